What follows belongs to an exercise in optimizing a design on an open flow for small area, a short achievable clock period and few clock cycles per item; a production flow would make more cautious choices. Only simulation tests tie the RTL to the original design; equivalence was not proved. The runs stand in the order in which they began. Some may have run side by side, so a run need not build on the results above it, and the first need not be the original design. The series may have gaps, and a smaller design here may also do less where the tests do not look.

## design/flow/design.v

```verilog
module aes_sbox (
    input  wire [7:0] a,
    output reg  [7:0] y
);
    always @(*) begin
        case (a)
            8'h00: y = 8'h63;
            8'h01: y = 8'h7c;
            8'h02: y = 8'h77;
            8'h03: y = 8'h7b;
            8'h04: y = 8'hf2;
            8'h05: y = 8'h6b;
            8'h06: y = 8'h6f;
            8'h07: y = 8'hc5;
            8'h08: y = 8'h30;
            8'h09: y = 8'h01;
            8'h0a: y = 8'h67;
            8'h0b: y = 8'h2b;
            8'h0c: y = 8'hfe;
            8'h0d: y = 8'hd7;
            8'h0e: y = 8'hab;
            8'h0f: y = 8'h76;
            8'h10: y = 8'hca;
            8'h11: y = 8'h82;
            8'h12: y = 8'hc9;
            8'h13: y = 8'h7d;
            8'h14: y = 8'hfa;
            8'h15: y = 8'h59;
            8'h16: y = 8'h47;
            8'h17: y = 8'hf0;
            8'h18: y = 8'had;
            8'h19: y = 8'hd4;
            8'h1a: y = 8'ha2;
            8'h1b: y = 8'haf;
            8'h1c: y = 8'h9c;
            8'h1d: y = 8'ha4;
            8'h1e: y = 8'h72;
            8'h1f: y = 8'hc0;
            8'h20: y = 8'hb7;
            8'h21: y = 8'hfd;
            8'h22: y = 8'h93;
            8'h23: y = 8'h26;
            8'h24: y = 8'h36;
            8'h25: y = 8'h3f;
            8'h26: y = 8'hf7;
            8'h27: y = 8'hcc;
            8'h28: y = 8'h34;
            8'h29: y = 8'ha5;
            8'h2a: y = 8'he5;
            8'h2b: y = 8'hf1;
            8'h2c: y = 8'h71;
            8'h2d: y = 8'hd8;
            8'h2e: y = 8'h31;
            8'h2f: y = 8'h15;
            8'h30: y = 8'h04;
            8'h31: y = 8'hc7;
            8'h32: y = 8'h23;
            8'h33: y = 8'hc3;
            8'h34: y = 8'h18;
            8'h35: y = 8'h96;
            8'h36: y = 8'h05;
            8'h37: y = 8'h9a;
            8'h38: y = 8'h07;
            8'h39: y = 8'h12;
            8'h3a: y = 8'h80;
            8'h3b: y = 8'he2;
            8'h3c: y = 8'heb;
            8'h3d: y = 8'h27;
            8'h3e: y = 8'hb2;
            8'h3f: y = 8'h75;
            8'h40: y = 8'h09;
            8'h41: y = 8'h83;
            8'h42: y = 8'h2c;
            8'h43: y = 8'h1a;
            8'h44: y = 8'h1b;
            8'h45: y = 8'h6e;
            8'h46: y = 8'h5a;
            8'h47: y = 8'ha0;
            8'h48: y = 8'h52;
            8'h49: y = 8'h3b;
            8'h4a: y = 8'hd6;
            8'h4b: y = 8'hb3;
            8'h4c: y = 8'h29;
            8'h4d: y = 8'he3;
            8'h4e: y = 8'h2f;
            8'h4f: y = 8'h84;
            8'h50: y = 8'h53;
            8'h51: y = 8'hd1;
            8'h52: y = 8'h00;
            8'h53: y = 8'hed;
            8'h54: y = 8'h20;
            8'h55: y = 8'hfc;
            8'h56: y = 8'hb1;
            8'h57: y = 8'h5b;
            8'h58: y = 8'h6a;
            8'h59: y = 8'hcb;
            8'h5a: y = 8'hbe;
            8'h5b: y = 8'h39;
            8'h5c: y = 8'h4a;
            8'h5d: y = 8'h4c;
            8'h5e: y = 8'h58;
            8'h5f: y = 8'hcf;
            8'h60: y = 8'hd0;
            8'h61: y = 8'hef;
            8'h62: y = 8'haa;
            8'h63: y = 8'hfb;
            8'h64: y = 8'h43;
            8'h65: y = 8'h4d;
            8'h66: y = 8'h33;
            8'h67: y = 8'h85;
            8'h68: y = 8'h45;
            8'h69: y = 8'hf9;
            8'h6a: y = 8'h02;
            8'h6b: y = 8'h7f;
            8'h6c: y = 8'h50;
            8'h6d: y = 8'h3c;
            8'h6e: y = 8'h9f;
            8'h6f: y = 8'ha8;
            8'h70: y = 8'h51;
            8'h71: y = 8'ha3;
            8'h72: y = 8'h40;
            8'h73: y = 8'h8f;
            8'h74: y = 8'h92;
            8'h75: y = 8'h9d;
            8'h76: y = 8'h38;
            8'h77: y = 8'hf5;
            8'h78: y = 8'hbc;
            8'h79: y = 8'hb6;
            8'h7a: y = 8'hda;
            8'h7b: y = 8'h21;
            8'h7c: y = 8'h10;
            8'h7d: y = 8'hff;
            8'h7e: y = 8'hf3;
            8'h7f: y = 8'hd2;
            8'h80: y = 8'hcd;
            8'h81: y = 8'h0c;
            8'h82: y = 8'h13;
            8'h83: y = 8'hec;
            8'h84: y = 8'h5f;
            8'h85: y = 8'h97;
            8'h86: y = 8'h44;
            8'h87: y = 8'h17;
            8'h88: y = 8'hc4;
            8'h89: y = 8'ha7;
            8'h8a: y = 8'h7e;
            8'h8b: y = 8'h3d;
            8'h8c: y = 8'h64;
            8'h8d: y = 8'h5d;
            8'h8e: y = 8'h19;
            8'h8f: y = 8'h73;
            8'h90: y = 8'h60;
            8'h91: y = 8'h81;
            8'h92: y = 8'h4f;
            8'h93: y = 8'hdc;
            8'h94: y = 8'h22;
            8'h95: y = 8'h2a;
            8'h96: y = 8'h90;
            8'h97: y = 8'h88;
            8'h98: y = 8'h46;
            8'h99: y = 8'hee;
            8'h9a: y = 8'hb8;
            8'h9b: y = 8'h14;
            8'h9c: y = 8'hde;
            8'h9d: y = 8'h5e;
            8'h9e: y = 8'h0b;
            8'h9f: y = 8'hdb;
            8'ha0: y = 8'he0;
            8'ha1: y = 8'h32;
            8'ha2: y = 8'h3a;
            8'ha3: y = 8'h0a;
            8'ha4: y = 8'h49;
            8'ha5: y = 8'h06;
            8'ha6: y = 8'h24;
            8'ha7: y = 8'h5c;
            8'ha8: y = 8'hc2;
            8'ha9: y = 8'hd3;
            8'haa: y = 8'hac;
            8'hab: y = 8'h62;
            8'hac: y = 8'h91;
            8'had: y = 8'h95;
            8'hae: y = 8'he4;
            8'haf: y = 8'h79;
            8'hb0: y = 8'he7;
            8'hb1: y = 8'hc8;
            8'hb2: y = 8'h37;
            8'hb3: y = 8'h6d;
            8'hb4: y = 8'h8d;
            8'hb5: y = 8'hd5;
            8'hb6: y = 8'h4e;
            8'hb7: y = 8'ha9;
            8'hb8: y = 8'h6c;
            8'hb9: y = 8'h56;
            8'hba: y = 8'hf4;
            8'hbb: y = 8'hea;
            8'hbc: y = 8'h65;
            8'hbd: y = 8'h7a;
            8'hbe: y = 8'hae;
            8'hbf: y = 8'h08;
            8'hc0: y = 8'hba;
            8'hc1: y = 8'h78;
            8'hc2: y = 8'h25;
            8'hc3: y = 8'h2e;
            8'hc4: y = 8'h1c;
            8'hc5: y = 8'ha6;
            8'hc6: y = 8'hb4;
            8'hc7: y = 8'hc6;
            8'hc8: y = 8'he8;
            8'hc9: y = 8'hdd;
            8'hca: y = 8'h74;
            8'hcb: y = 8'h1f;
            8'hcc: y = 8'h4b;
            8'hcd: y = 8'hbd;
            8'hce: y = 8'h8b;
            8'hcf: y = 8'h8a;
            8'hd0: y = 8'h70;
            8'hd1: y = 8'h3e;
            8'hd2: y = 8'hb5;
            8'hd3: y = 8'h66;
            8'hd4: y = 8'h48;
            8'hd5: y = 8'h03;
            8'hd6: y = 8'hf6;
            8'hd7: y = 8'h0e;
            8'hd8: y = 8'h61;
            8'hd9: y = 8'h35;
            8'hda: y = 8'h57;
            8'hdb: y = 8'hb9;
            8'hdc: y = 8'h86;
            8'hdd: y = 8'hc1;
            8'hde: y = 8'h1d;
            8'hdf: y = 8'h9e;
            8'he0: y = 8'he1;
            8'he1: y = 8'hf8;
            8'he2: y = 8'h98;
            8'he3: y = 8'h11;
            8'he4: y = 8'h69;
            8'he5: y = 8'hd9;
            8'he6: y = 8'h8e;
            8'he7: y = 8'h94;
            8'he8: y = 8'h9b;
            8'he9: y = 8'h1e;
            8'hea: y = 8'h87;
            8'heb: y = 8'he9;
            8'hec: y = 8'hce;
            8'hed: y = 8'h55;
            8'hee: y = 8'h28;
            8'hef: y = 8'hdf;
            8'hf0: y = 8'h8c;
            8'hf1: y = 8'ha1;
            8'hf2: y = 8'h89;
            8'hf3: y = 8'h0d;
            8'hf4: y = 8'hbf;
            8'hf5: y = 8'he6;
            8'hf6: y = 8'h42;
            8'hf7: y = 8'h68;
            8'hf8: y = 8'h41;
            8'hf9: y = 8'h99;
            8'hfa: y = 8'h2d;
            8'hfb: y = 8'h0f;
            8'hfc: y = 8'hb0;
            8'hfd: y = 8'h54;
            8'hfe: y = 8'hbb;
            8'hff: y = 8'h16;
            default: y = 8'h00;
        endcase
    end
endmodule
module aes_inv_sbox (
    input  wire [7:0] a,
    output reg  [7:0] y
);
    always @(*) begin
        case (a)
            8'h00: y = 8'h52;
            8'h01: y = 8'h09;
            8'h02: y = 8'h6a;
            8'h03: y = 8'hd5;
            8'h04: y = 8'h30;
            8'h05: y = 8'h36;
            8'h06: y = 8'ha5;
            8'h07: y = 8'h38;
            8'h08: y = 8'hbf;
            8'h09: y = 8'h40;
            8'h0a: y = 8'ha3;
            8'h0b: y = 8'h9e;
            8'h0c: y = 8'h81;
            8'h0d: y = 8'hf3;
            8'h0e: y = 8'hd7;
            8'h0f: y = 8'hfb;
            8'h10: y = 8'h7c;
            8'h11: y = 8'he3;
            8'h12: y = 8'h39;
            8'h13: y = 8'h82;
            8'h14: y = 8'h9b;
            8'h15: y = 8'h2f;
            8'h16: y = 8'hff;
            8'h17: y = 8'h87;
            8'h18: y = 8'h34;
            8'h19: y = 8'h8e;
            8'h1a: y = 8'h43;
            8'h1b: y = 8'h44;
            8'h1c: y = 8'hc4;
            8'h1d: y = 8'hde;
            8'h1e: y = 8'he9;
            8'h1f: y = 8'hcb;
            8'h20: y = 8'h54;
            8'h21: y = 8'h7b;
            8'h22: y = 8'h94;
            8'h23: y = 8'h32;
            8'h24: y = 8'ha6;
            8'h25: y = 8'hc2;
            8'h26: y = 8'h23;
            8'h27: y = 8'h3d;
            8'h28: y = 8'hee;
            8'h29: y = 8'h4c;
            8'h2a: y = 8'h95;
            8'h2b: y = 8'h0b;
            8'h2c: y = 8'h42;
            8'h2d: y = 8'hfa;
            8'h2e: y = 8'hc3;
            8'h2f: y = 8'h4e;
            8'h30: y = 8'h08;
            8'h31: y = 8'h2e;
            8'h32: y = 8'ha1;
            8'h33: y = 8'h66;
            8'h34: y = 8'h28;
            8'h35: y = 8'hd9;
            8'h36: y = 8'h24;
            8'h37: y = 8'hb2;
            8'h38: y = 8'h76;
            8'h39: y = 8'h5b;
            8'h3a: y = 8'ha2;
            8'h3b: y = 8'h49;
            8'h3c: y = 8'h6d;
            8'h3d: y = 8'h8b;
            8'h3e: y = 8'hd1;
            8'h3f: y = 8'h25;
            8'h40: y = 8'h72;
            8'h41: y = 8'hf8;
            8'h42: y = 8'hf6;
            8'h43: y = 8'h64;
            8'h44: y = 8'h86;
            8'h45: y = 8'h68;
            8'h46: y = 8'h98;
            8'h47: y = 8'h16;
            8'h48: y = 8'hd4;
            8'h49: y = 8'ha4;
            8'h4a: y = 8'h5c;
            8'h4b: y = 8'hcc;
            8'h4c: y = 8'h5d;
            8'h4d: y = 8'h65;
            8'h4e: y = 8'hb6;
            8'h4f: y = 8'h92;
            8'h50: y = 8'h6c;
            8'h51: y = 8'h70;
            8'h52: y = 8'h48;
            8'h53: y = 8'h50;
            8'h54: y = 8'hfd;
            8'h55: y = 8'hed;
            8'h56: y = 8'hb9;
            8'h57: y = 8'hda;
            8'h58: y = 8'h5e;
            8'h59: y = 8'h15;
            8'h5a: y = 8'h46;
            8'h5b: y = 8'h57;
            8'h5c: y = 8'ha7;
            8'h5d: y = 8'h8d;
            8'h5e: y = 8'h9d;
            8'h5f: y = 8'h84;
            8'h60: y = 8'h90;
            8'h61: y = 8'hd8;
            8'h62: y = 8'hab;
            8'h63: y = 8'h00;
            8'h64: y = 8'h8c;
            8'h65: y = 8'hbc;
            8'h66: y = 8'hd3;
            8'h67: y = 8'h0a;
            8'h68: y = 8'hf7;
            8'h69: y = 8'he4;
            8'h6a: y = 8'h58;
            8'h6b: y = 8'h05;
            8'h6c: y = 8'hb8;
            8'h6d: y = 8'hb3;
            8'h6e: y = 8'h45;
            8'h6f: y = 8'h06;
            8'h70: y = 8'hd0;
            8'h71: y = 8'h2c;
            8'h72: y = 8'h1e;
            8'h73: y = 8'h8f;
            8'h74: y = 8'hca;
            8'h75: y = 8'h3f;
            8'h76: y = 8'h0f;
            8'h77: y = 8'h02;
            8'h78: y = 8'hc1;
            8'h79: y = 8'haf;
            8'h7a: y = 8'hbd;
            8'h7b: y = 8'h03;
            8'h7c: y = 8'h01;
            8'h7d: y = 8'h13;
            8'h7e: y = 8'h8a;
            8'h7f: y = 8'h6b;
            8'h80: y = 8'h3a;
            8'h81: y = 8'h91;
            8'h82: y = 8'h11;
            8'h83: y = 8'h41;
            8'h84: y = 8'h4f;
            8'h85: y = 8'h67;
            8'h86: y = 8'hdc;
            8'h87: y = 8'hea;
            8'h88: y = 8'h97;
            8'h89: y = 8'hf2;
            8'h8a: y = 8'hcf;
            8'h8b: y = 8'hce;
            8'h8c: y = 8'hf0;
            8'h8d: y = 8'hb4;
            8'h8e: y = 8'he6;
            8'h8f: y = 8'h73;
            8'h90: y = 8'h96;
            8'h91: y = 8'hac;
            8'h92: y = 8'h74;
            8'h93: y = 8'h22;
            8'h94: y = 8'he7;
            8'h95: y = 8'had;
            8'h96: y = 8'h35;
            8'h97: y = 8'h85;
            8'h98: y = 8'he2;
            8'h99: y = 8'hf9;
            8'h9a: y = 8'h37;
            8'h9b: y = 8'he8;
            8'h9c: y = 8'h1c;
            8'h9d: y = 8'h75;
            8'h9e: y = 8'hdf;
            8'h9f: y = 8'h6e;
            8'ha0: y = 8'h47;
            8'ha1: y = 8'hf1;
            8'ha2: y = 8'h1a;
            8'ha3: y = 8'h71;
            8'ha4: y = 8'h1d;
            8'ha5: y = 8'h29;
            8'ha6: y = 8'hc5;
            8'ha7: y = 8'h89;
            8'ha8: y = 8'h6f;
            8'ha9: y = 8'hb7;
            8'haa: y = 8'h62;
            8'hab: y = 8'h0e;
            8'hac: y = 8'haa;
            8'had: y = 8'h18;
            8'hae: y = 8'hbe;
            8'haf: y = 8'h1b;
            8'hb0: y = 8'hfc;
            8'hb1: y = 8'h56;
            8'hb2: y = 8'h3e;
            8'hb3: y = 8'h4b;
            8'hb4: y = 8'hc6;
            8'hb5: y = 8'hd2;
            8'hb6: y = 8'h79;
            8'hb7: y = 8'h20;
            8'hb8: y = 8'h9a;
            8'hb9: y = 8'hdb;
            8'hba: y = 8'hc0;
            8'hbb: y = 8'hfe;
            8'hbc: y = 8'h78;
            8'hbd: y = 8'hcd;
            8'hbe: y = 8'h5a;
            8'hbf: y = 8'hf4;
            8'hc0: y = 8'h1f;
            8'hc1: y = 8'hdd;
            8'hc2: y = 8'ha8;
            8'hc3: y = 8'h33;
            8'hc4: y = 8'h88;
            8'hc5: y = 8'h07;
            8'hc6: y = 8'hc7;
            8'hc7: y = 8'h31;
            8'hc8: y = 8'hb1;
            8'hc9: y = 8'h12;
            8'hca: y = 8'h10;
            8'hcb: y = 8'h59;
            8'hcc: y = 8'h27;
            8'hcd: y = 8'h80;
            8'hce: y = 8'hec;
            8'hcf: y = 8'h5f;
            8'hd0: y = 8'h60;
            8'hd1: y = 8'h51;
            8'hd2: y = 8'h7f;
            8'hd3: y = 8'ha9;
            8'hd4: y = 8'h19;
            8'hd5: y = 8'hb5;
            8'hd6: y = 8'h4a;
            8'hd7: y = 8'h0d;
            8'hd8: y = 8'h2d;
            8'hd9: y = 8'he5;
            8'hda: y = 8'h7a;
            8'hdb: y = 8'h9f;
            8'hdc: y = 8'h93;
            8'hdd: y = 8'hc9;
            8'hde: y = 8'h9c;
            8'hdf: y = 8'hef;
            8'he0: y = 8'ha0;
            8'he1: y = 8'he0;
            8'he2: y = 8'h3b;
            8'he3: y = 8'h4d;
            8'he4: y = 8'hae;
            8'he5: y = 8'h2a;
            8'he6: y = 8'hf5;
            8'he7: y = 8'hb0;
            8'he8: y = 8'hc8;
            8'he9: y = 8'heb;
            8'hea: y = 8'hbb;
            8'heb: y = 8'h3c;
            8'hec: y = 8'h83;
            8'hed: y = 8'h53;
            8'hee: y = 8'h99;
            8'hef: y = 8'h61;
            8'hf0: y = 8'h17;
            8'hf1: y = 8'h2b;
            8'hf2: y = 8'h04;
            8'hf3: y = 8'h7e;
            8'hf4: y = 8'hba;
            8'hf5: y = 8'h77;
            8'hf6: y = 8'hd6;
            8'hf7: y = 8'h26;
            8'hf8: y = 8'he1;
            8'hf9: y = 8'h69;
            8'hfa: y = 8'h14;
            8'hfb: y = 8'h63;
            8'hfc: y = 8'h55;
            8'hfd: y = 8'h21;
            8'hfe: y = 8'h0c;
            8'hff: y = 8'h7d;
            default: y = 8'h00;
        endcase
    end
endmodule
module aes128_engine (
    input  wire         clk,
    input  wire         rst,         
    input  wire         in_valid,
    output wire         in_ready,
    input  wire         in_decrypt,  
    input  wire [127:0] in_key,
    input  wire [127:0] in_block,
    output reg          out_valid,
    output wire [127:0] out_block
);
    localparam [1:0] S_IDLE = 2'd0,
                     S_ENC  = 2'd1,
                     S_KEXP = 2'd2,
                     S_DEC  = 2'd3;
    reg [1:0]   fsm;
    reg [3:0]   round;
    reg [127:0] state;
    reg [127:0] rk;
    assign in_ready  = (fsm == S_IDLE) && !out_valid;
    assign out_block = state;
    reg [7:0] rcon;
    always @(*) begin
        case (round)
            4'd1:    rcon = 8'h01;
            4'd2:    rcon = 8'h02;
            4'd3:    rcon = 8'h04;
            4'd4:    rcon = 8'h08;
            4'd5:    rcon = 8'h10;
            4'd6:    rcon = 8'h20;
            4'd7:    rcon = 8'h40;
            4'd8:    rcon = 8'h80;
            4'd9:    rcon = 8'h1b;
            4'd10:   rcon = 8'h36;
            default: rcon = 8'h00;
        endcase
    end
    wire [31:0] w0 = rk[127:96];
    wire [31:0] w1 = rk[95:64];
    wire [31:0] w2 = rk[63:32];
    wire [31:0] w3 = rk[31:0];
    wire        key_back = (fsm == S_DEC);
    wire [31:0] pw3      = w3 ^ w2;
    wire [31:0] sw_in    = key_back ? pw3 : w3;
    wire [31:0] sw_rot   = {sw_in[23:0], sw_in[31:24]};
    wire [31:0] sw_out;
    genvar i;
    generate
        for (i = 0; i < 4; i = i + 1) begin : g_ksbox
            aes_sbox u_sbox (.a(sw_rot[8*i +: 8]), .y(sw_out[8*i +: 8]));
        end
    endgenerate
    wire [31:0] t = sw_out ^ {rcon, 24'h000000};
    wire [31:0] nw0 = w0 ^ t;
    wire [31:0] nw1 = w1 ^ nw0;
    wire [31:0] nw2 = w2 ^ nw1;
    wire [31:0] nw3 = w3 ^ nw2;
    wire [127:0] rk_fwd = {nw0, nw1, nw2, nw3};
    wire [31:0] pw0 = w0 ^ t;
    wire [31:0] pw1 = w1 ^ w0;
    wire [31:0] pw2 = w2 ^ w1;
    wire [127:0] rk_bwd = {pw0, pw1, pw2, pw3};
    function [7:0] xt;   
        input [7:0] b;
        xt = {b[6:0], 1'b0} ^ (b[7] ? 8'h1b : 8'h00);
    endfunction
    function [31:0] mixcol;
        input [31:0] c;   
        reg [7:0] s0, s1, s2, s3;
        begin
            s0 = c[31:24]; s1 = c[23:16]; s2 = c[15:8]; s3 = c[7:0];
            mixcol[31:24] = xt(s0) ^ (xt(s1) ^ s1) ^ s2 ^ s3;
            mixcol[23:16] = s0 ^ xt(s1) ^ (xt(s2) ^ s2) ^ s3;
            mixcol[15:8]  = s0 ^ s1 ^ xt(s2) ^ (xt(s3) ^ s3);
            mixcol[7:0]   = (xt(s0) ^ s0) ^ s1 ^ s2 ^ xt(s3);
        end
    endfunction
    function [31:0] inv_mixcol;
        input [31:0] c;
        reg [7:0] s0, s1, s2, s3;
        reg [7:0] a0, a1, a2, a3, b0, b1, b2, b3, d0, d1, d2, d3;
        begin
            s0 = c[31:24]; s1 = c[23:16]; s2 = c[15:8]; s3 = c[7:0];
            a0 = xt(s0); a1 = xt(s1); a2 = xt(s2); a3 = xt(s3);   
            b0 = xt(a0); b1 = xt(a1); b2 = xt(a2); b3 = xt(a3);   
            d0 = xt(b0); d1 = xt(b1); d2 = xt(b2); d3 = xt(b3);   
            inv_mixcol[31:24] = (d0^b0^a0) ^ (d1^a1^s1) ^ (d2^b2^s2) ^ (d3^s3);
            inv_mixcol[23:16] = (d0^s0) ^ (d1^b1^a1) ^ (d2^a2^s2) ^ (d3^b3^s3);
            inv_mixcol[15:8]  = (d0^b0^s0) ^ (d1^s1) ^ (d2^b2^a2) ^ (d3^a3^s3);
            inv_mixcol[7:0]   = (d0^a0^s0) ^ (d1^b1^s1) ^ (d2^s2) ^ (d3^b3^a3);
        end
    endfunction
    wire [127:0] sb;      
    wire [127:0] isb;     
    wire [127:0] isr;     
    wire [127:0] sr;      
    generate
        for (i = 0; i < 16; i = i + 1) begin : g_sbox
            aes_sbox     u_sbox (.a(state[127-8*i -: 8]), .y(sb[127-8*i -: 8]));
            aes_inv_sbox u_isbx (.a(isr[127-8*i -: 8]),   .y(isb[127-8*i -: 8]));
        end
    endgenerate
    genvar r, c;
    generate
        for (c = 0; c < 4; c = c + 1) begin : g_col
            for (r = 0; r < 4; r = r + 1) begin : g_row
                assign sr[127-8*(4*c+r) -: 8]  = sb[127-8*(4*((c+r)%4)+r) -: 8];
                assign isr[127-8*(4*c+r) -: 8] = state[127-8*(4*((c+4-r)%4)+r) -: 8];
            end
        end
    endgenerate
    wire [127:0] mc;
    wire [127:0] dec_ark;
    wire [127:0] imc;
    assign dec_ark = isb ^ rk_bwd;
    generate
        for (c = 0; c < 4; c = c + 1) begin : g_mix
            assign mc[127-32*c -: 32]  = mixcol(sr[127-32*c -: 32]);
            assign imc[127-32*c -: 32] = inv_mixcol(dec_ark[127-32*c -: 32]);
        end
    endgenerate
    wire         last_round = (round == 4'd10);
    wire [127:0] enc_next   = (last_round ? sr : mc) ^ rk_fwd;
    wire [127:0] dec_next   = (round == 4'd1) ? dec_ark : imc;
    always @(posedge clk) begin
        if (rst) begin
            fsm       <= S_IDLE;
            round     <= 4'd0;
            out_valid <= 1'b0;
        end else begin
            out_valid <= 1'b0;
            case (fsm)
                S_IDLE: begin
                    if (in_valid && in_ready) begin
                        rk    <= in_key;
                        round <= 4'd1;
                        if (in_decrypt) begin
                            state <= in_block;
                            fsm   <= S_KEXP;
                        end else begin
                            state <= in_block ^ in_key;
                            fsm   <= S_ENC;
                        end
                    end
                end
                S_ENC: begin
                    state <= enc_next;
                    rk    <= rk_fwd;
                    if (last_round) begin
                        fsm       <= S_IDLE;
                        out_valid <= 1'b1;
                    end else begin
                        round <= round + 4'd1;
                    end
                end
                S_KEXP: begin
                    rk <= rk_fwd;
                    if (last_round) begin
                        state <= state ^ rk_fwd;
                        fsm   <= S_DEC;
                    end else begin
                        round <= round + 4'd1;
                    end
                end
                S_DEC: begin
                    state <= dec_next;
                    rk    <= rk_bwd;
                    if (round == 4'd1) begin
                        fsm       <= S_IDLE;
                        out_valid <= 1'b1;
                    end else begin
                        round <= round - 4'd1;
                    end
                end
                default: fsm <= S_IDLE;
            endcase
        end
    end
endmodule
```

## design/flow/run.sh

```bash
#!/bin/bash
# synth_recipe.tcl (not shown) runs the flow's synth.tcl, then flattens the netlist and writes it again
# the make line also repeats each setting of config.mk as NAME=value (left out here)
make -C /OpenROAD-flow-scripts/flow DESIGN_CONFIG=/design/flow/config.mk WORK_HOME=/design/flow/orfs CLKGATE_MAP_FILE= SYNTH_SCRIPT=/design/flow/synth_recipe.tcl finish
```

## design/flow/config.mk

```make
export PLATFORM = sky130hd
export DESIGN_NAME = aes128_engine
export DESIGN_NICKNAME = aes128_engine
export VERILOG_FILES = /design/flow/design.v
export SDC_FILE = /design/flow/constraint.sdc
export NUM_CORES = 8
export LEC_CHECK = 0
export CAP_MARGIN = 30
export CORE_MARGIN = 2
export CORE_UTILIZATION = 20
export PLACE_DENSITY = 0.25
export SLEW_MARGIN = 20
```

## design/flow/constraint.sdc

```tcl
create_clock -name core_clock -period 15.0 [get_ports {clk}]
set_input_delay 3.0000 -clock core_clock [delete_from_list [all_inputs] [get_ports {clk}]]
set_output_delay 3.0000 -clock core_clock [all_outputs]
set_load 0.01 [all_outputs]
```

==> results.json, run 1 <==
{
  "status": "finished clean",
  "cp-end-kind": "flip-flop",
  "drv_slew": 0,
  "ys.flop_type": "dfxtp_1",
  "clock_latency_ns": 0.96,
  "start_util": 0.201,
  "hold_buffers": 0,
  "synthCells": 23500,
  "cts_root_buffer": "clkbuf_16",
  "synthMuxAreaShare": 0.0200,
  "cap_violations": 0,
  "die_w_um": 875,
  "synthSimpleGateAreaFrac": 0.226,
  "ioPinCount": 390,
  "dr.pass1.iters": 8,
  "tns_ns": 0,
  "overflow": 0,
  "syn_nets": 24100,
  "worstMarginPinSlew_ns": 1.25,
  "via_per_inst": 6.47,
  "coreArea_um2": 755000,
  "max_stage_delay_ns": 0.87,
  "critical-path-slowest-cell": "ha_1",
  "worstPathMaxFanout": 87,
  "synthDistinctLibCells": 130,
  "cts_buffer_depth": 4,
  "final_common_cell": "nand2_1",
  "grt_usage": 0.374,
  "grt_pass1_wl_um": 1990000,
  "clkTransAtPathRegs_ns": 0.06,
  "synth_seq_area_share": 0.0865,
  "syn_avg_cell_area_um2": 6.46,
  "worstPathRequired_ns": 15.75,
  "syn_to_final_growth_pct": 14.7,
  "yosys_register_bits": 527,
  "multi_input_comb_area_um2": 129000,
  "routed.top_layer": "met5",
  "hold_viol_final": 0,
  "die_height_um": 875,
  "cp_data_arrival_time_ns": 13.37,
  "fin_crit_ns": 12.62,
  "drt_iter0_markers": 33400,
  "crit_type": "flip-flop to flip-flop",
  "ys_warn_count": 3,
  "synthArstFlopShare": 0,
  "grt_max_degree": 137,
  "ant_nets": 0,
  "fillCellCount": 86200,
  "setup_violations": 0,
  "synth_comb_area_leader": "compound AO/OA/AOI/OAI gates",
  "synth_top_cell_by_area": "o21ai_0",
  "cts_tree": "done",
  "syn_area_um2": 152000,
  "antenna_found_initial": 120,
  "place_congestion": 1.02,
  "register_area_um2": 13100,
  "synth_fa_ha_area_frac": 0.0336,
  "grt_pass1_vias": 199000,
  "rows": 319,
  "hold_ws_ns": 0.571,
  "fmax_mhz": 79.3,
  "dp_hpwl_um": 1150000,
  "drc": 0,
  "final_area_um2": 174000,
  "numCtsBuffers": 104,
  "cp_num_buf_inv": 6,
  "portBuffers": 389,
  "drt-total-wl_um": 1520000,
  "drive_above_1_share": 0.0890,
  "synth_top_area_frac": 0.0789,
  "nNetsFinal": 23400,
  "synth_edf_count": 256,
  "grt_setup_unrepaired": "no",
  "wl_met1_um": 629000,
  "layout_common_cells": "2726 x nand2_1, 2366 x o21ai_0, 2341 x a21oi_1",
  "wl_met3_um": 132000,
  "wl_per_cell_um": 46.0,
  "final_util": 0.230,
  "hold_path.class": "flip-flop to flip-flop",
  "ctsResizeCount": 0,
  "die-area_um2": 765000,
  "cts_setup_buffers": 0,
  "start_kind": "flip-flop",
  "synth-compound-area-share": 0.430,
  "post-route-period-util": 0.841,
  "routed-wl-met2_um": 655000,
  "num_vias": 213000,
  "fin_skew_ns": 0.0766,
  "cts_max_level": 3,
  "synth_xor_area_frac": 0.129,
  "cp_top_family": "compound AO/OA/AOI/OAI gates",
  "post_dp_cell_area_um2": 170000,
  "slew_headroom": 0.169,
  "yosys-top-cells-area": "o21ai_0 7.9%, xnor2_1 7.8%, a21oi_1 7.8%",
  "cts.sinks": 527
}
## registers in the layout (all words and copies together) (netlist names)
register,flops
rk,128
g_sbox.u_isbx.y,128
state,128
out_valid,1
rcon,8
round,4
g_sbox.u_sbox.y,128
fsm,2
## cell usage after synthesis, drive strengths merged (311+ instances only)
cell and number:
ha 407, o211ai 512, buf 751, o311ai 348, a21oi 2361, nand3 786, o21ai 2445, a31oi 565
clkbuf 1778, a221oi 311, nand2 2747, xor2 466, nor3 708, nor2 2098, a211oi 583, a311oi 362
xnor2 1376, o22ai 367
## cell type report
cell class | instances | area share
Sequential cell | 527 | 0.0754
Clock inverter | 42 | 0.00293
Multi-Input combinational cell | 20200 | 0.743
Antenna cell | 74 | 0.00107
Inverter | 212 | 0.00484
Clock buffer | 148 | 0.0170
Timing Repair Buffer | 1667 | 0.0828
Tap cell | 10100 | 0.0728
## path summary, 6_finish.rpt
path	end	cells past startpoint	slack (ns)	start
worst max-delay path	g_sbox[15].u_isbx.y[3]	30	2.38	fsm[1]
worst min-delay path	fsm[1]	2	0.57	fsm[1]
worst max register to register	g_sbox[15].u_isbx.y[3]	30	2.38	fsm[1]
worst min register to register	fsm[1]	2	0.57	fsm[1]
## per-layer routing
metal / up-vias / global-route usage
li1: 87300 / -
met1: 109000 / 0.492
met2: 14300 / 0.577
met3: 2792 / 0.0730
met4: 44 / 0.195
met5: - / 0
## stage by stage
| step | std cells | setup WS, ns |
|---|---|---|
| after floorplan | 23500 | 0.413 |
| after global placement | 32600 | 2.05 |
| after detailed placement | 32700 | 2.91 |
| after CTS | 32900 | 2.88 |
| after global routing | 32900 | 2.45 |
| final | 33000 | 2.38 |
## kinds of logic after synthesis
family          count (synthesis)
compound gates               9936
mux                           249
buf+inv                      2741
fa+ha+maj                     407
flops                         527
xor+xnor                     1977
simple gates                 7631
## worst reg2reg max path, delay by kind of cell (launching register included)
kind,cells,cell delay [ns]
flops,1,0.47
simple gates,6,2.53
xor+xnor,4,2.14
compound gates,11,3.46
fa+ha+maj,3,1.86
buf+inv,6,1.94
Testbench counts, summed over its fixed seeds: cycles 17,610, items 1,280.
Power of run 1 is not shown: default switching activity piles up to over one toggle a cycle in this logic, so the estimate is an artifact.
==> run 2, diff against run 1 <==
==> design/flow/design.v (replaced) <==
module aes_sbox (input wire [7:0] a, output wire [7:0] y);
    wire T1, T2, T3, T4, T5, T6, T7, T8, T9, T10, T11, T12, T13, T14, T15, T16, T17, T18, T19, T20, T21, T22, T23, T24, T25, T26, T27, M1, M2, M3, M4, M5, M6, M7, M8, M9, M10, M11, M12, M13, M14, M15, M16, M17, M18, M19, M20, M21, M22, M23, M24, M25, M26, M27, M28, M29, M30, M31, M32, M33, M34, M35, M36, M37, M38, M39, M40, M41, M42, M43, M44, M45, M46, M47, M48, M49, M50, M51, M52, M53, M54, M55, M56, M57, M58, M59, M60, M61, M62, M63, L0, L1, L2, L3, L4, L5, L6, L7, L8, L9, L10, L11, L12, L13, L14, L15, L16, L17, L18, L19, L20, L21, L22, L23, L24, L25, L26, L27, L28, L29, S0, S1, S2, S3, S4, S5, S6, S7;
    wire U0 = a[7], U1 = a[6], U2 = a[5], U3 = a[4], U4 = a[3], U5 = a[2], U6 = a[1], U7 = a[0];
    assign T1 = U0 ^ U3;
    assign T2 = U0 ^ U5;
    assign T3 = U0 ^ U6;
    assign T4 = U3 ^ U5;
    assign T5 = U4 ^ U6;
    assign T6 = T1 ^ T5;
    assign T7 = U1 ^ U2;
    assign T8 = U7 ^ T6;
    assign T9 = U7 ^ T7;
    assign T10 = T6 ^ T7;
    assign T11 = U1 ^ U5;
    assign T12 = U2 ^ U5;
    assign T13 = T3 ^ T4;
    assign T14 = T6 ^ T11;
    assign T15 = T5 ^ T11;
    assign T16 = T5 ^ T12;
    assign T17 = T9 ^ T16;
    assign T18 = U3 ^ U7;
    assign T19 = T7 ^ T18;
    assign T20 = T1 ^ T19;
    assign T21 = U6 ^ U7;
    assign T22 = T7 ^ T21;
    assign T23 = T2 ^ T22;
    assign T24 = T2 ^ T10;
    assign T25 = T20 ^ T17;
    assign T26 = T3 ^ T16;
    assign T27 = T1 ^ T12;
    assign M1 = T13 & T6;
    assign M2 = T23 & T8;
    assign M3 = T14 ^ M1;
    assign M4 = T19 & U7;
    assign M5 = M4 ^ M1;
    assign M6 = T3 & T16;
    assign M7 = T22 & T9;
    assign M8 = T26 ^ M6;
    assign M9 = T20 & T17;
    assign M10 = M9 ^ M6;
    assign M11 = T1 & T15;
    assign M12 = T4 & T27;
    assign M13 = M12 ^ M11;
    assign M14 = T2 & T10;
    assign M15 = M14 ^ M11;
    assign M16 = M3 ^ M2;
    assign M17 = M5 ^ T24;
    assign M18 = M8 ^ M7;
    assign M19 = M10 ^ M15;
    assign M20 = M16 ^ M13;
    assign M21 = M17 ^ M15;
    assign M22 = M18 ^ M13;
    assign M23 = M19 ^ T25;
    assign M24 = M22 ^ M23;
    assign M25 = M22 & M20;
    assign M26 = M21 ^ M25;
    assign M27 = M20 ^ M21;
    assign M28 = M23 ^ M25;
    assign M29 = M28 & M27;
    assign M30 = M26 & M24;
    assign M31 = M20 & M23;
    assign M32 = M27 & M31;
    assign M33 = M27 ^ M25;
    assign M34 = M21 & M22;
    assign M35 = M24 & M34;
    assign M36 = M24 ^ M25;
    assign M37 = M21 ^ M29;
    assign M38 = M32 ^ M33;
    assign M39 = M23 ^ M30;
    assign M40 = M35 ^ M36;
    assign M41 = M38 ^ M40;
    assign M42 = M37 ^ M39;
    assign M43 = M37 ^ M38;
    assign M44 = M39 ^ M40;
    assign M45 = M42 ^ M41;
    assign M46 = M44 & T6;
    assign M47 = M40 & T8;
    assign M48 = M39 & U7;
    assign M49 = M43 & T16;
    assign M50 = M38 & T9;
    assign M51 = M37 & T17;
    assign M52 = M42 & T15;
    assign M53 = M45 & T27;
    assign M54 = M41 & T10;
    assign M55 = M44 & T13;
    assign M56 = M40 & T23;
    assign M57 = M39 & T19;
    assign M58 = M43 & T3;
    assign M59 = M38 & T22;
    assign M60 = M37 & T20;
    assign M61 = M42 & T1;
    assign M62 = M45 & T4;
    assign M63 = M41 & T2;
    assign L0 = M61 ^ M62;
    assign L1 = M50 ^ M56;
    assign L2 = M46 ^ M48;
    assign L3 = M47 ^ M55;
    assign L4 = M54 ^ M58;
    assign L5 = M49 ^ M61;
    assign L6 = M62 ^ L5;
    assign L7 = M46 ^ L3;
    assign L8 = M51 ^ M59;
    assign L9 = M52 ^ M53;
    assign L10 = M53 ^ L4;
    assign L11 = M60 ^ L2;
    assign L12 = M48 ^ M51;
    assign L13 = M50 ^ L0;
    assign L14 = M52 ^ M61;
    assign L15 = M55 ^ L1;
    assign L16 = M56 ^ L0;
    assign L17 = M57 ^ L1;
    assign L18 = M58 ^ L8;
    assign L19 = M63 ^ L4;
    assign L20 = L0 ^ L1;
    assign L21 = L1 ^ L7;
    assign L22 = L3 ^ L12;
    assign L23 = L18 ^ L2;
    assign L24 = L15 ^ L9;
    assign L25 = L6 ^ L10;
    assign L26 = L7 ^ L9;
    assign L27 = L8 ^ L10;
    assign L28 = L11 ^ L14;
    assign L29 = L11 ^ L17;
    assign S0 = L6 ^ L24;
    assign S1 = ~(L16 ^ L26);
    assign S2 = ~(L19 ^ L28);
    assign S3 = L6 ^ L21;
    assign S4 = L20 ^ L22;
    assign S5 = L25 ^ L29;
    assign S6 = ~(L13 ^ L27);
    assign S7 = ~(L6 ^ L23);
    assign y = {S0, S1, S2, S3, S4, S5, S6, S7};
endmodule
module aes_sbox_ed (input wire [7:0] a, output wire [7:0] y, input wire dec);
        wire [7:0] te, td, t, u, ye, yd;
        assign te = {a[5] ^ a[7], a[1] ^ a[2] ^ a[3] ^ a[4] ^ a[5] ^ a[6], a[2] ^ a[3] ^ a[5] ^ a[7], a[1], a[3] ^ a[4], a[3] ^ a[4] ^ a[5] ^ a[6] ^ a[7], a[2] ^ a[3] ^ a[4] ^ a[5] ^ a[6] ^ a[7], a[0] ^ a[2] ^ a[3] ^ a[4] ^ a[5] ^ a[7]};
        assign td = {a[1] ^ a[2] ^ a[6] ^ a[7], ~(a[0] ^ a[3]), ~(a[0] ^ a[4] ^ a[5] ^ a[6]), a[0] ^ a[3] ^ a[6], a[0] ^ a[1] ^ a[2] ^ a[3] ^ a[5] ^ a[6], a[7], ~(a[1] ^ a[4]), a[0] ^ a[1] ^ a[2] ^ a[3] ^ a[4] ^ a[7]};
        assign t = dec ? td : te;
        function [1:0] m4; input [1:0] p, q; reg hh, ll, mm; begin
            hh = p[1] & q[1]; ll = p[0] & q[0]; mm = (p[1]^p[0]) & (q[1]^q[0]);
            m4 = {mm ^ ll, hh ^ ll}; end endfunction
        function [3:0] m16; input [3:0] p, q; reg [1:0] h, l, m; begin
            h = m4(p[3:2], q[3:2]); l = m4(p[1:0], q[1:0]); m = m4(p[3:2]^p[1:0], q[3:2]^q[1:0]);
            m16 = {m ^ l, {h[0], h[0] ^ h[1]} ^ l}; end endfunction
        function [3:0] inv16; input [3:0] p; begin case (p)
            4'd0: inv16 = 4'd0;
            4'd1: inv16 = 4'd1;
            4'd2: inv16 = 4'd3;
            4'd3: inv16 = 4'd2;
            4'd4: inv16 = 4'd10;
            4'd5: inv16 = 4'd8;
            4'd6: inv16 = 4'd14;
            4'd7: inv16 = 4'd13;
            4'd8: inv16 = 4'd5;
            4'd9: inv16 = 4'd11;
            4'd10: inv16 = 4'd4;
            4'd11: inv16 = 4'd9;
            4'd12: inv16 = 4'd15;
            4'd13: inv16 = 4'd7;
            4'd14: inv16 = 4'd6;
            4'd15: inv16 = 4'd12;
            endcase end endfunction
        wire [3:0] a1 = t[7:4], a0 = t[3:0];
        wire [3:0] dd = {a1[0] ^ a1[2], a1[1] ^ a1[3], a1[1] ^ a1[2], a1[0] ^ a1[1] ^ a1[3]} ^ m16(a1, a0) ^ {a0[3], a0[2] ^ a0[3], a0[1] ^ a0[2] ^ a0[3], a0[0] ^ a0[1] ^ a0[2]};
        wire [3:0] di = inv16(dd);
        assign u = {m16(a1, di), m16(a1 ^ a0, di)};
        assign ye = {u[2], ~(u[4] ^ u[6]), ~(u[2] ^ u[3] ^ u[6] ^ u[7]), u[0] ^ u[4] ^ u[7], u[0] ^ u[2] ^ u[3] ^ u[5] ^ u[6], u[0] ^ u[1] ^ u[2] ^ u[6], ~(u[0] ^ u[1] ^ u[4] ^ u[7]), ~(u[0] ^ u[2] ^ u[3] ^ u[5])};
        assign yd = {u[1] ^ u[4] ^ u[6], u[2] ^ u[3] ^ u[7], u[1] ^ u[4] ^ u[6] ^ u[7], u[1] ^ u[2] ^ u[3] ^ u[5] ^ u[7], u[1] ^ u[2] ^ u[5] ^ u[7], u[1] ^ u[2], u[4], u[0] ^ u[1] ^ u[2] ^ u[3] ^ u[7]};
        assign y = dec ? yd : ye;
endmodule
module aes128_engine (
    input  wire         clk,
    input  wire         rst,         
    input  wire         in_valid,
    output wire         in_ready,
    input  wire         in_decrypt,  
    input  wire [127:0] in_key,
    input  wire [127:0] in_block,
    output reg          out_valid,
    output wire [127:0] out_block
);
    localparam [1:0] S_IDLE = 2'd0,
                     S_ENC  = 2'd1,
                     S_KEXP = 2'd2,
                     S_DEC  = 2'd3;
    reg [1:0]   fsm;
    reg [3:0]   round;
    reg [127:0] state;
    reg [127:0] rk;
    assign in_ready  = (fsm == S_IDLE);
    assign out_block = state;
    wire accept   = in_valid && (fsm == S_IDLE);
    wire key_back = (fsm == S_DEC);
    wire dec      = fsm[1];           
    reg [7:0] rcon;
    always @(*) begin
        case (round)
            4'd1:    rcon = 8'h01;
            4'd2:    rcon = 8'h02;
            4'd3:    rcon = 8'h04;
            4'd4:    rcon = 8'h08;
            4'd5:    rcon = 8'h10;
            4'd6:    rcon = 8'h20;
            4'd7:    rcon = 8'h40;
            4'd8:    rcon = 8'h80;
            4'd9:    rcon = 8'h1b;
            4'd10:   rcon = 8'h36;
            default: rcon = 8'h00;
        endcase
    end
    wire [31:0] w0 = rk[127:96];
    wire [31:0] w1 = rk[95:64];
    wire [31:0] w2 = rk[63:32];
    wire [31:0] w3 = rk[31:0];
    wire [31:0] pw3      = w3 ^ w2;
    wire [31:0] sw_in    = key_back ? pw3 : w3;
    wire [31:0] sw_rot   = {sw_in[23:0], sw_in[31:24]};
    wire [31:0] sw_out;
    genvar i;
    generate
        for (i = 0; i < 4; i = i + 1) begin : g_ksbox
            aes_sbox u_sbox (.a(sw_rot[8*i +: 8]), .y(sw_out[8*i +: 8]));
        end
    endgenerate
    wire [31:0] t = sw_out ^ {rcon, 24'h000000};
    wire [31:0] nw0 = w0 ^ t;
    wire [31:0] nw1 = w1 ^ nw0;
    wire [31:0] nw2 = w2 ^ nw1;
    wire [31:0] nw3 = w3 ^ nw2;
    wire [127:0] rk_fwd = {nw0, nw1, nw2, nw3};
    wire [31:0] pw0 = w0 ^ t;
    wire [31:0] pw1 = w1 ^ w0;
    wire [31:0] pw2 = w2 ^ w1;
    wire [127:0] rk_bwd = {pw0, pw1, pw2, pw3};
    function [7:0] xt;   
        input [7:0] b;
        xt = {b[6:0], 1'b0} ^ (b[7] ? 8'h1b : 8'h00);
    endfunction
    function [31:0] mixcol;
        input [31:0] c;   
        reg [7:0] s0, s1, s2, s3;
        begin
            s0 = c[31:24]; s1 = c[23:16]; s2 = c[15:8]; s3 = c[7:0];
            mixcol[31:24] = xt(s0 ^ s1) ^ s1 ^ s2 ^ s3;
            mixcol[23:16] = xt(s1 ^ s2) ^ s2 ^ s3 ^ s0;
            mixcol[15:8]  = xt(s2 ^ s3) ^ s3 ^ s0 ^ s1;
            mixcol[7:0]   = xt(s3 ^ s0) ^ s0 ^ s1 ^ s2;
        end
    endfunction
    function [31:0] inv_mixcol;
        input [31:0] c;
        reg [7:0] s0, s1, s2, s3;
        reg [7:0] a0, a1, a2, a3, b0, b1, b2, b3, d0, d1, d2, d3;
        begin
            s0 = c[31:24]; s1 = c[23:16]; s2 = c[15:8]; s3 = c[7:0];
            a0 = xt(s0); a1 = xt(s1); a2 = xt(s2); a3 = xt(s3);   
            b0 = xt(a0); b1 = xt(a1); b2 = xt(a2); b3 = xt(a3);   
            d0 = xt(b0); d1 = xt(b1); d2 = xt(b2); d3 = xt(b3);   
            inv_mixcol[31:24] = (d0^b0^a0) ^ (d1^a1^s1) ^ (d2^b2^s2) ^ (d3^s3);
            inv_mixcol[23:16] = (d0^s0) ^ (d1^b1^a1) ^ (d2^a2^s2) ^ (d3^b3^s3);
            inv_mixcol[15:8]  = (d0^b0^s0) ^ (d1^s1) ^ (d2^b2^a2) ^ (d3^a3^s3);
            inv_mixcol[7:0]   = (d0^a0^s0) ^ (d1^b1^s1) ^ (d2^s2) ^ (d3^b3^a3);
        end
    endfunction
    wire [127:0] shr;     
    wire [127:0] sb;      
    genvar r, c;
    generate
        for (c = 0; c < 4; c = c + 1) begin : g_col
            for (r = 0; r < 4; r = r + 1) begin : g_row
                assign shr[127-8*(4*c+r) -: 8] = dec
                    ? state[127-8*(4*((c+4-r)%4)+r) -: 8]
                    : state[127-8*(4*((c+r)%4)+r) -: 8];
            end
        end
        for (i = 0; i < 16; i = i + 1) begin : g_sbox
            aes_sbox_ed u_sbox (.a(shr[127-8*i -: 8]), .dec(dec),
                                .y(sb[127-8*i -: 8]));
        end
    endgenerate
    wire [127:0] mc;
    wire [127:0] dec_ark = sb ^ rk_bwd;
    wire [127:0] imc;
    generate
        for (c = 0; c < 4; c = c + 1) begin : g_mix
            assign mc[127-32*c -: 32]  = mixcol(sb[127-32*c -: 32]);
            assign imc[127-32*c -: 32] = inv_mixcol(dec_ark[127-32*c -: 32]);
        end
    endgenerate
    wire         enc_last = (round == 4'd10);
    wire         dec_last = (round == 4'd1);
    wire [127:0] enc_next = (enc_last ? sb : mc) ^ rk_fwd;
    wire [127:0] dec_next = dec_last ? dec_ark : imc;
    always @(posedge clk) begin
        if (rst) begin
            fsm       <= S_IDLE;
            round     <= 4'd0;
            out_valid <= 1'b0;
        end else begin
            out_valid <= 1'b0;
            case (fsm)
                S_IDLE: begin
                    if (accept) begin
                        round <= 4'd1;
                        fsm   <= in_decrypt ? S_KEXP : S_ENC;
                    end
                end
                S_ENC: begin
                    if (enc_last) begin
                        fsm       <= S_IDLE;
                        out_valid <= 1'b1;
                    end else begin
                        round <= round + 4'd1;
                    end
                end
                S_KEXP: begin
                    if (enc_last) fsm   <= S_DEC;
                    else          round <= round + 4'd1;
                end
                S_DEC: begin
                    if (dec_last) begin
                        fsm       <= S_IDLE;
                        out_valid <= 1'b1;
                    end else begin
                        round <= round - 4'd1;
                    end
                end
                default: fsm <= S_IDLE;
            endcase
        end
    end
    always @(posedge clk) begin
        case (fsm)
            S_IDLE: begin
                state <= in_block ^ in_key;
                rk    <= in_key;
            end
            S_ENC: begin
                state <= enc_next;
                rk    <= rk_fwd;
            end
            S_KEXP: begin
                state <= state ^ rk ^ rk_fwd;
                rk    <= rk_fwd;
            end
            default: begin
                state <= dec_next;
                rk    <= rk_bwd;
            end
        endcase
    end
endmodule
--- a/design/flow/config.mk
+++ b/design/flow/config.mk
@@ -5,8 +5,9 @@
 export SDC_FILE = /design/flow/constraint.sdc
 export NUM_CORES = 8
 export LEC_CHECK = 0
+export ABC_AREA = 1
 export CAP_MARGIN = 30
 export CORE_MARGIN = 2
-export CORE_UTILIZATION = 20
-export PLACE_DENSITY = 0.25
+export CORE_UTILIZATION = 45
+export PLACE_DENSITY = 0.6
 export SLEW_MARGIN = 20
==> run 2 against run 1 <==
  * Wire length is 68% lower
  * Synthesized area shrank 40%
  * Synthesized cell count down 23%
  * Sequential share of layout area decreased by 2.1 points
  * Fmax rose by 38%
  * Clock-buffer cell count fell by 91
==> results.json, run 2 <==
{
  "ctsResizeCount": 0,
  "clock_latency_ns": 0.76,
  "grt_setup_unrepaired": "no",
  "drt_iter0_markers": 16200,
  "min_path_cells": 3,
  "status": "finished clean",
  "antenna_found_initial": 28,
  "fin_crit_ns": 9.11,
  "cap_violations": 0,
  "setup_violations": 0,
  "cts_setup_buffers": 0,
  "drive_above_1_share": 0.0696,
  "ys_warn_count": 2,
  "synth_common_cells": "8429 x nand2_1, 3121 x nand3_1, 1591 x inv_1",
  "synth_top_area_frac": 0.348,
  "drc": 0,
  "syn_area_um2": 91000,
  "ys.flop_type": "dfxtp_1",
  "critPathMostFrequentCell": "nand2_1",
  "nNetsFinal": 18600,
  "dp_hpwl_um": 404000,
  "layout_common_cells": "8429 x nand2_1, 3120 x nand3_1, 1587 x inv_1",
  "fin_skew_ns": 0.0696,
  "syn_avg_cell_area_um2": 5.05,
  "rr_startpoint": "fsm[1]",
  "critical-path-slowest-cell": "dfxtp_4",
  "synthDistinctLibCells": 68,
  "drv_slew": 0,
  "cts_tree": "done",
  "grt_pass1_wl_um": 685000,
  "yosys_register_bits": 271,
  "grt_max_degree": 135,
  "rows": 165,
  "final_util": 0.492,
  "cts_root_buffer": "clkbuf_16",
  "cts_max_level": 2,
  "synth_top_cell_by_area": "nand2_1",
  "max_stage_delay_ns": 0.79,
  "clkTransAtPathRegs_ns": 0.07,
  "rr_worst_depth": 55,
  "start_util": 0.451,
  "syn_nets": 18400,
  "cp_data_arrival_time_ns": 9.71,
  "grt_usage": 0.448,
  "worstPathRequired_ns": 15.60,
  "die-area_um2": 206000,
  "worstMarginPinSlew_ns": 1.20,
  "post-route-period-util": 0.608,
  "die_w_um": 454,
  "die_height_um": 454,
  "via_per_inst": 5.71,
  "cts_buffer_depth": 3,
  "ioPinCount": 390,
  "dr.pass1.iters": 7,
  "slew_headroom": 0.203,
  "worstPathMaxFanout": 78,
  "grt_pass1_vias": 101000,
  "overflow": 0,
  "min-delay-start": "rk[13]",
  "hold_viol_final": 0,
  "place_congestion": 1.10,
  "coreArea_um2": 202000,
  "yosys-top-cells-area": "nand2_1 35%, nand3_1 17%, xor2_1 8.3%",
  "wl_per_cell_um": 23.1,
  "final_common_cell": "nand2_1",
  "tns_ns": 0,
  "multi_input_comb_area_um2": 77200,
  "fmax_mhz": 110,
  "portBuffers": 389,
  "synth_seq_area_share": 0.0596,
  "crit_type": "flip-flop to flip-flop",
  "hold_path.class": "flip-flop to flip-flop",
  "fillCellCount": 22700,
  "ant_nets": 0,
  "start_kind": "flip-flop",
  "hold_buffers": 0,
  "startpoint": "fsm[1]",
  "synthArstFlopShare": 0,
  "syn_to_final_growth_pct": 8.96,
  "drt-total-wl_um": 485000,
  "num_vias": 120000,
  "yosysMostFrequentCell": "nand2_1",
  "synth_edf_count": 0,
  "synthCells": 18000,
  "cp-end-kind": "flip-flop",
  "register_area_um2": 5430,
  "cts.sinks": 271,
  "numCtsBuffers": 47
}
-- run 2: area by class of cell --
type / instances / share of cell area
sequential: 271 / 0.0547
clock buffer: 57 / 0.0129
timing repair buffer: 497 / 0.0483
antenna: 20 / 0.000505
tap: 2672 / 0.0337
multi-input combinational: 15700 / 0.779
clock inverter: 28 / 0.00408
inverter: 1753 / 0.0669
-- run 2: layer usage --
| layer | vias to the layer above | track usage | routed length (um) |
|---|---|---|---|
| met1 | 54100 | 0.592 | 195000 |
| li1 | 57900 | - | - |
| met4 | 10 | 0.323 | 42400 |
| met3 | 1212 | 0.0930 | 55700 |
| met2 | 6580 | 0.642 | 192000 |
| met5 | - | 0 | 62 |
-- run 2: path summary, 6_finish.rpt --
check               to  slack, ns
max reg2reg  state[12]       5.89
min             rk[13]       0.67
min reg2reg     rk[13]       0.67
max          state[12]       5.89
-- run 2: kinds of logic after synthesis --
group / after synthesis / synth area share
simple gates: 13000 / 0.617
buf+inv: 2068 / 0.0932
xor+xnor: 1359 / 0.139
compound gates: 1185 / 0.0756
flops: 271 / 0.0596
fa+ha+maj: 116 / 0.0159
-- run 2: critical path: cells and delay by family, from the launching register on --
kind,cells,cell delay (ns)
buffers and inverters,8,1.12
adders and majority gates,2,0.47
xor gates and xnor gates,2,0.38
AOI/OAI and AO/OA,2,1.15
and+or+nand+nor,41,4.88
DFF,1,0.79
-- run 2: metrics by stage --
stage	instances	area [um^2]	hold WS, ns	setup WS, ns
after floorplan	18000	91000	0.495	8.96
after global placement	20800	97200	0.645	6.19
after detailed placement	20900	97300	0.650	6.30
after CTS	20900	99000	0.659	6.23
after global routing	21000	99100	0.686	5.28
final	21000	99200	0.669	5.89
Testbench counts for the RTL of run 2, summed over its fixed seeds: cycles 16,338, items 1,280.
Power of run 2 is left out for the same reason.
==> run 3, diff against run 2 <==
==> design/flow/design.v (replaced) <==
module aes_sbox (input wire [7:0] a, output wire [7:0] y);
    wire T1, T2, T3, T4, T5, T6, T7, T8, T9, T10, T11, T12, T13, T14, T15, T16, T17, T18, T19, T20, T21, T22, T23, T24, T25, T26, T27, M1, M2, M3, M4, M5, M6, M7, M8, M9, M10, M11, M12, M13, M14, M15, M16, M17, M18, M19, M20, M21, M22, M23, M24, M25, M26, M27, M28, M29, M30, M31, M32, M33, M34, M35, M36, M37, M38, M39, M40, M41, M42, M43, M44, M45, M46, M47, M48, M49, M50, M51, M52, M53, M54, M55, M56, M57, M58, M59, M60, M61, M62, M63, L0, L1, L2, L3, L4, L5, L6, L7, L8, L9, L10, L11, L12, L13, L14, L15, L16, L17, L18, L19, L20, L21, L22, L23, L24, L25, L26, L27, L28, L29, S0, S1, S2, S3, S4, S5, S6, S7;
    wire U0 = a[7], U1 = a[6], U2 = a[5], U3 = a[4], U4 = a[3], U5 = a[2], U6 = a[1], U7 = a[0];
    assign T1 = U0 ^ U3;
    assign T2 = U0 ^ U5;
    assign T3 = U0 ^ U6;
    assign T4 = U3 ^ U5;
    assign T5 = U4 ^ U6;
    assign T6 = T1 ^ T5;
    assign T7 = U1 ^ U2;
    assign T8 = U7 ^ T6;
    assign T9 = U7 ^ T7;
    assign T10 = T6 ^ T7;
    assign T11 = U1 ^ U5;
    assign T12 = U2 ^ U5;
    assign T13 = T3 ^ T4;
    assign T14 = T6 ^ T11;
    assign T15 = T5 ^ T11;
    assign T16 = T5 ^ T12;
    assign T17 = T9 ^ T16;
    assign T18 = U3 ^ U7;
    assign T19 = T7 ^ T18;
    assign T20 = T1 ^ T19;
    assign T21 = U6 ^ U7;
    assign T22 = T7 ^ T21;
    assign T23 = T2 ^ T22;
    assign T24 = T2 ^ T10;
    assign T25 = T20 ^ T17;
    assign T26 = T3 ^ T16;
    assign T27 = T1 ^ T12;
    assign M1 = T13 & T6;
    assign M2 = T23 & T8;
    assign M3 = T14 ^ M1;
    assign M4 = T19 & U7;
    assign M5 = M4 ^ M1;
    assign M6 = T3 & T16;
    assign M7 = T22 & T9;
    assign M8 = T26 ^ M6;
    assign M9 = T20 & T17;
    assign M10 = M9 ^ M6;
    assign M11 = T1 & T15;
    assign M12 = T4 & T27;
    assign M13 = M12 ^ M11;
    assign M14 = T2 & T10;
    assign M15 = M14 ^ M11;
    assign M16 = M3 ^ M2;
    assign M17 = M5 ^ T24;
    assign M18 = M8 ^ M7;
    assign M19 = M10 ^ M15;
    assign M20 = M16 ^ M13;
    assign M21 = M17 ^ M15;
    assign M22 = M18 ^ M13;
    assign M23 = M19 ^ T25;
    assign M24 = M22 ^ M23;
    assign M25 = M22 & M20;
    assign M26 = M21 ^ M25;
    assign M27 = M20 ^ M21;
    assign M28 = M23 ^ M25;
    assign M29 = M28 & M27;
    assign M30 = M26 & M24;
    assign M31 = M20 & M23;
    assign M32 = M27 & M31;
    assign M33 = M27 ^ M25;
    assign M34 = M21 & M22;
    assign M35 = M24 & M34;
    assign M36 = M24 ^ M25;
    assign M37 = M21 ^ M29;
    assign M38 = M32 ^ M33;
    assign M39 = M23 ^ M30;
    assign M40 = M35 ^ M36;
    assign M41 = M38 ^ M40;
    assign M42 = M37 ^ M39;
    assign M43 = M37 ^ M38;
    assign M44 = M39 ^ M40;
    assign M45 = M42 ^ M41;
    assign M46 = M44 & T6;
    assign M47 = M40 & T8;
    assign M48 = M39 & U7;
    assign M49 = M43 & T16;
    assign M50 = M38 & T9;
    assign M51 = M37 & T17;
    assign M52 = M42 & T15;
    assign M53 = M45 & T27;
    assign M54 = M41 & T10;
    assign M55 = M44 & T13;
    assign M56 = M40 & T23;
    assign M57 = M39 & T19;
    assign M58 = M43 & T3;
    assign M59 = M38 & T22;
    assign M60 = M37 & T20;
    assign M61 = M42 & T1;
    assign M62 = M45 & T4;
    assign M63 = M41 & T2;
    assign L0 = M61 ^ M62;
    assign L1 = M50 ^ M56;
    assign L2 = M46 ^ M48;
    assign L3 = M47 ^ M55;
    assign L4 = M54 ^ M58;
    assign L5 = M49 ^ M61;
    assign L6 = M62 ^ L5;
    assign L7 = M46 ^ L3;
    assign L8 = M51 ^ M59;
    assign L9 = M52 ^ M53;
    assign L10 = M53 ^ L4;
    assign L11 = M60 ^ L2;
    assign L12 = M48 ^ M51;
    assign L13 = M50 ^ L0;
    assign L14 = M52 ^ M61;
    assign L15 = M55 ^ L1;
    assign L16 = M56 ^ L0;
    assign L17 = M57 ^ L1;
    assign L18 = M58 ^ L8;
    assign L19 = M63 ^ L4;
    assign L20 = L0 ^ L1;
    assign L21 = L1 ^ L7;
    assign L22 = L3 ^ L12;
    assign L23 = L18 ^ L2;
    assign L24 = L15 ^ L9;
    assign L25 = L6 ^ L10;
    assign L26 = L7 ^ L9;
    assign L27 = L8 ^ L10;
    assign L28 = L11 ^ L14;
    assign L29 = L11 ^ L17;
    assign S0 = L6 ^ L24;
    assign S1 = ~(L16 ^ L26);
    assign S2 = ~(L19 ^ L28);
    assign S3 = L6 ^ L21;
    assign S4 = L20 ^ L22;
    assign S5 = L25 ^ L29;
    assign S6 = ~(L13 ^ L27);
    assign S7 = ~(L6 ^ L23);
    assign y = {S0, S1, S2, S3, S4, S5, S6, S7};
endmodule
module aes_ginv (input wire [7:0] a, output wire [7:0] y);
    wire [7:0] u;
    wire [7:0] t;
    assign t = {a[5] ^ a[7], a[1] ^ a[2] ^ a[3] ^ a[4] ^ a[5] ^ a[6], a[2] ^ a[3] ^ a[5] ^ a[7], a[1], a[1] ^ a[3] ^ a[6] ^ a[7], a[2] ^ a[5], a[2] ^ a[3] ^ a[5], a[0] ^ a[1] ^ a[2] ^ a[3] ^ a[6] ^ a[7]};
    function [1:0] m4; input [1:0] p, q; reg hh, ll, mm; begin
        hh = p[1] & q[1]; ll = p[0] & q[0]; mm = (p[1]^p[0]) & (q[1]^q[0]);
        m4 = {mm ^ ll, hh ^ ll}; end endfunction
    function [3:0] m16; input [3:0] p, q; reg [1:0] h, l, m; begin
        h = m4(p[3:2], q[3:2]); l = m4(p[1:0], q[1:0]); m = m4(p[3:2]^p[1:0], q[3:2]^q[1:0]);
        m16 = {m ^ l, {h[0], h[0] ^ h[1]} ^ l}; end endfunction
    function [3:0] inv16; input [3:0] p; begin case (p)
        4'd0: inv16 = 4'd0;
        4'd1: inv16 = 4'd1;
        4'd2: inv16 = 4'd3;
        4'd3: inv16 = 4'd2;
        4'd4: inv16 = 4'd10;
        4'd5: inv16 = 4'd8;
        4'd6: inv16 = 4'd14;
        4'd7: inv16 = 4'd13;
        4'd8: inv16 = 4'd5;
        4'd9: inv16 = 4'd11;
        4'd10: inv16 = 4'd4;
        4'd11: inv16 = 4'd9;
        4'd12: inv16 = 4'd15;
        4'd13: inv16 = 4'd7;
        4'd14: inv16 = 4'd6;
        4'd15: inv16 = 4'd12;
        endcase end endfunction
    wire [3:0] a1 = t[7:4], a0 = t[3:0];
    wire [3:0] dd = {a1[0], a1[1], a1[0] ^ a1[1] ^ a1[2] ^ a1[3], a1[0] ^ a1[2]} ^ m16(a1, a0) ^ {a0[3], a0[2] ^ a0[3], a0[1] ^ a0[2] ^ a0[3], a0[0] ^ a0[1] ^ a0[2]};
    wire [3:0] di = inv16(dd);
    assign u = {m16(a1, di), m16(a1 ^ a0, di)};
    assign y = {u[1] ^ u[5], u[2] ^ u[3] ^ u[4] ^ u[5], u[1] ^ u[5] ^ u[7], u[1] ^ u[2] ^ u[3] ^ u[5] ^ u[6], u[1] ^ u[2], u[1] ^ u[2] ^ u[5] ^ u[7], u[4], u[0] ^ u[1] ^ u[2] ^ u[3] ^ u[5] ^ u[7]};
endmodule
module aes128_engine (
    input  wire         clk,
    input  wire         rst,         
    input  wire         in_valid,
    output wire         in_ready,
    input  wire         in_decrypt,  
    input  wire [127:0] in_key,
    input  wire [127:0] in_block,
    output reg          out_valid,
    output wire [127:0] out_block
);
    reg [127:0] st_r;       
    reg [127:0] st_p;       
    reg [127:0] key_r;      
    reg [127:0] key_p;      
    reg [127:0] key_x;      
    reg [127:0] out_q;      
    reg         v_r, v_p;   
    reg         dec_r, dec_p;
    reg [7:0]   rc_r, rc_p;   
    reg [1:0]   kx_st;      
    reg [7:0]   kx_rc;        
    reg         rdy_q;      
    reg         dec_q;      
    localparam [1:0] KX_IDLE = 2'd0,
                     KX_RUN  = 2'd1,
                     KX_DONE = 2'd2;
    assign in_ready  = rdy_q;
    assign out_block = out_q;
    wire acc = in_valid && rdy_q;
    function [7:0] xt_inv;   
        input [7:0] b;
        xt_inv = {1'b0, b[7:1]} ^ (b[0] ? 8'h8d : 8'h00);
    endfunction
    function [127:0] shift_rows;
        input [127:0] s;
        integer r, c;
        begin
            for (c = 0; c < 4; c = c + 1)
                for (r = 0; r < 4; r = r + 1)
                    shift_rows[127-8*(4*c+r) -: 8] = s[127-8*(4*((c+r)%4)+r) -: 8];
        end
    endfunction
    function [127:0] inv_shift_rows;
        input [127:0] s;
        integer r, c;
        begin
            for (c = 0; c < 4; c = c + 1)
                for (r = 0; r < 4; r = r + 1)
                    inv_shift_rows[127-8*(4*c+r) -: 8] = s[127-8*(4*((c+4-r)%4)+r) -: 8];
        end
    endfunction
    function [127:0] pre;
        input [127:0] s;
        integer n;
        reg [7:0] b;
        begin
            for (n = 0; n < 16; n = n + 1) begin
                b = s[8*n +: 8];
                pre[8*n +: 8] = {b[6:0], b[7]} ^ {b[4:0], b[7:5]} ^ {b[1:0], b[7:2]}
                                ^ 8'h05;
            end
        end
    endfunction
    function [127:0] aff;
        input [127:0] s;
        integer n;
        reg [7:0] b;
        begin
            for (n = 0; n < 16; n = n + 1) begin
                b = s[8*n +: 8];
                aff[8*n +: 8] = b ^ {b[6:0], b[7]} ^ {b[5:0], b[7:6]} ^ {b[4:0], b[7:5]}
                                ^ {b[3:0], b[7:4]} ^ 8'h63;
            end
        end
    endfunction
    function [7:0] xt;   
        input [7:0] b;
        xt = {b[6:0], 1'b0} ^ (b[7] ? 8'h1b : 8'h00);
    endfunction
    function [31:0] mixcol;
        input [31:0] c;   
        reg [7:0] s0, s1, s2, s3;
        begin
            s0 = c[31:24]; s1 = c[23:16]; s2 = c[15:8]; s3 = c[7:0];
            mixcol[31:24] = xt(s0 ^ s1) ^ s1 ^ s2 ^ s3;
            mixcol[23:16] = xt(s1 ^ s2) ^ s2 ^ s3 ^ s0;
            mixcol[15:8]  = xt(s2 ^ s3) ^ s3 ^ s0 ^ s1;
            mixcol[7:0]   = xt(s3 ^ s0) ^ s0 ^ s1 ^ s2;
        end
    endfunction
    function [31:0] qcol;
        input [31:0] c;
        reg [7:0] s0, s1, s2, s3, u, v;
        begin
            s0 = c[31:24]; s1 = c[23:16]; s2 = c[15:8]; s3 = c[7:0];
            u = xt(xt(s0 ^ s2));
            v = xt(xt(s1 ^ s3));
            qcol = {s0 ^ u, s1 ^ v, s2 ^ u, s3 ^ v};
        end
    endfunction
    genvar i;
    wire [127:0] sb;      
    generate
        for (i = 0; i < 16; i = i + 1) begin : g_sbox
            aes_ginv u_ginv (.a(st_r[127-8*i -: 8]), .y(sb[127-8*i -: 8]));
        end
    endgenerate
    wire [31:0] w0 = key_r[127:96];
    wire [31:0] w1 = key_r[95:64];
    wire [31:0] w2 = key_r[63:32];
    wire [31:0] w3 = key_r[31:0];
    wire [31:0] ks_rot = {w3[23:0], w3[31:24]};
    wire [31:0] ks_out;
    generate
        for (i = 0; i < 4; i = i + 1) begin : g_ksbox
            aes_sbox u_sbox (.a(ks_rot[8*i +: 8]), .y(ks_out[8*i +: 8]));
        end
    endgenerate
    wire [31:0]  kt     = ks_out ^ {rc_r, 24'h000000};
    wire [31:0]  nw0    = w0 ^ kt;
    wire [31:0]  nw1    = (w0 ^ w1) ^ kt;
    wire [31:0]  nw2    = (w0 ^ w1 ^ w2) ^ kt;
    wire [31:0]  nw3    = (w0 ^ w1 ^ w2 ^ w3) ^ kt;
    wire [127:0] k_next = dec_r ? {nw0, w1 ^ w0, w2 ^ w1, w3 ^ w2 ^ w1}
                                : {nw0, nw1, nw2, nw3};
    wire [127:0] rkey = {key_p[127:32], key_p[31:0] ^ (dec_p ? key_p[63:32] : 32'h0)};
    wire [127:0] sbe  = aff(st_p);           
    wire [127:0] yk   = st_p ^ rkey;         
    wire [127:0] q;
    wire [127:0] m_in;
    wire [127:0] mc;
    generate
        for (i = 0; i < 4; i = i + 1) begin : g_mix
            assign q[127-32*i -: 32]  = qcol(yk[127-32*i -: 32]);
            assign mc[127-32*i -: 32] = mixcol(m_in[127-32*i -: 32]);
        end
    endgenerate
    assign m_in = dec_p ? q : sbe;
    wire         last_p  = dec_p ? (rc_p == 8'h01) : (rc_p == 8'h36);
    wire         last_r  = dec_r ? (rc_r == 8'h01) : (rc_r == 8'h36);
    wire [127:0] enc_mid = shift_rows(mc ^ rkey);
    wire [127:0] dec_mid = pre(inv_shift_rows(mc));
    wire [127:0] st_next = dec_p ? dec_mid : enc_mid;
    wire [31:0] x0 = key_x[127:96];
    wire [31:0] x1 = key_x[95:64];
    wire [31:0] x2 = key_x[63:32];
    wire [31:0] x3 = key_x[31:0];
    wire [31:0] xs_rot = {x3[23:0], x3[31:24]};
    wire [31:0] xs_out;
    generate
        for (i = 0; i < 4; i = i + 1) begin : g_xsbox
            aes_sbox u_sbox (.a(xs_rot[8*i +: 8]), .y(xs_out[8*i +: 8]));
        end
    endgenerate
    wire [31:0]  xt0    = xs_out ^ {kx_rc, 24'h000000};
    wire [31:0]  nx0    = x0 ^ xt0;
    wire [31:0]  nx1    = (x0 ^ x1) ^ xt0;
    wire [31:0]  nx2    = (x0 ^ x1 ^ x2) ^ xt0;
    wire [31:0]  nx3    = (x0 ^ x1 ^ x2 ^ x3) ^ xt0;
    wire [1:0] kx_st_next =
        (kx_st == KX_IDLE) ? ((in_valid && in_decrypt) ? KX_RUN : KX_IDLE) :
        (kx_st == KX_RUN)  ? ((kx_rc == 8'h36) ? KX_DONE : KX_RUN) :
                             ((acc) ? KX_IDLE : KX_DONE);
    always @(posedge clk) begin
        if (rst) begin
            v_r       <= 1'b0;
            v_p       <= 1'b0;
            out_valid <= 1'b0;
            rdy_q     <= 1'b0;
            kx_st     <= KX_IDLE;
        end else begin
            v_p       <= v_r;
            out_valid <= v_p && last_p;
            kx_st     <= kx_st_next;
            rdy_q     <= (!v_r || last_r) && !acc && in_valid
                         && (!in_decrypt || kx_st_next == KX_DONE);
            if (acc)
                v_r <= 1'b1;
            else
                v_r <= v_p && !last_p;
        end
    end
    always @(posedge clk) begin
        dec_q <= in_decrypt;
        dec_p <= dec_r;
        rc_p  <= rc_r;
        if (rdy_q) begin
            dec_r <= dec_q;
            rc_r  <= dec_q ? 8'h36 : 8'h01;
        end else begin
            dec_r <= dec_p;
            rc_r  <= dec_p ? xt_inv(rc_p) : xt(rc_p);
        end
        if (kx_st == KX_RUN)
            kx_rc <= xt(kx_rc);
        else
            kx_rc <= 8'h01;
    end
    always @(posedge clk) begin
        st_p  <= sb;
        key_p <= k_next;
        out_q <= (dec_p ? st_p : sbe) ^ rkey;
        if (rdy_q) begin
            st_r  <= dec_q ? pre(inv_shift_rows(in_block ^ key_x))
                           : shift_rows(in_block ^ in_key);
            key_r <= dec_q ? {key_x[127:32], key_x[31:0] ^ key_x[63:32]} : in_key;
        end else begin
            st_r  <= st_next;
            key_r <= key_p;
        end
        case (kx_st)
            KX_IDLE: key_x <= in_key;
            KX_RUN:  key_x <= {nx0, nx1, nx2, nx3};
            default: key_x <= key_x;
        endcase
    end
endmodule
==> design/flow/flow/run.sh (new file) <==
#!/bin/bash
# Own layout flow: the standard ORFS flow, with two changes:
#  1. synthesis is the standard synthesis script, except that ABC maps
#     the logic with the script in flow/map.abc (instead of ORFS's
#     abc_speed/abc_area script); registers, their names and cell types
#     are untouched;
#  2. timing repair (repair_timing in floorplan, CTS and global route)
#     aims at a setup slack margin of flow/margin.txt ns, which makes it
#     work towards a shorter achieved period than the 15 ns clock.
# Each tool's full output goes to a log file of its own in this folder.
set -euo pipefail
here=$(pwd)
margin=$(cat flow/margin.txt)

sed 's|log_cmd abc {\*}\$abc_args|log_cmd abc -script $::env(OWN_ABC_SCRIPT) {*}[lrange $abc_args 2 end]|' \
    "$FLOW_HOME/scripts/synth.tcl" > own_synth_core.tcl
grep -q 'OWN_ABC_SCRIPT' own_synth_core.tcl
sed "s|source \$::env(SCRIPTS_DIR)/synth.tcl|source $here/own_synth_core.tcl|" \
    synth_recipe.tcl > own_synth.tcl
grep -q 'own_synth_core.tcl' own_synth.tcl
export OWN_ABC_SCRIPT=$here/flow/map.abc

bash standard.sh SYNTH_SCRIPT=$here/own_synth.tcl synth > synth.log 2>&1
bash standard.sh SYNTH_SCRIPT=$here/own_synth.tcl SETUP_SLACK_MARGIN=$margin > layout.log 2>&1
test -s out/final.def
==> design/flow/flow/map.abc (new file) <==
&get -n
&st
&dch
&nf
&put
buffer -c
topo
stime -c
upsize -c
dnsize -c
==> design/flow/flow/margin.txt (new file) <==
10
==> design/flow/standard.sh (new file) <==
#!/bin/bash
# synth_recipe.tcl (not shown) runs the flow's synth.tcl, then flattens the netlist and writes it again
# the make line also repeats each setting of config.mk as NAME=value (left out here)
make -C /OpenROAD-flow-scripts/flow DESIGN_CONFIG=/design/flow/config.mk WORK_HOME=/design/flow/orfs CLKGATE_MAP_FILE= SYNTH_SCRIPT=/design/flow/synth_recipe.tcl "${@:-finish}"
--- a/design/flow/config.mk
+++ b/design/flow/config.mk
@@ -5,7 +5,6 @@
 export SDC_FILE = /design/flow/constraint.sdc
 export NUM_CORES = 8
 export LEC_CHECK = 0
-export ABC_AREA = 1
 export CAP_MARGIN = 30
 export CORE_MARGIN = 2
 export CORE_UTILIZATION = 45
removed: design/flow/run.sh
==> run 3 against run 2 <==
  * Final cell count is 43% lower
  * Critical endpoint is now st_r[89]
  * Global-route usage down 11 points
  * Via count fell by 46%
  * First-iteration DRC count is 56% lower
  * Utilization grew 5.9 points
  * Die area decreased by 12%
  * Wire length decreased by 34%
  * Synthesized cell count down 50%
  * Clock-buffer cell count grew 82
  * Still clean
  * Fmax up 82%
  * Non-clock buffer count increased by 282
  * Flip-flop and latch count rose by 530
==> results.json, run 3 <==
{
  "status": "finished clean",
  "syn_to_final_growth_pct": 21.5,
  "overflow": 0,
  "portBuffers": 389,
  "die-area_um2": 181000,
  "clock_latency_ns": 0.75,
  "multi_input_comb_area_um2": 65300,
  "syn_avg_cell_area_um2": 8.93,
  "fin_crit_ns": 5.02,
  "path_cells": "clkdlybuf4s50_1 > xor2_1 > xnor2_1 > xnor2_1 > nand2_1 > o211ai_1 > o21ai_0",
  "synthArstFlopShare": 0,
  "critical-path-slowest-cell": "clkdlybuf4s50_1",
  "worstPathRequired_ns": 15.49,
  "synth_edf_count": 128,
  "cp_data_arrival_time_ns": 5.51,
  "grt_use_met1": 0.466,
  "num_vias": 65100,
  "slew_headroom": 0.211,
  "cap_violations": 0,
  "setup_violations": 0,
  "fillCellCount": 15800,
  "setup_slack_ns": 9.98,
  "cp-end-kind": "flip-flop",
  "synth_seq_area_share": 0.217,
  "grt_setup_unrepaired": "yes",
  "clkTransAtPathRegs_ns": 0.06,
  "hold_buffers": 0,
  "fin_skew_ns": 0.0550,
  "tns_ns": 0,
  "start_util": 0.453,
  "yosys-top-cells-area": "xnor2_1 27%, dfxtp_1 17%, xor2_1 14%",
  "worstMarginPinSlew_ns": 1.18,
  "grt_max_degree": 235,
  "cts_tree": "done",
  "post-route-period-util": 0.335,
  "drt-total-wl_um": 321000,
  "hold_path.class": "flip-flop to flip-flop",
  "crit_type": "input port to flip-flop",
  "dr.pass1.iters": 5,
  "dp_slack_ns": 8.54,
  "layout_common_cells": "2179 x xnor2_1, 1146 x xor2_1, 676 x nand2_1",
  "cp_top_family": "compound AO/OA/AOI/OAI gates",
  "ys.flop_type": "dfxtp_1",
  "dp_hpwl_um": 263000,
  "use_met3": 0.0648,
  "worstPathMaxFanout": 4,
  "final_common_cell": "xnor2_1",
  "nNetsFinal": 9815,
  "ioPinCount": 390,
  "drive_above_1_share": 0.161,
  "hold_viol_final": 0,
  "ant_nets": 0,
  "grt_pass1_vias": 61900,
  "cts_max_level": 3,
  "fmax_mhz": 199,
  "yosysMostFrequentCell": "xnor2_1",
  "cts_buffer_depth": 3,
  "synthDistinctLibCells": 88,
  "gr-usage-met2": 0.513,
  "syn_nets": 9324,
  "coreArea_um2": 176000,
  "place_congestion": 1.05,
  "drv_slew": 0,
  "syn_area_um2": 79900,
  "drt_iter0_markers": 7112,
  "antenna_found_initial": 38,
  "busiest_layer": "met2",
  "grt_pass1_wl_um": 445000,
  "grt_usage": 0.341,
  "start_kind": "input port",
  "die_w_um": 425,
  "via_per_inst": 5.48,
  "cts_root_buffer": "clkbuf_16",
  "rows": 154,
  "max_stage_delay_ns": 0.73,
  "die_height_um": 425,
  "wl_per_cell_um": 27.1,
  "critPathMostFrequentCell": "xnor2_1",
  "synth_top_cell_by_area": "xnor2_1",
  "cts.sinks": 801,
  "synth_top_area_frac": 0.271,
  "cp_num_buf_inv": 1,
  "post_dp_cell_area_um2": 85900,
  "ys_warn_count": 2,
  "register_area_um2": 17600,
  "synth_common_cells": "2472 x xnor2_1, 1266 x xor2_1, 680 x nand2_1",
  "synthCells": 8952,
  "final_area_um2": 97100,
  "numCtsBuffers": 96,
  "yosys_register_bits": 801,
  "drc": 0
}
## run 3: timing repair
action / 4_1_cts / 5_1_grt
cloned: 0 / 3
gates resized for setup: 479 / 449
setup buffers: 80 / 215
hold endpoints to repair: 0 / 0
pin swaps: 51 / 185
endpoints found under the setup margin: 457 / 363
## run 3: worst register-to-register path, cell delays in order, from the launching register on
cell,delay [ns]
dfxtp_4,0.59
buf_16,0.35
nand2_1,0.38
xnor2_4,0.44
xnor3_1,0.59
xnor2_2,0.33
xnor2_1,0.12
a21oi_2,0.47
xor2_1,0.38
xor2_1,0.17
xnor2_2,0.44
xor2_1,0.21
xnor2_1,0.13
a21oi_1,0.08
o21ai_0,0.19
## run 3: worst paths after layout
kind	startpoint	endpoint	slack (ns)	cells past startpoint
worst max-delay path	in_block[94]	st_r[89]	9.98	7
worst min-delay path	rc_r[1]	rc_p[1]	0.39	0
worst max register to register	dec_p	st_r[117]	10.00	14
worst min register to register	rc_r[1]	rc_p[1]	0.39	0
## run 3: kinds of logic after synthesis
logic type | after synthesis | synth area share
compound gates | 1460 | 0.105
xor+xnor | 4151 | 0.519
fa+ha+maj | 112 | 0.0175
buf+inv | 614 | 0.0304
flops | 801 | 0.217
mux | 186 | 0.0267
simple gates | 1628 | 0.0849
## run 3: metal layers
| metal | share of wire | wire length, um | vias to the layer above |
|---|---|---|---|
| met5 | 0.00023 | 74 | - |
| met4 | 0.056 | 17900 | 12 |
| met3 | 0.086 | 27500 | 556 |
| met2 | 0.43 | 139000 | 2810 |
| met1 | 0.43 | 137000 | 31700 |
| li1 | - | - | 30100 |
## run 3: final cells by class
| cell class | count | area share |
|---|---|---|
| well taps | 2340 | 0.0301 |
| clock inverters | 41 | 0.00532 |
| multi-input cells | 7540 | 0.672 |
| flip-flops and latches | 801 | 0.181 |
| clock buffers | 139 | 0.0299 |
| diodes | 14 | 0.000361 |
| repair buffers | 779 | 0.0723 |
| inverters | 225 | 0.00882 |
## run 3: stage by stage
step                hold slack (ns)  std cells  utilization
global placement              0.374      11400        0.487
global route                  0.388      11900        0.551
finish                        0.386      11900        0.551
floorplan                     0.329       8952            -
CTS                           0.385      11600        0.526
detailed placement            0.376      11400        0.487
Testbench counts for the RTL of run 3, summed over its fixed seeds: cycles 13,290, items 1,280.
Power of run 3 is left out for the same reason.
==> run 4, diff against run 3 <==
--- a/design/flow/design.v
+++ b/design/flow/design.v
@@ -132,38 +132,106 @@
     assign y = {S0, S1, S2, S3, S4, S5, S6, S7};
 endmodule
 module aes_ginv (input wire [7:0] a, output wire [7:0] y);
-    wire [7:0] u;
-    wire [7:0] t;
-    assign t = {a[5] ^ a[7], a[1] ^ a[2] ^ a[3] ^ a[4] ^ a[5] ^ a[6], a[2] ^ a[3] ^ a[5] ^ a[7], a[1], a[1] ^ a[3] ^ a[6] ^ a[7], a[2] ^ a[5], a[2] ^ a[3] ^ a[5], a[0] ^ a[1] ^ a[2] ^ a[3] ^ a[6] ^ a[7]};
-    function [1:0] m4; input [1:0] p, q; reg hh, ll, mm; begin
-        hh = p[1] & q[1]; ll = p[0] & q[0]; mm = (p[1]^p[0]) & (q[1]^q[0]);
-        m4 = {mm ^ ll, hh ^ ll}; end endfunction
-    function [3:0] m16; input [3:0] p, q; reg [1:0] h, l, m; begin
-        h = m4(p[3:2], q[3:2]); l = m4(p[1:0], q[1:0]); m = m4(p[3:2]^p[1:0], q[3:2]^q[1:0]);
-        m16 = {m ^ l, {h[0], h[0] ^ h[1]} ^ l}; end endfunction
-    function [3:0] inv16; input [3:0] p; begin case (p)
-        4'd0: inv16 = 4'd0;
-        4'd1: inv16 = 4'd1;
-        4'd2: inv16 = 4'd3;
-        4'd3: inv16 = 4'd2;
-        4'd4: inv16 = 4'd10;
-        4'd5: inv16 = 4'd8;
-        4'd6: inv16 = 4'd14;
-        4'd7: inv16 = 4'd13;
-        4'd8: inv16 = 4'd5;
-        4'd9: inv16 = 4'd11;
-        4'd10: inv16 = 4'd4;
-        4'd11: inv16 = 4'd9;
-        4'd12: inv16 = 4'd15;
-        4'd13: inv16 = 4'd7;
-        4'd14: inv16 = 4'd6;
-        4'd15: inv16 = 4'd12;
-        endcase end endfunction
-    wire [3:0] a1 = t[7:4], a0 = t[3:0];
-    wire [3:0] dd = {a1[0], a1[1], a1[0] ^ a1[1] ^ a1[2] ^ a1[3], a1[0] ^ a1[2]} ^ m16(a1, a0) ^ {a0[3], a0[2] ^ a0[3], a0[1] ^ a0[2] ^ a0[3], a0[0] ^ a0[1] ^ a0[2]};
-    wire [3:0] di = inv16(dd);
-    assign u = {m16(a1, di), m16(a1 ^ a0, di)};
-    assign y = {u[1] ^ u[5], u[2] ^ u[3] ^ u[4] ^ u[5], u[1] ^ u[5] ^ u[7], u[1] ^ u[2] ^ u[3] ^ u[5] ^ u[6], u[1] ^ u[2], u[1] ^ u[2] ^ u[5] ^ u[7], u[4], u[0] ^ u[1] ^ u[2] ^ u[3] ^ u[5] ^ u[7]};
+    wire T1, T2, T3, T4, T5, T6, T7, T8, T9, T10, T11, T12, T13, T14, T15, T16, T17, T18, T19, T20, T21, T22, T23, T24, T25, T26, T27, M1, M2, M3, M4, M5, M6, M7, M8, M9, M10, M11, M12, M13, M14, M15, M16, M17, M18, M19, M20, M21, M22, M23, M24, M25, M26, M27, M28, M29, M30, M31, M32, M33, M34, M35, M36, M37, M38, M39, M40, M41, M42, M43, M44, M45, M46, M47, M48, M49, M50, M51, M52, M53, M54, M55, M56, M57, M58, M59, M60, M61, M62, M63;
+    wire U0 = a[7], U1 = a[6], U2 = a[5], U3 = a[4], U4 = a[3], U5 = a[2], U6 = a[1], U7 = a[0];
+    assign T1 = U0 ^ U3;
+    assign T2 = U0 ^ U5;
+    assign T3 = U0 ^ U6;
+    assign T4 = U3 ^ U5;
+    assign T5 = U4 ^ U6;
+    assign T6 = T1 ^ T5;
+    assign T7 = U1 ^ U2;
+    assign T8 = U7 ^ T6;
+    assign T9 = U7 ^ T7;
+    assign T10 = T6 ^ T7;
+    assign T11 = U1 ^ U5;
+    assign T12 = U2 ^ U5;
+    assign T13 = T3 ^ T4;
+    assign T14 = T6 ^ T11;
+    assign T15 = T5 ^ T11;
+    assign T16 = T5 ^ T12;
+    assign T17 = T9 ^ T16;
+    assign T18 = U3 ^ U7;
+    assign T19 = T7 ^ T18;
+    assign T20 = T1 ^ T19;
+    assign T21 = U6 ^ U7;
+    assign T22 = T7 ^ T21;
+    assign T23 = T2 ^ T22;
+    assign T24 = T2 ^ T10;
+    assign T25 = T20 ^ T17;
+    assign T26 = T3 ^ T16;
+    assign T27 = T1 ^ T12;
+    assign M1 = T13 & T6;
+    assign M2 = T23 & T8;
+    assign M3 = T14 ^ M1;
+    assign M4 = T19 & U7;
+    assign M5 = M4 ^ M1;
+    assign M6 = T3 & T16;
+    assign M7 = T22 & T9;
+    assign M8 = T26 ^ M6;
+    assign M9 = T20 & T17;
+    assign M10 = M9 ^ M6;
+    assign M11 = T1 & T15;
+    assign M12 = T4 & T27;
+    assign M13 = M12 ^ M11;
+    assign M14 = T2 & T10;
+    assign M15 = M14 ^ M11;
+    assign M16 = M3 ^ M2;
+    assign M17 = M5 ^ T24;
+    assign M18 = M8 ^ M7;
+    assign M19 = M10 ^ M15;
+    assign M20 = M16 ^ M13;
+    assign M21 = M17 ^ M15;
+    assign M22 = M18 ^ M13;
+    assign M23 = M19 ^ T25;
+    assign M24 = M22 ^ M23;
+    assign M25 = M22 & M20;
+    assign M26 = M21 ^ M25;
+    assign M27 = M20 ^ M21;
+    assign M28 = M23 ^ M25;
+    assign M29 = M28 & M27;
+    assign M30 = M26 & M24;
+    assign M31 = M20 & M23;
+    assign M32 = M27 & M31;
+    assign M33 = M27 ^ M25;
+    assign M34 = M21 & M22;
+    assign M35 = M24 & M34;
+    assign M36 = M24 ^ M25;
+    assign M37 = M21 ^ M29;
+    assign M38 = M32 ^ M33;
+    assign M39 = M23 ^ M30;
+    assign M40 = M35 ^ M36;
+    assign M41 = M38 ^ M40;
+    assign M42 = M37 ^ M39;
+    assign M43 = M37 ^ M38;
+    assign M44 = M39 ^ M40;
+    assign M45 = M42 ^ M41;
+    assign M46 = M44 & T6;
+    assign M47 = M40 & T8;
+    assign M48 = M39 & U7;
+    assign M49 = M43 & T16;
+    assign M50 = M38 & T9;
+    assign M51 = M37 & T17;
+    assign M52 = M42 & T15;
+    assign M53 = M45 & T27;
+    assign M54 = M41 & T10;
+    assign M55 = M44 & T13;
+    assign M56 = M40 & T23;
+    assign M57 = M39 & T19;
+    assign M58 = M43 & T3;
+    assign M59 = M38 & T22;
+    assign M60 = M37 & T20;
+    assign M61 = M42 & T1;
+    assign M62 = M45 & T4;
+    assign M63 = M41 & T2;
+    assign y[0] = M55 ^ M57 ^ M61 ^ M63;
+    assign y[1] = M49 ^ M50 ^ M52 ^ M53 ^ M58 ^ M59 ^ M61 ^ M62;
+    assign y[2] = M46 ^ M47 ^ M50 ^ M51 ^ M52 ^ M54 ^ M58 ^ M59 ^ M61 ^ M62;
+    assign y[3] = M46 ^ M48 ^ M50 ^ M51 ^ M52 ^ M53 ^ M56 ^ M57 ^ M58 ^ M59 ^ M61 ^ M63;
+    assign y[4] = M46 ^ M48 ^ M52 ^ M54 ^ M58 ^ M59 ^ M61 ^ M62;
+    assign y[5] = M47 ^ M48 ^ M49 ^ M50 ^ M52 ^ M54 ^ M56 ^ M57 ^ M58 ^ M60 ^ M61 ^ M62;
+    assign y[6] = M47 ^ M48 ^ M49 ^ M50 ^ M52 ^ M54 ^ M55 ^ M56 ^ M59 ^ M60 ^ M61 ^ M63;
+    assign y[7] = M49 ^ M51 ^ M52 ^ M54 ^ M58 ^ M59 ^ M61 ^ M62;
 endmodule
 module aes128_engine (
     input  wire         clk,
@@ -188,6 +256,7 @@
     reg [1:0]   kx_st;      
     reg [7:0]   kx_rc;        
     reg         rdy_q;      
+    reg         ld_q;       
     reg         dec_q;      
     localparam [1:0] KX_IDLE = 2'd0,
                      KX_RUN  = 2'd1,
@@ -256,14 +325,19 @@
             mixcol[7:0]   = xt(s3 ^ s0) ^ s0 ^ s1 ^ s2;
         end
     endfunction
-    function [31:0] qcol;
+    function [7:0] pre_lin8;
+        input [7:0] b;
+        pre_lin8 = {b[6:0], b[7]} ^ {b[4:0], b[7:5]} ^ {b[1:0], b[7:2]};
+    endfunction
+    function [31:0] pre_q;
         input [31:0] c;
         reg [7:0] s0, s1, s2, s3, u, v;
         begin
             s0 = c[31:24]; s1 = c[23:16]; s2 = c[15:8]; s3 = c[7:0];
-            u = xt(xt(s0 ^ s2));
-            v = xt(xt(s1 ^ s3));
-            qcol = {s0 ^ u, s1 ^ v, s2 ^ u, s3 ^ v};
+            u = pre_lin8(xt(xt(s0 ^ s2)));
+            v = pre_lin8(xt(xt(s1 ^ s3)));
+            pre_q = {pre_lin8(s0) ^ u, pre_lin8(s1) ^ v,
+                     pre_lin8(s2) ^ u, pre_lin8(s3) ^ v} ^ {4{8'h05}};
         end
     endfunction
     genvar i;
@@ -294,20 +368,19 @@
     wire [127:0] rkey = {key_p[127:32], key_p[31:0] ^ (dec_p ? key_p[63:32] : 32'h0)};
     wire [127:0] sbe  = aff(st_p);           
     wire [127:0] yk   = st_p ^ rkey;         
-    wire [127:0] q;
-    wire [127:0] m_in;
+    wire [127:0] m_in = dec_p ? yk : sbe;
     wire [127:0] mc;
+    wire [127:0] pq;
     generate
         for (i = 0; i < 4; i = i + 1) begin : g_mix
-            assign q[127-32*i -: 32]  = qcol(yk[127-32*i -: 32]);
             assign mc[127-32*i -: 32] = mixcol(m_in[127-32*i -: 32]);
+            assign pq[127-32*i -: 32] = pre_q(mc[127-32*i -: 32]);
         end
     endgenerate
-    assign m_in = dec_p ? q : sbe;
     wire         last_p  = dec_p ? (rc_p == 8'h01) : (rc_p == 8'h36);
     wire         last_r  = dec_r ? (rc_r == 8'h01) : (rc_r == 8'h36);
     wire [127:0] enc_mid = shift_rows(mc ^ rkey);
-    wire [127:0] dec_mid = pre(inv_shift_rows(mc));
+    wire [127:0] dec_mid = inv_shift_rows(pq);
     wire [127:0] st_next = dec_p ? dec_mid : enc_mid;
     wire [31:0] x0 = key_x[127:96];
     wire [31:0] x1 = key_x[95:64];
@@ -329,6 +402,8 @@
         (kx_st == KX_IDLE) ? ((in_valid && in_decrypt) ? KX_RUN : KX_IDLE) :
         (kx_st == KX_RUN)  ? ((kx_rc == 8'h36) ? KX_DONE : KX_RUN) :
                              ((acc) ? KX_IDLE : KX_DONE);
+    wire ld_next = (!v_r || last_r) && !acc
+                   && (!in_decrypt || kx_st_next == KX_DONE);
     always @(posedge clk) begin
         if (rst) begin
             v_r       <= 1'b0;
@@ -340,8 +415,7 @@
             v_p       <= v_r;
             out_valid <= v_p && last_p;
             kx_st     <= kx_st_next;
-            rdy_q     <= (!v_r || last_r) && !acc && in_valid
-                         && (!in_decrypt || kx_st_next == KX_DONE);
+            rdy_q     <= ld_next && in_valid;
             if (acc)
                 v_r <= 1'b1;
             else
@@ -349,10 +423,11 @@
         end
     end
     always @(posedge clk) begin
+        ld_q  <= ld_next;
         dec_q <= in_decrypt;
         dec_p <= dec_r;
         rc_p  <= rc_r;
-        if (rdy_q) begin
+        if (ld_q) begin
             dec_r <= dec_q;
             rc_r  <= dec_q ? 8'h36 : 8'h01;
         end else begin
@@ -368,7 +443,7 @@
         st_p  <= sb;
         key_p <= k_next;
         out_q <= (dec_p ? st_p : sbe) ^ rkey;
-        if (rdy_q) begin
+        if (ld_q) begin
             st_r  <= dec_q ? pre(inv_shift_rows(in_block ^ key_x))
                            : shift_rows(in_block ^ in_key);
             key_r <= dec_q ? {key_x[127:32], key_x[31:0] ^ key_x[63:32]} : in_key;
--- a/design/flow/flow/run.sh
+++ b/design/flow/flow/run.sh
@@ -1,12 +1,14 @@
 #!/bin/bash
-# Own layout flow: the standard ORFS flow, with two changes:
+# Own layout flow: the standard ORFS flow, with three changes:
 #  1. synthesis is the standard synthesis script, except that ABC maps
 #     the logic with the script in flow/map.abc (instead of ORFS's
 #     abc_speed/abc_area script); registers, their names and cell types
 #     are untouched;
 #  2. timing repair (repair_timing in floorplan, CTS and global route)
 #     aims at a setup slack margin of flow/margin.txt ns, which makes it
-#     work towards a shorter achieved period than the 15 ns clock.
+#     work towards a shorter achieved period than the 15 ns clock;
+#  3. the port buffers that placement inserts on every input and output
+#     are sky130_fd_sc_hd__buf_2 cells.
 # Each tool's full output goes to a log file of its own in this folder.
 set -euo pipefail
 here=$(pwd)
@@ -21,5 +23,6 @@
 export OWN_ABC_SCRIPT=$here/flow/map.abc
 
 bash standard.sh SYNTH_SCRIPT=$here/own_synth.tcl synth > synth.log 2>&1
-bash standard.sh SYNTH_SCRIPT=$here/own_synth.tcl SETUP_SLACK_MARGIN=$margin > layout.log 2>&1
+bash standard.sh SYNTH_SCRIPT=$here/own_synth.tcl SETUP_SLACK_MARGIN=$margin \
+    "BUFFER_PORTS_ARGS=-buffer_cell sky130_fd_sc_hd__buf_2" > layout.log 2>&1
 test -s out/final.def
==> run 4 against run 3 <==
  * Still clean on timing, DRC and antenna
  * First-iteration DRC count is 1.6% lower
  * Highest routed layer unchanged
  * Via count is 2.7% lower
  * Largest cell class unchanged
  * Flip-flop and latch count is 1 higher
  * Critical path type is now flip-flop to flip-flop
  * Cell area is 7.9% lower
==> results.json, run 4 <==
{
  "coreArea_um2": 169000,
  "layout_common_cells": "2471 x xnor2_1, 1131 x xor2_1, 651 x nor2_1",
  "hold_buffers": 0,
  "via_per_inst": 5.63,
  "cts_buffer_depth": 3,
  "grt_pass1_wl_um": 466000,
  "die_w_um": 417,
  "die_height_um": 417,
  "yosys_register_bits": 802,
  "cts_tree": "done",
  "cap_violations": 0,
  "synth_edf_count": 128,
  "syn_area_um2": 76600,
  "cp_top_family": "XOR/XNOR gates",
  "place_congestion": 1.08,
  "synthCells": 8459,
  "synthMuxAreaShare": 0.00955,
  "clkTransAtPathRegs_ns": 0.07,
  "start_kind": "flip-flop",
  "grt_setup_unrepaired": "yes",
  "antenna_found_initial": 25,
  "worstPathRequired_ns": 15.60,
  "tns_ns": 0,
  "critPathMostFrequentCell": "xor2_1",
  "nNetsFinal": 9238,
  "synthSimpleGateAreaFrac": 0.0830,
  "wl_per_cell_um": 30.2,
  "setup_violations": 0,
  "numCtsBuffers": 99,
  "die-area_um2": 174000,
  "yosys-top-cells-area": "xnor2_1 30%, dfxtp_1 18%, xor2_1 14%",
  "overflow": 0,
  "syn_avg_cell_area_um2": 9.06,
  "dp_hpwl_um": 276000,
  "portBuffers": 389,
  "syn_to_final_growth_pct": 16.7,
  "crit_type": "flip-flop to flip-flop",
  "worstPathMaxFanout": 56,
  "synth_fa_ha_area_frac": 0.00784,
  "dr.pass1.iters": 6,
  "syn_nets": 8767,
  "critical-path-slowest-cell": "dfxtp_4",
  "cp-end-kind": "flip-flop",
  "synth_seq_area_share": 0.226,
  "synth-compound-area-share": 0.123,
  "rows": 151,
  "synth_xor_area_frac": 0.529,
  "ys_warn_count": 1,
  "post-route-period-util": 0.339,
  "fmax_mhz": 196,
  "synth_common_cells": "2661 x xnor2_1, 1204 x xor2_1, 674 x dfxtp_1",
  "drive_above_1_share": 0.164,
  "fin_skew_ns": 0.0643,
  "grt_pass1_vias": 60500,
  "clock_latency_ns": 0.79,
  "ant_nets": 0,
  "path_cells": "inv_8 > buf_16 > o21ai_0 > a2bb2oi_2 > xnor2_2 > xor2_1 > xnor2_1 > xor2_2 > xor2_1 > xnor2_2 > xor2_1 > xnor2_1 > o21ai_0 > nand3_1",
  "drv_slew": 0,
  "fin_crit_ns": 5.09,
  "cp_num_buf_inv": 2,
  "synth_top_area_frac": 0.304,
  "ys.flop_type": "dfxtp_1",
  "cp_data_arrival_time_ns": 5.69,
  "synthDistinctLibCells": 88,
  "synth_comb_area_leader": "XOR/XNOR gates",
  "dp_slack_ns": 8.57,
  "grt_max_degree": 123,
  "final_util": 0.528,
  "setup_slack_ns": 9.91,
  "max_stage_delay_ns": 0.61,
  "status": "finished clean",
  "synthArstFlopShare": 0,
  "ioPinCount": 390,
  "hold_viol_final": 0,
  "cts.sinks": 802,
  "fillCellCount": 15600,
  "final_common_cell": "xnor2_1",
  "num_vias": 63400,
  "drc": 0,
  "start_util": 0.453,
  "drt-total-wl_um": 340000,
  "grt_usage": 0.379,
  "synth_top_cell_by_area": "xnor2_1",
  "worstMarginPinSlew_ns": 1.14,
  "drt_iter0_markers": 7000,
  "cts_max_level": 3,
  "hold_path.class": "flip-flop to flip-flop",
  "cts_root_buffer": "clkbuf_16",
  "slew_headroom": 0.235,
  "yosysMostFrequentCell": "xnor2_1"
}
==> run 4: changes by cell type in the layout (fill, tap and decap cells not counted), moves of 53 or more <==
cell             before   now
xnor2_2             301   212
mux2i_1             107    42
dfxtp_1             550   646
dfxtp_2              75    22
nand2_1             676   378
buf_2                 0   396
a221o_1               1   129
a31oi_1             100     6
buf_4               371   268
nor2b_1              62   167
inv_1               216    63
xnor2_1            2179  2471
clkdlybuf4s50_1     389     0
==> run 4: layout make-up <==
cell class	count	area [um^2]	area share
Multi-Input combinational cell	7271	61000	0.682
Sequential cell	802	17400	0.194
Inverter	66	260	0.00291
Clock buffer	121	2690	0.0301
Tap cell	2218	2780	0.0310
Timing Repair Buffer	690	4540	0.0508
Clock inverter	65	779	0.00872
Antenna cell	16	40.0	0.000448
==> run 4: cell families (layout without fill, tap and decap cells) <==
| family | count (synthesis) | after routing |
|---|---|---|
| xor gates and xnor gates | 4180 | 4182 |
| AOI/OAI and AO/OA | 1537 | 1537 |
| and+or+nand+nor | 1433 | 1433 |
| DFF | 802 | 802 |
| buffers and inverters | 388 | 942 |
| muxes | 71 | 71 |
| adders and majority gates | 48 | 48 |
| other | 0 | 16 |
==> run 4: final timing paths <==
| kind | to | slack, ns | start | cells past startpoint |
|---|---|---|---|---|
| worst max-delay path | st_r[108] | 9.91 | dec_p | 14 |
| worst min register to register | rc_p[7] | 0.44 | rc_r[7] | 0 |
| worst min-delay path | rc_p[7] | 0.44 | rc_r[7] | 0 |
| worst max register to register | st_r[108] | 9.91 | dec_p | 14 |
==> run 4: repair_timing <==
item	4_1_cts	5_1_grt
endpoints found under the hold margin	0	0
setup buffers	71	94
setup endpoints to repair	334	259
pin swaps	28	90
cloned	3	2
gates resized for setup	224	285
==> run 4: routing by layer <==
layer / track usage / vias up / part of all wire
met5: 0 / - / 0.00013
met3: 0.0619 / 734 / 0.074
li1: - / 28800 / -
met4: 0.297 / 6 / 0.094
met2: 0.581 / 2823 / 0.44
met1: 0.474 / 31000 / 0.40
==> run 4: metrics by stage <==
step                      cell area (um^2)  hold WS [ns]  instances
after floorplan                      76600         0.345       8459
final                                89400         0.438      11200
after global placement               81000         0.418      10900
after global routing                 89400         0.439      11200
after detailed placement             81100         0.421      10900
after CTS                            86800         0.432      11100
Testbench counts for the RTL of run 4, summed over its fixed seeds: cycles 13,290, items 1,280.
Power of run 4 is left out for the same reason.
==> run 5, diff against run 4 <==
--- a/design/flow/design.v
+++ b/design/flow/design.v
@@ -252,6 +252,10 @@
     reg [127:0] out_q;      
     reg         v_r, v_p;   
     reg         dec_r, dec_p;
+    reg         encm_p;     
+    reg         decm_p;     
+    reg         encl_p;     
+    reg         decl_p;     
     reg [7:0]   rc_r, rc_p;   
     reg [1:0]   kx_st;      
     reg [7:0]   kx_rc;        
@@ -363,9 +367,9 @@
     wire [31:0]  nw1    = (w0 ^ w1) ^ kt;
     wire [31:0]  nw2    = (w0 ^ w1 ^ w2) ^ kt;
     wire [31:0]  nw3    = (w0 ^ w1 ^ w2 ^ w3) ^ kt;
-    wire [127:0] k_next = dec_r ? {nw0, w1 ^ w0, w2 ^ w1, w3 ^ w2 ^ w1}
+    wire [127:0] k_next = dec_r ? {nw0, w1 ^ w0, w2 ^ w1, w3}
                                 : {nw0, nw1, nw2, nw3};
-    wire [127:0] rkey = {key_p[127:32], key_p[31:0] ^ (dec_p ? key_p[63:32] : 32'h0)};
+    wire [127:0] rkey = key_p;
     wire [127:0] sbe  = aff(st_p);           
     wire [127:0] yk   = st_p ^ rkey;         
     wire [127:0] m_in = dec_p ? yk : sbe;
@@ -377,11 +381,11 @@
             assign pq[127-32*i -: 32] = pre_q(mc[127-32*i -: 32]);
         end
     endgenerate
-    wire         last_p  = dec_p ? (rc_p == 8'h01) : (rc_p == 8'h36);
+    wire         last_p  = encl_p || decl_p;
     wire         last_r  = dec_r ? (rc_r == 8'h01) : (rc_r == 8'h36);
     wire [127:0] enc_mid = shift_rows(mc ^ rkey);
     wire [127:0] dec_mid = inv_shift_rows(pq);
-    wire [127:0] st_next = dec_p ? dec_mid : enc_mid;
+    wire [127:0] st_next = ({128{encm_p}} & enc_mid) | ({128{decm_p}} & dec_mid);
     wire [31:0] x0 = key_x[127:96];
     wire [31:0] x1 = key_x[95:64];
     wire [31:0] x2 = key_x[63:32];
@@ -426,6 +430,10 @@
         ld_q  <= ld_next;
         dec_q <= in_decrypt;
         dec_p <= dec_r;
+        encm_p <= v_r && !dec_r && (rc_r != 8'h36);
+        decm_p <= v_r && dec_r && (rc_r != 8'h01);
+        encl_p <= !dec_r && (rc_r == 8'h36);
+        decl_p <= dec_r && (rc_r == 8'h01);
         rc_p  <= rc_r;
         if (ld_q) begin
             dec_r <= dec_q;
@@ -442,15 +450,14 @@
     always @(posedge clk) begin
         st_p  <= sb;
         key_p <= k_next;
-        out_q <= (dec_p ? st_p : sbe) ^ rkey;
-        if (ld_q) begin
-            st_r  <= dec_q ? pre(inv_shift_rows(in_block ^ key_x))
-                           : shift_rows(in_block ^ in_key);
+        out_q <= m_in ^ (rkey & {128{encl_p}});
+        st_r <= ({128{ld_q}} & (dec_q ? pre(inv_shift_rows(in_block ^ key_x))
+                                      : shift_rows(in_block ^ in_key)))
+                | st_next;
+        if (ld_q)
             key_r <= dec_q ? {key_x[127:32], key_x[31:0] ^ key_x[63:32]} : in_key;
-        end else begin
-            st_r  <= st_next;
-            key_r <= key_p;
-        end
+        else
+            key_r <= {key_p[127:32], key_p[31:0] ^ (decm_p ? key_p[63:32] : 32'h0)};
         case (kx_st)
             KX_IDLE: key_x <= in_key;
             KX_RUN:  key_x <= {nx0, nx1, nx2, nx3};
==> run 5 against run 4 <==
  * Cell area down 2.0%
  * Register-to-register slack better by 0.15 ns
  * Critical endpoint is now key_x[5]
  * Worst hold slack got worse by 0.030 ns
  * Via count decreased by 1.6%
  * Setup slack gained 0.15 ns
  * Final cell count up 0.20%
  * Die area fell by 1.2%
  * Synthesized cell count shrank 0.50%
  * Fmax is 3.0% higher
  * Sequential share of layout area increased by 0.49 points
==> results.json, run 5 <==
{
  "grt_usage": 0.355,
  "cts_tree": "done",
  "crit_type": "flip-flop to flip-flop",
  "die-area_um2": 171000,
  "syn_to_final_growth_pct": 15.8,
  "syn_nets": 8725,
  "synthArstFlopShare": 0,
  "worstPathMaxFanout": 6,
  "path_cells": "buf_4 > xnor2_2 > xor2_2 > xnor2_2 > ha_1 > xor2_1 > xnor2_1 > xnor2_2 > a21boi_0 > a22o_2 > buf_4 > or2_2 > xor2_2 > xnor2_2 > xor3_2 > xnor2_2 > xor2_1 > a21oi_1",
  "grt_max_degree": 119,
  "critPathMostFrequentCell": "xnor2_2",
  "grt_pass1_vias": 59400,
  "final_util": 0.525,
  "synth_top_cell_by_area": "xnor2_1",
  "place_congestion": 1.04,
  "die_height_um": 414,
  "setup_violations": 0,
  "cts_root_buffer": "clkbuf_16",
  "yosysMostFrequentCell": "xnor2_1",
  "clock_latency_ns": 0.78,
  "fin_crit_ns": 4.94,
  "yosys_register_bits": 806,
  "post_dp_cell_area_um2": 80300,
  "ant_nets": 0,
  "worstPathRequired_ns": 15.49,
  "numCtsBuffers": 98,
  "drive_above_1_share": 0.151,
  "antenna_found_initial": 86,
  "dr.pass1.iters": 6,
  "ys.flop_type": "dfxtp_1",
  "die_w_um": 414,
  "max_stage_delay_ns": 0.48,
  "nNetsFinal": 9233,
  "yosys-top-cells-area": "xnor2_1 32%, dfxtp_1 18%, xor2_1 15%",
  "synth_seq_area_share": 0.230,
  "cts_buffer_depth": 3,
  "synth_edf_count": 128,
  "cts.sinks": 806,
  "start_kind": "flip-flop",
  "synthDistinctLibCells": 87,
  "final_common_cell": "xnor2_1",
  "fin_skew_ns": 0.0515,
  "synth_common_cells": "2778 x xnor2_1, 1292 x xor2_1, 678 x dfxtp_1",
  "use_met3": 0.0587,
  "drt-total-wl_um": 317000,
  "synth_top_area_frac": 0.322,
  "overflow": 0,
  "cts_max_level": 3,
  "dp_hpwl_um": 259000,
  "grt_use_met1": 0.435,
  "status": "finished clean",
  "via_per_inst": 5.53,
  "drt_iter0_markers": 6343,
  "cap_violations": 0,
  "tns_ns": 0,
  "num_vias": 62400,
  "dp_slack_ns": 9.04,
  "rows": 150,
  "hold_buffers": 0,
  "fillCellCount": 15600,
  "synthCells": 8417,
  "clkTransAtPathRegs_ns": 0.07,
  "start_util": 0.453,
  "layout_common_cells": "2639 x xnor2_1, 1225 x xor2_1, 648 x dfxtp_1",
  "cp-end-kind": "flip-flop",
  "worstMarginPinSlew_ns": 1.17,
  "gr-usage-met2": 0.546,
  "critical-path-slowest-cell": "edfxtp_1",
  "fmax_mhz": 202,
  "ioPinCount": 390,
  "coreArea_um2": 167000,
  "cp_data_arrival_time_ns": 5.43,
  "hold_path.class": "flip-flop to flip-flop",
  "portBuffers": 389,
  "post-route-period-util": 0.329,
  "ys_warn_count": 1,
  "final_area_um2": 87600,
  "setup_slack_ns": 10.06,
  "busiest_layer": "met2",
  "syn_avg_cell_area_um2": 8.99,
  "grt_pass1_wl_um": 440000,
  "grt_setup_unrepaired": "yes",
  "wl_per_cell_um": 28.1,
  "slew_headroom": 0.213,
  "syn_area_um2": 75700,
  "drc": 0,
  "drv_slew": 0,
  "hold_viol_final": 0
}
==> run 5: cell types whose count changed after synthesis, sizes merged, moves of 56 or more <==
cell / change
nor2: -74
xnor2: +89
nand2: +166
a21oi: -56
a22oi: +58
xor2: +86
==> run 5: stage by stage <==
stage	hold WS [ns]	std cells
after global placement	0.391	10800
after CTS	0.397	11100
after detailed placement	0.391	10900
after global routing	0.412	11300
after floorplan	0.329	8417
final	0.408	11300
==> run 5: area by class of cell <==
| type | instances | area [um^2] | share of cell area |
|---|---|---|---|
| antenna | 58 | 145 | 0.00166 |
| clock inverter | 54 | 470 | 0.00537 |
| multi-input combinational | 7277 | 59300 | 0.677 |
| inverter | 52 | 205 | 0.00234 |
| tap | 2204 | 2760 | 0.0315 |
| clock buffer | 130 | 2810 | 0.0321 |
| sequential | 806 | 17500 | 0.199 |
| timing repair buffer | 690 | 4440 | 0.0506 |
==> run 5: worst max-delay path, delay by kind of cell (launching register included) <==
| kind | cells | cell delay [ns] |
|---|---|---|
| XOR/XNOR | 11 | 2.72 |
| AND/OR/NAND/NOR | 1 | 0.31 |
| adder cells (fa/ha/maj) | 1 | 0.26 |
| AO/OA/AOI/OAI | 3 | 0.56 |
| flip-flops | 1 | 0.48 |
| buffers and inverters | 2 | 0.35 |
==> run 5: cells by family (layout without fill, tap and decap cells) <==
logic type / Yosys count / count (layout) / share of synthesized area
AOI/OAI and AO/OA: 1371 / 1371 / 0.110
DFF: 806 / 806 / 0.230
and+or+nand+nor: 1504 / 1505 / 0.0868
muxes: 33 / 33 / 0.00461
other: 0 / 58 / 0
buffers and inverters: 335 / 926 / 0.0178
adders and majority gates: 48 / 48 / 0.00794
xor gates and xnor gates: 4320 / 4320 / 0.542
==> run 5: timing repair <==
item	4_1_cts	5_1_grt
pin swaps	33	86
resized for setup	140	258
gates cloned	0	1
setup buffers	68	99
endpoints found under the setup margin	289	276
==> run 5: per-layer routing <==
| metal | routed length, um | share of wire |
|---|---|---|
| met5 | 105 | 0.00033 |
| met4 | 31400 | 0.099 |
| met3 | 24200 | 0.076 |
| met2 | 138000 | 0.44 |
| met1 | 123000 | 0.39 |
==> run 5: final timing paths <==
check	startpoint	to	slack, ns	cells after the start
worst max-delay path	key_x[29]	key_x[5]	10.06	18
worst min-delay path	rc_r[1]	rc_p[1]	0.41	0
worst max register to register	key_x[29]	key_x[5]	10.06	18
worst min register to register	rc_r[1]	rc_p[1]	0.41	0
Testbench counts for the RTL of run 5, summed over its fixed seeds: cycles 13,290, items 1,280.
Power of run 5 is left out for the same reason.
==> run 6, diff against run 5 <==
--- a/design/flow/design.v
+++ b/design/flow/design.v
@@ -1,5 +1,5 @@
 module aes_sbox (input wire [7:0] a, output wire [7:0] y);
-    wire T1, T2, T3, T4, T5, T6, T7, T8, T9, T10, T11, T12, T13, T14, T15, T16, T17, T18, T19, T20, T21, T22, T23, T24, T25, T26, T27, M1, M2, M3, M4, M5, M6, M7, M8, M9, M10, M11, M12, M13, M14, M15, M16, M17, M18, M19, M20, M21, M22, M23, M24, M25, M26, M27, M28, M29, M30, M31, M32, M33, M34, M35, M36, M37, M38, M39, M40, M41, M42, M43, M44, M45, M46, M47, M48, M49, M50, M51, M52, M53, M54, M55, M56, M57, M58, M59, M60, M61, M62, M63, L0, L1, L2, L3, L4, L5, L6, L7, L8, L9, L10, L11, L12, L13, L14, L15, L16, L17, L18, L19, L20, L21, L22, L23, L24, L25, L26, L27, L28, L29, S0, S1, S2, S3, S4, S5, S6, S7;
+    wire T1, T2, T3, T4, T5, T6, T7, T8, T9, T10, T11, T12, T13, T14, T15, T16, T17, T18, T19, T20, T21, T22, T23, T24, T25, T26, T27, M1, M2, M3, M4, M5, M6, M7, M8, M9, M10, M11, M12, M13, M14, M15, M16, M17, M18, M19, M20, M21, M22, M23, M24, M25, M26, M27, M28, M29, M30, M31, M32, M33, M34, M35, M36, M37, M38, M39, M40, M41, M42, M43, M44, M45, M46, M47, M48, M49, M50, M51, M52, M53, M54, M55, M56, M57, M58, M59, M60, M61, M62, M63;
     wire U0 = a[7], U1 = a[6], U2 = a[5], U3 = a[4], U4 = a[3], U5 = a[2], U6 = a[1], U7 = a[0];
     assign T1 = U0 ^ U3;
     assign T2 = U0 ^ U5;
@@ -91,45 +91,48 @@
     assign M61 = M42 & T1;
     assign M62 = M45 & T4;
     assign M63 = M41 & T2;
-    assign L0 = M61 ^ M62;
-    assign L1 = M50 ^ M56;
-    assign L2 = M46 ^ M48;
-    assign L3 = M47 ^ M55;
-    assign L4 = M54 ^ M58;
-    assign L5 = M49 ^ M61;
-    assign L6 = M62 ^ L5;
-    assign L7 = M46 ^ L3;
-    assign L8 = M51 ^ M59;
-    assign L9 = M52 ^ M53;
-    assign L10 = M53 ^ L4;
-    assign L11 = M60 ^ L2;
-    assign L12 = M48 ^ M51;
-    assign L13 = M50 ^ L0;
-    assign L14 = M52 ^ M61;
-    assign L15 = M55 ^ L1;
-    assign L16 = M56 ^ L0;
-    assign L17 = M57 ^ L1;
-    assign L18 = M58 ^ L8;
-    assign L19 = M63 ^ L4;
-    assign L20 = L0 ^ L1;
-    assign L21 = L1 ^ L7;
-    assign L22 = L3 ^ L12;
-    assign L23 = L18 ^ L2;
-    assign L24 = L15 ^ L9;
-    assign L25 = L6 ^ L10;
-    assign L26 = L7 ^ L9;
-    assign L27 = L8 ^ L10;
-    assign L28 = L11 ^ L14;
-    assign L29 = L11 ^ L17;
-    assign S0 = L6 ^ L24;
-    assign S1 = ~(L16 ^ L26);
-    assign S2 = ~(L19 ^ L28);
-    assign S3 = L6 ^ L21;
-    assign S4 = L20 ^ L22;
-    assign S5 = L25 ^ L29;
-    assign S6 = ~(L13 ^ L27);
-    assign S7 = ~(L6 ^ L23);
-    assign y = {S0, S1, S2, S3, S4, S5, S6, S7};
+    wire B18 = M61 ^ M62;
+    wire B19 = M56 ^ B18;
+    wire B20 = M48 ^ M58;
+    wire B21 = M47 ^ M55;
+    wire B22 = M46 ^ M49;
+    wire B23 = M50 ^ M53;
+    wire B24 = M54 ^ M60;
+    wire B25 = M46 ^ M52;
+    wire B26 = M51 ^ M59;
+    wire B27 = B20 ^ B22;
+    wire B28 = M50 ^ B21;
+    wire B29 = B18 ^ B26;
+    wire B30 = B19 ^ B23;
+    wire B31 = B19 ^ B28;
+    wire B32 = B27 ^ B29;
+    wire B33 = M54 ^ M58;
+    wire B34 = B33 ^ B23;
+    wire B35 = B34 ^ B29;
+    wire B36 = M57 ^ B24;
+    wire B37 = B36 ^ B27;
+    wire B38 = B37 ^ B30;
+    wire B39 = M48 ^ M51;
+    wire B40 = B39 ^ B31;
+    wire B41 = B22 ^ B31;
+    wire B42 = M61 ^ M63;
+    wire B43 = B20 ^ B24;
+    wire B44 = B25 ^ B42;
+    wire B45 = B43 ^ B44;
+    wire B46 = M53 ^ B21;
+    wire B47 = B25 ^ B19;
+    wire B48 = B46 ^ B47;
+    wire B49 = M49 ^ M52;
+    wire B50 = M55 ^ B49;
+    wire B51 = B50 ^ B30;
+    assign y[0] = ~B32;
+    assign y[1] = ~B35;
+    assign y[2] = B38;
+    assign y[3] = B40;
+    assign y[4] = B41;
+    assign y[5] = ~B45;
+    assign y[6] = ~B48;
+    assign y[7] = B51;
 endmodule
 module aes_ginv (input wire [7:0] a, output wire [7:0] y);
     wire T1, T2, T3, T4, T5, T6, T7, T8, T9, T10, T11, T12, T13, T14, T15, T16, T17, T18, T19, T20, T21, T22, T23, T24, T25, T26, T27, M1, M2, M3, M4, M5, M6, M7, M8, M9, M10, M11, M12, M13, M14, M15, M16, M17, M18, M19, M20, M21, M22, M23, M24, M25, M26, M27, M28, M29, M30, M31, M32, M33, M34, M35, M36, M37, M38, M39, M40, M41, M42, M43, M44, M45, M46, M47, M48, M49, M50, M51, M52, M53, M54, M55, M56, M57, M58, M59, M60, M61, M62, M63;
@@ -224,14 +227,49 @@
     assign M61 = M42 & T1;
     assign M62 = M45 & T4;
     assign M63 = M41 & T2;
-    assign y[0] = M55 ^ M57 ^ M61 ^ M63;
-    assign y[1] = M49 ^ M50 ^ M52 ^ M53 ^ M58 ^ M59 ^ M61 ^ M62;
-    assign y[2] = M46 ^ M47 ^ M50 ^ M51 ^ M52 ^ M54 ^ M58 ^ M59 ^ M61 ^ M62;
-    assign y[3] = M46 ^ M48 ^ M50 ^ M51 ^ M52 ^ M53 ^ M56 ^ M57 ^ M58 ^ M59 ^ M61 ^ M63;
-    assign y[4] = M46 ^ M48 ^ M52 ^ M54 ^ M58 ^ M59 ^ M61 ^ M62;
-    assign y[5] = M47 ^ M48 ^ M49 ^ M50 ^ M52 ^ M54 ^ M56 ^ M57 ^ M58 ^ M60 ^ M61 ^ M62;
-    assign y[6] = M47 ^ M48 ^ M49 ^ M50 ^ M52 ^ M54 ^ M55 ^ M56 ^ M59 ^ M60 ^ M61 ^ M63;
-    assign y[7] = M49 ^ M51 ^ M52 ^ M54 ^ M58 ^ M59 ^ M61 ^ M62;
+    wire B18 = M52 ^ M61;
+    wire B19 = M59 ^ B18;
+    wire B20 = M58 ^ M62;
+    wire B21 = M47 ^ M50;
+    wire B22 = M54 ^ B20;
+    wire B23 = M48 ^ M56;
+    wire B24 = M57 ^ M63;
+    wire B25 = M50 ^ M53;
+    wire B26 = M46 ^ M51;
+    wire B27 = M49 ^ M60;
+    wire B28 = B21 ^ B27;
+    wire B29 = B19 ^ B22;
+    wire B30 = B23 ^ B28;
+    wire B31 = B19 ^ B25;
+    wire B32 = M55 ^ M61;
+    wire B33 = B32 ^ B24;
+    wire B34 = M49 ^ B20;
+    wire B35 = B34 ^ B31;
+    wire B36 = B21 ^ B26;
+    wire B37 = B36 ^ B29;
+    wire B38 = M58 ^ B23;
+    wire B39 = B24 ^ B26;
+    wire B40 = B38 ^ B39;
+    wire B41 = B40 ^ B31;
+    wire B42 = M46 ^ M48;
+    wire B43 = B42 ^ B29;
+    wire B44 = M57 ^ B18;
+    wire B45 = B22 ^ B44;
+    wire B46 = B45 ^ B30;
+    wire B47 = M54 ^ M55;
+    wire B48 = M63 ^ B47;
+    wire B49 = B48 ^ B19;
+    wire B50 = B49 ^ B30;
+    wire B51 = M49 ^ M51;
+    wire B52 = B51 ^ B29;
+    assign y[0] = B33;
+    assign y[1] = B35;
+    assign y[2] = B37;
+    assign y[3] = B41;
+    assign y[4] = B43;
+    assign y[5] = B46;
+    assign y[6] = B50;
+    assign y[7] = B52;
 endmodule
 module aes128_engine (
     input  wire         clk,
==> run 6 against run 5 <==
  * Worst hold slack lost 0.034 ns
  * Critical path depth is 5 lower
  * Register-to-register slack worse by 0.14 ns
  * Critical path type unchanged
==> results.json, run 6 <==
{
  "final_util": 0.524,
  "ant_nets": 0,
  "setup_violations": 0,
  "fin_skew_ns": 0.0817,
  "drc": 0,
  "dr.pass1.iters": 6,
  "reg2reg_slack_ns": 9.92,
  "yosys-top-cells-area": "xnor2_1 30%, dfxtp_1 18%, xor2_1 15%",
  "clkTransAtPathRegs_ns": 0.06,
  "coreArea_um2": 164000,
  "nNetsFinal": 8986,
  "reg2reg_to": "st_r[16]",
  "post-route-period-util": 0.339,
  "critPathMostFrequentCell": "xor2_1",
  "start_kind": "flip-flop",
  "ys_warn_count": 1,
  "path_cells": "xnor3_1 > xor2_1 > nor2_1 > a21oi_2 > xor2_1 > xnor2_1 > xnor2_2 > xnor2_1 > xor2_1 > xor2_1 > xnor2_1 > o21ai_0 > a221o_1",
  "grt_pass1_vias": 58400,
  "worstSetupPathDepth": 13,
  "grt_max_degree": 151,
  "hold_buffers": 0,
  "wl_per_cell_um": 29.0,
  "worstMarginPinSlew_ns": 1.30,
  "num_vias": 61800,
  "clock_latency_ns": 0.78,
  "cts_max_level": 3,
  "fmax_mhz": 197,
  "cp_num_buf_inv": 0,
  "hold_path.class": "flip-flop to flip-flop",
  "synthCells": 8195,
  "cp_top_family": "XOR/XNOR gates",
  "cts_tree": "done",
  "min_to": "rc_p[6]",
  "synth_seq_area_share": 0.235,
  "syn_nets": 8503,
  "yosys_register_bits": 806,
  "worstPathMaxFanout": 4,
  "layout_common_cells": "2415 x xnor2_1, 1197 x xor2_1, 638 x dfxtp_1",
  "antenna_found_initial": 54,
  "rr_worst_depth": 13,
  "synthDistinctLibCells": 83,
  "hold_viol_final": 0,
  "drive_above_1_share": 0.150,
  "die_height_um": 410,
  "critical-path-slowest-cell": "xor2_1",
  "yosysMostFrequentCell": "xnor2_1",
  "worstPathRequired_ns": 15.60,
  "syn_avg_cell_area_um2": 9.06,
  "die-area_um2": 168000,
  "max_stage_delay_ns": 0.57,
  "grt_pass1_wl_um": 437000,
  "status": "finished clean",
  "grt_setup_unrepaired": "yes",
  "syn_area_um2": 74200,
  "cts_root_buffer": "clkbuf_16",
  "syn_to_final_growth_pct": 16.0,
  "drv_slew": 0,
  "portBuffers": 389,
  "synth_top_cell_by_area": "xnor2_1",
  "fin_crit_ns": 5.08,
  "hold_ws_ns": 0.374,
  "synthArstFlopShare": 0,
  "via_per_inst": 5.63,
  "cts_buffer_depth": 3,
  "overflow": 0,
  "ioPinCount": 390,
  "tns_ns": 0,
  "slew_headroom": 0.135,
  "synth_top_area_frac": 0.305,
  "numCtsBuffers": 97,
  "ys.flop_type": "dfxtp_1",
  "cp-end-kind": "flip-flop",
  "drt_iter0_markers": 6963,
  "final_common_cell": "xnor2_1",
  "die_w_um": 410,
  "synth_edf_count": 128,
  "start_util": 0.451,
  "rr_startpoint": "st_p[45]",
  "cp_data_arrival_time_ns": 5.69,
  "grt_usage": 0.364,
  "place_congestion": 1.06,
  "rows": 149,
  "synth_common_cells": "2584 x xnor2_1, 1251 x xor2_1, 678 x dfxtp_1",
  "cap_violations": 0,
  "min_path_cells": 0,
  "min-delay-start": "rc_r[6]",
  "cts.sinks": 806,
  "dp_hpwl_um": 260000,
  "crit_type": "flip-flop to flip-flop",
  "drt-total-wl_um": 318000
}
==> run 6: cell types whose count changed after synthesis, moves of 10 or more <==
cell and change:
and2_1 +22, xnor3_1 +15, xnor2_1 -194, a22oi_1 -21, nand2_1 -48, xnor2_4 -10
nor3_1 +13, o221ai_1 +12, mux2i_1 +20, xor2_1 -41
==> run 6: through the flow <==
stage               setup slack [ns]  instances  cell area, um^2
floorplan                      10.19       8195            74200
global placement                9.04      10600            78700
detailed placement              8.91      10600            78800
CTS                             9.81      10900            83500
global route                    9.76      11000            86100
finish                          9.92      11000            86100
==> run 6: layer usage <==
metal | routed length (um) | vias up | GRT usage
met5 | 186 | - | 0
met4 | 28100 | 26 | 0.270
met3 | 26900 | 738 | 0.0598
met2 | 134000 | 3047 | 0.538
met1 | 129000 | 30100 | 0.477
li1 | - | 27900 | -
==> run 6: cell type report <==
class	count	area [um^2]
tap	2189	2740
fill	15200	78300
clock buffer	143	2930
antenna	24	60.1
clock inverter	40	412
sequential	806	17500
timing repair buffer	659	4140
multi-input combinational	7064	58200
inverter	50	193
==> run 6: repair_timing <==
| action | CTS | global route |
|---|---|---|
| setup endpoints to repair | 308 | 307 |
| gates resized for setup | 139 | 283 |
| pin swaps | 24 | 84 |
| gates cloned | 0 | 1 |
| setup buffers | 54 | 89 |
| endpoints found under the hold margin | 0 | 0 |
==> run 6: cell families (layout without fill, tap and decap cells) <==
group / after synthesis / in the layout / synth area share
xor gates and xnor gates: 4109 / 4110 / 0.531
and+or+nand+nor: 1478 / 1478 / 0.0873
AOI/OAI and AO/OA: 1372 / 1372 / 0.113
DFF: 806 / 806 / 0.235
buffers and inverters: 326 / 892 / 0.0178
muxes: 56 / 56 / 0.00789
adders and majority gates: 48 / 48 / 0.00809
other: 0 / 24 / 0
==> run 6: worst max path at each step <==
stage / startpoint / endpoint / slack (ns)
after floorplan: key_x[29] / key_x[2] / 10.19
after global placement: dec_p / st_r[53] / 9.04
after detailed placement: dec_p / st_r[53] / 8.91
after CTS: st_p[45] / st_r[20] / 9.81
after global routing: key_r[26] / key_p[4] / 9.76
final: st_p[45] / st_r[16] / 9.92
Testbench counts for the RTL of run 6, summed over its fixed seeds: cycles 13,290, items 1,280.
Power of run 6 is left out for the same reason.
==> run 7, diff against run 6 <==
--- a/design/flow/design.v
+++ b/design/flow/design.v
@@ -490,10 +490,10 @@
         key_p <= k_next;
         out_q <= m_in ^ (rkey & {128{encl_p}});
         st_r <= ({128{ld_q}} & (dec_q ? pre(inv_shift_rows(in_block ^ key_x))
-                                      : shift_rows(in_block ^ in_key)))
+                                      : shift_rows(in_block ^ key_x)))
                 | st_next;
         if (ld_q)
-            key_r <= dec_q ? {key_x[127:32], key_x[31:0] ^ key_x[63:32]} : in_key;
+            key_r <= {key_x[127:32], key_x[31:0] ^ (dec_q ? key_x[63:32] : 32'h0)};
         else
             key_r <= {key_p[127:32], key_p[31:0] ^ (decm_p ? key_p[63:32] : 32'h0)};
         case (kx_st)
==> run 7 against run 6 <==
  * First-iteration DRC count is 13% lower
  * Register-to-register slack about the same
  * Clock-buffer cell count shrank 18
  * Wire length down 12%
  * Worst hold slack gained 0.029 ns
  * Die area is 4.5% lower
==> results.json, run 7 <==
{
  "status": "finished clean",
  "rr_worst_depth": 15,
  "cp-end-kind": "flip-flop",
  "synth_common_cells": "2607 x xnor2_1, 1285 x xor2_1, 678 x dfxtp_1",
  "num_vias": 57800,
  "portBuffers": 389,
  "die_height_um": 401,
  "synthArstFlopShare": 0,
  "cp_data_arrival_time_ns": 5.64,
  "syn_avg_cell_area_um2": 9.02,
  "hold_buffers": 0,
  "ant_nets": 0,
  "dp_hpwl_um": 227000,
  "numCtsBuffers": 96,
  "cts_tree": "done",
  "synth_edf_count": 128,
  "start_util": 0.454,
  "fin_crit_ns": 5.07,
  "yosys-top-cells-area": "xnor2_1 32%, dfxtp_1 19%, xor2_1 16%",
  "worstMarginPinSlew_ns": 1.13,
  "reg2reg_to": "st_r[21]",
  "final_util": 0.532,
  "min_path_cells": 0,
  "nNetsFinal": 8722,
  "syn_area_um2": 70900,
  "slew_headroom": 0.242,
  "fmax_mhz": 197,
  "drc": 0,
  "synth_top_area_frac": 0.322,
  "cts.sinks": 806,
  "reg2reg_slack_ns": 9.93,
  "min-delay-start": "rc_r[7]",
  "drv_slew": 0,
  "drive_above_1_share": 0.169,
  "die_w_um": 401,
  "place_congestion": 1.04,
  "cts_root_buffer": "clkbuf_16",
  "syn_nets": 8159,
  "syn_to_final_growth_pct": 17.3,
  "setup_violations": 0,
  "hold_path.class": "flip-flop to flip-flop",
  "dp_slack_ns": 9.14,
  "tns_ns": 0,
  "antenna_found_initial": 11,
  "clkTransAtPathRegs_ns": 0.06,
  "cts_max_level": 3,
  "layout_common_cells": "2406 x xnor2_1, 1225 x xor2_1, 640 x dfxtp_1",
  "crit_type": "flip-flop to flip-flop",
  "drt-total-wl_um": 279000,
  "wl_per_cell_um": 26.4,
  "overflow": 0,
  "drt_iter0_markers": 6062,
  "grt_usage": 0.331,
  "coreArea_um2": 156000,
  "hold_viol_final": 0,
  "start_kind": "flip-flop",
  "min_to": "rc_p[7]",
  "synth_seq_area_share": 0.246,
  "ys.flop_type": "dfxtp_1",
  "setup_slack_ns": 9.93,
  "cts_buffer_depth": 3,
  "rows": 145,
  "yosys_register_bits": 806,
  "rr_startpoint": "dec_p",
  "grt_max_degree": 229,
  "grt_setup_unrepaired": "yes",
  "final_common_cell": "xnor2_1",
  "post-route-period-util": 0.338,
  "worstPathMaxFanout": 28,
  "dr.pass1.iters": 6,
  "grt_pass1_vias": 54900,
  "cap_violations": 0,
  "worstPathRequired_ns": 15.57,
  "grt_pass1_wl_um": 388000,
  "synthDistinctLibCells": 80,
  "yosysMostFrequentCell": "xnor2_1",
  "synth_top_cell_by_area": "xnor2_1",
  "die-area_um2": 161000,
  "clock_latency_ns": 0.76,
  "fin_skew_ns": 0.0670,
  "via_per_inst": 5.48,
  "ys_warn_count": 1,
  "synthCells": 7851,
  "ioPinCount": 390
}
==> run 7: cell count changes in the layout (fill, tap and decap cells not counted), moves of 22 or more <==
cell	change
a21boi_0	-34
xnor3_1	-52
diode_2	-22
mux2i_1	-23
xor2_1	+28
a221o_1	-97
buf_4	+33
nor2b_1	-98
o21ai_0	-105
nand2_1	+72
a21oi_1	-109
nor2_1	+42
o22ai_1	+28
mux2_2	+82
==> run 7: how the worst max path moves through the flow <==
stage | from | endpoint | slack [ns] | cells past startpoint
after floorplan | key_r[9] | key_p[18] | 10.25 | 20
after global placement | key_x[23] | key_x[25] | 9.05 | 16
after detailed placement | key_x[25] | key_x[4] | 9.14 | 17
after CTS | key_x[25] | key_x[4] | 9.95 | 17
after global routing | key_x[9] | key_x[19] | 9.79 | 17
final | dec_p | st_r[21] | 9.93 | 15
==> run 7: cells by family (layout without fill, tap and decap cells) <==
| kind of cell | after synthesis | count (layout) | synth area share |
|---|---|---|---|
| AO/OA/AOI/OAI | 1015 | 1015 | 0.0830 |
| XOR/XNOR | 4085 | 4086 | 0.540 |
| adder cells (fa/ha/maj) | 48 | 48 | 0.00848 |
| buffers and inverters | 302 | 946 | 0.0170 |
| flip-flops | 806 | 806 | 0.246 |
| multiplexers | 114 | 114 | 0.0179 |
| other | 0 | 2 | 0 |
| AND/OR/NAND/NOR | 1481 | 1482 | 0.0876 |
==> run 7: stage by stage <==
stage / instance area (um^2) / hold slack (ns) / instances
after floorplan: 70900 / 0.329 / 7851
after global placement: 75400 / 0.390 / 10200
after detailed placement: 75500 / 0.398 / 10200
after CTS: 80400 / 0.402 / 10400
after global routing: 83100 / 0.402 / 10600
final: 83100 / 0.403 / 10600
==> run 7: layout make-up <==
type                    instances  area [um^2]
repair buffers                696         4410
inverters                      69          264
fillers                     14400        73100
diodes                          2         5.00
clock inverters                56          736
well taps                    2058         2570
multi-input cells            6745        55000
flip-flops and latches        806        17500
clock buffers                 125         2630
==> run 7: timing repair <==
item                                    4_1_cts  5_1_grt
pin swaps                                    16      114
resized for setup                           149      295
setup buffers                                62      102
gates cloned                                  1        2
endpoints found under the setup margin      295      249
==> run 7: worst max-delay path, cell delays in order (launching register included) <==
cell and delay, ns:
dfxtp_4 0.60, clkinv_2 0.32, buf_4 0.38, o21ai_0 0.15
a21oi_1 0.07, a21oi_2 0.45, xor2_1 0.30, xor2_1 0.16
xnor2_2 0.44, xnor2_2 0.21, xnor2_1 0.18, xnor2_1 0.28
xor2_1 0.30, xnor2_1 0.16, a22oi_1 0.57, o211ai_1 0.22
==> run 7: layer usage <==
metal,up-vias,part of all wire,global-route usage
met5,-,0.00024,0
met2,2809,0.42,0.498
met1,28100,0.43,0.461
li1,26400,-,-
met4,10,0.059,0.164
met3,518,0.090,0.0502
Testbench counts for the RTL of run 7, summed over its fixed seeds: cycles 13,290, items 1,280.
Power of run 7 is left out for the same reason.
==> run 8, diff against run 7 <==
==> design/flow/flow/margin.txt (replaced) <==
10.4
==> run 8 against run 7 <==
  * First-iteration DRC count is 3.7% lower
  * Sequential share of layout area down 1.5 points
  * Synthesized area unchanged
  * Synthesized cell count is the same
  * Die area did not move
  * Worst hold slack gained 0.034 ns
  * Fmax rose by 2.6%
  * Flip-flop and latch count stayed put
  * Wire length is 4.9% higher
  * Non-clock buffer count rose by 302
  * Utilization grew 4.5 points
  * Clock skew fell by 0.033 ns
  * Critical endpoint is now key_x[106]
==> results.json, run 8 <==
{
  "cp-end-kind": "flip-flop",
  "ys.flop_type": "dfxtp_1",
  "yosys-top-cells-area": "xnor2_1 32%, dfxtp_1 19%, xor2_1 16%",
  "clkTransAtPathRegs_ns": 0.06,
  "fmax_mhz": 202,
  "start_kind": "flip-flop",
  "syn_nets": 8159,
  "register_area_um2": 17600,
  "tns_ns": 0,
  "dp_hpwl_um": 231000,
  "ant_nets": 0,
  "yosys_register_bits": 806,
  "hold_viol_final": 0,
  "cp_data_arrival_time_ns": 5.42,
  "cap_violations": 0,
  "slew_headroom": 0.224,
  "cts.sinks": 806,
  "place_congestion": 1.04,
  "drt_iter0_markers": 5837,
  "cts_max_level": 3,
  "synth_top_cell_by_area": "xnor2_1",
  "dr.pass1.iters": 6,
  "synthDistinctLibCells": 80,
  "status": "finished clean",
  "syn_avg_cell_area_um2": 9.02,
  "overflow": 0,
  "ioPinCount": 390,
  "post_dp_cell_area_um2": 75700,
  "cts_root_buffer": "clkbuf_16",
  "dp_slack_ns": 9.09,
  "drv_slew": 0,
  "drive_above_1_share": 0.261,
  "setup_slack_ns": 10.06,
  "post-route-period-util": 0.330,
  "multi_input_comb_area_um2": 59500,
  "die_w_um": 401,
  "clock_latency_ns": 0.75,
  "hold_buffers": 0,
  "synth_common_cells": "2607 x xnor2_1, 1285 x xor2_1, 678 x dfxtp_1",
  "portBuffers": 389,
  "grt_pass1_vias": 56100,
  "final_common_cell": "xnor2_1",
  "start_util": 0.454,
  "grt_usage": 0.343,
  "hold_path.class": "flip-flop to flip-flop",
  "drc": 0,
  "synth_seq_area_share": 0.246,
  "nNetsFinal": 9023,
  "crit_type": "flip-flop to flip-flop",
  "fin_skew_ns": 0.0336,
  "numCtsBuffers": 95,
  "cts_tree": "done",
  "grt_setup_unrepaired": "yes",
  "die_height_um": 401,
  "worstPathRequired_ns": 15.48,
  "grt_max_degree": 91,
  "synth_edf_count": 128,
  "cts_buffer_depth": 3,
  "drt-total-wl_um": 293000,
  "synth_top_area_frac": 0.322,
  "ys_warn_count": 1,
  "rows": 145,
  "wl_per_cell_um": 26.9,
  "yosysMostFrequentCell": "xnor2_1",
  "fillCellCount": 13400,
  "syn_to_final_growth_pct": 27.2,
  "num_vias": 59500,
  "antenna_found_initial": 18,
  "worstPathMaxFanout": 5,
  "layout_common_cells": "2156 x xnor2_1, 1128 x xor2_1, 604 x nor2_1",
  "grt_pass1_wl_um": 400000,
  "setup_violations": 0,
  "via_per_inst": 5.48,
  "final_util": 0.577,
  "synthArstFlopShare": 0,
  "die-area_um2": 161000,
  "coreArea_um2": 156000,
  "synthCells": 7851,
  "worstMarginPinSlew_ns": 1.16,
  "fin_crit_ns": 4.94,
  "syn_area_um2": 70900,
  "final_area_um2": 90200
}
## run 8: through the flow
step                      hold slack [ns]  instances
after floorplan                     0.329       7851
after global placement              0.408      10200
after detailed placement            0.402      10200
after CTS                           0.416      10600
after global routing                0.425      10900
final                               0.437      10900
## run 8: timing repair
item / CTS / global route
gates resized for setup: 538 / 677
setup endpoints to repair: 430 / 340
pin swaps: 184 / 355
gates cloned: 2 / 1
setup buffers: 199 / 268
## run 8: path summary, 6_finish.rpt
path         cells past startpoint  slack (ns)    endpoint  startpoint
min reg2reg                      0        0.44     rc_p[7]     rc_r[7]
min                              0        0.44     rc_p[7]     rc_r[7]
max reg2reg                     19       10.06  key_x[106]    key_x[6]
max                             19       10.06  key_x[106]    key_x[6]
## run 8: logic make-up (layout without fill, tap and decap cells)
group           count (synthesis)  count (layout)  share of synthesized area
simple gates                 1481            1482                     0.0876
mux                           114             114                     0.0179
compound gates               1015            1015                     0.0830
xor+xnor                     4085            4086                      0.540
flops                         806             806                      0.246
other cells                     0               7                          0
fa+ha+maj                      48              48                    0.00848
buf+inv                       302            1244                     0.0170
## run 8: critical path: stages, from the launching register on
cell,delay [ns]
edfxtp_1,0.49
xnor3_2,0.51
buf_4,0.19
xnor2_2,0.14
nand2_1,0.08
xnor3_1,0.42
xor2_2,0.18
buf_4,0.16
a211oi_2,0.19
buf_4,0.17
a31oi_4,0.05
xnor2_2,0.24
xor2_1,0.25
buf_4,0.16
nand2_4,0.07
xnor2_4,0.21
xnor3_2,0.47
xnor2_4,0.33
xor2_1,0.11
mux2_2,0.27
## run 8: per-layer routing
layer  up-vias  wire (um)  track usage
li1      27000          -            -
met1     29000     123000        0.474
met2      2927     126000        0.518
met3       617      25400       0.0528
met4        16      17900        0.174
met5         -        117            0
## run 8: final cells by class
type	instances	share of cell area
multi-input combinational	6745	0.660
antenna	7	0.000194
sequential	806	0.195
timing repair buffer	998	0.0768
clock buffer	132	0.0300
tap	2058	0.0286
inverter	69	0.00291
clock inverter	45	0.00662
Power of run 8 is left out for the same reason.
==> run 9, diff against run 8 <==
==> design/flow/flow/margin.txt (replaced) <==
9.6
==> run 9 against run 8 <==
  * Utilization fell by 6.3 points
  * Clock skew increased by 0.033 ns
  * Flip-flop and latch count stayed put
  * Global-route usage is 1.4 points lower
  * Sequential share of layout area increased by 2.2 points
  * Synthesized area is the same
  * Synthesized cell count is the same
  * Wire length is 6.4% lower
  * Fmax shrank 6.9%
  * Critical endpoint is now st_r[99]
  * Largest cell class unchanged
==> results.json, run 9 <==
{
  "post_dp_cell_area_um2": 75500,
  "cts_tree": "done",
  "cp_data_arrival_time_ns": 5.90,
  "syn_avg_cell_area_um2": 9.02,
  "synthArstFlopShare": 0,
  "syn_area_um2": 70900,
  "clkTransAtPathRegs_ns": 0.06,
  "hold_path.class": "flip-flop to flip-flop",
  "overflow": 0,
  "layout_common_cells": "2547 x xnor2_1, 1270 x xor2_1, 660 x dfxtp_1",
  "max_stage_delay_ns": 0.70,
  "tns_ns": 0,
  "critPathMostFrequentCell": "xnor2_1",
  "crit_type": "flip-flop to flip-flop",
  "synth_top_area_frac": 0.322,
  "clock_latency_ns": 0.76,
  "die_w_um": 401,
  "cts_max_level": 3,
  "drc": 0,
  "ys_warn_count": 1,
  "hold_viol_final": 0,
  "fin_skew_ns": 0.0667,
  "grt_setup_unrepaired": "no",
  "critical-path-slowest-cell": "dfxtp_4",
  "synth_seq_area_share": 0.246,
  "via_per_inst": 5.46,
  "antenna_found_initial": 16,
  "synth_common_cells": "2607 x xnor2_1, 1285 x xor2_1, 678 x dfxtp_1",
  "status": "finished clean",
  "slew_headroom": 0.238,
  "drive_above_1_share": 0.127,
  "grt_pass1_vias": 54500,
  "ys.flop_type": "dfxtp_1",
  "final_area_um2": 80300,
  "synth_top_cell_by_area": "xnor2_1",
  "portBuffers": 389,
  "worstMarginPinSlew_ns": 1.14,
  "grt_pass1_wl_um": 386000,
  "drt-total-wl_um": 274000,
  "grt_max_degree": 229,
  "worstPathMaxFanout": 51,
  "fillCellCount": 14700,
  "fin_crit_ns": 5.31,
  "dr.pass1.iters": 6,
  "syn_to_final_growth_pct": 13.3,
  "yosys_register_bits": 806,
  "cts_buffer_depth": 3,
  "die_height_um": 401,
  "grt_usage": 0.329,
  "yosys-top-cells-area": "xnor2_1 32%, dfxtp_1 19%, xor2_1 16%",
  "synthCells": 7851,
  "numCtsBuffers": 96,
  "setup_violations": 0,
  "syn_nets": 8159,
  "synthDistinctLibCells": 80,
  "nNetsFinal": 8624,
  "rows": 145,
  "ioPinCount": 390,
  "dp_hpwl_um": 227000,
  "ant_nets": 0,
  "post-route-period-util": 0.354,
  "worstPathRequired_ns": 15.59,
  "die-area_um2": 161000,
  "coreArea_um2": 156000,
  "cap_violations": 0,
  "drv_slew": 0,
  "yosysMostFrequentCell": "xnor2_1",
  "start_kind": "flip-flop",
  "synth_edf_count": 128,
  "start_util": 0.454,
  "place_congestion": 1.04,
  "fmax_mhz": 188,
  "final_common_cell": "xnor2_1",
  "hold_buffers": 0,
  "drt_iter0_markers": 6286,
  "num_vias": 57100,
  "cts.sinks": 806,
  "cp-end-kind": "flip-flop",
  "path_cells": "clkinv_2 > buf_4 > o21ai_0 > a21oi_1 > a21oi_1 > xnor2_1 > xnor2_1 > xnor2_1 > xnor2_1 > xnor2_1 > xnor2_1 > xnor2_1 > a22oi_1 > o211ai_1",
  "cts_root_buffer": "clkbuf_16",
  "wl_per_cell_um": 26.2
}
==> run 9: cell count changes in the layout (fill, tap and decap cells not counted), moves of 41 or more <==
cell / change
xor2_1: +142
xor2_2: -112
dfxtp_1: +61
xnor3_2: -42
xnor2_4: -80
xnor3_1: +41
a21oi_1: +54
a21oi_2: -42
buf_6: -48
dfxtp_2: -42
xnor2_1: +391
xnor2_2: -311
buf_4: -340
==> run 9: what timing repair did <==
item	CTS	global route
gates resized for setup	32	84
hold endpoints to repair	0	0
setup buffers	19	48
endpoints found under the setup margin	69	154
pin swaps	0	4
==> run 9: kinds of logic (layout without fill, tap and decap cells) <==
family	count (synthesis)	after routing	synth area share
adders and majority gates	48	48	0.00848
other	0	6	0
and+or+nand+nor	1481	1481	0.0876
muxes	114	114	0.0179
AOI/OAI and AO/OA	1015	1015	0.0830
DFF	806	806	0.246
xor gates and xnor gates	4085	4085	0.540
buffers and inverters	302	850	0.0170
==> run 9: worst paths after layout <==
| check | startpoint | to | slack, ns | cells past startpoint |
|---|---|---|---|---|
| min | rc_r[7] | rc_p[7] | 0.40 | 0 |
| max reg2reg | dec_p | st_r[99] | 9.69 | 14 |
| max | dec_p | st_r[99] | 9.69 | 14 |
| min reg2reg | rc_r[7] | rc_p[7] | 0.40 | 0 |
==> run 9: metrics by stage <==
| step | util | hold WS (ns) | setup slack, ns | std cells |
|---|---|---|---|---|
| 4_1_cts | 0.508 | 0.402 | 9.61 | 10400 |
| 5_1_grt | 0.514 | 0.402 | 9.53 | 10500 |
| 6_report | 0.514 | 0.403 | 9.69 | 10500 |
| 3_3_place_gp | 0.483 | 0.390 | 9.05 | 10200 |
| 3_5_place_dp | 0.484 | 0.398 | 9.14 | 10200 |
| 2_1_floorplan | - | 0.329 | 10.25 | 7851 |
==> run 9: routing by layer <==
metal,wire [um],vias to the layer above,track usage
met5,132,-,0
met4,15800,14,0.167
met3,24500,496,0.0487
met2,116000,2709,0.492
met1,118000,27600,0.459
li1,-,26300,-
==> run 9: layout make-up <==
type | instances | area [um^2] | area share
multi-input cells | 6743 | 53000 | 0.661
clock inverters | 56 | 736 | 0.00917
flip-flops and latches | 806 | 17500 | 0.217
repair buffers | 600 | 3570 | 0.0445
diodes | 6 | 15.0 | 0.000187
well taps | 2058 | 2570 | 0.0321
clock buffers | 125 | 2630 | 0.0328
inverters | 69 | 264 | 0.00329
==> run 9: critical path, delay by kind of cell, from the launching register on <==
kind / cells / cell delay [ns]
xor gates and xnor gates: 7 / 2.24
AOI/OAI and AO/OA: 5 / 1.39
buffers and inverters: 2 / 0.77
DFF: 1 / 0.70
Power of run 9 is left out for the same reason.
==> run 10, diff against run 9 <==
==> design/flow/flow/margin.txt (replaced) <==
10
--- a/design/flow/config.mk
+++ b/design/flow/config.mk
@@ -5,7 +5,7 @@
 export SDC_FILE = /design/flow/constraint.sdc
 export NUM_CORES = 8
 export LEC_CHECK = 0
-export CAP_MARGIN = 30
+export CAP_MARGIN = 20
 export CORE_MARGIN = 2
 export CORE_UTILIZATION = 45
 export PLACE_DENSITY = 0.6
==> run 10 against run 9 <==
  * Critical path depth rose by 3
  * Fmax rose by 5.4%
  * Utilization rose by 1.5 points
  * Clock skew rose by 0.0046 ns
  * Clock-buffer cell count rose by 10
  * Non-clock buffer count rose by 50
  * Die area did not move
  * Via count rose by 0.55%
  * Register-to-register slack improved by 0.27 ns
  * Worst hold slack got worse by 0.0056 ns
  * Largest cell class unchanged
  * Wire length rose by 1.9%
  * Flip-flop and latch count did not move
==> results.json, run 10 <==
{
  "slew_headroom": 0.102,
  "use_met3": 0.0520,
  "coreArea_um2": 156000,
  "fin_crit_ns": 5.04,
  "drv_slew": 0,
  "busiest_layer": "met2",
  "place_congestion": 1.04,
  "yosysMostFrequentCell": "xnor2_1",
  "cts.sinks": 806,
  "yosys_register_bits": 806,
  "status": "finished clean",
  "fillCellCount": 14400,
  "via_per_inst": 5.46,
  "post-route-period-util": 0.336,
  "start_kind": "flip-flop",
  "hold_path.class": "flip-flop to flip-flop",
  "critical-path-slowest-cell": "xnor3_2",
  "cp-end-kind": "flip-flop",
  "synth_top_cell_by_area": "xnor2_1",
  "synthCells": 7851,
  "numCtsBuffers": 95,
  "grt_usage": 0.332,
  "syn_avg_cell_area_um2": 9.02,
  "cap_violations": 0,
  "cts_tree": "done",
  "ioPinCount": 390,
  "ys.flop_type": "dfxtp_1",
  "clock_latency_ns": 0.78,
  "nNetsFinal": 8674,
  "cp_data_arrival_time_ns": 5.50,
  "yosys-top-cells-area": "xnor2_1 32%, dfxtp_1 19%, xor2_1 16%",
  "hold_viol_final": 0,
  "dp_hpwl_um": 227000,
  "synth_seq_area_share": 0.246,
  "hold_ws_ns": 0.397,
  "worstPathRequired_ns": 15.47,
  "layout_common_cells": "2412 x xnor2_1, 1231 x xor2_1, 642 x dfxtp_1",
  "max_stage_delay_ns": 0.55,
  "tns_ns": 0,
  "gr-usage-met2": 0.502,
  "final_common_cell": "xnor2_1",
  "overflow": 0,
  "rows": 145,
  "ys_warn_count": 1,
  "grt_max_degree": 229,
  "fin_skew_ns": 0.0712,
  "antenna_found_initial": 12,
  "drive_above_1_share": 0.163,
  "synth_edf_count": 128,
  "portBuffers": 389,
  "worstMarginPinSlew_ns": 1.34,
  "synthArstFlopShare": 0,
  "cp_num_buf_inv": 0,
  "syn_to_final_growth_pct": 16.6,
  "crit_type": "flip-flop to flip-flop",
  "grt_setup_unrepaired": "yes",
  "synthDistinctLibCells": 80,
  "drt_iter0_markers": 6424,
  "fmax_mhz": 198,
  "syn_nets": 8159,
  "drt-total-wl_um": 279000,
  "clkTransAtPathRegs_ns": 0.06,
  "die_height_um": 401,
  "num_vias": 57400,
  "grt_pass1_wl_um": 388000,
  "path_cells": "xnor2_4 > xnor2_4 > xor2_1 > ha_1 > xnor2_1 > xnor2_2 > xnor2_2 > a21o_1 > nand3_1 > a21oi_2 > xnor2_4 > xnor2_2 > xnor3_2 > xnor2_2 > xor2_1 > xor2_1 > a21oi_1",
  "synth_top_area_frac": 0.322,
  "dr.pass1.iters": 6,
  "cts_root_buffer": "clkbuf_16",
  "cp_top_family": "XOR/XNOR gates",
  "drc": 0,
  "setup_violations": 0,
  "grt_pass1_vias": 54600,
  "start_util": 0.454,
  "die-area_um2": 161000,
  "critPathMostFrequentCell": "xnor2_2",
  "wl_per_cell_um": 26.6,
  "final_util": 0.529,
  "ant_nets": 0,
  "worstPathMaxFanout": 4,
  "cts_max_level": 3,
  "synth_common_cells": "2607 x xnor2_1, 1285 x xor2_1, 678 x dfxtp_1",
  "grt_use_met1": 0.461,
  "syn_area_um2": 70900,
  "die_w_um": 401,
  "cts_buffer_depth": 3
}
[run 10: cell counts after synthesis]
Identical to the previous run, type by type.
[run 10: final timing paths]
path                                start         to  slack [ns]  cells past startpoint
worst max-delay path            key_x[19]  key_x[25]        9.96                     17
worst min-delay path              rc_r[7]    rc_p[7]        0.40                      0
worst max register to register  key_x[19]  key_x[25]        9.96                     17
worst min register to register    rc_r[7]    rc_p[7]        0.40                      0
[run 10: what timing repair did]
item,CTS,global route
gates cloned,1,1
resized for setup,150,277
setup buffers,54,86
hold buffers,0,0
pin swaps,11,73
setup endpoints to repair,297,251
[run 10: cells by family (layout without fill, tap and decap cells)]
| group | after synthesis | count (layout) | share of synthesized area |
|---|---|---|---|
| muxes | 114 | 114 | 0.0179 |
| and+or+nand+nor | 1481 | 1481 | 0.0876 |
| other | 0 | 3 | 0 |
| buffers and inverters | 302 | 898 | 0.0170 |
| xor gates and xnor gates | 4085 | 4086 | 0.540 |
| AOI/OAI and AO/OA | 1015 | 1015 | 0.0830 |
| DFF | 806 | 806 | 0.246 |
| adders and majority gates | 48 | 48 | 0.00848 |
[run 10: layout make-up]
| type | count | area [um^2] | area share |
|---|---|---|---|
| multi-input combinational | 6744 | 54900 | 0.665 |
| sequential | 806 | 17500 | 0.212 |
| timing repair buffer | 650 | 4030 | 0.0487 |
| clock buffer | 135 | 2750 | 0.0333 |
| tap | 2058 | 2570 | 0.0312 |
| clock inverter | 44 | 608 | 0.00736 |
| inverter | 69 | 264 | 0.00320 |
| antenna | 3 | 7.51 | 0.0000909 |
[run 10: layer usage]
metal / part of all wire / wire length (um)
met5: 0.00014 / 40
met4: 0.055 / 15200
met3: 0.091 / 25400
met2: 0.43 / 119000
met1: 0.43 / 119000
[run 10: through the flow]
stage                     cells  setup WS, ns  instance area [um^2]
after global placement    10200          9.05                 75400
final                     10500          9.96                 82600
after floorplan            7851         10.25                 70900
after global routing      10500          9.80                 82600
after CTS                 10400          9.95                 80100
after detailed placement  10200          9.15                 75400
Power of run 10 is left out for the same reason.
==> run 11, diff against run 10 <==
==> design/flow/config.mk (replaced) <==
export PLATFORM = sky130hd
export DESIGN_NAME = aes128_engine
export DESIGN_NICKNAME = aes128_engine
export VERILOG_FILES = /design/flow/design.v
export SDC_FILE = /design/flow/constraint.sdc
export NUM_CORES = 8
export LEC_CHECK = 0
export CAP_MARGIN = 30
export CORE_MARGIN = 2
export CORE_UTILIZATION = 55
export PLACE_DENSITY = 0.65
export SLEW_MARGIN = 20
==> run 11 against run 10 <==
  * Critical path depth decreased by 4
  * Via count up 1.1%
  * Sequential share of layout area about the same
  * Global-route usage increased by 6.6 points
  * Final cell count fell by 3.5%
  * Utilization rose by 12 points
  * Register-to-register slack lost 0.08 ns
  * Clock skew down 0.024 ns
  * Synthesized cell count unchanged
  * Non-clock buffer count grew 26
  * Cell area is 0.13% lower
  * Critical endpoint is now st_r[21]
==> results.json, run 11 <==
{
  "status": "finished clean",
  "clkTransAtPathRegs_ns": 0.06,
  "reg2reg_to": "st_r[21]",
  "hold_path.class": "flip-flop to flip-flop",
  "die-area_um2": 132000,
  "dp.cells": 9805,
  "ant_nets": 0,
  "wl_met3_um": 28000,
  "cts_buffer_depth": 3,
  "register_area_um2": 17500,
  "yosys-top-cells-area": "xnor2_1 32%, dfxtp_1 19%, xor2_1 16%",
  "yosys_register_bits": 806,
  "drt_iter0_markers": 6838,
  "cp_data_arrival_time_ns": 5.67,
  "grt_max_degree": 98,
  "coreArea_um2": 128000,
  "syn_avg_cell_area_um2": 9.02,
  "reg2reg_slack_ns": 9.88,
  "rr_startpoint": "dec_p",
  "cts.sinks": 806,
  "routed.top_layer": "met5",
  "grt_usage": 0.398,
  "synth_seq_area_share": 0.246,
  "cap_violations": 0,
  "drive_above_1_share": 0.167,
  "cts_tree": "done",
  "drc": 0,
  "min-delay-start": "rc_r[7]",
  "overflow": 0,
  "syn_area_um2": 70900,
  "min_path_cells": 0,
  "hold_viol_final": 0,
  "final_cells": 10100,
  "worstPathMaxFanout": 90,
  "worstMarginPinSlew_ns": 1.12,
  "wl_met1_um": 113000,
  "via_per_inst": 5.73,
  "synthCells": 7851,
  "portBuffers": 389,
  "cp-end-kind": "flip-flop",
  "grt_pass1_wl_um": 380000,
  "yosysMostFrequentCell": "xnor2_1",
  "fmax_mhz": 195,
  "synthArstFlopShare": 0,
  "layout_common_cells": "2394 x xnor2_1, 1223 x xor2_1, 646 x dfxtp_1",
  "synth_common_cells": "2607 x xnor2_1, 1285 x xor2_1, 678 x dfxtp_1",
  "place_congestion": 1.05,
  "rr_worst_depth": 13,
  "synth_top_cell_by_area": "xnor2_1",
  "synth_top_area_frac": 0.322,
  "drt-total-wl_um": 273000,
  "fillCellCount": 10600,
  "nNetsFinal": 8699,
  "synthDistinctLibCells": 80,
  "cts_root_buffer": "clkbuf_16",
  "antenna_found_initial": 13,
  "final_common_cell": "xnor2_1",
  "start_kind": "flip-flop",
  "rows": 131,
  "dr.pass1.iters": 8,
  "post-route-period-util": 0.341,
  "num_vias": 58100,
  "cts_max_level": 3,
  "crit_type": "flip-flop to flip-flop",
  "numCtsBuffers": 94,
  "multi_input_comb_area_um2": 55200,
  "ys.flop_type": "dfxtp_1",
  "start_util": 0.555,
  "clock_latency_ns": 0.73,
  "ioPinCount": 390,
  "min_to": "rc_p[7]",
  "die_w_um": 363,
  "die_height_um": 363,
  "dp_hpwl_um": 220000,
  "drv_slew": 0,
  "worstPathRequired_ns": 15.54,
  "fin_skew_ns": 0.0476,
  "grt_setup_unrepaired": "yes",
  "tns_ns": 0,
  "synth_edf_count": 128,
  "ys_warn_count": 1,
  "grt_pass1_vias": 54600,
  "syn_to_final_growth_pct": 16.4,
  "routed-wl-met2_um": 116000,
  "wl_per_cell_um": 26.9,
  "syn_nets": 8159,
  "fin_crit_ns": 5.12,
  "setup_violations": 0,
  "slew_headroom": 0.250
}
## run 11: cell type report
class,instances,area share
antenna,7,0.000212
clock buffer,122,0.0310
clock inverter,55,0.00840
inverter,69,0.00319
multi-input combinational,6744,0.669
sequential,806,0.212
tap,1662,0.0252
timing repair buffer,676,0.0509
## run 11: logic make-up after synthesis
group                      after synthesis  synth area share
xor gates and xnor gates              4085             0.540
and+or+nand+nor                       1481            0.0876
AOI/OAI and AO/OA                     1015            0.0830
DFF                                    806             0.246
buffers and inverters                  302            0.0170
muxes                                  114            0.0179
adders and majority gates               48           0.00848
## run 11: critical path, cell delays in order, from the launching register on
cell	delay [ns]
dfxtp_4	0.68
buf_8	0.51
o21ai_0	0.27
xor2_2	0.41
xor2_1	0.22
xnor2_1	0.12
xnor2_2	0.46
xor2_1	0.30
xor2_1	0.40
xnor2_1	0.18
xor2_1	0.34
xnor2_1	0.23
a22oi_2	0.46
o211ai_1	0.27
## run 11: per-stage QoR
stage | utilization | setup WS [ns] | cell area [um^2] | hold slack [ns]
2_1_floorplan | - | 10.25 | 70900 | 0.329
3_3_place_gp | 0.586 | 8.93 | 74900 | 0.388
3_5_place_dp | 0.587 | 8.97 | 75000 | 0.384
4_1_cts | 0.623 | 9.99 | 79500 | 0.378
5_1_grt | 0.646 | 9.77 | 82500 | 0.378
6_report | 0.646 | 9.88 | 82500 | 0.378
## run 11: metal layers
layer,vias to the layer above,global-route usage
met5,-,0
met3,582,0.0740
li1,26400,-
met4,6,0.188
met2,3144,0.595
met1,27900,0.552
## run 11: worst max-delay path by stage
stage / end / cells past startpoint / start / slack (ns)
2_1_floorplan: key_p[18] / 20 / key_r[9] / 10.25
3_3_place_gp: st_r[21] / 12 / dec_p / 8.93
3_5_place_dp: st_r[21] / 14 / dec_p / 8.97
4_1_cts: st_r[21] / 14 / dec_p / 9.99
5_1_grt: key_x[20] / 19 / key_x[8] / 9.77
6_report: st_r[21] / 13 / dec_p / 9.88
## run 11: repair_timing
action | 4_1_cts | 5_1_grt
gates resized for setup | 130 | 336
pin swaps | 17 | 114
hold buffers | 0 | 0
gates cloned | 0 | 1
setup buffers | 54 | 96
setup endpoints to repair | 266 | 244
Power of run 11 is left out for the same reason.

## re-timing with driven ports
In the flow no input, the clock included, has a driving cell. The finished layouts below were timed again as built, in two steps.
Step 1, drivers: a clkbuf_16 drives clk and a buf_2 each remaining input, both assumed.
Step 2, shift: input delay + t, output delay - t, t = (earliest + latest rising clock arrival at the registers) / 2. This alone moves slack from input paths to output paths.
a / b / c = ideal ports / drivers / drivers and shift; a / b = the first two.
run	t, ns	setup slack, ns	worst data-port slew with drivers (ns)
run 1	1.059	2.382 / 2.382 / 2.382	0.31
run 2	0.815	5.885 / 5.885 / 5.885	0.25
run 3	0.820	9.982 / 9.985 / 9.230	0.07
run 4	0.849	9.908 / 9.908 / 9.713	0.31
run 5	0.857	10.058 / 10.058 / 9.557	0.32
run 6	0.842	9.918 / 9.918 / 9.727	0.35
run 7	0.815	9.929 / 9.929 / 9.735	0.13
run 8	0.823	10.057 / 10.057 / 9.756	0.10
run 9	0.812	9.690 / 9.690 / 9.690	0.12
run 10	0.829	9.962 / 9.962 / 9.665	0.12
run 11	0.791	9.879 / 9.879 / 9.645	0.11
After both steps every run listed still meets setup and hold. For run 3, which loses most, drivers alone change the setup slack by +0.003 ns; drivers and shift together by -0.752 ns.
